This design comes from an exercise in tuning for small area, a short achievable clock period and few clock cycles on the open sky130 flow, not from production work.
Only simulation tests tie the RTL to the original design; equivalence was not proved.
Order is by start time. A run may have started before the one above it ended, and the first run may already hold edits.
Some runs may be left out. An edit can pass the tests and still lose a function that they never use.
No activity file was given, so power comes from the tool's default toggle rates.

==> design.v <==
module le_core (
    input  wire        clk,
    input  wire        rst,
    input  wire        start,
    output reg         ready,
    input  wire [31:0] err,
    input  wire [31:0] vff,
    input  wire [31:0] irail,
    input  wire [31:0] setpt,
    input  wire [31:0] dref,
    input  wire [6:0]  flags,
    input  wire [3:0]  prof,
    input  wire [31:0] dmaxq,
    input  wire [31:0] vinnom,
    input  wire [5:0]  upd_div,
    input  wire [8:0]  len,
    output wire [7:0]  imem_addr,
    input  wire [63:0] imem_data,
    output wire [8:0]  coef_addr,
    input  wire [36:0] coef_data,
    output reg         done,
    output reg  [1:0]  kind,
    output reg  [7:0]  addr,
    output reg  [9:0]  cyc,
    output reg         sat,
    output reg  [31:0] duty,
    output reg  [15:0] user
);
    localparam KIND_END     = 2'd0;
    localparam KIND_OVERRUN = 2'd1;
    localparam KIND_INVALID = 2'd2;
    function [64:0] add65;
        input [64:0] a;
        input [64:0] b;
        input cin;
        reg [64:0] g, p, gg, pp;
        integer i, d;
        begin
            g = a & b;
            p = a ^ b;
            gg = g;
            pp = p;
            gg[0] = g[0] | (p[0] & cin);
            for (d = 1; d < 65; d = d * 2)
                for (i = 64; i >= 0; i = i - 1)
                    if (i >= d) begin
                        gg[i] = gg[i] | (pp[i] & gg[i - d]);
                        pp[i] = pp[i] & pp[i - d];
                    end
            add65 = p ^ {gg[63:0], cin};
        end
    endfunction
    function [64:0] add65c;
        input [64:0] a;
        input [64:0] b;
        input cin;
        reg [64:0] g, p, gg, pp;
        integer i, d;
        begin
            g = a & b;
            p = a ^ b;
            gg = g;
            pp = p;
            for (d = 1; d < 65; d = d * 2)
                for (i = 64; i >= 0; i = i - 1)
                    if (i >= d) begin
                        gg[i] = gg[i] | (pp[i] & gg[i - d]);
                        pp[i] = pp[i] & pp[i - d];
                    end
            add65c = p ^ {(gg[63:0] | (pp[63:0] & {64{cin}})), cin};
        end
    endfunction
    reg  [31:0] s_err, s_vff, s_irail, s_setpt, s_dref, s_dmaxq, s_vinnom;
    reg  [6:0]  s_flags;
    reg  [3:0]  s_prof;
    reg  [8:0]  s_len;
    reg  [10:0] s_dl;
    reg  [31:0] z [0:63];
    reg  [31:0] g [0:15];
    reg  [15:0] gvalid;
    reg  [31:0] duty_w;
    reg  [15:0] user_w;
    reg  [63:0] acc0, acc1;
    reg         acc0_o, acc1_o, acc0_s, acc1_s;
    reg         fn, fz, fsat;
    reg         act;              
    reg         exp_first;        
    reg  [8:0]  fa;               
    reg  [8:0]  faq;              
    reg         busv;             
    reg         ibv;
    reg         ib_first;
    reg  [63:0] ib;
    reg  [8:0]  ib_pc;
    reg         ib_ok;            
    reg         ib_isbr, ib_ise, ib_isst;
    reg  [6:0]  ib_p1a;           
    reg  [6:0]  ib_pa, ib_pb;     
    reg  [1:0]  ib_sel1, ib_sel2, ib_selx;   
    reg         ib_three;         
    reg         ib_ph;            
    reg  [10:0] cnum;             
    reg         ovr1_r, ovr2_r;   
    reg         last_mac_v, last_mac_a;
    reg  [3:0]  bv;
    reg  [3:0]  bs;               
    reg  [7:0]  btag [0:3];
    reg  [7:0]  btgt [0:3];
    reg  [1:0]  brr;
    reg         lp_v, lp_conf;
    reg  [7:0]  lp_pc;
    reg  [3:0]  lp_trip, lp_rcnt, lp_fcnt;
    reg         xv;               
    reg         xt;               
    reg  [1:0]  xt_kind;
    reg  [7:0]  xt_addr;
    reg  [10:0] x_ci;             
    reg  [31:0] op1, op2, opx;
    reg  [5:0]  x_cop;
    reg  [6:0]  x_dst;
    reg  [4:0]  x_sh;
    reg  [15:0] x_imm;
    reg         x_sa, x_sd;
    reg  [3:0]  x_mop;
    reg         x_ma;
    reg         x_isbr, x_vfy, x_takr, x_sense;
    reg  [3:0]  x_cond;
    reg  [7:0]  x_tgt;
    reg  [8:0]  x_pc;
    reg         wv;
    reg         w_old;            
    reg  [6:0]  w_dst;
    reg  [31:0] w_val;
    reg         mv;
    reg  [1:0]  m_op;             
    reg         m_a;
    reg         m_old;            
    reg         m_term;
    reg  [63:0] m_r0, m_r1, m_r2;
    reg  [4:0]  m_s;
    reg         rs_sat;           
    wire accept = start && ready;
    wire        x_maca;
    wire        c_n, c_z;
    reg         c_we;
    reg  [31:0] c_val;
    wire        x_dutyw;
    wire [63:0] b = imem_data;
    wire [3:0] b_mop = b[63:60];
    wire       b_ma  = b[59];
    wire [6:0] b_mx  = b[58:52];
    wire [4:0] b_mk  = b[51:47];
    wire [5:0] b_cop = b[31:26];
    wire       b_e   = b[25];
    wire [6:0] b_dst = b[24:18];
    wire [6:0] b_s1  = b[17:11];
    wire [6:0] b_s2  = b[10:4];
    wire [3:0] b_cond = b[23:20];
    wire [7:0] b_tgt = b[7:0];
    wire [8:0] len_eff = ready ? len : s_len;
    function readable;
        input [6:0] code;
        readable = (code < 7'h5A);
    endfunction
    function writable;
        input [6:0] code;
        writable = (code < 7'h50) || (code == 7'h57) || (code == 7'h5A);
    endfunction
    reg b_mac_ok, b_ctl_ok;
    always @* begin
        b_mac_ok = (b_mop <= 4'd6) && (b[46:32] == 15'd0) && readable(b_mx);
        if ((b_mop == 4'd0 || b_mop == 4'd4 || b_mop == 4'd5 || b_mop == 4'd6) && b_mk != 5'd0)
            b_mac_ok = 1'b0;
        if (b_mop == 4'd0 && (b_ma || b_mx != 7'd0))
            b_mac_ok = 1'b0;
        case (b_cop)
            6'h00: b_ctl_ok = (b_dst == 7'd0) && (b_s1 == 7'd0) && (b_s2 == 7'd0) && (b[3:0] == 4'd0);
            6'h01: b_ctl_ok = (b[3:0] == 4'd0) && (b_s2 == 7'd0) && readable(b_s1) && writable(b_dst);
            6'h02, 6'h03, 6'h04, 6'h05:
                   b_ctl_ok = (b[3:0] == 4'd0) && readable(b_s1) && readable(b_s2) && writable(b_dst);
            6'h06: b_ctl_ok = (b[3:0] == 4'd0) && (b_dst == 7'd0) && readable(b_s1) && readable(b_s2);
            6'h07, 6'h08:
                   b_ctl_ok = (b[3:0] == 4'd0) && (b[10:9] == 2'd0) && readable(b_s1) && writable(b_dst);
            6'h09, 6'h0A:
                   b_ctl_ok = (b[17:16] == 2'd0) && writable(b_dst);
            6'h0B: b_ctl_ok = (b[3:0] == 4'd0) && (b[15:9] == 7'd0) && writable(b_dst);
            6'h10: b_ctl_ok = !b_e && (b[19:8] == 12'd0) && (b_cond <= 4'hB) &&
                              ({1'b0, b_tgt} < len_eff);
            default: b_ctl_ok = 1'b0;
        endcase
    end
    wire b_ok  = b_mac_ok && b_ctl_ok && (faq < len_eff);
    wire b_ise = b_e && (b_cop != 6'h10);
    wire b_isst = (b_cop == 6'h0B);
    wire b_isbr = (b_cop == 6'h10);
    wire b_maca = (b_mop == 4'd4 || b_mop == 4'd5 || b_mop == 4'd6);
    wire b_sa   = b[17];
    wire [6:0] b_p1 = (b_cop == 6'h0A) ? b_dst : b_s1;
    wire b_n1 = (b_cop >= 6'h01 && b_cop <= 6'h08) || b_cop == 6'h0A;
    wire b_n2 = (b_cop >= 6'h02 && b_cop <= 6'h06);
    wire b_nx = (b_mop != 4'd0);
    wire b_k1 = b_n1 && (b_p1 < 7'h50);
    wire b_k2 = b_n2 && (b_s2 < 7'h50);
    wire b_kx = b_nx && (b_mx < 7'h50);
    wire [6:0] b_pa = b_k1 ? b_p1 : b_k2 ? b_s2 : b_mx;
    wire [6:0] b_pb = (b_k1 && b_k2) ? b_s2 : b_mx;
    wire [1:0] b_sel1 = b_k1 ? 2'd0 : 2'd2;
    wire [1:0] b_sel2 = b_k2 ? (b_k1 ? 2'd1 : 2'd0) : 2'd2;
    wire b_three = b_k1 && b_k2 && b_kx;
    wire [1:0] b_selx = !b_kx ? 2'd2 : (b_three || !(b_k1 || b_k2)) ? 2'd0 : 2'd1;
    wire [3:0] r_mop  = ib[63:60];
    wire       r_ma   = ib[59];
    wire [6:0] r_mx   = ib[58:52];
    wire [4:0] r_mk   = ib[51:47];
    wire [5:0] r_cop  = ib[31:26];
    wire [6:0] r_dst  = ib[24:18];
    wire [6:0] r_s2   = ib[10:4];
    wire       r_sa   = ib[17];
    wire       r_sense = ib[24];
    wire [3:0] r_cond = ib[23:20];
    wire [7:0] r_tgt  = ib[7:0];
    wire r_macm = (r_mop == 4'd1 || r_mop == 4'd2 || r_mop == 4'd3);
    wire r_maca = (r_mop == 4'd4 || r_mop == 4'd5 || r_mop == 4'd6);
    assign coef_addr = {s_prof, r_mk};
    function cond_eval;
        input [3:0] cnd;
        input [6:0] fl;
        input n, zf, sf;
        begin
            case (cnd)
                4'h0: cond_eval = 1'b1;
                4'h1: cond_eval = fl[0];
                4'h2: cond_eval = fl[1];
                4'h3: cond_eval = fl[2];
                4'h4: cond_eval = fl[3];
                4'h5: cond_eval = fl[4];
                4'h6: cond_eval = fl[5];
                4'h7: cond_eval = fl[0] | fl[1] | fl[2];
                4'h8: cond_eval = fl[6];
                4'h9: cond_eval = n;
                4'hA: cond_eval = zf;
                4'hB: cond_eval = sf;
                default: cond_eval = 1'b0;
            endcase
        end
    endfunction
    wire x_cnd     = cond_eval(x_cond, s_flags, fn, fz, fsat);
    wire x_taken   = (x_cnd == x_sense);
    wire x_squash  = xv && x_isbr && x_vfy && (x_taken != x_takr);
    wire [8:0] x_next = x_taken ? {1'b0, x_tgt} : x_pc + 9'd1;
    wire x_macm = xv && (x_mop == 4'd1 || x_mop == 4'd2 || x_mop == 4'd3);
    wire x_setnz = xv && (x_cop == 6'h02 || x_cop == 6'h03 || x_cop == 6'h06);
    wire r_v     = act && ibv && !x_squash;
    wire r_ast   = ib_isst && last_mac_v && (last_mac_a == r_sa);
    wire r_ovr   = ovr1_r || (ib_ok && r_ast && ovr2_r);
    wire r_inv   = !ovr1_r && !ib_ok;
    wire r_tblk  = xt && (ib_ise || r_ovr || r_inv);
    wire r_fail  = r_v && (r_ovr || r_inv) && !r_tblk;
    wire r_hz    = !ib_first && x_macm &&
                   ((ib_isst && x_ma == r_sa) ||
                    (ib_isbr && r_cond == 4'hB) ||
                    (r_maca && x_ma == r_ma));
    wire r_hold  = r_hz || (ib_three && !ib_ph);
    wire r_stall = r_v && (r_tblk || (!(r_ovr || r_inv) && r_hold));
    wire r_go    = r_v && !(r_ovr || r_inv) && !r_hold && !r_tblk;
    wire r_endE  = r_go && ib_ise;
    wire r_n = ib_first ? 1'b0 : x_setnz ? c_n : fn;
    wire r_z = ib_first ? 1'b0 : x_setnz ? c_z : fz;
    wire r_s = ib_first ? 1'b0 : fsat;
    wire r_cnd   = cond_eval(r_cond, s_flags, r_n, r_z, r_s);
    wire r_taken = ib_isbr && (r_cnd == r_sense);
    wire [8:0] r_pc1 = ib_pc + 9'd1;
    wire [8:0] r_next = ib_ise ? 9'd0 : r_taken ? {1'b0, r_tgt} : r_pc1;
    wire [8:0] nva   = busv ? faq : fa;      
    wire r_m0  = (nva == 9'd0);
    wire r_mt  = (nva == {1'b0, r_tgt});
    wire r_mnt = (nva == r_pc1);
    wire r_match = ib_ise ? r_m0 : r_taken ? r_mt : r_mnt;
    wire [3:0] bh;
    genvar gi;
    generate
        for (gi = 0; gi < 4; gi = gi + 1) begin : g_bh
            assign bh[gi] = bv[gi] && (btag[gi] == fa[7:0]);
        end
    endgenerate
    wire [7:0] bh_tgt = ({8{bh[0]}} & btgt[0]) | ({8{bh[1]}} & btgt[1]) |
                        ({8{bh[2]}} & btgt[2]) | ({8{bh[3]}} & btgt[3]);
    wire lp_fetch = lp_v && (fa[7:0] == lp_pc) && (|bh);
    wire lp_exit  = lp_fetch && lp_conf && (lp_fcnt == lp_trip);
    wire [8:0] fa_pred = ((|bh) && !lp_exit) ? {1'b0, bh_tgt} : fa + 9'd1;
    reg  [8:0] fa_n;
    reg        busv_n;
    reg        ibl;               
    reg        ibl_v;             
    reg        ibl_first;
    reg        expf_n;
    reg        fpred;             
    always @* begin
        fpred = 1'b1;
        fa_n = fa_pred;
        busv_n = 1'b1;
        ibl = 1'b1;
        ibl_v = 1'b0;
        ibl_first = exp_first;
        expf_n = exp_first;
        if (x_squash) begin
            fa_n = x_next;
            fpred = 1'b0;
            busv_n = 1'b0;
        end else if (!act || r_endE || r_fail) begin
            if (accept) begin
                ibl_first = 1'b1;
                if (busv && faq == 9'd0 && (act || fa == 9'd1)) begin
                    ibl_v = 1'b1;
                    expf_n = 1'b0;
                end else if (busv && faq == 9'd0) begin
                    ibl_v = 1'b1;
                    expf_n = 1'b0;
                    fa_n = 9'd1;
                    fpred = 1'b0;
                    busv_n = 1'b0;
                end else if (fa == 9'd0) begin
                    expf_n = 1'b1;
                end else begin
                    fa_n = 9'd0;
                    fpred = 1'b0;
                    busv_n = 1'b0;
                    expf_n = 1'b1;
                end
            end else begin
                fa_n = (fa == 9'd0) ? 9'd1 : 9'd0;
                fpred = 1'b0;
                busv_n = (fa == 9'd0);
            end
        end else if (!ibv) begin
            ibl_v = busv;
            if (busv)
                expf_n = 1'b0;
        end else if (r_stall) begin
            ibl = 1'b0;
            if (busv) begin
                fa_n = faq;
                fpred = 1'b0;
                busv_n = 1'b0;
            end
        end else begin
            ibl_first = 1'b0;
            if (r_match) begin
                ibl_v = busv;
            end else begin
                fa_n = r_next;
                fpred = 1'b0;
                busv_n = 1'b0;
            end
        end
    end
    assign imem_addr = fa[7:0];
    wire [31:0] flags_word = {20'd0, s_prof, 1'b0, s_flags};
    function [31:0] snap_rd;
        input [3:0] i;
        input [31:0] e0, e1, e2, e3, e4, e5, e7, e8, e9;
        case (i)
            4'h0: snap_rd = e0;
            4'h1: snap_rd = e1;
            4'h2: snap_rd = e2;
            4'h3: snap_rd = e3;
            4'h4: snap_rd = e4;
            4'h5: snap_rd = e5;
            4'h7: snap_rd = e7;
            4'h8: snap_rd = e8;
            4'h9: snap_rd = e9;
            default: snap_rd = 32'd0;
        endcase
    endfunction
    wire [6:0] pa1 = ib_p1a;
    wire [6:0] pa2 = r_s2;
    wire [6:0] pax = r_mx;
    reg [31:0] rfa, rfb;
    integer k;
    always @* begin
        rfa = 32'd0;
        rfb = 32'd0;
        for (k = 0; k < 64; k = k + 1) begin
            rfa = rfa | ({32{ib_pa == k}} & z[k]);
            rfb = rfb | ({32{ib_pb == k}} & z[k]);
        end
        for (k = 0; k < 16; k = k + 1) begin
            rfa = rfa | ({32{ib_pa == (64 + k) && gvalid[k] && !ib_first}} & g[k]);
            rfb = rfb | ({32{ib_pb == (64 + k) && gvalid[k] && !ib_first}} & g[k]);
        end
    end
    wire [31:0] sn1 = snap_rd(pa1[3:0], s_err, s_vff, s_irail, s_setpt, s_dref, flags_word, duty_w, s_dmaxq, s_vinnom);
    wire [31:0] sn2 = snap_rd(pa2[3:0], s_err, s_vff, s_irail, s_setpt, s_dref, flags_word, duty_w, s_dmaxq, s_vinnom);
    wire [31:0] snx = snap_rd(pax[3:0], s_err, s_vff, s_irail, s_setpt, s_dref, flags_word, duty_w, s_dmaxq, s_vinnom);
    wire [31:0] rd1_raw = ib_sel1[1] ? sn1 : ib_sel1[0] ? rfb : rfa;
    wire [31:0] rd2_raw = ib_sel2[1] ? sn2 : ib_sel2[0] ? rfb : rfa;
    wire [31:0] rdx_raw = ib_selx[1] ? snx : ib_selx[0] ? rfb : rfa;
    function fwdx;
        input [6:0] a;
        input first;
        input xv_, we_, dw_;
        input [6:0] dst_;
        fwdx = xv_ && ((we_ && dst_ == a && !(first && a[6] && !a[4])) || (dw_ && a == 7'h57));
    endfunction
    function fwdw;
        input [6:0] a;
        input first;
        input wv_, old_;
        input [6:0] dst_;
        fwdw = wv_ && dst_ == a && !(a[6] && (first || old_));
    endfunction
    wire [31:0] rd1_w = fwdw(pa1, ib_first, wv, w_old, w_dst) ? w_val : rd1_raw;
    wire [31:0] rd2_w = fwdw(pa2, ib_first, wv, w_old, w_dst) ? w_val : rd2_raw;
    wire [31:0] rdx_w = fwdw(pax, ib_first, wv, w_old, w_dst) ? w_val : rdx_raw;
    wire [31:0] rd1 = fwdx(pa1, ib_first, xv, c_we, x_dutyw, x_dst) ? c_val : rd1_w;
    wire [31:0] rd2 = fwdx(pa2, ib_first, xv, c_we, x_dutyw, x_dst) ? c_val : rd2_w;
    wire [31:0] rdx = fwdx(pax, ib_first, xv, c_we, x_dutyw, x_dst) ? c_val : rdx_w;
    wire [31:0] v1 = op1;
    wire [31:0] v2 = op2;
    wire [31:0] thm;
    generate
        for (gi = 0; gi < 32; gi = gi + 1) begin : g_thm
            assign thm[gi] = (gi >= x_sh);
        end
    endgenerate
    wire [63:0] acc0_v = !acc0_o ? acc0 : acc0_s ? {1'b1, 63'd0} : {1'b0, {63{1'b1}}};
    wire [63:0] acc1_v = !acc1_o ? acc1 : acc1_s ? {1'b1, 63'd0} : {1'b0, {63{1'b1}}};
    wire [63:0] acc_sel = x_sa ? acc1 : acc0;
    wire        acc_so  = x_sa ? acc1_o : acc0_o;
    wire        acc_ss  = x_sa ? acc1_s : acc0_s;
    wire [63:0] st_sh = acc_sel >> x_sh;
    wire [31:0] st_d = acc_sel[62:31] ^ {32{acc_sel[63]}};
    wire st_ovf = acc_so || |(st_d & thm);
    wire st_neg = acc_so ? acc_ss : acc_sel[63];
    wire [31:0] st_val = !st_ovf ? st_sh[31:0] :
                         st_neg ? 32'h80000000 : 32'h7FFFFFFF;
    wire [64:0] add_r = add65({{33{v1[31]}}, v1}, {{33{v2[31]}}, v2}, 1'b0);
    wire [64:0] sub_r = add65({{33{v1[31]}}, v1}, ~{{33{v2[31]}}, v2}, 1'b1);
    wire [32:0] add_exact = add_r[32:0];
    wire [32:0] sub_exact = sub_r[32:0];
    wire add_ovf = add_exact[32] != add_exact[31];
    wire sub_ovf = sub_exact[32] != sub_exact[31];
    wire [31:0] add_val = !add_ovf ? add_exact[31:0] :
                          add_exact[32] ? 32'h80000000 : 32'h7FFFFFFF;
    wire [31:0] sub_val = !sub_ovf ? sub_exact[31:0] :
                          sub_exact[32] ? 32'h80000000 : 32'h7FFFFFFF;
    wire [32:0] za = {v1[31], v1};
    wire [32:0] zb = {v2[31], v2};
    wire add_zero = ((za ^ zb) == {(za[31:0] | zb[31:0]), 1'b0});
    wire [31:0] shl_sh = v1 << x_sh;
    wire [31:0] shl_d;
    generate
        for (gi = 0; gi < 31; gi = gi + 1) begin : g_shd
            assign shl_d[gi] = v1[30 - gi] ^ v1[31];
        end
    endgenerate
    assign shl_d[31] = 1'b0;
    wire shl_ovf = |(shl_d & ~thm);
    wire [31:0] shl_val = !shl_ovf ? shl_sh :
                          v1[31] ? 32'h80000000 : 32'h7FFFFFFF;
    wire [31:0] shr_val = $signed(v1) >>> x_sh;
    wire lt = sub_exact[32];
    assign c_n = (x_cop == 6'h02) ? add_exact[32] : sub_exact[32];
    assign c_z = (x_cop == 6'h02) ? add_zero : (v1 == v2);
    reg c_sat;
    always @* begin
        c_we = 1'b0;
        c_val = 32'd0;
        c_sat = 1'b0;
        case (x_cop)
            6'h01: begin c_we = 1'b1; c_val = v1; end
            6'h02: begin c_we = 1'b1; c_val = add_val; c_sat = add_ovf; end
            6'h03: begin c_we = 1'b1; c_val = sub_val; c_sat = sub_ovf; end
            6'h04: begin c_we = 1'b1; c_val = lt ? v1 : v2; end
            6'h05: begin c_we = 1'b1; c_val = lt ? v2 : v1; end
            6'h07: begin c_we = 1'b1; c_val = shr_val; end
            6'h08: begin c_we = 1'b1; c_val = shl_val; c_sat = shl_ovf; end
            6'h09: begin c_we = 1'b1; c_val = {{16{x_imm[15]}}, x_imm}; end
            6'h0A: begin c_we = 1'b1; c_val = {x_imm, v1[15:0]}; end
            6'h0B: begin c_we = 1'b1; c_val = st_val; c_sat = st_ovf; end
            default: ;
        endcase
    end
    assign x_dutyw = (x_cop == 6'h0B) && x_sd;
    wire [63:0] xacc_in = x_ma ? acc1_v : acc0_v;
    wire        xa_sub  = (x_mop == 4'd6);
    wire [64:0] xa_a    = (x_mop == 4'd4) ? 65'd0 : {xacc_in[63], xacc_in};
    wire [64:0] xa_b    = {{33{opx[31]}}, opx} ^ {65{xa_sub}};
    wire [64:0] xa_exact = add65(xa_a, xa_b, xa_sub);
    wire xa_ovf = xa_exact[64] != xa_exact[63];
    wire [63:0] xa_res = xa_exact[63:0];
    assign x_maca = xv && (x_mop == 4'd4 || x_mop == 4'd5 || x_mop == 4'd6);
    wire [63:0] t_r0, t_r1, t_r2;
    le_mul_tree u_mul (.x(opx), .c(coef_data[31:0]), .r0(t_r0), .r1(t_r1), .r2(t_r2));
    wire        m_mul = (m_op == 2'd1);
    wire        m_sub = (m_op == 2'd3);
    wire [95:0] q0 = {32'hFFFFFFFF, m_r0};
    wire [95:0] q1 = {32'h00000000, m_r1};
    wire [95:0] q2 = {32'h00000000, m_r2};
    wire [95:0] ms = q0 ^ q1 ^ q2;
    wire [95:0] mc = {((q0[94:0] & q1[94:0]) | (q0[94:0] & q2[94:0]) | (q1[94:0] & q2[94:0])), 1'b0};
    wire [95:0] ms_sh = ms >> m_s;
    wire [95:0] mc_sh = mc >> m_s;
    reg  [30:0] lg, lp;
    integer li, ld;
    always @* begin
        lg = ms[30:0] & mc[30:0];
        lp = ms[30:0] ^ mc[30:0];
        for (ld = 1; ld < 31; ld = ld * 2)
            for (li = 30; li >= 0; li = li - 1)
                if (li >= ld) begin
                    lg[li] = lg[li] | (lp[li] & lg[li - ld]);
                    lp[li] = lp[li] & lp[li - ld];
                end
    end
    wire [31:0] lcar = {lg, 1'b0};                  
    wire        m_cs = lcar[m_s];
    wire [63:0] macc_in = m_a ? acc1_v : acc0_v;
    wire [64:0] m_aa = m_mul ? 65'd0 : {macc_in[63], macc_in};
    wire [64:0] m_ta = ms_sh[64:0] ^ {65{m_sub}};
    wire [64:0] m_tb = mc_sh[64:0] ^ {65{m_sub}};
    wire [64:0] m_s3 = m_aa ^ m_ta ^ m_tb;
    wire [64:0] m_c3 = {((m_aa[63:0] & m_ta[63:0]) | (m_aa[63:0] & m_tb[63:0]) | (m_ta[63:0] & m_tb[63:0])), m_sub};
    wire [64:0] mac_exact = add65c(m_s3, m_c3, m_cs ^ m_sub);
    wire m_ovf = mac_exact[64] != mac_exact[63];
    wire [63:0] mac_res = mac_exact[63:0];
    wire m_sat = mv && m_ovf;
    wire clr = (r_go || r_fail) && ib_first;
    wire [31:0] duty_fin = (xv && (x_dutyw || (c_we && x_dst == 7'h57))) ? c_val : duty_w;
    wire [15:0] user_fin = (xv && c_we && x_dst == 7'h5A) ? c_val[31:16] : user_w;
    wire fsat_nx = fsat || (xv && c_sat) || (x_maca && xa_ovf) || (m_sat && !m_old);
    wire [3:0] bm;
    generate
        for (gi = 0; gi < 4; gi = gi + 1) begin : g_bm
            assign bm[gi] = bv[gi] && (btag[gi] == ib_pc[7:0]);
        end
    endgenerate
    wire       bm_any = |bm;
    wire [1:0] bm_idx = bm[3] ? 2'd3 : bm[2] ? 2'd2 : bm[1] ? 2'd1 : 2'd0;
    wire       b_want = ib_ise || r_taken;
    wire [1:0] b_free = !bv[0] ? 2'd0 : !bv[1] ? 2'd1 : !bv[2] ? 2'd2 : !bv[3] ? 2'd3 : brr;
    wire [7:0] b_wtgt = ib_ise ? 8'd0 : r_tgt;
    wire lp_rbr  = r_go && ib_isbr && (r_cond != 4'h0);
    wire lp_rhit = lp_v && (ib_pc[7:0] == lp_pc);
    reg  [3:0] lp_rcnt_n;
    always @* begin
        lp_rcnt_n = lp_rcnt;
        if (lp_rbr && lp_rhit)
            lp_rcnt_n = r_taken ? ((lp_rcnt == 4'd15) ? 4'd15 : lp_rcnt + 4'd1) : 4'd0;
        else if (lp_rbr && r_taken && (r_tgt <= ib_pc[7:0]))
            lp_rcnt_n = 4'd1;
    end
    wire [10:0] cn1 = cnum + 11'd1;
    wire [10:0] cn2 = cnum + 11'd2;
    wire [10:0] cn3 = cnum + 11'd3;
    wire [10:0] cn4 = cnum + 11'd4;
    wire ge1 = (cn1 >= s_dl), ge2 = (cn2 >= s_dl), ge3 = (cn3 >= s_dl), ge4 = (cn4 >= s_dl);
    wire [10:0] xc1 = x_ci + 11'd1;
    wire [10:0] xc2 = x_ci + 11'd2;
    wire [10:0] xc3 = x_ci + 11'd3;
    wire xg1 = (xc1 >= s_dl), xg2 = (xc2 >= s_dl), xg3 = (xc3 >= s_dl);
    wire acc_dl0 = (upd_div == 6'd0);
    reg [10:0] cnum_n;
    reg        lmv_n, lma_n;
    reg        ovr1_n, ovr2_n;
    always @* begin
        cnum_n = cnum;
        lmv_n = last_mac_v;
        lma_n = last_mac_a;
        ovr1_n = ovr1_r;
        ovr2_n = ovr2_r;
        if (accept) begin
            cnum_n = 11'd0;
            lmv_n = 1'b0;
            ovr1_n = acc_dl0;
            ovr2_n = acc_dl0;
        end else if (x_squash) begin
            cnum_n = x_taken ? xc2 : xc1;
            lmv_n = (x_mop != 4'd0);
            lma_n = x_ma;
            ovr1_n = x_taken ? xg2 : xg1;
            ovr2_n = x_taken ? xg3 : xg2;
        end else if (r_go) begin
            cnum_n = r_taken ? (r_ast ? cn3 : cn2) : (r_ast ? cn2 : cn1);
            lmv_n = (r_mop != 4'd0);
            lma_n = r_ma;
            ovr1_n = r_taken ? (r_ast ? ge3 : ge2) : (r_ast ? ge2 : ge1);
            ovr2_n = r_taken ? (r_ast ? ge4 : ge3) : (r_ast ? ge3 : ge2);
        end
    end
    wire act_n = accept || (act && !(r_endE || r_fail));
    wire nr_hold = r_stall;                       
    wire nr_ise  = nr_hold ? ib_ise  : b_ise;
    wire nr_ok   = nr_hold ? ib_ok   : b_ok;
    wire nr_isst = nr_hold ? ib_isst : b_isst;
    wire nr_sa   = nr_hold ? r_sa    : b_sa;
    wire nr_maca = nr_hold ? r_maca  : b_maca;
    wire nr_ma   = nr_hold ? r_ma    : b_ma;
    wire nr_three = nr_hold ? 1'b0 : b_three;
    wire nr_load0 = act && !x_squash && !(r_endE || r_fail) && busv && (!ibv || (r_go && r_match));
    wire nr_first = nr_hold ? ib_first : (!ibv && exp_first);
    wire nx_macm = r_go && r_macm;                
    wire nx_vfy  = r_go && ib_isbr && (r_cond == 4'hB);
    wire nr_ast  = nr_isst && lmv_n && (lma_n == nr_sa);
    wire nr_ovr  = ovr1_n || (nr_ast && ovr2_n);
    wire nr_hz   = !nr_first && nx_macm &&
                   ((nr_isst && r_ma == nr_sa) || (nr_maca && r_ma == nr_ma));
    wire act_a0 = act && !(r_endE || r_fail);
    wire ready_a0 = !act_a0 ||
                    ((nr_hold || nr_load0) && nr_ise && nr_ok && !nr_ovr && !nr_hz &&
                     !nr_three && !nx_vfy && !x_squash);
    wire ready_n = (start && ready) ? 1'b0 : ready_a0;
    wire [31:0] w_wd = w_val & {32{!rst}};
    integer i;
    always @(posedge clk) begin
        for (i = 0; i < 64; i = i + 1)
            if (rst || (wv && w_dst == i))
                z[i] <= w_wd;
        for (i = 0; i < 16; i = i + 1)
            if (wv && !w_old && w_dst == 64 + i)
                g[i] <= w_val;
    end
    always @(posedge clk) begin
        if (ready) begin
            s_err <= err;
            s_vff <= vff;
            s_irail <= irail;
            s_setpt <= setpt;
            s_dref <= dref;
            s_dmaxq <= dmaxq;
            s_vinnom <= vinnom;
        end
        if (ibl) begin
            ib <= b;
            ib_pc <= faq;
            ib_ok <= b_ok;
            ib_isbr <= b_isbr;
            ib_ise <= b_ise;
            ib_isst <= b_isst;
            ib_p1a <= b_p1;
            ib_pb <= b_pb;
            ib_sel1 <= b_sel1;
            ib_sel2 <= b_sel2;
            ib_selx <= b_selx;
            ib_three <= b_three;
        end
        if (ibl)
            ib_pa <= b_pa;
        else if (ib_three && !ib_ph)
            ib_pa <= r_mx;
        xt_kind <= r_ovr ? KIND_OVERRUN : r_inv ? KIND_INVALID : KIND_END;
        xt_addr <= ib_pc[7:0];
        x_ci <= cnum + {10'd0, r_ast};
        if (!ib_ph) begin
            op1 <= rd1;
            op2 <= rd2;
        end
        opx <= rdx;
        x_cop <= r_cop;
        x_dst <= r_dst;
        x_sh <= ib[8:4];
        x_imm <= ib[15:0];
        x_sa <= r_sa;
        x_sd <= ib[16];
        x_mop <= r_mop;
        x_ma <= r_ma;
        x_isbr <= ib_isbr;
        x_vfy <= (r_cond == 4'hB);
        x_takr <= r_taken;
        x_sense <= r_sense;
        x_cond <= r_cond;
        x_tgt <= r_tgt;
        x_pc <= ib_pc;
        w_dst <= x_dst;
        w_val <= c_val;
        m_op <= x_mop[1:0];
        m_a <= x_ma;
        m_r0 <= t_r0;
        m_r1 <= t_r1;
        m_r2 <= t_r2;
        m_s <= coef_data[36:32];
        if (xt) begin
            kind <= xt_kind;
            addr <= xt_addr;
            cyc <= (xt_kind == KIND_END) ? x_ci[9:0] + 10'd1 : 10'd0;
            rs_sat <= fsat_nx;
        end
        if (m_term) begin
            sat <= rs_sat || m_sat;
        end
    end
    always @(posedge clk) begin
        if (rst) begin
            act <= 1'b0;
            ready <= 1'b0;
            exp_first <= 1'b0;
            fa <= 9'd0;
            faq <= 9'd0;
            busv <= 1'b0;
            ibv <= 1'b0;
            ib_first <= 1'b0;
            ib_ph <= 1'b0;
            cnum <= 11'd0;
            ovr1_r <= 1'b0;
            ovr2_r <= 1'b0;
            last_mac_v <= 1'b0;
            last_mac_a <= 1'b0;
            bv <= 4'd0;
            bs <= 4'd0;
            lp_v <= 1'b0;
            lp_conf <= 1'b0;
            lp_trip <= 4'd0;
            lp_rcnt <= 4'd0;
            lp_fcnt <= 4'd0;
            brr <= 2'd0;
            xv <= 1'b0;
            xt <= 1'b0;
            wv <= 1'b0;
            w_old <= 1'b0;
            mv <= 1'b0;
            m_term <= 1'b0;
            m_old <= 1'b0;
            done <= 1'b0;
            gvalid <= 16'd0;
            fn <= 1'b0;
            fz <= 1'b0;
            fsat <= 1'b0;
            acc0 <= 64'd0;
            acc1 <= 64'd0;
            acc0_o <= 1'b0;
            acc1_o <= 1'b0;
            acc0_s <= 1'b0;
            acc1_s <= 1'b0;
            duty_w <= 32'd0;
            user_w <= 16'd0;
            duty <= 32'd0;
            user <= 16'd0;
            s_flags <= 7'd0;
            s_prof <= 4'd0;
            s_len <= 9'd0;
            s_dl <= 11'd0;
        end else begin
            if (ready) begin
                s_flags <= flags;
                s_prof <= prof;
                s_len <= len;
                s_dl <= upd_div * 11'd25;
            end
            act <= act_n;
            ready <= ready_n;
            fa <= fa_n;
            faq <= fa;
            busv <= busv_n;
            exp_first <= expf_n;
            if (ibl) begin
                ibv <= ibl_v;
                ib_first <= ibl_first;
                ib_ph <= 1'b0;
            end else if (ib_three && !ib_ph) begin
                ib_ph <= 1'b1;
            end
            if (x_squash)
                ibv <= 1'b0;
            cnum <= cnum_n;
            last_mac_v <= lmv_n;
            last_mac_a <= lma_n;
            ovr1_r <= ovr1_n;
            ovr2_r <= ovr2_n;
            lp_rcnt <= lp_rcnt_n;
            if (lp_rbr && lp_rhit && !r_taken) begin
                lp_trip <= lp_rcnt;
                lp_conf <= (lp_rcnt == lp_trip) && (lp_rcnt != 4'd15);
            end else if (lp_rbr && !lp_rhit && r_taken && (r_tgt <= ib_pc[7:0])) begin
                lp_v <= 1'b1;
                lp_pc <= ib_pc[7:0];
                lp_trip <= 4'd0;
                lp_conf <= 1'b0;
            end
            if (!fpred)
                lp_fcnt <= lp_rcnt_n;
            else if (lp_fetch)
                lp_fcnt <= lp_exit ? 4'd0 : ((lp_fcnt == 4'd15) ? 4'd15 : lp_fcnt + 4'd1);
            if (r_go) begin
                if (b_want) begin
                    if (bm_any) begin
                        btgt[bm_idx] <= b_wtgt;
                        bs[bm_idx] <= 1'b1;
                    end else begin
                        bv[b_free] <= 1'b1;
                        bs[b_free] <= 1'b0;
                        btag[b_free] <= ib_pc[7:0];
                        btgt[b_free] <= b_wtgt;
                        if (&bv)
                            brr <= brr + 2'd1;
                    end
                end else if (bm_any) begin
                    if (ib_isbr && bs[bm_idx])
                        bs[bm_idx] <= 1'b0;
                    else
                        bv[bm_idx] <= 1'b0;
                end
            end
            xv <= r_go;
            xt <= r_fail || r_endE;
            wv <= xv && c_we && (x_dst < 7'h50);
            w_old <= clr;
            mv <= x_macm;
            m_term <= xt;
            m_old <= clr;
            if (wv && !w_old && w_dst[6] && !w_dst[4])
                gvalid[w_dst[3:0]] <= 1'b1;
            if (xv && c_we && x_dst == 7'h57)
                duty_w <= c_val;
            if (xv && c_we && x_dst == 7'h5A)
                user_w <= c_val[31:16];
            if (xv && x_dutyw)
                duty_w <= c_val;
            if (x_setnz) begin
                fn <= c_n;
                fz <= c_z;
            end
            fsat <= fsat_nx;
            if (x_maca) begin
                if (x_ma) begin
                    acc1 <= xa_res;
                    acc1_o <= xa_ovf;
                    acc1_s <= xa_exact[64];
                end else begin
                    acc0 <= xa_res;
                    acc0_o <= xa_ovf;
                    acc0_s <= xa_exact[64];
                end
            end
            if (xt) begin
                if (xt_kind == KIND_END) begin
                    duty <= duty_fin;
                    user <= user_fin;
                end else begin
                    duty_w <= duty;
                    user_w <= user;
                end
            end
            if (mv && !m_old) begin
                if (m_a) begin
                    acc1 <= mac_res;
                    acc1_o <= m_ovf;
                    acc1_s <= mac_exact[64];
                end else begin
                    acc0 <= mac_res;
                    acc0_o <= m_ovf;
                    acc0_s <= mac_exact[64];
                end
            end
            done <= m_term;
            if (clr) begin
                gvalid <= 16'd0;
                fn <= 1'b0;
                fz <= 1'b0;
                fsat <= 1'b0;
                acc0 <= 64'd0;
                acc1 <= 64'd0;
                acc0_o <= 1'b0;
                acc1_o <= 1'b0;
                acc0_s <= 1'b0;
                acc1_s <= 1'b0;
            end
        end
    end
endmodule
module le_mul_tree (
    input  wire [31:0] x,
    input  wire [31:0] c,
    output wire [63:0] r0,
    output wire [63:0] r1,
    output wire [63:0] r2
);
    wire [33:0] x1 = {{2{x[31]}}, x};
    wire [33:0] x2 = {x[31], x, 1'b0};
    wire [33:0] x4 = {x, 2'b00};
    wire [33:0] x3 = x1 + x2;
    wire ng0 = c[2];
    wire u1_0 = c[1] ^ c[2];
    wire u0_0 = c[0] ^ c[2];
    wire um_0 = 1'b0 ^ c[2];
    wire m1_0 = ~u1_0 & (u0_0 ^ um_0);
    wire m2_0 = (~u1_0 & u0_0 & um_0) | (u1_0 & ~u0_0 & ~um_0);
    wire m3_0 = u1_0 & (u0_0 ^ um_0);
    wire m4_0 = u1_0 & u0_0 & um_0;
    wire pp0_0 = ((m1_0 & x1[0]) | (m2_0 & x2[0]) | (m3_0 & x3[0]) | (m4_0 & x4[0])) ^ ng0;
    wire pp0_1 = ((m1_0 & x1[1]) | (m2_0 & x2[1]) | (m3_0 & x3[1]) | (m4_0 & x4[1])) ^ ng0;
    wire pp0_2 = ((m1_0 & x1[2]) | (m2_0 & x2[2]) | (m3_0 & x3[2]) | (m4_0 & x4[2])) ^ ng0;
    wire pp0_3 = ((m1_0 & x1[3]) | (m2_0 & x2[3]) | (m3_0 & x3[3]) | (m4_0 & x4[3])) ^ ng0;
    wire pp0_4 = ((m1_0 & x1[4]) | (m2_0 & x2[4]) | (m3_0 & x3[4]) | (m4_0 & x4[4])) ^ ng0;
    wire pp0_5 = ((m1_0 & x1[5]) | (m2_0 & x2[5]) | (m3_0 & x3[5]) | (m4_0 & x4[5])) ^ ng0;
    wire pp0_6 = ((m1_0 & x1[6]) | (m2_0 & x2[6]) | (m3_0 & x3[6]) | (m4_0 & x4[6])) ^ ng0;
    wire pp0_7 = ((m1_0 & x1[7]) | (m2_0 & x2[7]) | (m3_0 & x3[7]) | (m4_0 & x4[7])) ^ ng0;
    wire pp0_8 = ((m1_0 & x1[8]) | (m2_0 & x2[8]) | (m3_0 & x3[8]) | (m4_0 & x4[8])) ^ ng0;
    wire pp0_9 = ((m1_0 & x1[9]) | (m2_0 & x2[9]) | (m3_0 & x3[9]) | (m4_0 & x4[9])) ^ ng0;
    wire pp0_10 = ((m1_0 & x1[10]) | (m2_0 & x2[10]) | (m3_0 & x3[10]) | (m4_0 & x4[10])) ^ ng0;
    wire pp0_11 = ((m1_0 & x1[11]) | (m2_0 & x2[11]) | (m3_0 & x3[11]) | (m4_0 & x4[11])) ^ ng0;
    wire pp0_12 = ((m1_0 & x1[12]) | (m2_0 & x2[12]) | (m3_0 & x3[12]) | (m4_0 & x4[12])) ^ ng0;
    wire pp0_13 = ((m1_0 & x1[13]) | (m2_0 & x2[13]) | (m3_0 & x3[13]) | (m4_0 & x4[13])) ^ ng0;
    wire pp0_14 = ((m1_0 & x1[14]) | (m2_0 & x2[14]) | (m3_0 & x3[14]) | (m4_0 & x4[14])) ^ ng0;
    wire pp0_15 = ((m1_0 & x1[15]) | (m2_0 & x2[15]) | (m3_0 & x3[15]) | (m4_0 & x4[15])) ^ ng0;
    wire pp0_16 = ((m1_0 & x1[16]) | (m2_0 & x2[16]) | (m3_0 & x3[16]) | (m4_0 & x4[16])) ^ ng0;
    wire pp0_17 = ((m1_0 & x1[17]) | (m2_0 & x2[17]) | (m3_0 & x3[17]) | (m4_0 & x4[17])) ^ ng0;
    wire pp0_18 = ((m1_0 & x1[18]) | (m2_0 & x2[18]) | (m3_0 & x3[18]) | (m4_0 & x4[18])) ^ ng0;
    wire pp0_19 = ((m1_0 & x1[19]) | (m2_0 & x2[19]) | (m3_0 & x3[19]) | (m4_0 & x4[19])) ^ ng0;
    wire pp0_20 = ((m1_0 & x1[20]) | (m2_0 & x2[20]) | (m3_0 & x3[20]) | (m4_0 & x4[20])) ^ ng0;
    wire pp0_21 = ((m1_0 & x1[21]) | (m2_0 & x2[21]) | (m3_0 & x3[21]) | (m4_0 & x4[21])) ^ ng0;
    wire pp0_22 = ((m1_0 & x1[22]) | (m2_0 & x2[22]) | (m3_0 & x3[22]) | (m4_0 & x4[22])) ^ ng0;
    wire pp0_23 = ((m1_0 & x1[23]) | (m2_0 & x2[23]) | (m3_0 & x3[23]) | (m4_0 & x4[23])) ^ ng0;
    wire pp0_24 = ((m1_0 & x1[24]) | (m2_0 & x2[24]) | (m3_0 & x3[24]) | (m4_0 & x4[24])) ^ ng0;
    wire pp0_25 = ((m1_0 & x1[25]) | (m2_0 & x2[25]) | (m3_0 & x3[25]) | (m4_0 & x4[25])) ^ ng0;
    wire pp0_26 = ((m1_0 & x1[26]) | (m2_0 & x2[26]) | (m3_0 & x3[26]) | (m4_0 & x4[26])) ^ ng0;
    wire pp0_27 = ((m1_0 & x1[27]) | (m2_0 & x2[27]) | (m3_0 & x3[27]) | (m4_0 & x4[27])) ^ ng0;
    wire pp0_28 = ((m1_0 & x1[28]) | (m2_0 & x2[28]) | (m3_0 & x3[28]) | (m4_0 & x4[28])) ^ ng0;
    wire pp0_29 = ((m1_0 & x1[29]) | (m2_0 & x2[29]) | (m3_0 & x3[29]) | (m4_0 & x4[29])) ^ ng0;
    wire pp0_30 = ((m1_0 & x1[30]) | (m2_0 & x2[30]) | (m3_0 & x3[30]) | (m4_0 & x4[30])) ^ ng0;
    wire pp0_31 = ((m1_0 & x1[31]) | (m2_0 & x2[31]) | (m3_0 & x3[31]) | (m4_0 & x4[31])) ^ ng0;
    wire pp0_32 = ((m1_0 & x1[32]) | (m2_0 & x2[32]) | (m3_0 & x3[32]) | (m4_0 & x4[32])) ^ ng0;
    wire pp0_33 = ((m1_0 & x1[33]) | (m2_0 & x2[33]) | (m3_0 & x3[33]) | (m4_0 & x4[33])) ^ ng0;
    wire pn0 = ~pp0_33;
    wire ng1 = c[5];
    wire u1_1 = c[4] ^ c[5];
    wire u0_1 = c[3] ^ c[5];
    wire um_1 = c[2] ^ c[5];
    wire m1_1 = ~u1_1 & (u0_1 ^ um_1);
    wire m2_1 = (~u1_1 & u0_1 & um_1) | (u1_1 & ~u0_1 & ~um_1);
    wire m3_1 = u1_1 & (u0_1 ^ um_1);
    wire m4_1 = u1_1 & u0_1 & um_1;
    wire pp1_0 = ((m1_1 & x1[0]) | (m2_1 & x2[0]) | (m3_1 & x3[0]) | (m4_1 & x4[0])) ^ ng1;
    wire pp1_1 = ((m1_1 & x1[1]) | (m2_1 & x2[1]) | (m3_1 & x3[1]) | (m4_1 & x4[1])) ^ ng1;
    wire pp1_2 = ((m1_1 & x1[2]) | (m2_1 & x2[2]) | (m3_1 & x3[2]) | (m4_1 & x4[2])) ^ ng1;
    wire pp1_3 = ((m1_1 & x1[3]) | (m2_1 & x2[3]) | (m3_1 & x3[3]) | (m4_1 & x4[3])) ^ ng1;
    wire pp1_4 = ((m1_1 & x1[4]) | (m2_1 & x2[4]) | (m3_1 & x3[4]) | (m4_1 & x4[4])) ^ ng1;
    wire pp1_5 = ((m1_1 & x1[5]) | (m2_1 & x2[5]) | (m3_1 & x3[5]) | (m4_1 & x4[5])) ^ ng1;
    wire pp1_6 = ((m1_1 & x1[6]) | (m2_1 & x2[6]) | (m3_1 & x3[6]) | (m4_1 & x4[6])) ^ ng1;
    wire pp1_7 = ((m1_1 & x1[7]) | (m2_1 & x2[7]) | (m3_1 & x3[7]) | (m4_1 & x4[7])) ^ ng1;
    wire pp1_8 = ((m1_1 & x1[8]) | (m2_1 & x2[8]) | (m3_1 & x3[8]) | (m4_1 & x4[8])) ^ ng1;
    wire pp1_9 = ((m1_1 & x1[9]) | (m2_1 & x2[9]) | (m3_1 & x3[9]) | (m4_1 & x4[9])) ^ ng1;
    wire pp1_10 = ((m1_1 & x1[10]) | (m2_1 & x2[10]) | (m3_1 & x3[10]) | (m4_1 & x4[10])) ^ ng1;
    wire pp1_11 = ((m1_1 & x1[11]) | (m2_1 & x2[11]) | (m3_1 & x3[11]) | (m4_1 & x4[11])) ^ ng1;
    wire pp1_12 = ((m1_1 & x1[12]) | (m2_1 & x2[12]) | (m3_1 & x3[12]) | (m4_1 & x4[12])) ^ ng1;
    wire pp1_13 = ((m1_1 & x1[13]) | (m2_1 & x2[13]) | (m3_1 & x3[13]) | (m4_1 & x4[13])) ^ ng1;
    wire pp1_14 = ((m1_1 & x1[14]) | (m2_1 & x2[14]) | (m3_1 & x3[14]) | (m4_1 & x4[14])) ^ ng1;
    wire pp1_15 = ((m1_1 & x1[15]) | (m2_1 & x2[15]) | (m3_1 & x3[15]) | (m4_1 & x4[15])) ^ ng1;
    wire pp1_16 = ((m1_1 & x1[16]) | (m2_1 & x2[16]) | (m3_1 & x3[16]) | (m4_1 & x4[16])) ^ ng1;
    wire pp1_17 = ((m1_1 & x1[17]) | (m2_1 & x2[17]) | (m3_1 & x3[17]) | (m4_1 & x4[17])) ^ ng1;
    wire pp1_18 = ((m1_1 & x1[18]) | (m2_1 & x2[18]) | (m3_1 & x3[18]) | (m4_1 & x4[18])) ^ ng1;
    wire pp1_19 = ((m1_1 & x1[19]) | (m2_1 & x2[19]) | (m3_1 & x3[19]) | (m4_1 & x4[19])) ^ ng1;
    wire pp1_20 = ((m1_1 & x1[20]) | (m2_1 & x2[20]) | (m3_1 & x3[20]) | (m4_1 & x4[20])) ^ ng1;
    wire pp1_21 = ((m1_1 & x1[21]) | (m2_1 & x2[21]) | (m3_1 & x3[21]) | (m4_1 & x4[21])) ^ ng1;
    wire pp1_22 = ((m1_1 & x1[22]) | (m2_1 & x2[22]) | (m3_1 & x3[22]) | (m4_1 & x4[22])) ^ ng1;
    wire pp1_23 = ((m1_1 & x1[23]) | (m2_1 & x2[23]) | (m3_1 & x3[23]) | (m4_1 & x4[23])) ^ ng1;
    wire pp1_24 = ((m1_1 & x1[24]) | (m2_1 & x2[24]) | (m3_1 & x3[24]) | (m4_1 & x4[24])) ^ ng1;
    wire pp1_25 = ((m1_1 & x1[25]) | (m2_1 & x2[25]) | (m3_1 & x3[25]) | (m4_1 & x4[25])) ^ ng1;
    wire pp1_26 = ((m1_1 & x1[26]) | (m2_1 & x2[26]) | (m3_1 & x3[26]) | (m4_1 & x4[26])) ^ ng1;
    wire pp1_27 = ((m1_1 & x1[27]) | (m2_1 & x2[27]) | (m3_1 & x3[27]) | (m4_1 & x4[27])) ^ ng1;
    wire pp1_28 = ((m1_1 & x1[28]) | (m2_1 & x2[28]) | (m3_1 & x3[28]) | (m4_1 & x4[28])) ^ ng1;
    wire pp1_29 = ((m1_1 & x1[29]) | (m2_1 & x2[29]) | (m3_1 & x3[29]) | (m4_1 & x4[29])) ^ ng1;
    wire pp1_30 = ((m1_1 & x1[30]) | (m2_1 & x2[30]) | (m3_1 & x3[30]) | (m4_1 & x4[30])) ^ ng1;
    wire pp1_31 = ((m1_1 & x1[31]) | (m2_1 & x2[31]) | (m3_1 & x3[31]) | (m4_1 & x4[31])) ^ ng1;
    wire pp1_32 = ((m1_1 & x1[32]) | (m2_1 & x2[32]) | (m3_1 & x3[32]) | (m4_1 & x4[32])) ^ ng1;
    wire pp1_33 = ((m1_1 & x1[33]) | (m2_1 & x2[33]) | (m3_1 & x3[33]) | (m4_1 & x4[33])) ^ ng1;
    wire pn1 = ~pp1_33;
    wire ng2 = c[8];
    wire u1_2 = c[7] ^ c[8];
    wire u0_2 = c[6] ^ c[8];
    wire um_2 = c[5] ^ c[8];
    wire m1_2 = ~u1_2 & (u0_2 ^ um_2);
    wire m2_2 = (~u1_2 & u0_2 & um_2) | (u1_2 & ~u0_2 & ~um_2);
    wire m3_2 = u1_2 & (u0_2 ^ um_2);
    wire m4_2 = u1_2 & u0_2 & um_2;
    wire pp2_0 = ((m1_2 & x1[0]) | (m2_2 & x2[0]) | (m3_2 & x3[0]) | (m4_2 & x4[0])) ^ ng2;
    wire pp2_1 = ((m1_2 & x1[1]) | (m2_2 & x2[1]) | (m3_2 & x3[1]) | (m4_2 & x4[1])) ^ ng2;
    wire pp2_2 = ((m1_2 & x1[2]) | (m2_2 & x2[2]) | (m3_2 & x3[2]) | (m4_2 & x4[2])) ^ ng2;
    wire pp2_3 = ((m1_2 & x1[3]) | (m2_2 & x2[3]) | (m3_2 & x3[3]) | (m4_2 & x4[3])) ^ ng2;
    wire pp2_4 = ((m1_2 & x1[4]) | (m2_2 & x2[4]) | (m3_2 & x3[4]) | (m4_2 & x4[4])) ^ ng2;
    wire pp2_5 = ((m1_2 & x1[5]) | (m2_2 & x2[5]) | (m3_2 & x3[5]) | (m4_2 & x4[5])) ^ ng2;
    wire pp2_6 = ((m1_2 & x1[6]) | (m2_2 & x2[6]) | (m3_2 & x3[6]) | (m4_2 & x4[6])) ^ ng2;
    wire pp2_7 = ((m1_2 & x1[7]) | (m2_2 & x2[7]) | (m3_2 & x3[7]) | (m4_2 & x4[7])) ^ ng2;
    wire pp2_8 = ((m1_2 & x1[8]) | (m2_2 & x2[8]) | (m3_2 & x3[8]) | (m4_2 & x4[8])) ^ ng2;
    wire pp2_9 = ((m1_2 & x1[9]) | (m2_2 & x2[9]) | (m3_2 & x3[9]) | (m4_2 & x4[9])) ^ ng2;
    wire pp2_10 = ((m1_2 & x1[10]) | (m2_2 & x2[10]) | (m3_2 & x3[10]) | (m4_2 & x4[10])) ^ ng2;
    wire pp2_11 = ((m1_2 & x1[11]) | (m2_2 & x2[11]) | (m3_2 & x3[11]) | (m4_2 & x4[11])) ^ ng2;
    wire pp2_12 = ((m1_2 & x1[12]) | (m2_2 & x2[12]) | (m3_2 & x3[12]) | (m4_2 & x4[12])) ^ ng2;
    wire pp2_13 = ((m1_2 & x1[13]) | (m2_2 & x2[13]) | (m3_2 & x3[13]) | (m4_2 & x4[13])) ^ ng2;
    wire pp2_14 = ((m1_2 & x1[14]) | (m2_2 & x2[14]) | (m3_2 & x3[14]) | (m4_2 & x4[14])) ^ ng2;
    wire pp2_15 = ((m1_2 & x1[15]) | (m2_2 & x2[15]) | (m3_2 & x3[15]) | (m4_2 & x4[15])) ^ ng2;
    wire pp2_16 = ((m1_2 & x1[16]) | (m2_2 & x2[16]) | (m3_2 & x3[16]) | (m4_2 & x4[16])) ^ ng2;
    wire pp2_17 = ((m1_2 & x1[17]) | (m2_2 & x2[17]) | (m3_2 & x3[17]) | (m4_2 & x4[17])) ^ ng2;
    wire pp2_18 = ((m1_2 & x1[18]) | (m2_2 & x2[18]) | (m3_2 & x3[18]) | (m4_2 & x4[18])) ^ ng2;
    wire pp2_19 = ((m1_2 & x1[19]) | (m2_2 & x2[19]) | (m3_2 & x3[19]) | (m4_2 & x4[19])) ^ ng2;
    wire pp2_20 = ((m1_2 & x1[20]) | (m2_2 & x2[20]) | (m3_2 & x3[20]) | (m4_2 & x4[20])) ^ ng2;
    wire pp2_21 = ((m1_2 & x1[21]) | (m2_2 & x2[21]) | (m3_2 & x3[21]) | (m4_2 & x4[21])) ^ ng2;
    wire pp2_22 = ((m1_2 & x1[22]) | (m2_2 & x2[22]) | (m3_2 & x3[22]) | (m4_2 & x4[22])) ^ ng2;
    wire pp2_23 = ((m1_2 & x1[23]) | (m2_2 & x2[23]) | (m3_2 & x3[23]) | (m4_2 & x4[23])) ^ ng2;
    wire pp2_24 = ((m1_2 & x1[24]) | (m2_2 & x2[24]) | (m3_2 & x3[24]) | (m4_2 & x4[24])) ^ ng2;
    wire pp2_25 = ((m1_2 & x1[25]) | (m2_2 & x2[25]) | (m3_2 & x3[25]) | (m4_2 & x4[25])) ^ ng2;
    wire pp2_26 = ((m1_2 & x1[26]) | (m2_2 & x2[26]) | (m3_2 & x3[26]) | (m4_2 & x4[26])) ^ ng2;
    wire pp2_27 = ((m1_2 & x1[27]) | (m2_2 & x2[27]) | (m3_2 & x3[27]) | (m4_2 & x4[27])) ^ ng2;
    wire pp2_28 = ((m1_2 & x1[28]) | (m2_2 & x2[28]) | (m3_2 & x3[28]) | (m4_2 & x4[28])) ^ ng2;
    wire pp2_29 = ((m1_2 & x1[29]) | (m2_2 & x2[29]) | (m3_2 & x3[29]) | (m4_2 & x4[29])) ^ ng2;
    wire pp2_30 = ((m1_2 & x1[30]) | (m2_2 & x2[30]) | (m3_2 & x3[30]) | (m4_2 & x4[30])) ^ ng2;
    wire pp2_31 = ((m1_2 & x1[31]) | (m2_2 & x2[31]) | (m3_2 & x3[31]) | (m4_2 & x4[31])) ^ ng2;
    wire pp2_32 = ((m1_2 & x1[32]) | (m2_2 & x2[32]) | (m3_2 & x3[32]) | (m4_2 & x4[32])) ^ ng2;
    wire pp2_33 = ((m1_2 & x1[33]) | (m2_2 & x2[33]) | (m3_2 & x3[33]) | (m4_2 & x4[33])) ^ ng2;
    wire pn2 = ~pp2_33;
    wire ng3 = c[11];
    wire u1_3 = c[10] ^ c[11];
    wire u0_3 = c[9] ^ c[11];
    wire um_3 = c[8] ^ c[11];
    wire m1_3 = ~u1_3 & (u0_3 ^ um_3);
    wire m2_3 = (~u1_3 & u0_3 & um_3) | (u1_3 & ~u0_3 & ~um_3);
    wire m3_3 = u1_3 & (u0_3 ^ um_3);
    wire m4_3 = u1_3 & u0_3 & um_3;
    wire pp3_0 = ((m1_3 & x1[0]) | (m2_3 & x2[0]) | (m3_3 & x3[0]) | (m4_3 & x4[0])) ^ ng3;
    wire pp3_1 = ((m1_3 & x1[1]) | (m2_3 & x2[1]) | (m3_3 & x3[1]) | (m4_3 & x4[1])) ^ ng3;
    wire pp3_2 = ((m1_3 & x1[2]) | (m2_3 & x2[2]) | (m3_3 & x3[2]) | (m4_3 & x4[2])) ^ ng3;
    wire pp3_3 = ((m1_3 & x1[3]) | (m2_3 & x2[3]) | (m3_3 & x3[3]) | (m4_3 & x4[3])) ^ ng3;
    wire pp3_4 = ((m1_3 & x1[4]) | (m2_3 & x2[4]) | (m3_3 & x3[4]) | (m4_3 & x4[4])) ^ ng3;
    wire pp3_5 = ((m1_3 & x1[5]) | (m2_3 & x2[5]) | (m3_3 & x3[5]) | (m4_3 & x4[5])) ^ ng3;
    wire pp3_6 = ((m1_3 & x1[6]) | (m2_3 & x2[6]) | (m3_3 & x3[6]) | (m4_3 & x4[6])) ^ ng3;
    wire pp3_7 = ((m1_3 & x1[7]) | (m2_3 & x2[7]) | (m3_3 & x3[7]) | (m4_3 & x4[7])) ^ ng3;
    wire pp3_8 = ((m1_3 & x1[8]) | (m2_3 & x2[8]) | (m3_3 & x3[8]) | (m4_3 & x4[8])) ^ ng3;
    wire pp3_9 = ((m1_3 & x1[9]) | (m2_3 & x2[9]) | (m3_3 & x3[9]) | (m4_3 & x4[9])) ^ ng3;
    wire pp3_10 = ((m1_3 & x1[10]) | (m2_3 & x2[10]) | (m3_3 & x3[10]) | (m4_3 & x4[10])) ^ ng3;
    wire pp3_11 = ((m1_3 & x1[11]) | (m2_3 & x2[11]) | (m3_3 & x3[11]) | (m4_3 & x4[11])) ^ ng3;
    wire pp3_12 = ((m1_3 & x1[12]) | (m2_3 & x2[12]) | (m3_3 & x3[12]) | (m4_3 & x4[12])) ^ ng3;
    wire pp3_13 = ((m1_3 & x1[13]) | (m2_3 & x2[13]) | (m3_3 & x3[13]) | (m4_3 & x4[13])) ^ ng3;
    wire pp3_14 = ((m1_3 & x1[14]) | (m2_3 & x2[14]) | (m3_3 & x3[14]) | (m4_3 & x4[14])) ^ ng3;
    wire pp3_15 = ((m1_3 & x1[15]) | (m2_3 & x2[15]) | (m3_3 & x3[15]) | (m4_3 & x4[15])) ^ ng3;
    wire pp3_16 = ((m1_3 & x1[16]) | (m2_3 & x2[16]) | (m3_3 & x3[16]) | (m4_3 & x4[16])) ^ ng3;
    wire pp3_17 = ((m1_3 & x1[17]) | (m2_3 & x2[17]) | (m3_3 & x3[17]) | (m4_3 & x4[17])) ^ ng3;
    wire pp3_18 = ((m1_3 & x1[18]) | (m2_3 & x2[18]) | (m3_3 & x3[18]) | (m4_3 & x4[18])) ^ ng3;
    wire pp3_19 = ((m1_3 & x1[19]) | (m2_3 & x2[19]) | (m3_3 & x3[19]) | (m4_3 & x4[19])) ^ ng3;
    wire pp3_20 = ((m1_3 & x1[20]) | (m2_3 & x2[20]) | (m3_3 & x3[20]) | (m4_3 & x4[20])) ^ ng3;
    wire pp3_21 = ((m1_3 & x1[21]) | (m2_3 & x2[21]) | (m3_3 & x3[21]) | (m4_3 & x4[21])) ^ ng3;
    wire pp3_22 = ((m1_3 & x1[22]) | (m2_3 & x2[22]) | (m3_3 & x3[22]) | (m4_3 & x4[22])) ^ ng3;
    wire pp3_23 = ((m1_3 & x1[23]) | (m2_3 & x2[23]) | (m3_3 & x3[23]) | (m4_3 & x4[23])) ^ ng3;
    wire pp3_24 = ((m1_3 & x1[24]) | (m2_3 & x2[24]) | (m3_3 & x3[24]) | (m4_3 & x4[24])) ^ ng3;
    wire pp3_25 = ((m1_3 & x1[25]) | (m2_3 & x2[25]) | (m3_3 & x3[25]) | (m4_3 & x4[25])) ^ ng3;
    wire pp3_26 = ((m1_3 & x1[26]) | (m2_3 & x2[26]) | (m3_3 & x3[26]) | (m4_3 & x4[26])) ^ ng3;
    wire pp3_27 = ((m1_3 & x1[27]) | (m2_3 & x2[27]) | (m3_3 & x3[27]) | (m4_3 & x4[27])) ^ ng3;
    wire pp3_28 = ((m1_3 & x1[28]) | (m2_3 & x2[28]) | (m3_3 & x3[28]) | (m4_3 & x4[28])) ^ ng3;
    wire pp3_29 = ((m1_3 & x1[29]) | (m2_3 & x2[29]) | (m3_3 & x3[29]) | (m4_3 & x4[29])) ^ ng3;
    wire pp3_30 = ((m1_3 & x1[30]) | (m2_3 & x2[30]) | (m3_3 & x3[30]) | (m4_3 & x4[30])) ^ ng3;
    wire pp3_31 = ((m1_3 & x1[31]) | (m2_3 & x2[31]) | (m3_3 & x3[31]) | (m4_3 & x4[31])) ^ ng3;
    wire pp3_32 = ((m1_3 & x1[32]) | (m2_3 & x2[32]) | (m3_3 & x3[32]) | (m4_3 & x4[32])) ^ ng3;
    wire pp3_33 = ((m1_3 & x1[33]) | (m2_3 & x2[33]) | (m3_3 & x3[33]) | (m4_3 & x4[33])) ^ ng3;
    wire pn3 = ~pp3_33;
    wire ng4 = c[14];
    wire u1_4 = c[13] ^ c[14];
    wire u0_4 = c[12] ^ c[14];
    wire um_4 = c[11] ^ c[14];
    wire m1_4 = ~u1_4 & (u0_4 ^ um_4);
    wire m2_4 = (~u1_4 & u0_4 & um_4) | (u1_4 & ~u0_4 & ~um_4);
    wire m3_4 = u1_4 & (u0_4 ^ um_4);
    wire m4_4 = u1_4 & u0_4 & um_4;
    wire pp4_0 = ((m1_4 & x1[0]) | (m2_4 & x2[0]) | (m3_4 & x3[0]) | (m4_4 & x4[0])) ^ ng4;
    wire pp4_1 = ((m1_4 & x1[1]) | (m2_4 & x2[1]) | (m3_4 & x3[1]) | (m4_4 & x4[1])) ^ ng4;
    wire pp4_2 = ((m1_4 & x1[2]) | (m2_4 & x2[2]) | (m3_4 & x3[2]) | (m4_4 & x4[2])) ^ ng4;
    wire pp4_3 = ((m1_4 & x1[3]) | (m2_4 & x2[3]) | (m3_4 & x3[3]) | (m4_4 & x4[3])) ^ ng4;
    wire pp4_4 = ((m1_4 & x1[4]) | (m2_4 & x2[4]) | (m3_4 & x3[4]) | (m4_4 & x4[4])) ^ ng4;
    wire pp4_5 = ((m1_4 & x1[5]) | (m2_4 & x2[5]) | (m3_4 & x3[5]) | (m4_4 & x4[5])) ^ ng4;
    wire pp4_6 = ((m1_4 & x1[6]) | (m2_4 & x2[6]) | (m3_4 & x3[6]) | (m4_4 & x4[6])) ^ ng4;
    wire pp4_7 = ((m1_4 & x1[7]) | (m2_4 & x2[7]) | (m3_4 & x3[7]) | (m4_4 & x4[7])) ^ ng4;
    wire pp4_8 = ((m1_4 & x1[8]) | (m2_4 & x2[8]) | (m3_4 & x3[8]) | (m4_4 & x4[8])) ^ ng4;
    wire pp4_9 = ((m1_4 & x1[9]) | (m2_4 & x2[9]) | (m3_4 & x3[9]) | (m4_4 & x4[9])) ^ ng4;
    wire pp4_10 = ((m1_4 & x1[10]) | (m2_4 & x2[10]) | (m3_4 & x3[10]) | (m4_4 & x4[10])) ^ ng4;
    wire pp4_11 = ((m1_4 & x1[11]) | (m2_4 & x2[11]) | (m3_4 & x3[11]) | (m4_4 & x4[11])) ^ ng4;
    wire pp4_12 = ((m1_4 & x1[12]) | (m2_4 & x2[12]) | (m3_4 & x3[12]) | (m4_4 & x4[12])) ^ ng4;
    wire pp4_13 = ((m1_4 & x1[13]) | (m2_4 & x2[13]) | (m3_4 & x3[13]) | (m4_4 & x4[13])) ^ ng4;
    wire pp4_14 = ((m1_4 & x1[14]) | (m2_4 & x2[14]) | (m3_4 & x3[14]) | (m4_4 & x4[14])) ^ ng4;
    wire pp4_15 = ((m1_4 & x1[15]) | (m2_4 & x2[15]) | (m3_4 & x3[15]) | (m4_4 & x4[15])) ^ ng4;
    wire pp4_16 = ((m1_4 & x1[16]) | (m2_4 & x2[16]) | (m3_4 & x3[16]) | (m4_4 & x4[16])) ^ ng4;
    wire pp4_17 = ((m1_4 & x1[17]) | (m2_4 & x2[17]) | (m3_4 & x3[17]) | (m4_4 & x4[17])) ^ ng4;
    wire pp4_18 = ((m1_4 & x1[18]) | (m2_4 & x2[18]) | (m3_4 & x3[18]) | (m4_4 & x4[18])) ^ ng4;
    wire pp4_19 = ((m1_4 & x1[19]) | (m2_4 & x2[19]) | (m3_4 & x3[19]) | (m4_4 & x4[19])) ^ ng4;
    wire pp4_20 = ((m1_4 & x1[20]) | (m2_4 & x2[20]) | (m3_4 & x3[20]) | (m4_4 & x4[20])) ^ ng4;
    wire pp4_21 = ((m1_4 & x1[21]) | (m2_4 & x2[21]) | (m3_4 & x3[21]) | (m4_4 & x4[21])) ^ ng4;
    wire pp4_22 = ((m1_4 & x1[22]) | (m2_4 & x2[22]) | (m3_4 & x3[22]) | (m4_4 & x4[22])) ^ ng4;
    wire pp4_23 = ((m1_4 & x1[23]) | (m2_4 & x2[23]) | (m3_4 & x3[23]) | (m4_4 & x4[23])) ^ ng4;
    wire pp4_24 = ((m1_4 & x1[24]) | (m2_4 & x2[24]) | (m3_4 & x3[24]) | (m4_4 & x4[24])) ^ ng4;
    wire pp4_25 = ((m1_4 & x1[25]) | (m2_4 & x2[25]) | (m3_4 & x3[25]) | (m4_4 & x4[25])) ^ ng4;
    wire pp4_26 = ((m1_4 & x1[26]) | (m2_4 & x2[26]) | (m3_4 & x3[26]) | (m4_4 & x4[26])) ^ ng4;
    wire pp4_27 = ((m1_4 & x1[27]) | (m2_4 & x2[27]) | (m3_4 & x3[27]) | (m4_4 & x4[27])) ^ ng4;
    wire pp4_28 = ((m1_4 & x1[28]) | (m2_4 & x2[28]) | (m3_4 & x3[28]) | (m4_4 & x4[28])) ^ ng4;
    wire pp4_29 = ((m1_4 & x1[29]) | (m2_4 & x2[29]) | (m3_4 & x3[29]) | (m4_4 & x4[29])) ^ ng4;
    wire pp4_30 = ((m1_4 & x1[30]) | (m2_4 & x2[30]) | (m3_4 & x3[30]) | (m4_4 & x4[30])) ^ ng4;
    wire pp4_31 = ((m1_4 & x1[31]) | (m2_4 & x2[31]) | (m3_4 & x3[31]) | (m4_4 & x4[31])) ^ ng4;
    wire pp4_32 = ((m1_4 & x1[32]) | (m2_4 & x2[32]) | (m3_4 & x3[32]) | (m4_4 & x4[32])) ^ ng4;
    wire pp4_33 = ((m1_4 & x1[33]) | (m2_4 & x2[33]) | (m3_4 & x3[33]) | (m4_4 & x4[33])) ^ ng4;
    wire pn4 = ~pp4_33;
    wire ng5 = c[17];
    wire u1_5 = c[16] ^ c[17];
    wire u0_5 = c[15] ^ c[17];
    wire um_5 = c[14] ^ c[17];
    wire m1_5 = ~u1_5 & (u0_5 ^ um_5);
    wire m2_5 = (~u1_5 & u0_5 & um_5) | (u1_5 & ~u0_5 & ~um_5);
    wire m3_5 = u1_5 & (u0_5 ^ um_5);
    wire m4_5 = u1_5 & u0_5 & um_5;
    wire pp5_0 = ((m1_5 & x1[0]) | (m2_5 & x2[0]) | (m3_5 & x3[0]) | (m4_5 & x4[0])) ^ ng5;
    wire pp5_1 = ((m1_5 & x1[1]) | (m2_5 & x2[1]) | (m3_5 & x3[1]) | (m4_5 & x4[1])) ^ ng5;
    wire pp5_2 = ((m1_5 & x1[2]) | (m2_5 & x2[2]) | (m3_5 & x3[2]) | (m4_5 & x4[2])) ^ ng5;
    wire pp5_3 = ((m1_5 & x1[3]) | (m2_5 & x2[3]) | (m3_5 & x3[3]) | (m4_5 & x4[3])) ^ ng5;
    wire pp5_4 = ((m1_5 & x1[4]) | (m2_5 & x2[4]) | (m3_5 & x3[4]) | (m4_5 & x4[4])) ^ ng5;
    wire pp5_5 = ((m1_5 & x1[5]) | (m2_5 & x2[5]) | (m3_5 & x3[5]) | (m4_5 & x4[5])) ^ ng5;
    wire pp5_6 = ((m1_5 & x1[6]) | (m2_5 & x2[6]) | (m3_5 & x3[6]) | (m4_5 & x4[6])) ^ ng5;
    wire pp5_7 = ((m1_5 & x1[7]) | (m2_5 & x2[7]) | (m3_5 & x3[7]) | (m4_5 & x4[7])) ^ ng5;
    wire pp5_8 = ((m1_5 & x1[8]) | (m2_5 & x2[8]) | (m3_5 & x3[8]) | (m4_5 & x4[8])) ^ ng5;
    wire pp5_9 = ((m1_5 & x1[9]) | (m2_5 & x2[9]) | (m3_5 & x3[9]) | (m4_5 & x4[9])) ^ ng5;
    wire pp5_10 = ((m1_5 & x1[10]) | (m2_5 & x2[10]) | (m3_5 & x3[10]) | (m4_5 & x4[10])) ^ ng5;
    wire pp5_11 = ((m1_5 & x1[11]) | (m2_5 & x2[11]) | (m3_5 & x3[11]) | (m4_5 & x4[11])) ^ ng5;
    wire pp5_12 = ((m1_5 & x1[12]) | (m2_5 & x2[12]) | (m3_5 & x3[12]) | (m4_5 & x4[12])) ^ ng5;
    wire pp5_13 = ((m1_5 & x1[13]) | (m2_5 & x2[13]) | (m3_5 & x3[13]) | (m4_5 & x4[13])) ^ ng5;
    wire pp5_14 = ((m1_5 & x1[14]) | (m2_5 & x2[14]) | (m3_5 & x3[14]) | (m4_5 & x4[14])) ^ ng5;
    wire pp5_15 = ((m1_5 & x1[15]) | (m2_5 & x2[15]) | (m3_5 & x3[15]) | (m4_5 & x4[15])) ^ ng5;
    wire pp5_16 = ((m1_5 & x1[16]) | (m2_5 & x2[16]) | (m3_5 & x3[16]) | (m4_5 & x4[16])) ^ ng5;
    wire pp5_17 = ((m1_5 & x1[17]) | (m2_5 & x2[17]) | (m3_5 & x3[17]) | (m4_5 & x4[17])) ^ ng5;
    wire pp5_18 = ((m1_5 & x1[18]) | (m2_5 & x2[18]) | (m3_5 & x3[18]) | (m4_5 & x4[18])) ^ ng5;
    wire pp5_19 = ((m1_5 & x1[19]) | (m2_5 & x2[19]) | (m3_5 & x3[19]) | (m4_5 & x4[19])) ^ ng5;
    wire pp5_20 = ((m1_5 & x1[20]) | (m2_5 & x2[20]) | (m3_5 & x3[20]) | (m4_5 & x4[20])) ^ ng5;
    wire pp5_21 = ((m1_5 & x1[21]) | (m2_5 & x2[21]) | (m3_5 & x3[21]) | (m4_5 & x4[21])) ^ ng5;
    wire pp5_22 = ((m1_5 & x1[22]) | (m2_5 & x2[22]) | (m3_5 & x3[22]) | (m4_5 & x4[22])) ^ ng5;
    wire pp5_23 = ((m1_5 & x1[23]) | (m2_5 & x2[23]) | (m3_5 & x3[23]) | (m4_5 & x4[23])) ^ ng5;
    wire pp5_24 = ((m1_5 & x1[24]) | (m2_5 & x2[24]) | (m3_5 & x3[24]) | (m4_5 & x4[24])) ^ ng5;
    wire pp5_25 = ((m1_5 & x1[25]) | (m2_5 & x2[25]) | (m3_5 & x3[25]) | (m4_5 & x4[25])) ^ ng5;
    wire pp5_26 = ((m1_5 & x1[26]) | (m2_5 & x2[26]) | (m3_5 & x3[26]) | (m4_5 & x4[26])) ^ ng5;
    wire pp5_27 = ((m1_5 & x1[27]) | (m2_5 & x2[27]) | (m3_5 & x3[27]) | (m4_5 & x4[27])) ^ ng5;
    wire pp5_28 = ((m1_5 & x1[28]) | (m2_5 & x2[28]) | (m3_5 & x3[28]) | (m4_5 & x4[28])) ^ ng5;
    wire pp5_29 = ((m1_5 & x1[29]) | (m2_5 & x2[29]) | (m3_5 & x3[29]) | (m4_5 & x4[29])) ^ ng5;
    wire pp5_30 = ((m1_5 & x1[30]) | (m2_5 & x2[30]) | (m3_5 & x3[30]) | (m4_5 & x4[30])) ^ ng5;
    wire pp5_31 = ((m1_5 & x1[31]) | (m2_5 & x2[31]) | (m3_5 & x3[31]) | (m4_5 & x4[31])) ^ ng5;
    wire pp5_32 = ((m1_5 & x1[32]) | (m2_5 & x2[32]) | (m3_5 & x3[32]) | (m4_5 & x4[32])) ^ ng5;
    wire pp5_33 = ((m1_5 & x1[33]) | (m2_5 & x2[33]) | (m3_5 & x3[33]) | (m4_5 & x4[33])) ^ ng5;
    wire pn5 = ~pp5_33;
    wire ng6 = c[20];
    wire u1_6 = c[19] ^ c[20];
    wire u0_6 = c[18] ^ c[20];
    wire um_6 = c[17] ^ c[20];
    wire m1_6 = ~u1_6 & (u0_6 ^ um_6);
    wire m2_6 = (~u1_6 & u0_6 & um_6) | (u1_6 & ~u0_6 & ~um_6);
    wire m3_6 = u1_6 & (u0_6 ^ um_6);
    wire m4_6 = u1_6 & u0_6 & um_6;
    wire pp6_0 = ((m1_6 & x1[0]) | (m2_6 & x2[0]) | (m3_6 & x3[0]) | (m4_6 & x4[0])) ^ ng6;
    wire pp6_1 = ((m1_6 & x1[1]) | (m2_6 & x2[1]) | (m3_6 & x3[1]) | (m4_6 & x4[1])) ^ ng6;
    wire pp6_2 = ((m1_6 & x1[2]) | (m2_6 & x2[2]) | (m3_6 & x3[2]) | (m4_6 & x4[2])) ^ ng6;
    wire pp6_3 = ((m1_6 & x1[3]) | (m2_6 & x2[3]) | (m3_6 & x3[3]) | (m4_6 & x4[3])) ^ ng6;
    wire pp6_4 = ((m1_6 & x1[4]) | (m2_6 & x2[4]) | (m3_6 & x3[4]) | (m4_6 & x4[4])) ^ ng6;
    wire pp6_5 = ((m1_6 & x1[5]) | (m2_6 & x2[5]) | (m3_6 & x3[5]) | (m4_6 & x4[5])) ^ ng6;
    wire pp6_6 = ((m1_6 & x1[6]) | (m2_6 & x2[6]) | (m3_6 & x3[6]) | (m4_6 & x4[6])) ^ ng6;
    wire pp6_7 = ((m1_6 & x1[7]) | (m2_6 & x2[7]) | (m3_6 & x3[7]) | (m4_6 & x4[7])) ^ ng6;
    wire pp6_8 = ((m1_6 & x1[8]) | (m2_6 & x2[8]) | (m3_6 & x3[8]) | (m4_6 & x4[8])) ^ ng6;
    wire pp6_9 = ((m1_6 & x1[9]) | (m2_6 & x2[9]) | (m3_6 & x3[9]) | (m4_6 & x4[9])) ^ ng6;
    wire pp6_10 = ((m1_6 & x1[10]) | (m2_6 & x2[10]) | (m3_6 & x3[10]) | (m4_6 & x4[10])) ^ ng6;
    wire pp6_11 = ((m1_6 & x1[11]) | (m2_6 & x2[11]) | (m3_6 & x3[11]) | (m4_6 & x4[11])) ^ ng6;
    wire pp6_12 = ((m1_6 & x1[12]) | (m2_6 & x2[12]) | (m3_6 & x3[12]) | (m4_6 & x4[12])) ^ ng6;
    wire pp6_13 = ((m1_6 & x1[13]) | (m2_6 & x2[13]) | (m3_6 & x3[13]) | (m4_6 & x4[13])) ^ ng6;
    wire pp6_14 = ((m1_6 & x1[14]) | (m2_6 & x2[14]) | (m3_6 & x3[14]) | (m4_6 & x4[14])) ^ ng6;
    wire pp6_15 = ((m1_6 & x1[15]) | (m2_6 & x2[15]) | (m3_6 & x3[15]) | (m4_6 & x4[15])) ^ ng6;
    wire pp6_16 = ((m1_6 & x1[16]) | (m2_6 & x2[16]) | (m3_6 & x3[16]) | (m4_6 & x4[16])) ^ ng6;
    wire pp6_17 = ((m1_6 & x1[17]) | (m2_6 & x2[17]) | (m3_6 & x3[17]) | (m4_6 & x4[17])) ^ ng6;
    wire pp6_18 = ((m1_6 & x1[18]) | (m2_6 & x2[18]) | (m3_6 & x3[18]) | (m4_6 & x4[18])) ^ ng6;
    wire pp6_19 = ((m1_6 & x1[19]) | (m2_6 & x2[19]) | (m3_6 & x3[19]) | (m4_6 & x4[19])) ^ ng6;
    wire pp6_20 = ((m1_6 & x1[20]) | (m2_6 & x2[20]) | (m3_6 & x3[20]) | (m4_6 & x4[20])) ^ ng6;
    wire pp6_21 = ((m1_6 & x1[21]) | (m2_6 & x2[21]) | (m3_6 & x3[21]) | (m4_6 & x4[21])) ^ ng6;
    wire pp6_22 = ((m1_6 & x1[22]) | (m2_6 & x2[22]) | (m3_6 & x3[22]) | (m4_6 & x4[22])) ^ ng6;
    wire pp6_23 = ((m1_6 & x1[23]) | (m2_6 & x2[23]) | (m3_6 & x3[23]) | (m4_6 & x4[23])) ^ ng6;
    wire pp6_24 = ((m1_6 & x1[24]) | (m2_6 & x2[24]) | (m3_6 & x3[24]) | (m4_6 & x4[24])) ^ ng6;
    wire pp6_25 = ((m1_6 & x1[25]) | (m2_6 & x2[25]) | (m3_6 & x3[25]) | (m4_6 & x4[25])) ^ ng6;
    wire pp6_26 = ((m1_6 & x1[26]) | (m2_6 & x2[26]) | (m3_6 & x3[26]) | (m4_6 & x4[26])) ^ ng6;
    wire pp6_27 = ((m1_6 & x1[27]) | (m2_6 & x2[27]) | (m3_6 & x3[27]) | (m4_6 & x4[27])) ^ ng6;
    wire pp6_28 = ((m1_6 & x1[28]) | (m2_6 & x2[28]) | (m3_6 & x3[28]) | (m4_6 & x4[28])) ^ ng6;
    wire pp6_29 = ((m1_6 & x1[29]) | (m2_6 & x2[29]) | (m3_6 & x3[29]) | (m4_6 & x4[29])) ^ ng6;
    wire pp6_30 = ((m1_6 & x1[30]) | (m2_6 & x2[30]) | (m3_6 & x3[30]) | (m4_6 & x4[30])) ^ ng6;
    wire pp6_31 = ((m1_6 & x1[31]) | (m2_6 & x2[31]) | (m3_6 & x3[31]) | (m4_6 & x4[31])) ^ ng6;
    wire pp6_32 = ((m1_6 & x1[32]) | (m2_6 & x2[32]) | (m3_6 & x3[32]) | (m4_6 & x4[32])) ^ ng6;
    wire pp6_33 = ((m1_6 & x1[33]) | (m2_6 & x2[33]) | (m3_6 & x3[33]) | (m4_6 & x4[33])) ^ ng6;
    wire pn6 = ~pp6_33;
    wire ng7 = c[23];
    wire u1_7 = c[22] ^ c[23];
    wire u0_7 = c[21] ^ c[23];
    wire um_7 = c[20] ^ c[23];
    wire m1_7 = ~u1_7 & (u0_7 ^ um_7);
    wire m2_7 = (~u1_7 & u0_7 & um_7) | (u1_7 & ~u0_7 & ~um_7);
    wire m3_7 = u1_7 & (u0_7 ^ um_7);
    wire m4_7 = u1_7 & u0_7 & um_7;
    wire pp7_0 = ((m1_7 & x1[0]) | (m2_7 & x2[0]) | (m3_7 & x3[0]) | (m4_7 & x4[0])) ^ ng7;
    wire pp7_1 = ((m1_7 & x1[1]) | (m2_7 & x2[1]) | (m3_7 & x3[1]) | (m4_7 & x4[1])) ^ ng7;
    wire pp7_2 = ((m1_7 & x1[2]) | (m2_7 & x2[2]) | (m3_7 & x3[2]) | (m4_7 & x4[2])) ^ ng7;
    wire pp7_3 = ((m1_7 & x1[3]) | (m2_7 & x2[3]) | (m3_7 & x3[3]) | (m4_7 & x4[3])) ^ ng7;
    wire pp7_4 = ((m1_7 & x1[4]) | (m2_7 & x2[4]) | (m3_7 & x3[4]) | (m4_7 & x4[4])) ^ ng7;
    wire pp7_5 = ((m1_7 & x1[5]) | (m2_7 & x2[5]) | (m3_7 & x3[5]) | (m4_7 & x4[5])) ^ ng7;
    wire pp7_6 = ((m1_7 & x1[6]) | (m2_7 & x2[6]) | (m3_7 & x3[6]) | (m4_7 & x4[6])) ^ ng7;
    wire pp7_7 = ((m1_7 & x1[7]) | (m2_7 & x2[7]) | (m3_7 & x3[7]) | (m4_7 & x4[7])) ^ ng7;
    wire pp7_8 = ((m1_7 & x1[8]) | (m2_7 & x2[8]) | (m3_7 & x3[8]) | (m4_7 & x4[8])) ^ ng7;
    wire pp7_9 = ((m1_7 & x1[9]) | (m2_7 & x2[9]) | (m3_7 & x3[9]) | (m4_7 & x4[9])) ^ ng7;
    wire pp7_10 = ((m1_7 & x1[10]) | (m2_7 & x2[10]) | (m3_7 & x3[10]) | (m4_7 & x4[10])) ^ ng7;
    wire pp7_11 = ((m1_7 & x1[11]) | (m2_7 & x2[11]) | (m3_7 & x3[11]) | (m4_7 & x4[11])) ^ ng7;
    wire pp7_12 = ((m1_7 & x1[12]) | (m2_7 & x2[12]) | (m3_7 & x3[12]) | (m4_7 & x4[12])) ^ ng7;
    wire pp7_13 = ((m1_7 & x1[13]) | (m2_7 & x2[13]) | (m3_7 & x3[13]) | (m4_7 & x4[13])) ^ ng7;
    wire pp7_14 = ((m1_7 & x1[14]) | (m2_7 & x2[14]) | (m3_7 & x3[14]) | (m4_7 & x4[14])) ^ ng7;
    wire pp7_15 = ((m1_7 & x1[15]) | (m2_7 & x2[15]) | (m3_7 & x3[15]) | (m4_7 & x4[15])) ^ ng7;
    wire pp7_16 = ((m1_7 & x1[16]) | (m2_7 & x2[16]) | (m3_7 & x3[16]) | (m4_7 & x4[16])) ^ ng7;
    wire pp7_17 = ((m1_7 & x1[17]) | (m2_7 & x2[17]) | (m3_7 & x3[17]) | (m4_7 & x4[17])) ^ ng7;
    wire pp7_18 = ((m1_7 & x1[18]) | (m2_7 & x2[18]) | (m3_7 & x3[18]) | (m4_7 & x4[18])) ^ ng7;
    wire pp7_19 = ((m1_7 & x1[19]) | (m2_7 & x2[19]) | (m3_7 & x3[19]) | (m4_7 & x4[19])) ^ ng7;
    wire pp7_20 = ((m1_7 & x1[20]) | (m2_7 & x2[20]) | (m3_7 & x3[20]) | (m4_7 & x4[20])) ^ ng7;
    wire pp7_21 = ((m1_7 & x1[21]) | (m2_7 & x2[21]) | (m3_7 & x3[21]) | (m4_7 & x4[21])) ^ ng7;
    wire pp7_22 = ((m1_7 & x1[22]) | (m2_7 & x2[22]) | (m3_7 & x3[22]) | (m4_7 & x4[22])) ^ ng7;
    wire pp7_23 = ((m1_7 & x1[23]) | (m2_7 & x2[23]) | (m3_7 & x3[23]) | (m4_7 & x4[23])) ^ ng7;
    wire pp7_24 = ((m1_7 & x1[24]) | (m2_7 & x2[24]) | (m3_7 & x3[24]) | (m4_7 & x4[24])) ^ ng7;
    wire pp7_25 = ((m1_7 & x1[25]) | (m2_7 & x2[25]) | (m3_7 & x3[25]) | (m4_7 & x4[25])) ^ ng7;
    wire pp7_26 = ((m1_7 & x1[26]) | (m2_7 & x2[26]) | (m3_7 & x3[26]) | (m4_7 & x4[26])) ^ ng7;
    wire pp7_27 = ((m1_7 & x1[27]) | (m2_7 & x2[27]) | (m3_7 & x3[27]) | (m4_7 & x4[27])) ^ ng7;
    wire pp7_28 = ((m1_7 & x1[28]) | (m2_7 & x2[28]) | (m3_7 & x3[28]) | (m4_7 & x4[28])) ^ ng7;
    wire pp7_29 = ((m1_7 & x1[29]) | (m2_7 & x2[29]) | (m3_7 & x3[29]) | (m4_7 & x4[29])) ^ ng7;
    wire pp7_30 = ((m1_7 & x1[30]) | (m2_7 & x2[30]) | (m3_7 & x3[30]) | (m4_7 & x4[30])) ^ ng7;
    wire pp7_31 = ((m1_7 & x1[31]) | (m2_7 & x2[31]) | (m3_7 & x3[31]) | (m4_7 & x4[31])) ^ ng7;
    wire pp7_32 = ((m1_7 & x1[32]) | (m2_7 & x2[32]) | (m3_7 & x3[32]) | (m4_7 & x4[32])) ^ ng7;
    wire pp7_33 = ((m1_7 & x1[33]) | (m2_7 & x2[33]) | (m3_7 & x3[33]) | (m4_7 & x4[33])) ^ ng7;
    wire pn7 = ~pp7_33;
    wire ng8 = c[26];
    wire u1_8 = c[25] ^ c[26];
    wire u0_8 = c[24] ^ c[26];
    wire um_8 = c[23] ^ c[26];
    wire m1_8 = ~u1_8 & (u0_8 ^ um_8);
    wire m2_8 = (~u1_8 & u0_8 & um_8) | (u1_8 & ~u0_8 & ~um_8);
    wire m3_8 = u1_8 & (u0_8 ^ um_8);
    wire m4_8 = u1_8 & u0_8 & um_8;
    wire pp8_0 = ((m1_8 & x1[0]) | (m2_8 & x2[0]) | (m3_8 & x3[0]) | (m4_8 & x4[0])) ^ ng8;
    wire pp8_1 = ((m1_8 & x1[1]) | (m2_8 & x2[1]) | (m3_8 & x3[1]) | (m4_8 & x4[1])) ^ ng8;
    wire pp8_2 = ((m1_8 & x1[2]) | (m2_8 & x2[2]) | (m3_8 & x3[2]) | (m4_8 & x4[2])) ^ ng8;
    wire pp8_3 = ((m1_8 & x1[3]) | (m2_8 & x2[3]) | (m3_8 & x3[3]) | (m4_8 & x4[3])) ^ ng8;
    wire pp8_4 = ((m1_8 & x1[4]) | (m2_8 & x2[4]) | (m3_8 & x3[4]) | (m4_8 & x4[4])) ^ ng8;
    wire pp8_5 = ((m1_8 & x1[5]) | (m2_8 & x2[5]) | (m3_8 & x3[5]) | (m4_8 & x4[5])) ^ ng8;
    wire pp8_6 = ((m1_8 & x1[6]) | (m2_8 & x2[6]) | (m3_8 & x3[6]) | (m4_8 & x4[6])) ^ ng8;
    wire pp8_7 = ((m1_8 & x1[7]) | (m2_8 & x2[7]) | (m3_8 & x3[7]) | (m4_8 & x4[7])) ^ ng8;
    wire pp8_8 = ((m1_8 & x1[8]) | (m2_8 & x2[8]) | (m3_8 & x3[8]) | (m4_8 & x4[8])) ^ ng8;
    wire pp8_9 = ((m1_8 & x1[9]) | (m2_8 & x2[9]) | (m3_8 & x3[9]) | (m4_8 & x4[9])) ^ ng8;
    wire pp8_10 = ((m1_8 & x1[10]) | (m2_8 & x2[10]) | (m3_8 & x3[10]) | (m4_8 & x4[10])) ^ ng8;
    wire pp8_11 = ((m1_8 & x1[11]) | (m2_8 & x2[11]) | (m3_8 & x3[11]) | (m4_8 & x4[11])) ^ ng8;
    wire pp8_12 = ((m1_8 & x1[12]) | (m2_8 & x2[12]) | (m3_8 & x3[12]) | (m4_8 & x4[12])) ^ ng8;
    wire pp8_13 = ((m1_8 & x1[13]) | (m2_8 & x2[13]) | (m3_8 & x3[13]) | (m4_8 & x4[13])) ^ ng8;
    wire pp8_14 = ((m1_8 & x1[14]) | (m2_8 & x2[14]) | (m3_8 & x3[14]) | (m4_8 & x4[14])) ^ ng8;
    wire pp8_15 = ((m1_8 & x1[15]) | (m2_8 & x2[15]) | (m3_8 & x3[15]) | (m4_8 & x4[15])) ^ ng8;
    wire pp8_16 = ((m1_8 & x1[16]) | (m2_8 & x2[16]) | (m3_8 & x3[16]) | (m4_8 & x4[16])) ^ ng8;
    wire pp8_17 = ((m1_8 & x1[17]) | (m2_8 & x2[17]) | (m3_8 & x3[17]) | (m4_8 & x4[17])) ^ ng8;
    wire pp8_18 = ((m1_8 & x1[18]) | (m2_8 & x2[18]) | (m3_8 & x3[18]) | (m4_8 & x4[18])) ^ ng8;
    wire pp8_19 = ((m1_8 & x1[19]) | (m2_8 & x2[19]) | (m3_8 & x3[19]) | (m4_8 & x4[19])) ^ ng8;
    wire pp8_20 = ((m1_8 & x1[20]) | (m2_8 & x2[20]) | (m3_8 & x3[20]) | (m4_8 & x4[20])) ^ ng8;
    wire pp8_21 = ((m1_8 & x1[21]) | (m2_8 & x2[21]) | (m3_8 & x3[21]) | (m4_8 & x4[21])) ^ ng8;
    wire pp8_22 = ((m1_8 & x1[22]) | (m2_8 & x2[22]) | (m3_8 & x3[22]) | (m4_8 & x4[22])) ^ ng8;
    wire pp8_23 = ((m1_8 & x1[23]) | (m2_8 & x2[23]) | (m3_8 & x3[23]) | (m4_8 & x4[23])) ^ ng8;
    wire pp8_24 = ((m1_8 & x1[24]) | (m2_8 & x2[24]) | (m3_8 & x3[24]) | (m4_8 & x4[24])) ^ ng8;
    wire pp8_25 = ((m1_8 & x1[25]) | (m2_8 & x2[25]) | (m3_8 & x3[25]) | (m4_8 & x4[25])) ^ ng8;
    wire pp8_26 = ((m1_8 & x1[26]) | (m2_8 & x2[26]) | (m3_8 & x3[26]) | (m4_8 & x4[26])) ^ ng8;
    wire pp8_27 = ((m1_8 & x1[27]) | (m2_8 & x2[27]) | (m3_8 & x3[27]) | (m4_8 & x4[27])) ^ ng8;
    wire pp8_28 = ((m1_8 & x1[28]) | (m2_8 & x2[28]) | (m3_8 & x3[28]) | (m4_8 & x4[28])) ^ ng8;
    wire pp8_29 = ((m1_8 & x1[29]) | (m2_8 & x2[29]) | (m3_8 & x3[29]) | (m4_8 & x4[29])) ^ ng8;
    wire pp8_30 = ((m1_8 & x1[30]) | (m2_8 & x2[30]) | (m3_8 & x3[30]) | (m4_8 & x4[30])) ^ ng8;
    wire pp8_31 = ((m1_8 & x1[31]) | (m2_8 & x2[31]) | (m3_8 & x3[31]) | (m4_8 & x4[31])) ^ ng8;
    wire pp8_32 = ((m1_8 & x1[32]) | (m2_8 & x2[32]) | (m3_8 & x3[32]) | (m4_8 & x4[32])) ^ ng8;
    wire pp8_33 = ((m1_8 & x1[33]) | (m2_8 & x2[33]) | (m3_8 & x3[33]) | (m4_8 & x4[33])) ^ ng8;
    wire pn8 = ~pp8_33;
    wire ng9 = c[29];
    wire u1_9 = c[28] ^ c[29];
    wire u0_9 = c[27] ^ c[29];
    wire um_9 = c[26] ^ c[29];
    wire m1_9 = ~u1_9 & (u0_9 ^ um_9);
    wire m2_9 = (~u1_9 & u0_9 & um_9) | (u1_9 & ~u0_9 & ~um_9);
    wire m3_9 = u1_9 & (u0_9 ^ um_9);
    wire m4_9 = u1_9 & u0_9 & um_9;
    wire pp9_0 = ((m1_9 & x1[0]) | (m2_9 & x2[0]) | (m3_9 & x3[0]) | (m4_9 & x4[0])) ^ ng9;
    wire pp9_1 = ((m1_9 & x1[1]) | (m2_9 & x2[1]) | (m3_9 & x3[1]) | (m4_9 & x4[1])) ^ ng9;
    wire pp9_2 = ((m1_9 & x1[2]) | (m2_9 & x2[2]) | (m3_9 & x3[2]) | (m4_9 & x4[2])) ^ ng9;
    wire pp9_3 = ((m1_9 & x1[3]) | (m2_9 & x2[3]) | (m3_9 & x3[3]) | (m4_9 & x4[3])) ^ ng9;
    wire pp9_4 = ((m1_9 & x1[4]) | (m2_9 & x2[4]) | (m3_9 & x3[4]) | (m4_9 & x4[4])) ^ ng9;
    wire pp9_5 = ((m1_9 & x1[5]) | (m2_9 & x2[5]) | (m3_9 & x3[5]) | (m4_9 & x4[5])) ^ ng9;
    wire pp9_6 = ((m1_9 & x1[6]) | (m2_9 & x2[6]) | (m3_9 & x3[6]) | (m4_9 & x4[6])) ^ ng9;
    wire pp9_7 = ((m1_9 & x1[7]) | (m2_9 & x2[7]) | (m3_9 & x3[7]) | (m4_9 & x4[7])) ^ ng9;
    wire pp9_8 = ((m1_9 & x1[8]) | (m2_9 & x2[8]) | (m3_9 & x3[8]) | (m4_9 & x4[8])) ^ ng9;
    wire pp9_9 = ((m1_9 & x1[9]) | (m2_9 & x2[9]) | (m3_9 & x3[9]) | (m4_9 & x4[9])) ^ ng9;
    wire pp9_10 = ((m1_9 & x1[10]) | (m2_9 & x2[10]) | (m3_9 & x3[10]) | (m4_9 & x4[10])) ^ ng9;
    wire pp9_11 = ((m1_9 & x1[11]) | (m2_9 & x2[11]) | (m3_9 & x3[11]) | (m4_9 & x4[11])) ^ ng9;
    wire pp9_12 = ((m1_9 & x1[12]) | (m2_9 & x2[12]) | (m3_9 & x3[12]) | (m4_9 & x4[12])) ^ ng9;
    wire pp9_13 = ((m1_9 & x1[13]) | (m2_9 & x2[13]) | (m3_9 & x3[13]) | (m4_9 & x4[13])) ^ ng9;
    wire pp9_14 = ((m1_9 & x1[14]) | (m2_9 & x2[14]) | (m3_9 & x3[14]) | (m4_9 & x4[14])) ^ ng9;
    wire pp9_15 = ((m1_9 & x1[15]) | (m2_9 & x2[15]) | (m3_9 & x3[15]) | (m4_9 & x4[15])) ^ ng9;
    wire pp9_16 = ((m1_9 & x1[16]) | (m2_9 & x2[16]) | (m3_9 & x3[16]) | (m4_9 & x4[16])) ^ ng9;
    wire pp9_17 = ((m1_9 & x1[17]) | (m2_9 & x2[17]) | (m3_9 & x3[17]) | (m4_9 & x4[17])) ^ ng9;
    wire pp9_18 = ((m1_9 & x1[18]) | (m2_9 & x2[18]) | (m3_9 & x3[18]) | (m4_9 & x4[18])) ^ ng9;
    wire pp9_19 = ((m1_9 & x1[19]) | (m2_9 & x2[19]) | (m3_9 & x3[19]) | (m4_9 & x4[19])) ^ ng9;
    wire pp9_20 = ((m1_9 & x1[20]) | (m2_9 & x2[20]) | (m3_9 & x3[20]) | (m4_9 & x4[20])) ^ ng9;
    wire pp9_21 = ((m1_9 & x1[21]) | (m2_9 & x2[21]) | (m3_9 & x3[21]) | (m4_9 & x4[21])) ^ ng9;
    wire pp9_22 = ((m1_9 & x1[22]) | (m2_9 & x2[22]) | (m3_9 & x3[22]) | (m4_9 & x4[22])) ^ ng9;
    wire pp9_23 = ((m1_9 & x1[23]) | (m2_9 & x2[23]) | (m3_9 & x3[23]) | (m4_9 & x4[23])) ^ ng9;
    wire pp9_24 = ((m1_9 & x1[24]) | (m2_9 & x2[24]) | (m3_9 & x3[24]) | (m4_9 & x4[24])) ^ ng9;
    wire pp9_25 = ((m1_9 & x1[25]) | (m2_9 & x2[25]) | (m3_9 & x3[25]) | (m4_9 & x4[25])) ^ ng9;
    wire pp9_26 = ((m1_9 & x1[26]) | (m2_9 & x2[26]) | (m3_9 & x3[26]) | (m4_9 & x4[26])) ^ ng9;
    wire pp9_27 = ((m1_9 & x1[27]) | (m2_9 & x2[27]) | (m3_9 & x3[27]) | (m4_9 & x4[27])) ^ ng9;
    wire pp9_28 = ((m1_9 & x1[28]) | (m2_9 & x2[28]) | (m3_9 & x3[28]) | (m4_9 & x4[28])) ^ ng9;
    wire pp9_29 = ((m1_9 & x1[29]) | (m2_9 & x2[29]) | (m3_9 & x3[29]) | (m4_9 & x4[29])) ^ ng9;
    wire pp9_30 = ((m1_9 & x1[30]) | (m2_9 & x2[30]) | (m3_9 & x3[30]) | (m4_9 & x4[30])) ^ ng9;
    wire pp9_31 = ((m1_9 & x1[31]) | (m2_9 & x2[31]) | (m3_9 & x3[31]) | (m4_9 & x4[31])) ^ ng9;
    wire pp9_32 = ((m1_9 & x1[32]) | (m2_9 & x2[32]) | (m3_9 & x3[32]) | (m4_9 & x4[32])) ^ ng9;
    wire pp9_33 = ((m1_9 & x1[33]) | (m2_9 & x2[33]) | (m3_9 & x3[33]) | (m4_9 & x4[33])) ^ ng9;
    wire pn9 = ~pp9_33;
    wire ng10 = c[31];
    wire u1_10 = c[31] ^ c[31];
    wire u0_10 = c[30] ^ c[31];
    wire um_10 = c[29] ^ c[31];
    wire m1_10 = ~u1_10 & (u0_10 ^ um_10);
    wire m2_10 = (~u1_10 & u0_10 & um_10) | (u1_10 & ~u0_10 & ~um_10);
    wire m3_10 = u1_10 & (u0_10 ^ um_10);
    wire m4_10 = u1_10 & u0_10 & um_10;
    wire pp10_0 = ((m1_10 & x1[0]) | (m2_10 & x2[0]) | (m3_10 & x3[0]) | (m4_10 & x4[0])) ^ ng10;
    wire pp10_1 = ((m1_10 & x1[1]) | (m2_10 & x2[1]) | (m3_10 & x3[1]) | (m4_10 & x4[1])) ^ ng10;
    wire pp10_2 = ((m1_10 & x1[2]) | (m2_10 & x2[2]) | (m3_10 & x3[2]) | (m4_10 & x4[2])) ^ ng10;
    wire pp10_3 = ((m1_10 & x1[3]) | (m2_10 & x2[3]) | (m3_10 & x3[3]) | (m4_10 & x4[3])) ^ ng10;
    wire pp10_4 = ((m1_10 & x1[4]) | (m2_10 & x2[4]) | (m3_10 & x3[4]) | (m4_10 & x4[4])) ^ ng10;
    wire pp10_5 = ((m1_10 & x1[5]) | (m2_10 & x2[5]) | (m3_10 & x3[5]) | (m4_10 & x4[5])) ^ ng10;
    wire pp10_6 = ((m1_10 & x1[6]) | (m2_10 & x2[6]) | (m3_10 & x3[6]) | (m4_10 & x4[6])) ^ ng10;
    wire pp10_7 = ((m1_10 & x1[7]) | (m2_10 & x2[7]) | (m3_10 & x3[7]) | (m4_10 & x4[7])) ^ ng10;
    wire pp10_8 = ((m1_10 & x1[8]) | (m2_10 & x2[8]) | (m3_10 & x3[8]) | (m4_10 & x4[8])) ^ ng10;
    wire pp10_9 = ((m1_10 & x1[9]) | (m2_10 & x2[9]) | (m3_10 & x3[9]) | (m4_10 & x4[9])) ^ ng10;
    wire pp10_10 = ((m1_10 & x1[10]) | (m2_10 & x2[10]) | (m3_10 & x3[10]) | (m4_10 & x4[10])) ^ ng10;
    wire pp10_11 = ((m1_10 & x1[11]) | (m2_10 & x2[11]) | (m3_10 & x3[11]) | (m4_10 & x4[11])) ^ ng10;
    wire pp10_12 = ((m1_10 & x1[12]) | (m2_10 & x2[12]) | (m3_10 & x3[12]) | (m4_10 & x4[12])) ^ ng10;
    wire pp10_13 = ((m1_10 & x1[13]) | (m2_10 & x2[13]) | (m3_10 & x3[13]) | (m4_10 & x4[13])) ^ ng10;
    wire pp10_14 = ((m1_10 & x1[14]) | (m2_10 & x2[14]) | (m3_10 & x3[14]) | (m4_10 & x4[14])) ^ ng10;
    wire pp10_15 = ((m1_10 & x1[15]) | (m2_10 & x2[15]) | (m3_10 & x3[15]) | (m4_10 & x4[15])) ^ ng10;
    wire pp10_16 = ((m1_10 & x1[16]) | (m2_10 & x2[16]) | (m3_10 & x3[16]) | (m4_10 & x4[16])) ^ ng10;
    wire pp10_17 = ((m1_10 & x1[17]) | (m2_10 & x2[17]) | (m3_10 & x3[17]) | (m4_10 & x4[17])) ^ ng10;
    wire pp10_18 = ((m1_10 & x1[18]) | (m2_10 & x2[18]) | (m3_10 & x3[18]) | (m4_10 & x4[18])) ^ ng10;
    wire pp10_19 = ((m1_10 & x1[19]) | (m2_10 & x2[19]) | (m3_10 & x3[19]) | (m4_10 & x4[19])) ^ ng10;
    wire pp10_20 = ((m1_10 & x1[20]) | (m2_10 & x2[20]) | (m3_10 & x3[20]) | (m4_10 & x4[20])) ^ ng10;
    wire pp10_21 = ((m1_10 & x1[21]) | (m2_10 & x2[21]) | (m3_10 & x3[21]) | (m4_10 & x4[21])) ^ ng10;
    wire pp10_22 = ((m1_10 & x1[22]) | (m2_10 & x2[22]) | (m3_10 & x3[22]) | (m4_10 & x4[22])) ^ ng10;
    wire pp10_23 = ((m1_10 & x1[23]) | (m2_10 & x2[23]) | (m3_10 & x3[23]) | (m4_10 & x4[23])) ^ ng10;
    wire pp10_24 = ((m1_10 & x1[24]) | (m2_10 & x2[24]) | (m3_10 & x3[24]) | (m4_10 & x4[24])) ^ ng10;
    wire pp10_25 = ((m1_10 & x1[25]) | (m2_10 & x2[25]) | (m3_10 & x3[25]) | (m4_10 & x4[25])) ^ ng10;
    wire pp10_26 = ((m1_10 & x1[26]) | (m2_10 & x2[26]) | (m3_10 & x3[26]) | (m4_10 & x4[26])) ^ ng10;
    wire pp10_27 = ((m1_10 & x1[27]) | (m2_10 & x2[27]) | (m3_10 & x3[27]) | (m4_10 & x4[27])) ^ ng10;
    wire pp10_28 = ((m1_10 & x1[28]) | (m2_10 & x2[28]) | (m3_10 & x3[28]) | (m4_10 & x4[28])) ^ ng10;
    wire pp10_29 = ((m1_10 & x1[29]) | (m2_10 & x2[29]) | (m3_10 & x3[29]) | (m4_10 & x4[29])) ^ ng10;
    wire pp10_30 = ((m1_10 & x1[30]) | (m2_10 & x2[30]) | (m3_10 & x3[30]) | (m4_10 & x4[30])) ^ ng10;
    wire pp10_31 = ((m1_10 & x1[31]) | (m2_10 & x2[31]) | (m3_10 & x3[31]) | (m4_10 & x4[31])) ^ ng10;
    wire pp10_32 = ((m1_10 & x1[32]) | (m2_10 & x2[32]) | (m3_10 & x3[32]) | (m4_10 & x4[32])) ^ ng10;
    wire pp10_33 = ((m1_10 & x1[33]) | (m2_10 & x2[33]) | (m3_10 & x3[33]) | (m4_10 & x4[33])) ^ ng10;
    wire pn10 = ~pp10_33;
    wire s1 = pp0_24 ^ pp1_21;
    wire k2 = pp0_24 & pp1_21;
    wire s3 = pp0_25 ^ pp1_22;
    wire k4 = pp0_25 & pp1_22;
    wire s5 = pp0_26 ^ pp1_23;
    wire k6 = pp0_26 & pp1_23;
    wire s7 = pp0_27 ^ pp1_24 ^ pp2_21;
    wire k8 = (pp0_27 & pp1_24) | (pp0_27 & pp2_21) | (pp1_24 & pp2_21);
    wire s9 = pp3_18 ^ pp4_15;
    wire k10 = pp3_18 & pp4_15;
    wire s11 = pp0_28 ^ pp1_25 ^ pp2_22;
    wire k12 = (pp0_28 & pp1_25) | (pp0_28 & pp2_22) | (pp1_25 & pp2_22);
    wire s13 = pp3_19 ^ pp4_16;
    wire k14 = pp3_19 & pp4_16;
    wire s15 = pp0_29 ^ pp1_26 ^ pp2_23;
    wire k16 = (pp0_29 & pp1_26) | (pp0_29 & pp2_23) | (pp1_26 & pp2_23);
    wire s17 = pp3_20 ^ pp4_17;
    wire k18 = pp3_20 & pp4_17;
    wire s19 = pp0_30 ^ pp1_27 ^ pp2_24;
    wire k20 = (pp0_30 & pp1_27) | (pp0_30 & pp2_24) | (pp1_27 & pp2_24);
    wire s21 = pp3_21 ^ pp4_18 ^ pp5_15;
    wire k22 = (pp3_21 & pp4_18) | (pp3_21 & pp5_15) | (pp4_18 & pp5_15);
    wire s23 = pp6_12 ^ pp7_9;
    wire k24 = pp6_12 & pp7_9;
    wire s25 = pp0_31 ^ pp1_28 ^ pp2_25;
    wire k26 = (pp0_31 & pp1_28) | (pp0_31 & pp2_25) | (pp1_28 & pp2_25);
    wire s27 = pp3_22 ^ pp4_19 ^ pp5_16;
    wire k28 = (pp3_22 & pp4_19) | (pp3_22 & pp5_16) | (pp4_19 & pp5_16);
    wire s29 = pp6_13 ^ pp7_10;
    wire k30 = pp6_13 & pp7_10;
    wire s31 = pp0_32 ^ pp1_29 ^ pp2_26;
    wire k32 = (pp0_32 & pp1_29) | (pp0_32 & pp2_26) | (pp1_29 & pp2_26);
    wire s33 = pp3_23 ^ pp4_20 ^ pp5_17;
    wire k34 = (pp3_23 & pp4_20) | (pp3_23 & pp5_17) | (pp4_20 & pp5_17);
    wire s35 = pp6_14 ^ pp7_11;
    wire k36 = pp6_14 & pp7_11;
    wire s37 = pn0 ^ pp1_30 ^ pp2_27;
    wire k38 = (pn0 & pp1_30) | (pn0 & pp2_27) | (pp1_30 & pp2_27);
    wire s39 = pp3_24 ^ pp4_21 ^ pp5_18;
    wire k40 = (pp3_24 & pp4_21) | (pp3_24 & pp5_18) | (pp4_21 & pp5_18);
    wire s41 = pp6_15 ^ pp7_12 ^ pp8_9;
    wire k42 = (pp6_15 & pp7_12) | (pp6_15 & pp8_9) | (pp7_12 & pp8_9);
    wire s43 = pp1_31 ^ pp2_28 ^ pp3_25;
    wire k44 = (pp1_31 & pp2_28) | (pp1_31 & pp3_25) | (pp2_28 & pp3_25);
    wire s45 = pp4_22 ^ pp5_19 ^ pp6_16;
    wire k46 = (pp4_22 & pp5_19) | (pp4_22 & pp6_16) | (pp5_19 & pp6_16);
    wire s47 = pp7_13 ^ pp8_10;
    wire k48 = pp7_13 & pp8_10;
    wire s49 = pp1_32 ^ pp2_29 ^ pp3_26;
    wire k50 = (pp1_32 & pp2_29) | (pp1_32 & pp3_26) | (pp2_29 & pp3_26);
    wire s51 = pp4_23 ^ pp5_20 ^ pp6_17;
    wire k52 = (pp4_23 & pp5_20) | (pp4_23 & pp6_17) | (pp5_20 & pp6_17);
    wire s53 = pp7_14 ^ pp8_11;
    wire k54 = pp7_14 & pp8_11;
    wire s55 = pn1 ^ pp2_30 ^ pp3_27;
    wire k56 = (pn1 & pp2_30) | (pn1 & pp3_27) | (pp2_30 & pp3_27);
    wire s57 = pp4_24 ^ pp5_21 ^ pp6_18;
    wire k58 = (pp4_24 & pp5_21) | (pp4_24 & pp6_18) | (pp5_21 & pp6_18);
    wire s59 = pp2_31 ^ pp3_28 ^ pp4_25;
    wire k60 = (pp2_31 & pp3_28) | (pp2_31 & pp4_25) | (pp3_28 & pp4_25);
    wire s61 = pp5_22 ^ pp6_19;
    wire k62 = pp5_22 & pp6_19;
    wire s63 = pp2_32 ^ pp3_29 ^ pp4_26;
    wire k64 = (pp2_32 & pp3_29) | (pp2_32 & pp4_26) | (pp3_29 & pp4_26);
    wire s65 = pp5_23 ^ pp6_20;
    wire k66 = pp5_23 & pp6_20;
    wire s67 = pn2 ^ pp3_30 ^ pp4_27;
    wire k68 = (pn2 & pp3_30) | (pn2 & pp4_27) | (pp3_30 & pp4_27);
    wire s69 = pp3_31 ^ pp4_28;
    wire k70 = pp3_31 & pp4_28;
    wire s71 = pp3_32 ^ pp4_29;
    wire k72 = pp3_32 & pp4_29;
    wire s73 = pp0_15 ^ pp1_12;
    wire k74 = pp0_15 & pp1_12;
    wire s75 = pp0_16 ^ pp1_13;
    wire k76 = pp0_16 & pp1_13;
    wire s77 = pp0_17 ^ pp1_14;
    wire k78 = pp0_17 & pp1_14;
    wire s79 = pp0_18 ^ pp1_15 ^ pp2_12;
    wire k80 = (pp0_18 & pp1_15) | (pp0_18 & pp2_12) | (pp1_15 & pp2_12);
    wire s81 = pp3_9 ^ pp4_6;
    wire k82 = pp3_9 & pp4_6;
    wire s83 = pp0_19 ^ pp1_16 ^ pp2_13;
    wire k84 = (pp0_19 & pp1_16) | (pp0_19 & pp2_13) | (pp1_16 & pp2_13);
    wire s85 = pp3_10 ^ pp4_7;
    wire k86 = pp3_10 & pp4_7;
    wire s87 = pp0_20 ^ pp1_17 ^ pp2_14;
    wire k88 = (pp0_20 & pp1_17) | (pp0_20 & pp2_14) | (pp1_17 & pp2_14);
    wire s89 = pp3_11 ^ pp4_8;
    wire k90 = pp3_11 & pp4_8;
    wire s91 = pp0_21 ^ pp1_18 ^ pp2_15;
    wire k92 = (pp0_21 & pp1_18) | (pp0_21 & pp2_15) | (pp1_18 & pp2_15);
    wire s93 = pp3_12 ^ pp4_9 ^ pp5_6;
    wire k94 = (pp3_12 & pp4_9) | (pp3_12 & pp5_6) | (pp4_9 & pp5_6);
    wire s95 = pp6_3 ^ pp7_0;
    wire k96 = pp6_3 & pp7_0;
    wire s97 = pp0_22 ^ pp1_19 ^ pp2_16;
    wire k98 = (pp0_22 & pp1_19) | (pp0_22 & pp2_16) | (pp1_19 & pp2_16);
    wire s99 = pp3_13 ^ pp4_10 ^ pp5_7;
    wire k100 = (pp3_13 & pp4_10) | (pp3_13 & pp5_7) | (pp4_10 & pp5_7);
    wire s101 = pp6_4 ^ pp7_1;
    wire k102 = pp6_4 & pp7_1;
    wire s103 = pp0_23 ^ pp1_20 ^ pp2_17;
    wire k104 = (pp0_23 & pp1_20) | (pp0_23 & pp2_17) | (pp1_20 & pp2_17);
    wire s105 = pp3_14 ^ pp4_11 ^ pp5_8;
    wire k106 = (pp3_14 & pp4_11) | (pp3_14 & pp5_8) | (pp4_11 & pp5_8);
    wire s107 = pp6_5 ^ pp7_2;
    wire k108 = pp6_5 & pp7_2;
    wire s109 = pp2_18 ^ pp3_15 ^ pp4_12;
    wire k110 = (pp2_18 & pp3_15) | (pp2_18 & pp4_12) | (pp3_15 & pp4_12);
    wire s111 = pp5_9 ^ pp6_6 ^ pp7_3;
    wire k112 = (pp5_9 & pp6_6) | (pp5_9 & pp7_3) | (pp6_6 & pp7_3);
    wire s113 = pp8_0 ^ ng8 ^ s1;
    wire k114 = (pp8_0 & ng8) | (pp8_0 & s1) | (ng8 & s1);
    wire s115 = k2 ^ pp2_19 ^ pp3_16;
    wire k116 = (k2 & pp2_19) | (k2 & pp3_16) | (pp2_19 & pp3_16);
    wire s117 = pp4_13 ^ pp5_10 ^ pp6_7;
    wire k118 = (pp4_13 & pp5_10) | (pp4_13 & pp6_7) | (pp5_10 & pp6_7);
    wire s119 = pp7_4 ^ pp8_1 ^ s3;
    wire k120 = (pp7_4 & pp8_1) | (pp7_4 & s3) | (pp8_1 & s3);
    wire s121 = k4 ^ pp2_20 ^ pp3_17;
    wire k122 = (k4 & pp2_20) | (k4 & pp3_17) | (pp2_20 & pp3_17);
    wire s123 = pp4_14 ^ pp5_11 ^ pp6_8;
    wire k124 = (pp4_14 & pp5_11) | (pp4_14 & pp6_8) | (pp5_11 & pp6_8);
    wire s125 = pp7_5 ^ pp8_2 ^ s5;
    wire k126 = (pp7_5 & pp8_2) | (pp7_5 & s5) | (pp8_2 & s5);
    wire s127 = k6 ^ pp5_12 ^ pp6_9;
    wire k128 = (k6 & pp5_12) | (k6 & pp6_9) | (pp5_12 & pp6_9);
    wire s129 = pp7_6 ^ pp8_3 ^ pp9_0;
    wire k130 = (pp7_6 & pp8_3) | (pp7_6 & pp9_0) | (pp8_3 & pp9_0);
    wire s131 = ng9 ^ s7 ^ s9;
    wire k132 = (ng9 & s7) | (ng9 & s9) | (s7 & s9);
    wire s133 = k8 ^ k10 ^ pp5_13;
    wire k134 = (k8 & k10) | (k8 & pp5_13) | (k10 & pp5_13);
    wire s135 = pp6_10 ^ pp7_7 ^ pp8_4;
    wire k136 = (pp6_10 & pp7_7) | (pp6_10 & pp8_4) | (pp7_7 & pp8_4);
    wire s137 = pp9_1 ^ s11 ^ s13;
    wire k138 = (pp9_1 & s11) | (pp9_1 & s13) | (s11 & s13);
    wire s139 = k12 ^ k14 ^ pp5_14;
    wire k140 = (k12 & k14) | (k12 & pp5_14) | (k14 & pp5_14);
    wire s141 = pp6_11 ^ pp7_8 ^ pp8_5;
    wire k142 = (pp6_11 & pp7_8) | (pp6_11 & pp8_5) | (pp7_8 & pp8_5);
    wire s143 = pp9_2 ^ s15 ^ s17;
    wire k144 = (pp9_2 & s15) | (pp9_2 & s17) | (s15 & s17);
    wire s145 = k16 ^ k18 ^ pp8_6;
    wire k146 = (k16 & k18) | (k16 & pp8_6) | (k18 & pp8_6);
    wire s147 = pp9_3 ^ pp10_0 ^ ng10;
    wire k148 = (pp9_3 & pp10_0) | (pp9_3 & ng10) | (pp10_0 & ng10);
    wire s149 = s19 ^ s21 ^ s23;
    wire k150 = (s19 & s21) | (s19 & s23) | (s21 & s23);
    wire s151 = k20 ^ k22 ^ k24;
    wire k152 = (k20 & k22) | (k20 & k24) | (k22 & k24);
    wire s153 = pp8_7 ^ pp9_4 ^ pp10_1;
    wire k154 = (pp8_7 & pp9_4) | (pp8_7 & pp10_1) | (pp9_4 & pp10_1);
    wire s155 = s25 ^ s27 ^ s29;
    wire k156 = (s25 & s27) | (s25 & s29) | (s27 & s29);
    wire s157 = k26 ^ k28 ^ k30;
    wire k158 = (k26 & k28) | (k26 & k30) | (k28 & k30);
    wire s159 = pp8_8 ^ pp9_5 ^ pp10_2;
    wire k160 = (pp8_8 & pp9_5) | (pp8_8 & pp10_2) | (pp9_5 & pp10_2);
    wire s161 = s31 ^ s33 ^ s35;
    wire k162 = (s31 & s33) | (s31 & s35) | (s33 & s35);
    wire s163 = k32 ^ k34 ^ k36;
    wire k164 = (k32 & k34) | (k32 & k36) | (k34 & k36);
    wire s165 = pp9_6 ^ pp10_3 ^ 1'b1;
    wire k166 = (pp9_6 & pp10_3) | (pp9_6 & 1'b1) | (pp10_3 & 1'b1);
    wire s167 = s37 ^ s39 ^ s41;
    wire k168 = (s37 & s39) | (s37 & s41) | (s39 & s41);
    wire s169 = k38 ^ k40 ^ k42;
    wire k170 = (k38 & k40) | (k38 & k42) | (k40 & k42);
    wire s171 = pp9_7 ^ pp10_4 ^ 1'b1;
    wire k172 = (pp9_7 & pp10_4) | (pp9_7 & 1'b1) | (pp10_4 & 1'b1);
    wire s173 = s43 ^ s45 ^ s47;
    wire k174 = (s43 & s45) | (s43 & s47) | (s45 & s47);
    wire s175 = k44 ^ k46 ^ k48;
    wire k176 = (k44 & k46) | (k44 & k48) | (k46 & k48);
    wire s177 = pp9_8 ^ pp10_5 ^ 1'b1;
    wire k178 = (pp9_8 & pp10_5) | (pp9_8 & 1'b1) | (pp10_5 & 1'b1);
    wire s179 = s49 ^ s51 ^ s53;
    wire k180 = (s49 & s51) | (s49 & s53) | (s51 & s53);
    wire s181 = k50 ^ k52 ^ k54;
    wire k182 = (k50 & k52) | (k50 & k54) | (k52 & k54);
    wire s183 = pp7_15 ^ pp8_12 ^ pp9_9;
    wire k184 = (pp7_15 & pp8_12) | (pp7_15 & pp9_9) | (pp8_12 & pp9_9);
    wire s185 = pp10_6 ^ s55 ^ s57;
    wire k186 = (pp10_6 & s55) | (pp10_6 & s57) | (s55 & s57);
    wire s187 = k56 ^ k58 ^ pp7_16;
    wire k188 = (k56 & k58) | (k56 & pp7_16) | (k58 & pp7_16);
    wire s189 = pp8_13 ^ pp9_10 ^ pp10_7;
    wire k190 = (pp8_13 & pp9_10) | (pp8_13 & pp10_7) | (pp9_10 & pp10_7);
    wire s191 = 1'b1 ^ s59 ^ s61;
    wire k192 = (1'b1 & s59) | (1'b1 & s61) | (s59 & s61);
    wire s193 = k60 ^ k62 ^ pp7_17;
    wire k194 = (k60 & k62) | (k60 & pp7_17) | (k62 & pp7_17);
    wire s195 = pp8_14 ^ pp9_11 ^ pp10_8;
    wire k196 = (pp8_14 & pp9_11) | (pp8_14 & pp10_8) | (pp9_11 & pp10_8);
    wire s197 = 1'b1 ^ s63 ^ s65;
    wire k198 = (1'b1 & s63) | (1'b1 & s65) | (s63 & s65);
    wire s199 = k64 ^ k66 ^ pp5_24;
    wire k200 = (k64 & k66) | (k64 & pp5_24) | (k66 & pp5_24);
    wire s201 = pp6_21 ^ pp7_18 ^ pp8_15;
    wire k202 = (pp6_21 & pp7_18) | (pp6_21 & pp8_15) | (pp7_18 & pp8_15);
    wire s203 = pp9_12 ^ pp10_9 ^ s67;
    wire k204 = (pp9_12 & pp10_9) | (pp9_12 & s67) | (pp10_9 & s67);
    wire s205 = k68 ^ pp5_25 ^ pp6_22;
    wire k206 = (k68 & pp5_25) | (k68 & pp6_22) | (pp5_25 & pp6_22);
    wire s207 = pp7_19 ^ pp8_16 ^ pp9_13;
    wire k208 = (pp7_19 & pp8_16) | (pp7_19 & pp9_13) | (pp8_16 & pp9_13);
    wire s209 = pp10_10 ^ 1'b1 ^ s69;
    wire k210 = (pp10_10 & 1'b1) | (pp10_10 & s69) | (1'b1 & s69);
    wire s211 = k70 ^ pp5_26 ^ pp6_23;
    wire k212 = (k70 & pp5_26) | (k70 & pp6_23) | (pp5_26 & pp6_23);
    wire s213 = pp7_20 ^ pp8_17 ^ pp9_14;
    wire k214 = (pp7_20 & pp8_17) | (pp7_20 & pp9_14) | (pp8_17 & pp9_14);
    wire s215 = pp10_11 ^ 1'b1 ^ s71;
    wire k216 = (pp10_11 & 1'b1) | (pp10_11 & s71) | (1'b1 & s71);
    wire s217 = k72 ^ pn3 ^ pp4_30;
    wire k218 = (k72 & pn3) | (k72 & pp4_30) | (pn3 & pp4_30);
    wire s219 = pp5_27 ^ pp6_24 ^ pp7_21;
    wire k220 = (pp5_27 & pp6_24) | (pp5_27 & pp7_21) | (pp6_24 & pp7_21);
    wire s221 = pp8_18 ^ pp9_15 ^ pp10_12;
    wire k222 = (pp8_18 & pp9_15) | (pp8_18 & pp10_12) | (pp9_15 & pp10_12);
    wire s223 = pp4_31 ^ pp5_28 ^ pp6_25;
    wire k224 = (pp4_31 & pp5_28) | (pp4_31 & pp6_25) | (pp5_28 & pp6_25);
    wire s225 = pp7_22 ^ pp8_19 ^ pp9_16;
    wire k226 = (pp7_22 & pp8_19) | (pp7_22 & pp9_16) | (pp8_19 & pp9_16);
    wire s227 = pp10_13 ^ 1'b1;
    wire k228 = pp10_13 & 1'b1;
    wire s229 = pp4_32 ^ pp5_29 ^ pp6_26;
    wire k230 = (pp4_32 & pp5_29) | (pp4_32 & pp6_26) | (pp5_29 & pp6_26);
    wire s231 = pp7_23 ^ pp8_20 ^ pp9_17;
    wire k232 = (pp7_23 & pp8_20) | (pp7_23 & pp9_17) | (pp8_20 & pp9_17);
    wire s233 = pp10_14 ^ 1'b1;
    wire k234 = pp10_14 & 1'b1;
    wire s235 = pn4 ^ pp5_30 ^ pp6_27;
    wire k236 = (pn4 & pp5_30) | (pn4 & pp6_27) | (pp5_30 & pp6_27);
    wire s237 = pp7_24 ^ pp8_21 ^ pp9_18;
    wire k238 = (pp7_24 & pp8_21) | (pp7_24 & pp9_18) | (pp8_21 & pp9_18);
    wire s239 = pp5_31 ^ pp6_28 ^ pp7_25;
    wire k240 = (pp5_31 & pp6_28) | (pp5_31 & pp7_25) | (pp6_28 & pp7_25);
    wire s241 = pp8_22 ^ pp9_19;
    wire k242 = pp8_22 & pp9_19;
    wire s243 = pp5_32 ^ pp6_29 ^ pp7_26;
    wire k244 = (pp5_32 & pp6_29) | (pp5_32 & pp7_26) | (pp6_29 & pp7_26);
    wire s245 = pp8_23 ^ pp9_20;
    wire k246 = pp8_23 & pp9_20;
    wire s247 = pn5 ^ pp6_30 ^ pp7_27;
    wire k248 = (pn5 & pp6_30) | (pn5 & pp7_27) | (pp6_30 & pp7_27);
    wire s249 = pp6_31 ^ pp7_28;
    wire k250 = pp6_31 & pp7_28;
    wire s251 = pp6_32 ^ pp7_29;
    wire k252 = pp6_32 & pp7_29;
    wire s253 = pp0_9 ^ pp1_6;
    wire k254 = pp0_9 & pp1_6;
    wire s255 = pp0_10 ^ pp1_7;
    wire k256 = pp0_10 & pp1_7;
    wire s257 = pp0_11 ^ pp1_8;
    wire k258 = pp0_11 & pp1_8;
    wire s259 = pp0_12 ^ pp1_9 ^ pp2_6;
    wire k260 = (pp0_12 & pp1_9) | (pp0_12 & pp2_6) | (pp1_9 & pp2_6);
    wire s261 = pp3_3 ^ pp4_0;
    wire k262 = pp3_3 & pp4_0;
    wire s263 = pp0_13 ^ pp1_10 ^ pp2_7;
    wire k264 = (pp0_13 & pp1_10) | (pp0_13 & pp2_7) | (pp1_10 & pp2_7);
    wire s265 = pp3_4 ^ pp4_1;
    wire k266 = pp3_4 & pp4_1;
    wire s267 = pp0_14 ^ pp1_11 ^ pp2_8;
    wire k268 = (pp0_14 & pp1_11) | (pp0_14 & pp2_8) | (pp1_11 & pp2_8);
    wire s269 = pp3_5 ^ pp4_2;
    wire k270 = pp3_5 & pp4_2;
    wire s271 = pp2_9 ^ pp3_6 ^ pp4_3;
    wire k272 = (pp2_9 & pp3_6) | (pp2_9 & pp4_3) | (pp3_6 & pp4_3);
    wire s273 = pp5_0 ^ ng5 ^ s73;
    wire k274 = (pp5_0 & ng5) | (pp5_0 & s73) | (ng5 & s73);
    wire s275 = k74 ^ pp2_10 ^ pp3_7;
    wire k276 = (k74 & pp2_10) | (k74 & pp3_7) | (pp2_10 & pp3_7);
    wire s277 = pp4_4 ^ pp5_1 ^ s75;
    wire k278 = (pp4_4 & pp5_1) | (pp4_4 & s75) | (pp5_1 & s75);
    wire s279 = k76 ^ pp2_11 ^ pp3_8;
    wire k280 = (k76 & pp2_11) | (k76 & pp3_8) | (pp2_11 & pp3_8);
    wire s281 = pp4_5 ^ pp5_2 ^ s77;
    wire k282 = (pp4_5 & pp5_2) | (pp4_5 & s77) | (pp5_2 & s77);
    wire s283 = k78 ^ pp5_3 ^ pp6_0;
    wire k284 = (k78 & pp5_3) | (k78 & pp6_0) | (pp5_3 & pp6_0);
    wire s285 = ng6 ^ s79 ^ s81;
    wire k286 = (ng6 & s79) | (ng6 & s81) | (s79 & s81);
    wire s287 = k80 ^ k82 ^ pp5_4;
    wire k288 = (k80 & k82) | (k80 & pp5_4) | (k82 & pp5_4);
    wire s289 = pp6_1 ^ s83 ^ s85;
    wire k290 = (pp6_1 & s83) | (pp6_1 & s85) | (s83 & s85);
    wire s291 = k84 ^ k86 ^ pp5_5;
    wire k292 = (k84 & k86) | (k84 & pp5_5) | (k86 & pp5_5);
    wire s293 = pp6_2 ^ s87 ^ s89;
    wire k294 = (pp6_2 & s87) | (pp6_2 & s89) | (s87 & s89);
    wire s295 = k88 ^ k90 ^ ng7;
    wire k296 = (k88 & k90) | (k88 & ng7) | (k90 & ng7);
    wire s297 = s91 ^ s93 ^ s95;
    wire k298 = (s91 & s93) | (s91 & s95) | (s93 & s95);
    wire s299 = k92 ^ k94 ^ k96;
    wire k300 = (k92 & k94) | (k92 & k96) | (k94 & k96);
    wire s301 = s97 ^ s99 ^ s101;
    wire k302 = (s97 & s99) | (s97 & s101) | (s99 & s101);
    wire s303 = k98 ^ k100 ^ k102;
    wire k304 = (k98 & k100) | (k98 & k102) | (k100 & k102);
    wire s305 = s103 ^ s105 ^ s107;
    wire k306 = (s103 & s105) | (s103 & s107) | (s105 & s107);
    wire s307 = k104 ^ k106 ^ k108;
    wire k308 = (k104 & k106) | (k104 & k108) | (k106 & k108);
    wire s309 = s109 ^ s111 ^ s113;
    wire k310 = (s109 & s111) | (s109 & s113) | (s111 & s113);
    wire s311 = k110 ^ k112 ^ k114;
    wire k312 = (k110 & k112) | (k110 & k114) | (k112 & k114);
    wire s313 = s115 ^ s117 ^ s119;
    wire k314 = (s115 & s117) | (s115 & s119) | (s117 & s119);
    wire s315 = k116 ^ k118 ^ k120;
    wire k316 = (k116 & k118) | (k116 & k120) | (k118 & k120);
    wire s317 = s121 ^ s123 ^ s125;
    wire k318 = (s121 & s123) | (s121 & s125) | (s123 & s125);
    wire s319 = k122 ^ k124 ^ k126;
    wire k320 = (k122 & k124) | (k122 & k126) | (k124 & k126);
    wire s321 = s127 ^ s129 ^ s131;
    wire k322 = (s127 & s129) | (s127 & s131) | (s129 & s131);
    wire s323 = k128 ^ k130 ^ k132;
    wire k324 = (k128 & k130) | (k128 & k132) | (k130 & k132);
    wire s325 = s133 ^ s135 ^ s137;
    wire k326 = (s133 & s135) | (s133 & s137) | (s135 & s137);
    wire s327 = k134 ^ k136 ^ k138;
    wire k328 = (k134 & k136) | (k134 & k138) | (k136 & k138);
    wire s329 = s139 ^ s141 ^ s143;
    wire k330 = (s139 & s141) | (s139 & s143) | (s141 & s143);
    wire s331 = k140 ^ k142 ^ k144;
    wire k332 = (k140 & k142) | (k140 & k144) | (k142 & k144);
    wire s333 = s145 ^ s147 ^ s149;
    wire k334 = (s145 & s147) | (s145 & s149) | (s147 & s149);
    wire s335 = k146 ^ k148 ^ k150;
    wire k336 = (k146 & k148) | (k146 & k150) | (k148 & k150);
    wire s337 = s151 ^ s153 ^ s155;
    wire k338 = (s151 & s153) | (s151 & s155) | (s153 & s155);
    wire s339 = k152 ^ k154 ^ k156;
    wire k340 = (k152 & k154) | (k152 & k156) | (k154 & k156);
    wire s341 = s157 ^ s159 ^ s161;
    wire k342 = (s157 & s159) | (s157 & s161) | (s159 & s161);
    wire s343 = k158 ^ k160 ^ k162;
    wire k344 = (k158 & k160) | (k158 & k162) | (k160 & k162);
    wire s345 = s163 ^ s165 ^ s167;
    wire k346 = (s163 & s165) | (s163 & s167) | (s165 & s167);
    wire s347 = k164 ^ k166 ^ k168;
    wire k348 = (k164 & k166) | (k164 & k168) | (k166 & k168);
    wire s349 = s169 ^ s171 ^ s173;
    wire k350 = (s169 & s171) | (s169 & s173) | (s171 & s173);
    wire s351 = k170 ^ k172 ^ k174;
    wire k352 = (k170 & k172) | (k170 & k174) | (k172 & k174);
    wire s353 = s175 ^ s177 ^ s179;
    wire k354 = (s175 & s177) | (s175 & s179) | (s177 & s179);
    wire s355 = k176 ^ k178 ^ k180;
    wire k356 = (k176 & k178) | (k176 & k180) | (k178 & k180);
    wire s357 = s181 ^ s183 ^ s185;
    wire k358 = (s181 & s183) | (s181 & s185) | (s183 & s185);
    wire s359 = k182 ^ k184 ^ k186;
    wire k360 = (k182 & k184) | (k182 & k186) | (k184 & k186);
    wire s361 = s187 ^ s189 ^ s191;
    wire k362 = (s187 & s189) | (s187 & s191) | (s189 & s191);
    wire s363 = k188 ^ k190 ^ k192;
    wire k364 = (k188 & k190) | (k188 & k192) | (k190 & k192);
    wire s365 = s193 ^ s195 ^ s197;
    wire k366 = (s193 & s195) | (s193 & s197) | (s195 & s197);
    wire s367 = k194 ^ k196 ^ k198;
    wire k368 = (k194 & k196) | (k194 & k198) | (k196 & k198);
    wire s369 = s199 ^ s201 ^ s203;
    wire k370 = (s199 & s201) | (s199 & s203) | (s201 & s203);
    wire s371 = k200 ^ k202 ^ k204;
    wire k372 = (k200 & k202) | (k200 & k204) | (k202 & k204);
    wire s373 = s205 ^ s207 ^ s209;
    wire k374 = (s205 & s207) | (s205 & s209) | (s207 & s209);
    wire s375 = k206 ^ k208 ^ k210;
    wire k376 = (k206 & k208) | (k206 & k210) | (k208 & k210);
    wire s377 = s211 ^ s213 ^ s215;
    wire k378 = (s211 & s213) | (s211 & s215) | (s213 & s215);
    wire s379 = k212 ^ k214 ^ k216;
    wire k380 = (k212 & k214) | (k212 & k216) | (k214 & k216);
    wire s381 = s217 ^ s219 ^ s221;
    wire k382 = (s217 & s219) | (s217 & s221) | (s219 & s221);
    wire s383 = k218 ^ k220 ^ k222;
    wire k384 = (k218 & k220) | (k218 & k222) | (k220 & k222);
    wire s385 = s223 ^ s225 ^ s227;
    wire k386 = (s223 & s225) | (s223 & s227) | (s225 & s227);
    wire s387 = k224 ^ k226 ^ k228;
    wire k388 = (k224 & k226) | (k224 & k228) | (k226 & k228);
    wire s389 = s229 ^ s231 ^ s233;
    wire k390 = (s229 & s231) | (s229 & s233) | (s231 & s233);
    wire s391 = k230 ^ k232 ^ k234;
    wire k392 = (k230 & k232) | (k230 & k234) | (k232 & k234);
    wire s393 = pp10_15 ^ s235 ^ s237;
    wire k394 = (pp10_15 & s235) | (pp10_15 & s237) | (s235 & s237);
    wire s395 = k236 ^ k238 ^ pp10_16;
    wire k396 = (k236 & k238) | (k236 & pp10_16) | (k238 & pp10_16);
    wire s397 = 1'b1 ^ s239 ^ s241;
    wire k398 = (1'b1 & s239) | (1'b1 & s241) | (s239 & s241);
    wire s399 = k240 ^ k242 ^ pp10_17;
    wire k400 = (k240 & k242) | (k240 & pp10_17) | (k242 & pp10_17);
    wire s401 = 1'b1 ^ s243 ^ s245;
    wire k402 = (1'b1 & s243) | (1'b1 & s245) | (s243 & s245);
    wire s403 = k244 ^ k246 ^ pp8_24;
    wire k404 = (k244 & k246) | (k244 & pp8_24) | (k246 & pp8_24);
    wire s405 = pp9_21 ^ pp10_18 ^ s247;
    wire k406 = (pp9_21 & pp10_18) | (pp9_21 & s247) | (pp10_18 & s247);
    wire s407 = k248 ^ pp8_25 ^ pp9_22;
    wire k408 = (k248 & pp8_25) | (k248 & pp9_22) | (pp8_25 & pp9_22);
    wire s409 = pp10_19 ^ 1'b1 ^ s249;
    wire k410 = (pp10_19 & 1'b1) | (pp10_19 & s249) | (1'b1 & s249);
    wire s411 = k250 ^ pp8_26 ^ pp9_23;
    wire k412 = (k250 & pp8_26) | (k250 & pp9_23) | (pp8_26 & pp9_23);
    wire s413 = pp10_20 ^ 1'b1 ^ s251;
    wire k414 = (pp10_20 & 1'b1) | (pp10_20 & s251) | (1'b1 & s251);
    wire s415 = k252 ^ pn6 ^ pp7_30;
    wire k416 = (k252 & pn6) | (k252 & pp7_30) | (pn6 & pp7_30);
    wire s417 = pp8_27 ^ pp9_24 ^ pp10_21;
    wire k418 = (pp8_27 & pp9_24) | (pp8_27 & pp10_21) | (pp9_24 & pp10_21);
    wire s419 = pp7_31 ^ pp8_28 ^ pp9_25;
    wire k420 = (pp7_31 & pp8_28) | (pp7_31 & pp9_25) | (pp8_28 & pp9_25);
    wire s421 = pp10_22 ^ 1'b1;
    wire k422 = pp10_22 & 1'b1;
    wire s423 = pp7_32 ^ pp8_29 ^ pp9_26;
    wire k424 = (pp7_32 & pp8_29) | (pp7_32 & pp9_26) | (pp8_29 & pp9_26);
    wire s425 = pp10_23 ^ 1'b1;
    wire k426 = pp10_23 & 1'b1;
    wire s427 = pn7 ^ pp8_30 ^ pp9_27;
    wire k428 = (pn7 & pp8_30) | (pn7 & pp9_27) | (pp8_30 & pp9_27);
    wire s429 = pp8_31 ^ pp9_28;
    wire k430 = pp8_31 & pp9_28;
    wire s431 = pp8_32 ^ pp9_29;
    wire k432 = pp8_32 & pp9_29;
    wire s433 = pp0_6 ^ pp1_3;
    wire k434 = pp0_6 & pp1_3;
    wire s435 = pp0_7 ^ pp1_4;
    wire k436 = pp0_7 & pp1_4;
    wire s437 = pp0_8 ^ pp1_5;
    wire k438 = pp0_8 & pp1_5;
    wire s439 = pp2_3 ^ pp3_0 ^ ng3;
    wire k440 = (pp2_3 & pp3_0) | (pp2_3 & ng3) | (pp3_0 & ng3);
    wire s441 = k254 ^ pp2_4 ^ pp3_1;
    wire k442 = (k254 & pp2_4) | (k254 & pp3_1) | (pp2_4 & pp3_1);
    wire s443 = k256 ^ pp2_5 ^ pp3_2;
    wire k444 = (k256 & pp2_5) | (k256 & pp3_2) | (pp2_5 & pp3_2);
    wire s445 = k258 ^ ng4 ^ s259;
    wire k446 = (k258 & ng4) | (k258 & s259) | (ng4 & s259);
    wire s447 = k260 ^ k262 ^ s263;
    wire k448 = (k260 & k262) | (k260 & s263) | (k262 & s263);
    wire s449 = k264 ^ k266 ^ s267;
    wire k450 = (k264 & k266) | (k264 & s267) | (k266 & s267);
    wire s451 = k268 ^ k270 ^ s271;
    wire k452 = (k268 & k270) | (k268 & s271) | (k270 & s271);
    wire s453 = k272 ^ k274 ^ s275;
    wire k454 = (k272 & k274) | (k272 & s275) | (k274 & s275);
    wire s455 = k276 ^ k278 ^ s279;
    wire k456 = (k276 & k278) | (k276 & s279) | (k278 & s279);
    wire s457 = k280 ^ k282 ^ s283;
    wire k458 = (k280 & k282) | (k280 & s283) | (k282 & s283);
    wire s459 = k284 ^ k286 ^ s287;
    wire k460 = (k284 & k286) | (k284 & s287) | (k286 & s287);
    wire s461 = k288 ^ k290 ^ s291;
    wire k462 = (k288 & k290) | (k288 & s291) | (k290 & s291);
    wire s463 = k292 ^ k294 ^ s295;
    wire k464 = (k292 & k294) | (k292 & s295) | (k294 & s295);
    wire s465 = k296 ^ k298 ^ s299;
    wire k466 = (k296 & k298) | (k296 & s299) | (k298 & s299);
    wire s467 = k300 ^ k302 ^ s303;
    wire k468 = (k300 & k302) | (k300 & s303) | (k302 & s303);
    wire s469 = k304 ^ k306 ^ s307;
    wire k470 = (k304 & k306) | (k304 & s307) | (k306 & s307);
    wire s471 = k308 ^ k310 ^ s311;
    wire k472 = (k308 & k310) | (k308 & s311) | (k310 & s311);
    wire s473 = k312 ^ k314 ^ s315;
    wire k474 = (k312 & k314) | (k312 & s315) | (k314 & s315);
    wire s475 = k316 ^ k318 ^ s319;
    wire k476 = (k316 & k318) | (k316 & s319) | (k318 & s319);
    wire s477 = k320 ^ k322 ^ s323;
    wire k478 = (k320 & k322) | (k320 & s323) | (k322 & s323);
    wire s479 = k324 ^ k326 ^ s327;
    wire k480 = (k324 & k326) | (k324 & s327) | (k326 & s327);
    wire s481 = k328 ^ k330 ^ s331;
    wire k482 = (k328 & k330) | (k328 & s331) | (k330 & s331);
    wire s483 = k332 ^ k334 ^ s335;
    wire k484 = (k332 & k334) | (k332 & s335) | (k334 & s335);
    wire s485 = k336 ^ k338 ^ s339;
    wire k486 = (k336 & k338) | (k336 & s339) | (k338 & s339);
    wire s487 = k340 ^ k342 ^ s343;
    wire k488 = (k340 & k342) | (k340 & s343) | (k342 & s343);
    wire s489 = k344 ^ k346 ^ s347;
    wire k490 = (k344 & k346) | (k344 & s347) | (k346 & s347);
    wire s491 = k348 ^ k350 ^ s351;
    wire k492 = (k348 & k350) | (k348 & s351) | (k350 & s351);
    wire s493 = k352 ^ k354 ^ s355;
    wire k494 = (k352 & k354) | (k352 & s355) | (k354 & s355);
    wire s495 = k356 ^ k358 ^ s359;
    wire k496 = (k356 & k358) | (k356 & s359) | (k358 & s359);
    wire s497 = k360 ^ k362 ^ s363;
    wire k498 = (k360 & k362) | (k360 & s363) | (k362 & s363);
    wire s499 = k364 ^ k366 ^ s367;
    wire k500 = (k364 & k366) | (k364 & s367) | (k366 & s367);
    wire s501 = k368 ^ k370 ^ s371;
    wire k502 = (k368 & k370) | (k368 & s371) | (k370 & s371);
    wire s503 = k372 ^ k374 ^ s375;
    wire k504 = (k372 & k374) | (k372 & s375) | (k374 & s375);
    wire s505 = k376 ^ k378 ^ s379;
    wire k506 = (k376 & k378) | (k376 & s379) | (k378 & s379);
    wire s507 = k380 ^ k382 ^ s383;
    wire k508 = (k380 & k382) | (k380 & s383) | (k382 & s383);
    wire s509 = k384 ^ k386 ^ s387;
    wire k510 = (k384 & k386) | (k384 & s387) | (k386 & s387);
    wire s511 = k388 ^ k390 ^ s391;
    wire k512 = (k388 & k390) | (k388 & s391) | (k390 & s391);
    wire s513 = k392 ^ k394 ^ s395;
    wire k514 = (k392 & k394) | (k392 & s395) | (k394 & s395);
    wire s515 = k396 ^ k398 ^ s399;
    wire k516 = (k396 & k398) | (k396 & s399) | (k398 & s399);
    wire s517 = k400 ^ k402 ^ s403;
    wire k518 = (k400 & k402) | (k400 & s403) | (k402 & s403);
    wire s519 = k404 ^ k406 ^ s407;
    wire k520 = (k404 & k406) | (k404 & s407) | (k406 & s407);
    wire s521 = k408 ^ k410 ^ s411;
    wire k522 = (k408 & k410) | (k408 & s411) | (k410 & s411);
    wire s523 = k412 ^ k414 ^ s415;
    wire k524 = (k412 & k414) | (k412 & s415) | (k414 & s415);
    wire s525 = k416 ^ k418 ^ s419;
    wire k526 = (k416 & k418) | (k416 & s419) | (k418 & s419);
    wire s527 = k420 ^ k422 ^ s423;
    wire k528 = (k420 & k422) | (k420 & s423) | (k422 & s423);
    wire s529 = k424 ^ k426 ^ pp10_24;
    wire k530 = (k424 & k426) | (k424 & pp10_24) | (k426 & pp10_24);
    wire s531 = k428 ^ pp10_25 ^ 1'b1;
    wire k532 = (k428 & pp10_25) | (k428 & 1'b1) | (pp10_25 & 1'b1);
    wire s533 = k430 ^ pp10_26 ^ 1'b1;
    wire k534 = (k430 & pp10_26) | (k430 & 1'b1) | (pp10_26 & 1'b1);
    wire s535 = k432 ^ pn8 ^ pp9_30;
    wire k536 = (k432 & pn8) | (k432 & pp9_30) | (pn8 & pp9_30);
    wire s537 = pp9_31 ^ pp10_28;
    wire k538 = pp9_31 & pp10_28;
    wire s539 = pp9_32 ^ pp10_29;
    wire k540 = pp9_32 & pp10_29;
    assign r0[0] = pp0_0;
    assign r1[0] = ng0;
    assign r2[0] = 1'b0;
    assign r0[1] = pp0_1;
    assign r1[1] = 1'b0;
    assign r2[1] = 1'b0;
    assign r0[2] = pp0_2;
    assign r1[2] = 1'b0;
    assign r2[2] = 1'b0;
    assign r0[3] = pp0_3;
    assign r1[3] = pp1_0;
    assign r2[3] = ng1;
    assign r0[4] = pp0_4;
    assign r1[4] = pp1_1;
    assign r2[4] = 1'b0;
    assign r0[5] = pp0_5;
    assign r1[5] = pp1_2;
    assign r2[5] = 1'b0;
    assign r0[6] = pp2_0;
    assign r1[6] = ng2;
    assign r2[6] = s433;
    assign r0[7] = k434;
    assign r1[7] = pp2_1;
    assign r2[7] = s435;
    assign r0[8] = k436;
    assign r1[8] = pp2_2;
    assign r2[8] = s437;
    assign r0[9] = k438;
    assign r1[9] = s253;
    assign r2[9] = s439;
    assign r0[10] = k440;
    assign r1[10] = s255;
    assign r2[10] = s441;
    assign r0[11] = k442;
    assign r1[11] = s257;
    assign r2[11] = s443;
    assign r0[12] = k444;
    assign r1[12] = s261;
    assign r2[12] = s445;
    assign r0[13] = k446;
    assign r1[13] = s265;
    assign r2[13] = s447;
    assign r0[14] = k448;
    assign r1[14] = s269;
    assign r2[14] = s449;
    assign r0[15] = k450;
    assign r1[15] = s273;
    assign r2[15] = s451;
    assign r0[16] = k452;
    assign r1[16] = s277;
    assign r2[16] = s453;
    assign r0[17] = k454;
    assign r1[17] = s281;
    assign r2[17] = s455;
    assign r0[18] = k456;
    assign r1[18] = s285;
    assign r2[18] = s457;
    assign r0[19] = k458;
    assign r1[19] = s289;
    assign r2[19] = s459;
    assign r0[20] = k460;
    assign r1[20] = s293;
    assign r2[20] = s461;
    assign r0[21] = k462;
    assign r1[21] = s297;
    assign r2[21] = s463;
    assign r0[22] = k464;
    assign r1[22] = s301;
    assign r2[22] = s465;
    assign r0[23] = k466;
    assign r1[23] = s305;
    assign r2[23] = s467;
    assign r0[24] = k468;
    assign r1[24] = s309;
    assign r2[24] = s469;
    assign r0[25] = k470;
    assign r1[25] = s313;
    assign r2[25] = s471;
    assign r0[26] = k472;
    assign r1[26] = s317;
    assign r2[26] = s473;
    assign r0[27] = k474;
    assign r1[27] = s321;
    assign r2[27] = s475;
    assign r0[28] = k476;
    assign r1[28] = s325;
    assign r2[28] = s477;
    assign r0[29] = k478;
    assign r1[29] = s329;
    assign r2[29] = s479;
    assign r0[30] = k480;
    assign r1[30] = s333;
    assign r2[30] = s481;
    assign r0[31] = k482;
    assign r1[31] = s337;
    assign r2[31] = s483;
    assign r0[32] = k484;
    assign r1[32] = s341;
    assign r2[32] = s485;
    assign r0[33] = k486;
    assign r1[33] = s345;
    assign r2[33] = s487;
    assign r0[34] = k488;
    assign r1[34] = s349;
    assign r2[34] = s489;
    assign r0[35] = k490;
    assign r1[35] = s353;
    assign r2[35] = s491;
    assign r0[36] = k492;
    assign r1[36] = s357;
    assign r2[36] = s493;
    assign r0[37] = k494;
    assign r1[37] = s361;
    assign r2[37] = s495;
    assign r0[38] = k496;
    assign r1[38] = s365;
    assign r2[38] = s497;
    assign r0[39] = k498;
    assign r1[39] = s369;
    assign r2[39] = s499;
    assign r0[40] = k500;
    assign r1[40] = s373;
    assign r2[40] = s501;
    assign r0[41] = k502;
    assign r1[41] = s377;
    assign r2[41] = s503;
    assign r0[42] = k504;
    assign r1[42] = s381;
    assign r2[42] = s505;
    assign r0[43] = k506;
    assign r1[43] = s385;
    assign r2[43] = s507;
    assign r0[44] = k508;
    assign r1[44] = s389;
    assign r2[44] = s509;
    assign r0[45] = k510;
    assign r1[45] = s393;
    assign r2[45] = s511;
    assign r0[46] = k512;
    assign r1[46] = s397;
    assign r2[46] = s513;
    assign r0[47] = k514;
    assign r1[47] = s401;
    assign r2[47] = s515;
    assign r0[48] = k516;
    assign r1[48] = s405;
    assign r2[48] = s517;
    assign r0[49] = k518;
    assign r1[49] = s409;
    assign r2[49] = s519;
    assign r0[50] = k520;
    assign r1[50] = s413;
    assign r2[50] = s521;
    assign r0[51] = k522;
    assign r1[51] = s417;
    assign r2[51] = s523;
    assign r0[52] = k524;
    assign r1[52] = s421;
    assign r2[52] = s525;
    assign r0[53] = k526;
    assign r1[53] = s425;
    assign r2[53] = s527;
    assign r0[54] = k528;
    assign r1[54] = s427;
    assign r2[54] = s529;
    assign r0[55] = k530;
    assign r1[55] = s429;
    assign r2[55] = s531;
    assign r0[56] = k532;
    assign r1[56] = s431;
    assign r2[56] = s533;
    assign r0[57] = k534;
    assign r1[57] = pp10_27;
    assign r2[57] = s535;
    assign r0[58] = k536;
    assign r1[58] = 1'b1;
    assign r2[58] = s537;
    assign r0[59] = k538;
    assign r1[59] = 1'b1;
    assign r2[59] = s539;
    assign r0[60] = k540;
    assign r1[60] = pn9;
    assign r2[60] = pp10_30;
    assign r0[61] = pp10_31;
    assign r1[61] = 1'b1;
    assign r2[61] = 1'b0;
    assign r0[62] = pp10_32;
    assign r1[62] = 1'b1;
    assign r2[62] = 1'b0;
    assign r0[63] = pn10;
    assign r1[63] = 1'b0;
    assign r2[63] = 1'b0;
endmodule
==> run.sh <==
#!/bin/bash
# synth_recipe.tcl (not shown) runs the flow's synth.tcl, then flattens the netlist and writes it again
# the make line also repeats each setting of config.mk as NAME=value (left out here)
make -C /OpenROAD-flow-scripts/flow DESIGN_CONFIG=/design/flow/config.mk WORK_HOME=/design/flow/orfs CLKGATE_MAP_FILE= SYNTH_SCRIPT=/design/flow/synth_recipe.tcl finish
==> config.mk <==
export PLATFORM = sky130hd
export DESIGN_NAME = le_core
export DESIGN_NICKNAME = le_core
export VERILOG_FILES = /design/flow/design.v
export SDC_FILE = /design/flow/constraint.sdc
export NUM_CORES = 8
export LEC_CHECK = 0
export CAP_MARGIN = 20
export CELL_PAD_IN_SITES_DETAIL_PLACEMENT = 1
export CELL_PAD_IN_SITES_GLOBAL_PLACEMENT = 1
export CORE_MARGIN = 2
export CORE_UTILIZATION = 25
export CTS_CLUSTER_DIAMETER = 60
export CTS_CLUSTER_SIZE = 24
export PLACE_DENSITY = 0.45
export SLEW_MARGIN = 20
==> constraint.sdc <==
create_clock -name core_clock -period 22.0 [get_ports {clk}]
set_input_delay 4.4000 -clock core_clock [delete_from_list [all_inputs] [get_ports {clk}]]
set_output_delay 4.4000 -clock core_clock [all_outputs]
set_load 0.01 [all_outputs]
==> impl_metrics.env, run 1 <==
export IMPL_synth_top_area_cell="edfxtp_1"
export IMPL_hpwlAfterDp_um=998000
export IMPL_wl_per_cell_um=48.1
export IMPL_synthArstFlopShare_pct=0
export IMPL_dieArea_mm2=0.858
export IMPL_cp_start_kind="flop"
export IMPL_fmax_mhz=114
export IMPL_layout_nets=21200
export IMPL_gp_congestion=0.961
export IMPL_cts_resized=0
export IMPL_p_sw_uw=11000
export IMPL_path_clk_slew_ns=0.06
export IMPL_synth_nets=21100
export IMPL_skew_ns=0.148
export IMPL_postPlaceCellArea_mm2=0.235
export IMPL_period_needed_ns=8.76
export IMPL_wl_met1_um=603000
export IMPL_slew_viol_final=0
export IMPL_vias_per_cell=6.59
export IMPL_syn_area_mm2=0.213
export IMPL_port_buffers=441
export IMPL_synth_edf_count=3030
export IMPL_grt_pass1_vias=195000
export IMPL_rows=338
export IMPL_grt_max_degree=84
export IMPL_p_seq_share_pct=32.6
export IMPL_peakVddDrop_v=0.0000976
export IMPL_clock_root_buffer="clkbuf_16"
export IMPL_synth_top_area_share_pct=42.8
export IMPL_leakage_uw=0.0860
export IMPL_syn_inst=19900
export IMPL_min_period_over_period_pct=39.8
export IMPL_fillers=93200
export IMPL_wl_met2_um=620000
export IMPL_routed_wl_um=1530000
export IMPL_die_x_um=926
export IMPL_path_buf_inv=2
export IMPL_internal_power_uw=15200
export IMPL_synth_warnings=3
export IMPL_stdcell_count=31800
export IMPL_final_hold_viol_count=0
export IMPL_antenna_found_initial=287
export IMPL_grt_overflow_total=0
export IMPL_drt_iter0_drc=39500
export IMPL_dieHeight_um=926
export IMPL_clock_sinks=3696
export IMPL_dr_pass1_iters=12
export IMPL_setup_viol=0
export IMPL_cpMostUsedCell="a21o_1"
export IMPL_h_tree_depth=5
export IMPL_crit_slowest_cell="buf_4"
export IMPL_end_kind="flop"
export IMPL_arrival_ns=9.54
export IMPL_outcome="no timing/DRC/antenna violations"
export IMPL_drc_errors=0
export IMPL_tightest_slew_ns=1.35
export IMPL_max_cap_violations=0
export IMPL_grt_pass1_wl_um=1970000
export IMPL_dp_cells=30800
export IMPL_synth_area_leaders="edfxtp_1, a22oi_1, dfxtp_1"
export IMPL_crit_path_max_fanout=49
export IMPL_design_portCount=442
export IMPL_clk_latency_ns=1.15
export IMPL_ys_seq_area_share_pct=49.1
export IMPL_crit_type="flop to flop"
export IMPL_fin_area_mm2=0.250
export IMPL_rsz0062_at_grt="false"
export IMPL_crit_family="compound AO/OA/AOI/OAI gates"
export IMPL_final_layout_size_suffix_gt1_share_pct=12.6
export IMPL_postCtsSetupBuffers=0
export IMPL_synth_seq_cells=3696
export IMPL_dr_wl_met3_um=195000
export IMPL_antenna_left=0
export IMPL_critPathRequiredTime_ns=22.79
export IMPL_track_usage_pct=33.9
export IMPL_cts_tree="done"
export IMPL_worst_path_largest_cell_delay_ns=0.68
export IMPL_combPwrFrac_pct=38.6
export IMPL_pwr_share_clk_pct=28.8
export IMPL_start_util_pct=25.1
export IMPL_core_region_area_mm2=0.847
export IMPL_cts_buffers=404
export IMPL_holdBufCountCts=0
export IMPL_vias=210000
export IMPL_synth_ff_type="edfxtp_1"
export IMPL_areaGrowthSynthToFinish_pct=17.4
export IMPL_worst_path_stages=29
export IMPL_avgSynthCellArea_um2=10.7
export IMPL_power_density_mw_per_mm2=105
export IMPL_synth_cell_types=107
export IMPL_p_sw_share_pct=41.9
export IMPL_setup_tns_ns=0
export IMPL_top_layer="met5"
export IMPL_timing_slew_headroom_pct=9.81
export IMPL_holdPathStages=0
export IMPL_clockBufferDepth=4
export IMPL_hold_path_class="flop to flop"
export IMPL_worstRegToRegCells=29
## power by group through the flow
stage / clock, µW / combinational [µW] / sequential, µW
floorplan: 0 / 5720 / 8470
global placement: 0 / 9970 / 8670
detailed placement: 0 / 9940 / 8670
CTS: 7590 / 9980 / 8520
global route: 7810 / 10800 / 8560
finish: 7560 / 10100 / 8540
## stage by stage
stage | util [%] | power (µW) | hold WS (ns) | worst slack (ns)
floorplan | - | 14200 | 0.323 | 12.34
global placement | 27.7 | 18600 | 0.324 | 12.29
detailed placement | 27.7 | 18600 | 0.329 | 12.35
CTS | 29.4 | 26100 | 0.328 | 13.25
global route | 29.4 | 27100 | 0.349 | 12.72
finish | 29.5 | 26200 | 0.326 | 13.25
## path summary, 6_finish.rpt
| check | to | from | slack, ns |
|---|---|---|---|
| worst max-delay path | rs_sat | m_s[0] | 13.25 |
| worst min register to register | x_cop[1] | ib[27] | 0.33 |
| worst max register to register | rs_sat | m_s[0] | 13.25 |
| worst min-delay path | x_cop[1] | ib[27] | 0.33 |
## metal layers
layer	vias to the layer above	track usage [%]
met1	109000	44.1
met2	18500	47.7
met4	110	20.0
li1	77700	-
met3	4694	12.5
met5	-	0.243
## cell usage after synthesis (all sizes together), types with 62 or more instances
cell	count
clkbuf	1466
a21oi	933
nand2	1839
nand2b	84
a222oi	307
xnor2	725
xor2	315
mux4	175
o21ai	878
ha	490
a22o	239
nor4	193
a22oi	2526
inv	516
buf	252
o21a	109
o211ai	193
nor3	218
o22ai	76
mux2	156
nor2b	147
nor2	1295
and3	78
a31oi	68
nand3	415
o21bai	62
a21o	145
a211oi	227
nand4	555
fa	331
edfxtp	3030
dfxtp	666
a221oi	289
mux2i	336
## logic make-up after synthesis
| group | Yosys count | share of synthesized area, % |
|---|---|---|
| xor+xnor | 1041 | 4.30 |
| flops | 3696 | 49.1 |
| compound gates | 6428 | 21.4 |
| fa+ha+maj | 823 | 6.01 |
| simple gates | 5046 | 10.9 |
| buf+inv | 2239 | 4.02 |
| mux | 667 | 4.26 |
## layout make-up
cell class	count	area (µm²)	area share, %
diodes	211	528	0.212
clock buffers	443	10600	4.23
clock inverters	317	3720	1.49
inverters	521	1970	0.790
multi-input cells	14000	103000	41.1
flip-flops and latches	3696	104000	41.8
well taps	11200	14000	5.62
repair buffers	1392	11800	4.71
## cell usage in the layout (no fill, tap or decap), drive strengths merged, types with 57 or more instances in the layout
master,instances
nor3,218
nor2,1295
a222oi,307
inv,653
o21ai,878
a211oi,227
edfxtp,3030
nand3,415
nor4,193
buf,963
o21a,109
and3,78
dfxtp,666
o211ai,193
clkinv,134
mux2,156
fa,331
nand2,1839
mux2i,336
clkdlybuf4s50,427
nand4,555
a22o,239
xor2,315
mux4,175
xnor2,725
diode,211
a221oi,289
o21bai,62
ha,490
nand2b,84
a21oi,933
a31oi,68
a21o,145
o221ai,57
clkbuf,445
a22oi,2526
o22ai,76
nor2b,147
## flip-flops by register name, summed over array words and instances, names as in the netlist, 48 cells and up
register / count
z: 2048
g: 512
acc0: 64
acc1: 64
m_r0: 64
m_r1: 57
m_r2: 56
ib: 48
Testbench counts, summed over its fixed seeds: cycles 20,660.
==> run 2: changes to the inputs <==
==> flow/run.sh (new file) <==
#!/bin/bash
# Layout flow: the standard layout (standard.sh: the standard synthesis,
# floorplan, placement, CTS and routing, unchanged) with the resizer's setup
# margin raised, so that repair_timing also shortens paths that already meet
# the design's clock period. The SDC (clock period, input and output delays,
# loads) is the standard flow's own and is not changed.
set -euo pipefail
bash standard.sh SETUP_SLACK_MARGIN=15 finish > standard.log 2>&1
==> standard.sh (new file) <==
#!/bin/bash
# synth_recipe.tcl (not shown) runs the flow's synth.tcl, then flattens the netlist and writes it again
# the make line also repeats each setting of config.mk as NAME=value (left out here)
make -C /OpenROAD-flow-scripts/flow DESIGN_CONFIG=/design/flow/config.mk WORK_HOME=/design/flow/orfs CLKGATE_MAP_FILE= SYNTH_SCRIPT=/design/flow/synth_recipe.tcl "${@:-finish}"
--- a/config.mk
+++ b/config.mk
@@ -6,5 +6,5 @@
 export NUM_CORES = 8
 export LEC_CHECK = 0
-export CAP_MARGIN = 20
+export CAP_MARGIN = 35
 export CELL_PAD_IN_SITES_DETAIL_PLACEMENT = 1
 export CELL_PAD_IN_SITES_GLOBAL_PLACEMENT = 1
@@ -14,3 +14,3 @@
 export CTS_CLUSTER_SIZE = 24
 export PLACE_DENSITY = 0.45
-export SLEW_MARGIN = 20
+export SLEW_MARGIN = 35
removed: run.sh
==> impl_metrics.env, run 2 <==
export IMPL_worst_r2r_endpoint="opx[22]"
export IMPL_fillers=92900
export IMPL_fmax_mhz=136
export IMPL_drc_errors=0
export IMPL_drt_iter0_drc=39500
export IMPL_max_cap_violations=0
export IMPL_grt_pass1_vias=194000
export IMPL_final_common_cell="edfxtp_1"
export IMPL_track_usage_pct=33.5
export IMPL_synth_most_common_cell="edfxtp_1"
export IMPL_synth_ff_type="edfxtp_1"
export IMPL_clock_root_buffer="clkbuf_16"
export IMPL_outcome="no timing/DRC/antenna violations"
export IMPL_antenna_found_initial=271
export IMPL_synth_nets=21100
export IMPL_vias=208000
export IMPL_synth_comb_area_leader="compound AO/OA/AOI/OAI gates"
export IMPL_multi_input_area_mm2=0.105
export IMPL_period_needed_ns=7.38
export IMPL_skew_ns=0.188
export IMPL_p_seq_share_pct=31.9
export IMPL_final_layout_size_suffix_gt1_share_pct=14.7
export IMPL_dieArea_mm2=0.858
export IMPL_areaGrowthSynthToFinish_pct=19.6
export IMPL_setup_tns_ns=0
export IMPL_ys_seq_area_share_pct=49.1
export IMPL_synth_top_area_cell="edfxtp_1"
export IMPL_r2r_start="ib_pb[3]"
export IMPL_hold_path_class="flop to flop"
export IMPL_syn_area_mm2=0.213
export IMPL_synth_compound_area_share_pct=21.4
export IMPL_rows=338
export IMPL_p_sw_share_pct=42.1
export IMPL_synth_xor_area_share_pct=4.30
export IMPL_final_core_util_pct=30.0
export IMPL_setup_viol=0
export IMPL_grt_max_degree=129
export IMPL_design_portCount=442
export IMPL_synthArstFlopShare_pct=0
export IMPL_timing_final_ws_setup_ns=14.62
export IMPL_synth_area_leaders="edfxtp_1, a22oi_1, dfxtp_1"
export IMPL_clk_latency_ns=1.18
export IMPL_synth_mux_area_share_pct=4.26
export IMPL_leakage_uw=0.0877
export IMPL_yosys_top_cells_count="edfxtp_1, a22oi_1, nand2_1, clkbuf_1, nor2_1"
export IMPL_r2r_slack_ns=14.62
export IMPL_grt_overflow_total=0
export IMPL_final_cell_mix="edfxtp_1, a22oi_1, nand2_1"
export IMPL_power_density_mw_per_mm2=105
export IMPL_arrival_ns=8.19
export IMPL_dieHeight_um=926
export IMPL_synthAdderAreaFrac_pct=6.01
export IMPL_cp_start_kind="flop"
export IMPL_final_hold_viol_count=0
export IMPL_cts_buffers=398
export IMPL_tightest_slew_ns=1.19
export IMPL_vias_per_cell=6.53
export IMPL_dr_pass1_iters=14
export IMPL_layout_nets=21300
export IMPL_endpoint="opx[22]"
export IMPL_clockBufferDepth=4
export IMPL_gp_congestion=0.940
export IMPL_synth_seq_cells=3696
export IMPL_start_util_pct=25.1
export IMPL_antenna_left=0
export IMPL_pwr_share_clk_pct=28.5
export IMPL_die_x_um=926
export IMPL_routed_wl_um=1510000
export IMPL_combPwrFrac_pct=39.7
export IMPL_slew_viol_final=0
export IMPL_grt_pass1_wl_um=1950000
export IMPL_worstRegToRegCells=14
export IMPL_syn_inst=19900
export IMPL_synth_warnings=3
export IMPL_clock_sinks=3696
export IMPL_hpwlAfterDp_um=983000
export IMPL_h_tree_depth=5
export IMPL_crit_path_max_fanout=14
export IMPL_wl_per_cell_um=47.6
export IMPL_pre_cts_ws_ns=12.98
export IMPL_largest_reg_flops=2048
export IMPL_timing_slew_headroom_pct=20.8
export IMPL_path_clk_slew_ns=0.08
export IMPL_p_sw_uw=11300
export IMPL_critPathRequiredTime_ns=22.81
export IMPL_worstSetupStartpoint="ib_pb[3]"
export IMPL_holdBufCountCts=0
export IMPL_synth_cell_types=107
export IMPL_internal_power_uw=15500
export IMPL_synth_top_area_share_pct=42.8
export IMPL_crit_type="flop to flop"
export IMPL_min_period_over_period_pct=33.5
export IMPL_end_kind="flop"
export IMPL_synth_edf_count=3030
export IMPL_avgSynthCellArea_um2=10.7
export IMPL_core_region_area_mm2=0.847
export IMPL_port_buffers=441
export IMPL_yosys_area_share_simple_pct=10.9
export IMPL_peakVddDrop_v=0.000110
export IMPL_regMostFlops="z"
export IMPL_register_area_mm2=0.104
export IMPL_hold_ws_ns=0.336
export IMPL_top_regs="z (2048), g (512)"
export IMPL_rsz0062_at_grt="true"
export IMPL_cts_tree="done"
[run 2: cell counts after synthesis]
Identical to the previous run, type by type.
[run 2: power by group through the flow]
stage | sequential [µW] | combinational (µW) | clock (µW)
2_1_floorplan | 8470 | 5790 | 0
3_5_place_dp | 8670 | 10000 | 0
6_report | 8540 | 10600 | 7630
4_1_cts | 8530 | 10200 | 7650
3_3_place_gp | 8680 | 10000 | 0
5_1_grt | 8560 | 11200 | 7880
[run 2: final cells by class]
class,instances,area share (%)
inverter,521,0.802
multi-input combinational,14000,41.1
tap,11200,5.52
sequential,3696,41.1
timing repair buffer,1486,5.59
clock buffer,423,4.03
antenna,165,0.162
clock inverter,323,1.65
[run 2: kinds of logic (layout without fill, tap and decap cells)]
logic type / count (synthesis) / count (layout)
XOR/XNOR: 1041 / 1041
adder cells (fa/ha/maj): 823 / 823
flip-flops: 3696 / 3696
AO/OA/AOI/OAI: 6428 / 6428
buffers and inverters: 2239 / 2753
other: 0 / 165
AND/OR/NAND/NOR: 5046 / 5051
multiplexers: 667 / 667
[run 2: timing repair]
action | 4_1_cts | 5_1_grt
pin swaps | 23 | 71
setup endpoints to repair | 455 | 233
setup buffers | 40 | 41
resized for setup | 257 | 214
cloned | 13 | 12
[run 2: critical path, stage by stage, from the launching register on]
cell and delay, ns:
edfxtp_1 0.74, nor2_1 0.52, nand2_1 0.49, nor2_4 0.88, buf_4 0.54, buf_4 0.63
a22oi_1 0.19, nand4_1 0.21, nor4_1 0.08, nand2_1 0.63, nor3_1 0.36, mux2_2 0.36
o211ai_1 0.27, o21ai_0 0.27, a21oi_1 0.75
[run 2: routing by layer]
metal	vias up	part of all wire [%]	GRT usage, %
met5	-	0.078	0.287
met4	109	7.1	19.1
met3	4525	13	12.1
met2	18200	40	47.1
met1	107000	40	44.1
li1	77900	-	-
[run 2: worst min-delay path by stage]
stage                      to  cells past startpoint  slack (ns)  startpoint
global route        x_imm[11]                      0        0.35      ib[11]
CTS                 x_imm[11]                      0        0.34      ib[11]
finish              x_imm[11]                      0        0.34      ib[11]
global placement     x_dst[0]                      0        0.32      ib[18]
floorplan            x_cop[0]                      0        0.32      ib[26]
detailed placement   x_dst[0]                      0        0.33      ib[18]
[run 2: per-stage QoR]
stage,power (µW),area (µm²),cells
4_1_cts,26400,252000,31600
3_3_place_gp,18700,235000,30800
3_5_place_dp,18700,236000,30800
5_1_grt,27700,254000,31700
6_report,26800,254000,31800
2_1_floorplan,14300,214000,19900
==> run 3: changes to the inputs <==
--- a/design.v
+++ b/design.v
@@ -96,5 +96,6 @@
     reg         ib_isbr, ib_ise, ib_isst;
     reg  [6:0]  ib_p1a;           
-    reg  [6:0]  ib_pa, ib_pb;     
+    reg  [9:0]  ib_pah, ib_pbh;
+    reg  [7:0]  ib_pal, ib_pbl;
     reg  [1:0]  ib_sel1, ib_sel2, ib_selx;   
     reg         ib_three;         
@@ -196,4 +197,16 @@
     wire b_maca = (b_mop == 4'd4 || b_mop == 4'd5 || b_mop == 4'd6);
     wire b_sa   = b[17];
+    function [9:0] dec_h;
+        input [6:0] code;
+        integer j;
+        for (j = 0; j < 10; j = j + 1)
+            dec_h[j] = (code[6:3] == j);
+    endfunction
+    function [7:0] dec_l;
+        input [6:0] code;
+        integer j;
+        for (j = 0; j < 8; j = j + 1)
+            dec_l[j] = (code[2:0] == j);
+    endfunction
     wire [6:0] b_p1 = (b_cop == 6'h0A) ? b_dst : b_s1;
     wire b_n1 = (b_cop >= 6'h01 && b_cop <= 6'h08) || b_cop == 6'h0A;
@@ -382,10 +395,10 @@
         rfb = 32'd0;
         for (k = 0; k < 64; k = k + 1) begin
-            rfa = rfa | ({32{ib_pa == k}} & z[k]);
-            rfb = rfb | ({32{ib_pb == k}} & z[k]);
+            rfa = rfa | ({32{ib_pah[k / 8] && ib_pal[k % 8]}} & z[k]);
+            rfb = rfb | ({32{ib_pbh[k / 8] && ib_pbl[k % 8]}} & z[k]);
         end
         for (k = 0; k < 16; k = k + 1) begin
-            rfa = rfa | ({32{ib_pa == (64 + k) && gvalid[k] && !ib_first}} & g[k]);
-            rfb = rfb | ({32{ib_pb == (64 + k) && gvalid[k] && !ib_first}} & g[k]);
+            rfa = rfa | ({32{ib_pah[8 + k / 8] && ib_pal[k % 8] && gvalid[k] && !ib_first}} & g[k]);
+            rfb = rfb | ({32{ib_pbh[8 + k / 8] && ib_pbl[k % 8] && gvalid[k] && !ib_first}} & g[k]);
         end
     end
@@ -639,5 +652,6 @@
             ib_isst <= b_isst;
             ib_p1a <= b_p1;
-            ib_pb <= b_pb;
+            ib_pbh <= dec_h(b_pb);
+            ib_pbl <= dec_l(b_pb);
             ib_sel1 <= b_sel1;
             ib_sel2 <= b_sel2;
@@ -645,8 +659,11 @@
             ib_three <= b_three;
         end
-        if (ibl)
-            ib_pa <= b_pa;
-        else if (ib_three && !ib_ph)
-            ib_pa <= r_mx;
+        if (ibl) begin
+            ib_pah <= dec_h(b_pa);
+            ib_pal <= dec_l(b_pa);
+        end else if (ib_three && !ib_ph) begin
+            ib_pah <= dec_h(r_mx);
+            ib_pal <= dec_l(r_mx);
+        end
         xt_kind <= r_ovr ? KIND_OVERRUN : r_inv ? KIND_INVALID : KIND_END;
         xt_addr <= ib_pc[7:0];
==> impl_metrics.env, run 3 <==
export IMPL_tightest_slew_ns=1.20
export IMPL_cts_buffers=429
export IMPL_syn_inst=20300
export IMPL_top_regs="z (2048), g (512)"
export IMPL_cpMostUsedCell="buf_4"
export IMPL_clock_sinks=3718
export IMPL_peakVddDrop_v=0.000224
export IMPL_vias_per_cell=6.54
export IMPL_crit_path_max_fanout=33
export IMPL_synth_nets=21400
export IMPL_clockBufferDepth=4
export IMPL_yosys_area_share_simple_pct=11.4
export IMPL_synth_most_common_cell="edfxtp_1"
export IMPL_gp_congestion=0.990
export IMPL_antenna_left=0
export IMPL_synth_warnings=3
export IMPL_path_clk_slew_ns=0.08
export IMPL_port_buffers=441
export IMPL_worst_path_largest_cell_delay_ns=0.69
export IMPL_hold_end="x_dst[1]"
export IMPL_final_cell_mix="edfxtp_1, a22oi_1, nand2_1"
export IMPL_fmax_mhz=141
export IMPL_grt_max_degree=97
export IMPL_antenna_found_initial=263
export IMPL_synthArstFlopShare_pct=0
export IMPL_power_uw=28600
export IMPL_avgSynthCellArea_um2=10.6
export IMPL_vias=213000
export IMPL_drc_errors=0
export IMPL_synth_top_area_cell="edfxtp_1"
export IMPL_final_hold_viol_count=0
export IMPL_dieHeight_um=930
export IMPL_cts_tree="done"
export IMPL_holdPathStages=0
export IMPL_critPathRequiredTime_ns=22.77
export IMPL_synth_compound_area_share_pct=21.5
export IMPL_grt_overflow_total=0
export IMPL_worst_r2r_endpoint="rs_sat"
export IMPL_synth_area_leaders="edfxtp_1, a22oi_1, dfxtp_1"
export IMPL_crit_slowest_cell="buf_4"
export IMPL_largest_reg_flops=2048
export IMPL_wl_per_cell_um=49.0
export IMPL_synth_seq_cells=3718
export IMPL_outcome="no timing/DRC/antenna violations"
export IMPL_drt_iter0_drc=41500
export IMPL_ys_seq_area_share_pct=48.9
export IMPL_clock_root_buffer="clkbuf_16"
export IMPL_hold_path_class="flop to flop"
export IMPL_setup_viol=0
export IMPL_hold_ws_ns=0.341
export IMPL_yosys_top_cells_count="edfxtp_1, a22oi_1, nand2_1, clkbuf_1, nor2_1"
export IMPL_regMostFlops="z"
export IMPL_final_layout_size_suffix_gt1_share_pct=14.7
export IMPL_cp_start_kind="primary input"
export IMPL_syn_area_mm2=0.215
export IMPL_grt_pass1_wl_um=2030000
export IMPL_synth_xor_area_share_pct=4.21
export IMPL_period_needed_ns=7.10
export IMPL_design_portCount=442
export IMPL_areaGrowthSynthToFinish_pct=19.7
export IMPL_track_usage_pct=34.9
export IMPL_routed_wl_um=1600000
export IMPL_holdBufCountCts=0
export IMPL_timing_slew_headroom_pct=20.1
export IMPL_rsz0062_at_grt="true"
export IMPL_synth_top_area_share_pct=42.7
export IMPL_synthAdderAreaFrac_pct=5.94
export IMPL_layout_nets=21500
export IMPL_synth_comb_area_leader="compound AO/OA/AOI/OAI gates"
export IMPL_r2r_start="m_r1[60]"
export IMPL_die_x_um=930
export IMPL_max_cap_violations=0
export IMPL_hpwlAfterDp_um=1070000
export IMPL_path_cells="buf_8 > inv_6 > buf_6 > buf_4 > o21ai_4 > buf_4 > buf_4"
export IMPL_h_tree_depth=5
export IMPL_worstRegToRegCells=24
export IMPL_leakage_uw=0.0905
export IMPL_arrival_ns=7.87
export IMPL_min_period_over_period_pct=32.3
export IMPL_setup_tns_ns=0
export IMPL_grt_pass1_vias=197000
export IMPL_rows=340
export IMPL_clk_latency_ns=1.21
export IMPL_synth_cell_types=108
export IMPL_final_common_cell="edfxtp_1"
export IMPL_hold_start="ib[19]"
export IMPL_crit_type="primary input to flop"
export IMPL_skew_ns=0.198
export IMPL_r2r_slack_ns=15.05
export IMPL_dr_pass1_iters=12
export IMPL_start_util_pct=25.0
export IMPL_end_kind="flop"
export IMPL_synth_edf_count=3052
export IMPL_slew_viol_final=0
export IMPL_dieArea_mm2=0.865
export IMPL_synth_ff_type="edfxtp_1"
export IMPL_power_density_mw_per_mm2=111
export IMPL_synth_mux_area_share_pct=3.74
export IMPL_core_region_area_mm2=0.856
run 3: worst max path at each step:
| stage | start | endpoint | slack [ns] | cells past startpoint |
|---|---|---|---|---|
| 2_1_floorplan | coef_data[11] | m_r2[35] | 14.38 | 13 |
| 3_3_place_gp | coef_data[17] | m_r2[33] | 13.08 | 13 |
| 6_report | rst | z[14][12] | 14.90 | 7 |
| 5_1_grt | m_r1[40] | fsat | 14.95 | 29 |
| 4_1_cts | m_r1[41] | rs_sat | 15.00 | 28 |
| 3_5_place_dp | coef_data[17] | m_r2[37] | 13.13 | 13 |
run 3: final cells by class:
| class | count | area, µm² |
|---|---|---|
| fill | 94300 | 599000 |
| multi-input combinational | 14100 | 105000 |
| sequential | 3718 | 105000 |
| tap | 11500 | 14300 |
| timing repair buffer | 1455 | 13600 |
| clock buffer | 470 | 11200 |
| clock inverter | 343 | 4230 |
| inverter | 576 | 2250 |
| antenna | 406 | 1020 |
| timing repair inverter | 1 | 11.3 |
run 3: worst max-delay path: cells and delay by family:
kind / cells / cell delay, ns
buffers and inverters: 6 / 2.79
AO/OA/AOI/OAI: 1 / 0.32
run 3: through the flow:
step,util (%),instance area [µm²],setup slack (ns),cells
3_3_place_gp,27.6,236000,13.08,31200
6_report,30.0,257000,14.90,32600
5_1_grt,29.9,256000,14.95,32300
2_1_floorplan,-,215000,14.38,20300
3_5_place_dp,27.7,237000,13.13,31300
4_1_cts,29.6,254000,15.00,32100
run 3: logic make-up (layout without fill, tap and decap cells):
kind of cell / count (synthesis) / count (layout)
AOI/OAI and AO/OA: 6436 / 6436
muxes: 598 / 598
buffers and inverters: 2408 / 2845
other: 0 / 406
xor gates and xnor gates: 1031 / 1032
and+or+nand+nor: 5258 / 5260
adders and majority gates: 819 / 819
DFF: 3718 / 3718
run 3: timing repair:
item	in CTS	in global routing
pin swaps	14	54
gates cloned	4	16
gates resized for setup	221	262
setup buffers	19	44
endpoints found under the setup margin	532	244
run 3: metal layers:
metal  track usage (%)  up-vias  wire length [µm]
met3              13.1     4928            208000
met4              23.0       82            132000
li1                  -    78900                 -
met5             0.329        -              1030
met1              44.6   110000            612000
met2              49.0    19100            642000
run 3: report_power, final:
| part | internal [µW] | switching (µW) | leakage [µW] |
|---|---|---|---|
| clock network | 4180 | 3840 | 0.00745 |
| logic | 3740 | 8230 | 0.0464 |
| registers | 8150 | 478 | 0.0367 |
Testbench counts for the RTL of run 3, summed over its fixed seeds: cycles 20,660.

[re-timing with driven ports]
No port has a modelled driver above. Below, the same layouts with a new extraction and two added sets of constraints. Step 1 sets driving cells, clkbuf_16 on the clock port and buf_2 on the other inputs (assumed; they add their load-dependent delay and slew). Step 2 moves the port delays by t, midway between the first and last clock arrival at a register: inputs arrive t later, outputs are due t later. That takes back most of the time a late clock gives input paths. Three values: no drivers, after step 1, after step 2; two values: the first two.
| run | t, ns | setup slack, ns | worst data-port slew with drivers (ns) |
|---|---|---|---|
| run 1 | 1.257 | 13.245 / 13.245 / 12.364 | 0.33 |
| run 2 | 1.252 | 14.623 / 14.623 / 13.709 | 0.41 |
| run 3 | 1.263 | 14.896 / 14.779 / 13.516 | 0.61 |
After both steps every run listed still meets setup and hold. For run 3, which loses most, drivers alone change the setup slack by -0.117 ns; drivers and shift together by -1.380 ns.
